Context: an optimization exercise on an open-source flow, tuned for small area, a short achievable clock period and few clock cycles. The choices shown serve that exercise and are no tape-out recipe.
Only simulation tests tie the RTL to the original design; equivalence was not proved.
Order is by start time. A run may have started before the one above it ended, and the first run may already hold edits.
Some runs may be left out. An edit can pass the tests and still lose a function that they never use.

[flow/design.v]
module dxu (
    input              clk,
    input              rst,
    input              start,
    input      [2:0]   op,
    input      [5:0]   n,
    input              u,
    input              s,
    input              doe,
    input      [255:0] a,
    input      [255:0] b,
    output             ready,
    output reg         done,
    output     [255:0] res_hi,
    output     [255:0] res_lo,
    output     [1:0]   cc,
    output     [1:0]   exc,
    output     [15:0]  detail
);
    localparam K  = 2;                   
    localparam NG = (63 + K - 1) / K;    
    localparam W  = 63 + K;              
    localparam OP_DAD = 3'd0, OP_DSB = 3'd1, OP_DZP = 3'd2, OP_DMP = 3'd3,
               OP_DCP = 3'd4, OP_DTS = 3'd5;
    reg          busy;
    reg  [255:0] ra, rb;
    reg  [503:0] acc;
    reg          neg;
    reg  [4:0]   jcnt;
    reg          swp;
    reg  [2:0]   r_op;
    reg  [5:0]   r_n;
    reg          r_u, r_s, r_doe;
    assign ready = !busy;
    function minus_sign(input [3:0] sn);
        minus_sign = (sn == 4'hB) || (sn == 4'hD);
    endfunction
    wire [251:0] am = a[255:4];
    wire [251:0] bm = b[255:4];
    wire sa_in   = minus_sign(a[3:0]);
    wire sb_in   = minus_sign(b[3:0]);
    wire is_zp_in  = (op == OP_DZP);
    wire is_sub_in = (op == OP_DSB) || (op == OP_DCP);
    wire sbe_in  = !is_zp_in && (sb_in ^ is_sub_in);
    wire same_in = is_zp_in || (sa_in == sbe_in);
    function [1:0] gpd(input [4:0] x);
        begin
            gpd[0] = (x[3] & ~x[2] & ~x[1] & x[0]);
            gpd[1] = (x[3] & x[1]) | (x[3] & x[2]) | (x[4]);
        end
    endfunction
    reg  [4:0]  t  [0:62];
    reg  [62:0] g, p;
    reg  [3:0]  yb, bd;
    reg  [3:0]  cr;
    integer i;
    always @* begin
        for (i = 0; i < 63; i = i + 1) begin
            bd = bm[4*i +: 4];
            yb[0] = (bd[0] ^ !same_in) & !is_zp_in;
            yb[1] = bd[1] & !is_zp_in;
            yb[2] = (bd[2] ^ (bd[1] & !same_in)) & !is_zp_in;
            yb[3] = (same_in ? bd[3] : !(bd[3] | bd[2] | bd[1])) & !is_zp_in;
            {cr[0], t[i][0]} = am[4*i]   + yb[0];
            {cr[1], t[i][1]} = am[4*i+1] + yb[1] + cr[0];
            {cr[2], t[i][2]} = am[4*i+2] + yb[2] + cr[1];
            {cr[3], t[i][3]} = am[4*i+3] + yb[3] + cr[2];
            t[i][4] = cr[3];
            {g[i], p[i]} = gpd(t[i]);
        end
    end
    reg [62:0] G [0:6];
    reg [62:0] P [0:6];
    integer l, q;
    always @* begin
        G[0] = g;
        P[0] = p;
        for (l = 0; l < 6; l = l + 1) begin
            G[l+1] = G[l];
            P[l+1] = P[l];
            for (q = 0; q < 63; q = q + 1)
                if (q[l]) begin
                    G[l+1][q] = G[l][q] | (P[l][q] & G[l][((q >> l) << l) - 1]);
                    P[l+1][q] = P[l][q] & P[l][((q >> l) << l) - 1];
                end
        end
    end
    wire        cout0  = G[6][62];
    wire        cin_e  = !same_in && cout0;      
    wire        comp   = !same_in && !cout0;     
    reg  [255:0] mag_in;
    reg         ci, co;
    reg  [3:0]  dd, kk;
    always @* begin
        for (i = 0; i < 63; i = i + 1) begin
            ci = (i == 0) ? cin_e : (G[6][i-1] | (P[6][i-1] & cin_e));
            co = G[6][i] | (P[6][i] & cin_e);
            {kk[1], dd[0]} = t[i][0] + ci;
            {kk[2], dd[1]} = t[i][1] + co + kk[1];
            {kk[3], dd[2]} = t[i][2] + co + kk[2];
            dd[3] = t[i][3] ^ kk[3];
            mag_in[4*i]   = dd[0] ^ comp;
            mag_in[4*i+1] = dd[1];
            mag_in[4*i+2] = dd[2] ^ (dd[1] & comp);
            mag_in[4*i+3] = comp ? !(dd[3] | dd[2] | dd[1]) : dd[3];
        end
        mag_in[255:252] = {3'd0, same_in && cout0};
    end
    wire neg_as_in = same_in ? sa_in : (cout0 ? sa_in : sbe_in);
    function bad_any(input [255:0] x);
        integer k;
        begin
            bad_any = (x[3:0] < 4'hA);
            for (k = 1; k < 64; k = k + 1)
                if (x[4*k +: 4] > 4'd9) bad_any = 1'b1;
        end
    endfunction
    wire [4*NG*K-1:0] amx = {{(4*NG*K-252){1'b0}}, am};
    wire [4*NG*K-1:0] bmx = {{(4*NG*K-252){1'b0}}, bm};
    reg [NG-1:0] gza, gzb;           
    reg [NG-1:0] gta, gtb;           
    integer gg;
    always @* begin
        for (gg = 0; gg < NG; gg = gg + 1) begin
            gza[gg] = |amx[4*K*gg +: 4*K];
            gzb[gg] = |bmx[4*K*gg +: 4*K];
        end
        gta[NG-1] = gza[NG-1];
        gtb[NG-1] = gzb[NG-1];
        for (gg = NG-2; gg >= 0; gg = gg - 1) begin
            gta[gg] = gta[gg+1] | gza[gg];
            gtb[gg] = gtb[gg+1] | gzb[gg];
        end
    end
    wire [NG-1:0] gtm = gta & gtb;                  
    wire       swp_in = |(gtb & ~gta);              
    wire [4:0] j_in;
    wire       j_any;
    dxu_enc #(.L(5), .HIGH(1)) u_jenc (.v({{(32-NG){1'b0}}, gtm}), .idx(j_in), .any(j_any));
    wire       is_mul_in = (op == OP_DMP);
    wire       spec_in = (op == OP_DAD || op == OP_DSB || op == OP_DZP || (is_mul_in && s)) && (n == 6'd0);
    wire       bad_in  = bad_any(a) || bad_any(b);
    wire       go_mul  = is_mul_in && !spec_in && !bad_in && gtm[0];
    wire [251:0] mc = swp ? rb[255:4] : ra[255:4];
    wire [251:0] mq = swp ? ra[255:4] : rb[255:4];
    wire [4*NG*K-1:0] mqx = {{(4*NG*K-252){1'b0}}, mq};
    wire [4*K-1:0] dg = mqx[4*K*jcnt +: 4*K];
    wire [503:0] acc_step;
    dxu_mstep u_step (.mc(mc), .dg(dg), .acc(acc), .acc_next(acc_step));
    always @(posedge clk) begin
        if (rst) begin
            busy <= 1'b0;
            done <= 1'b0;
        end else if (!busy) begin
            busy <= start && go_mul;
            done <= start && !go_mul;
        end else begin
            busy <= (jcnt != 5'd0);
            done <= (jcnt == 5'd0);
        end
    end
    always @(posedge clk) begin
        if (!busy) begin
            ra    <= a;
            rb    <= b;
            r_op  <= op;
            r_n   <= n;
            r_u   <= u;
            r_s   <= s;
            r_doe <= doe;
            swp   <= swp_in;
            jcnt  <= j_in;
            acc   <= is_mul_in ? 504'd0 : {248'd0, mag_in};
            neg   <= is_mul_in ? (sa_in ^ sb_in) : neg_as_in;
        end else begin
            acc   <= acc_step;
            jcnt  <= jcnt - 5'd1;
        end
    end
    function [63:0] badv(input [255:0] x);
        integer k;
        begin
            badv[0] = (x[3:0] < 4'hA);
            for (k = 1; k < 64; k = k + 1)
                badv[k] = (x[4*k+3] & (x[4*k+2] | x[4*k+1]));
        end
    endfunction
    wire [63:0] bva = badv(ra);
    wire [63:0] bvb = badv(rb);
    wire [5:0]  pba, pbb;
    wire        fba, fbb;
    dxu_enc #(.L(6), .HIGH(0)) u_ea (.v(bva), .idx(pba), .any(fba));
    dxu_enc #(.L(6), .HIGH(0)) u_eb (.v(bvb), .idx(pbb), .any(fbb));
    wire [7:0] bad_a = {fba, 1'b0, pba};
    wire [7:0] bad_b = {fbb, 1'b0, pbb};
    wire is_dmp  = (r_op == OP_DMP);
    wire is_dcp  = (r_op == OP_DCP);
    wire is_dts  = (r_op == OP_DTS);
    wire uses_b  = (r_op == OP_DAD) || (r_op == OP_DSB) || is_dmp || is_dcp;
    wire uses_n  = (r_op == OP_DAD) || (r_op == OP_DSB) || (r_op == OP_DZP) || (is_dmp && r_s);
    wire spec    = uses_n && (r_n == 6'd0);
    wire data    = bad_a[7] || (uses_b && bad_b[7]);
    wire [15:0] data_detail =
        bad_a[7] ? {(bad_a[6:0] == 7'd0) ? 4'h2 : 4'h1, 4'h1, 1'b0, bad_a[6:0]}
                 : {(bad_b[6:0] == 7'd0) ? 4'h2 : 4'h1, 4'h2, 1'b0, bad_b[6:0]};
    wire       wide = (is_dmp && !r_s) || is_dcp;
    wire [6:0] lim  = wide ? 7'd126 : {1'b0, r_n};
    reg  [125:0] nz, inl;
    wire [6:0]   need;
    reg  [251:0] kept_lo;
    integer m;
    always @* begin
        for (m = 0; m < 126; m = m + 1) begin
            nz[m]  = (acc[4*m +: 4] != 4'd0);
            inl[m] = wide || (m < r_n);
        end
        for (m = 0; m < 63; m = m + 1)
            kept_lo[4*m +: 4] = inl[m] ? acc[4*m +: 4] : 4'd0;
    end
    wire need_any;
    dxu_enc #(.L(7), .HIGH(1)) u_need (.v({1'b0, nz, 1'b1}), .idx(need), .any(need_any));
    wire over    = |(nz & ~inl);
    wire kzero   = ~|(nz & inl);
    wire out_neg = neg && !kzero;
    wire [3:0] sgn = out_neg ? 4'hD : (r_u ? 4'hF : 4'hC);
    reg dinv_a;
    always @* begin
        dinv_a = 1'b0;
        for (m = 1; m < 64; m = m + 1)
            if (ra[4*m +: 4] > 4'd9) dinv_a = 1'b1;
    end
    assign exc    = is_dts ? 2'd0 : spec ? 2'd1 : data ? 2'd2 : (over && r_doe) ? 2'd3 : 2'd0;
    assign detail = data ? data_detail : {1'b0, need, 1'b0, lim};
    assign cc     = is_dts ? {dinv_a, ra[3:0] < 4'hA} :
                    over ? 2'd3 : kzero ? 2'd0 : out_neg ? 2'd1 : 2'd2;
    assign res_lo = {kept_lo, sgn};
    assign res_hi = {acc[503:252], sgn};
endmodule
module dxu_enc #(parameter L = 6, parameter HIGH = 1) (
    input  [(1<<L)-1:0] v,
    output [L-1:0]      idx,
    output              any
);
    genvar l, i;
    generate
        for (l = 0; l <= L; l = l + 1) begin : lv
            wire [(1<<(L-l))-1:0]     a;
            wire [(1<<(L-l))*L-1:0]   x;       
            for (i = 0; i < (1 << (L-l)); i = i + 1) begin : nd
                if (l == 0) begin : leaf
                    assign a[i] = v[i];
                    assign x[i*L +: L] = {L{1'b0}};
                end else begin : node
                    wire         ah = lv[l-1].a[2*i+1];
                    wire         al = lv[l-1].a[2*i];
                    wire [L-1:0] xh = lv[l-1].x[(2*i+1)*L +: L];
                    wire [L-1:0] xl = lv[l-1].x[(2*i)*L +: L];
                    wire         sh = HIGH ? ah : !al;
                    wire [L-1:0] xc = sh ? xh : xl;
                    assign a[i] = ah | al;
                    assign x[i*L +: L] = xc | ({{(L-1){1'b0}}, sh} << (l-1));
                end
            end
        end
    endgenerate
    assign any = lv[L].a[0];
    assign idx = lv[L].x[L-1:0];
endmodule
module dxu_mstep (
    input  [251:0]   mc,
    input  [7:0]  dg,
    input  [503:0]   acc,
    output [503:0]   acc_next
);
    function [2:0] mod5(input [3:0] x);
        begin
            mod5[0] = (x[3] & ~x[0]) | (~x[3] & ~x[2] & x[0]) | (x[2] & x[1] & ~x[0]);
            mod5[1] = (x[3] & ~x[0]) | (~x[2] & x[1]) | (x[1] & x[0]);
            mod5[2] = (x[3] & x[0]) | (x[2] & ~x[1] & ~x[0]);
        end
    endfunction
    function [3:0] m5d(input [3:0] x);
        begin
            m5d[0] = (~x[3] & x[0]) | (x[3] & ~x[0]);
            m5d[1] = (x[1] & ~x[0]) | (x[3] & ~x[1] & x[0]) | (~x[3] & x[1]);
            m5d[2] = (~x[3] & x[2]) | (x[3] & ~x[2] & ~x[0]) | (x[3] & ~x[2] & ~x[1]);
            m5d[3] = (x[3] & x[1] & x[0]) | (x[3] & x[2]);
        end
    endfunction
    function [1:0] tq(input [2:0] x);
        begin
            tq[0] = (x[1] & ~x[0]) | (x[2]);
            tq[1] = (x[1] & x[0]) | (x[2]);
        end
    endfunction
    function [1:0] gp(input [4:0] x);
        begin
            gp[0] = (x[3] & ~x[2] & ~x[1] & x[0]);
            gp[1] = (x[3] & x[1]) | (x[3] & x[2]) | (x[4]);
        end
    endfunction
    function [3:0] dinc(input [4:0] x);
        begin
            dinc[0] = (~x[4] & x[0]) | (x[4] & ~x[0]);
            dinc[1] = (~x[4] & x[1]) | (x[4] & ~x[3] & ~x[1] & x[0]) | (x[1] & ~x[0]);
            dinc[2] = (~x[4] & x[2]) | (x[4] & ~x[2] & x[1] & x[0]) | (x[2] & ~x[1]) | (x[2] & ~x[0]);
            dinc[3] = (~x[4] & x[3]) | (x[3] & ~x[0]) | (x[4] & x[2] & x[1] & x[0]);
        end
    endfunction
    wire [255:0] m1 = {4'd0, mc};
    wire [255:0] m2, m4, m5;
    genvar gi;
    generate
        for (gi = 0; gi < 64; gi = gi + 1) begin : mul
            if (gi == 0) begin : z
                assign m2[3:0] = {mod5(m1[3:0]), 1'b0};
                assign m4[3:0] = {mod5(m2[3:0]), 1'b0};
                assign m5[3:0] = {1'b0, m1[0], 1'b0, m1[0]};
            end else begin : nz
                assign m2[4*gi +: 4] = {mod5(m1[4*gi +: 4]), m1[4*gi-1] | (m1[4*gi-2] & (m1[4*gi-3] | m1[4*gi-4]))};
                assign m4[4*gi +: 4] = {mod5(m2[4*gi +: 4]), m2[4*gi-1] | (m2[4*gi-2] & (m2[4*gi-3] | m2[4*gi-4]))};
                assign m5[4*gi +: 4] = m5d({m1[4*gi], m1[4*gi-1 -: 3]});
            end
        end
    endgenerate
    wire [3:0] d0 = dg[3:0];
    wire x1_0 = (d0 == 4'd1);
    wire x2_0 = (d0 == 4'd2) | (d0 == 4'd3);
    wire x4_0 = (d0 == 4'd4) | (d0 == 4'd8);
    wire x5_0 = (d0 == 4'd5) | (d0 == 4'd6) | (d0 == 4'd7) | (d0 == 4'd9);
    wire y1_0 = (d0 == 4'd3) | (d0 == 4'd6);
    wire y2_0 = (d0 == 4'd7);
    wire y4_0 = (d0 == 4'd8) | (d0 == 4'd9);
    wire [255:0] xs0 = ({256{x1_0}} & m1) | ({256{x2_0}} & m2) | ({256{x4_0}} & m4) | ({256{x5_0}} & m5);
    wire [255:0] ys0 = ({256{y1_0}} & m1) | ({256{y2_0}} & m2) | ({256{y4_0}} & m4);
    wire [3:0] d1 = dg[7:4];
    wire x1_1 = (d1 == 4'd1);
    wire x2_1 = (d1 == 4'd2) | (d1 == 4'd3);
    wire x4_1 = (d1 == 4'd4) | (d1 == 4'd8);
    wire x5_1 = (d1 == 4'd5) | (d1 == 4'd6) | (d1 == 4'd7) | (d1 == 4'd9);
    wire y1_1 = (d1 == 4'd3) | (d1 == 4'd6);
    wire y2_1 = (d1 == 4'd7);
    wire y4_1 = (d1 == 4'd8) | (d1 == 4'd9);
    wire [255:0] xs1 = ({256{x1_1}} & m1) | ({256{x2_1}} & m2) | ({256{x4_1}} & m4) | ({256{x5_1}} & m5);
    wire [255:0] ys1 = ({256{y1_1}} & m1) | ({256{y2_1}} & m2) | ({256{y4_1}} & m4);
    wire s1, k2; assign {k2, s1} = {~xs0[0]} + {~ys0[0]} + 1'b1;
    wire s3, k4; assign {k4, s3} = {~xs0[1]} + {~ys0[1]} + k2;
    wire s5, k6; assign {k6, s5} = {~xs0[2]} + {~ys0[2]} + k4;
    wire s7, k8; assign {k8, s7} = {~xs0[3]} + {~ys0[3]} + k6;
    wire [5:0] cs0 = ~{1'b1, k8, s7, s5, s3, s1};
    wire [1:0] tc0 = tq(cs0[5:3]);
    wire [2:0] ra0 = {tc0[1] & ~tc0[0], tc0[1] ^ tc0[0], tc0[0]};
    wire ka0, kb0;
    wire [3:0] rc0;
    assign rc0[0] = cs0[0];
    assign {ka0, rc0[1]} = cs0[1] + ra0[0];
    assign {kb0, rc0[2]} = cs0[2] + ra0[1] + ka0;
    assign rc0[3] = cs0[3] ^ ra0[2] ^ kb0;
    wire s9, k10; assign {k10, s9} = {~xs0[4]} + {~ys0[4]} + {~xs1[0]};
    wire s11, k12; assign {k12, s11} = {~ys1[0]} + s9 + 1'b1;
    wire s13, k14; assign {k14, s13} = {~xs0[5]} + {~ys0[5]} + {~xs1[1]};
    wire s15, k16; assign {k16, s15} = {~ys1[1]} + k10 + k12;
    wire s17, k18; assign {k18, s17} = s13 + s15 + 1'b1;
    wire s19, k20; assign {k20, s19} = {~xs0[6]} + {~ys0[6]} + {~xs1[2]};
    wire s21, k22; assign {k22, s21} = {~ys1[2]} + k14 + k16;
    wire s23, k24; assign {k24, s23} = k18 + s19 + s21;
    wire s25, k26; assign {k26, s25} = {~xs0[7]} + {~ys0[7]} + {~xs1[3]};
    wire s27, k28; assign {k28, s27} = {~ys1[3]} + k20 + k22;
    wire s29, k30; assign {k30, s29} = k24 + s25 + s27;
    wire s31, k32; assign {k32, s31} = k26 + k28 + k30;
    wire [5:0] cs1 = ~{k32, s31, s29, s23, s17, s11};
    wire [1:0] tc1 = tq(cs1[5:3]);
    wire [2:0] ra1 = {tc1[1] & ~tc1[0], tc1[1] ^ tc1[0], tc1[0]};
    wire ka1, kb1;
    wire [3:0] rc1;
    assign rc1[0] = cs1[0];
    assign {ka1, rc1[1]} = cs1[1] + ra1[0];
    assign {kb1, rc1[2]} = cs1[2] + ra1[1] + ka1;
    assign rc1[3] = cs1[3] ^ ra1[2] ^ kb1;
    wire s33, k34; assign {k34, s33} = {~acc[0]} + {~xs0[8]} + {~ys0[8]};
    wire s35, k36; assign {k36, s35} = {~xs1[4]} + {~ys1[4]} + s33;
    wire s37, k38; assign {k38, s37} = {~acc[1]} + {~xs0[9]} + {~ys0[9]};
    wire s39, k40; assign {k40, s39} = {~xs1[5]} + {~ys1[5]} + k34;
    wire s41, k42; assign {k42, s41} = k36 + s37 + s39;
    wire s43, k44; assign {k44, s43} = {~acc[2]} + {~xs0[10]} + {~ys0[10]};
    wire s45, k46; assign {k46, s45} = {~xs1[6]} + {~ys1[6]} + k38;
    wire s47, k48; assign {k48, s47} = k40 + k42 + s43;
    wire s49, k50; assign {k50, s49} = s45 + s47 + 1'b1;
    wire s51, k52; assign {k52, s51} = {~acc[3]} + {~xs0[11]} + {~ys0[11]};
    wire s53, k54; assign {k54, s53} = {~xs1[7]} + {~ys1[7]} + k44;
    wire s55, k56; assign {k56, s55} = k46 + k48 + k50;
    wire s57, k58; assign {k58, s57} = s51 + s53 + s55;
    wire s59, k60; assign {k60, s59} = k52 + k54 + k56;
    wire s61, k62; assign {k62, s61} = k58 + s59 + 1'b1;
    wire o63 = k62 & k60;
    wire [5:0] cs2 = ~{o63, s61, s57, s49, s41, s35};
    wire [1:0] tc2 = tq(cs2[5:3]);
    wire [2:0] ra2 = {tc2[1] & ~tc2[0], tc2[1] ^ tc2[0], tc2[0]};
    wire ka2, kb2;
    wire [3:0] rc2;
    assign rc2[0] = cs2[0];
    assign {ka2, rc2[1]} = cs2[1] + ra2[0];
    assign {kb2, rc2[2]} = cs2[2] + ra2[1] + ka2;
    assign rc2[3] = cs2[3] ^ ra2[2] ^ kb2;
    wire s64, k65; assign {k65, s64} = {~acc[4]} + {~xs0[12]} + {~ys0[12]};
    wire s66, k67; assign {k67, s66} = {~xs1[8]} + {~ys1[8]} + s64;
    wire s68, k69; assign {k69, s68} = {~acc[5]} + {~xs0[13]} + {~ys0[13]};
    wire s70, k71; assign {k71, s70} = {~xs1[9]} + {~ys1[9]} + k65;
    wire s72, k73; assign {k73, s72} = k67 + s68 + s70;
    wire s74, k75; assign {k75, s74} = {~acc[6]} + {~xs0[14]} + {~ys0[14]};
    wire s76, k77; assign {k77, s76} = {~xs1[10]} + {~ys1[10]} + k69;
    wire s78, k79; assign {k79, s78} = k71 + k73 + s74;
    wire s80, k81; assign {k81, s80} = s76 + s78 + 1'b1;
    wire s82, k83; assign {k83, s82} = {~acc[7]} + {~xs0[15]} + {~ys0[15]};
    wire s84, k85; assign {k85, s84} = {~xs1[11]} + {~ys1[11]} + k75;
    wire s86, k87; assign {k87, s86} = k77 + k79 + k81;
    wire s88, k89; assign {k89, s88} = s82 + s84 + s86;
    wire s90, k91; assign {k91, s90} = k83 + k85 + k87;
    wire s92, k93; assign {k93, s92} = k89 + s90 + 1'b1;
    wire o94 = k93 & k91;
    wire [5:0] cs3 = ~{o94, s92, s88, s80, s72, s66};
    wire [1:0] tc3 = tq(cs3[5:3]);
    wire [2:0] ra3 = {tc3[1] & ~tc3[0], tc3[1] ^ tc3[0], tc3[0]};
    wire ka3, kb3;
    wire [3:0] rc3;
    assign rc3[0] = cs3[0];
    assign {ka3, rc3[1]} = cs3[1] + ra3[0];
    assign {kb3, rc3[2]} = cs3[2] + ra3[1] + ka3;
    assign rc3[3] = cs3[3] ^ ra3[2] ^ kb3;
    wire s95, k96; assign {k96, s95} = {~acc[8]} + {~xs0[16]} + {~ys0[16]};
    wire s97, k98; assign {k98, s97} = {~xs1[12]} + {~ys1[12]} + s95;
    wire s99, k100; assign {k100, s99} = {~acc[9]} + {~xs0[17]} + {~ys0[17]};
    wire s101, k102; assign {k102, s101} = {~xs1[13]} + {~ys1[13]} + k96;
    wire s103, k104; assign {k104, s103} = k98 + s99 + s101;
    wire s105, k106; assign {k106, s105} = {~acc[10]} + {~xs0[18]} + {~ys0[18]};
    wire s107, k108; assign {k108, s107} = {~xs1[14]} + {~ys1[14]} + k100;
    wire s109, k110; assign {k110, s109} = k102 + k104 + s105;
    wire s111, k112; assign {k112, s111} = s107 + s109 + 1'b1;
    wire s113, k114; assign {k114, s113} = {~acc[11]} + {~xs0[19]} + {~ys0[19]};
    wire s115, k116; assign {k116, s115} = {~xs1[15]} + {~ys1[15]} + k106;
    wire s117, k118; assign {k118, s117} = k108 + k110 + k112;
    wire s119, k120; assign {k120, s119} = s113 + s115 + s117;
    wire s121, k122; assign {k122, s121} = k114 + k116 + k118;
    wire s123, k124; assign {k124, s123} = k120 + s121 + 1'b1;
    wire o125 = k124 & k122;
    wire [5:0] cs4 = ~{o125, s123, s119, s111, s103, s97};
    wire [1:0] tc4 = tq(cs4[5:3]);
    wire [2:0] ra4 = {tc4[1] & ~tc4[0], tc4[1] ^ tc4[0], tc4[0]};
    wire ka4, kb4;
    wire [3:0] rc4;
    assign rc4[0] = cs4[0];
    assign {ka4, rc4[1]} = cs4[1] + ra4[0];
    assign {kb4, rc4[2]} = cs4[2] + ra4[1] + ka4;
    assign rc4[3] = cs4[3] ^ ra4[2] ^ kb4;
    wire s126, k127; assign {k127, s126} = {~acc[12]} + {~xs0[20]} + {~ys0[20]};
    wire s128, k129; assign {k129, s128} = {~xs1[16]} + {~ys1[16]} + s126;
    wire s130, k131; assign {k131, s130} = {~acc[13]} + {~xs0[21]} + {~ys0[21]};
    wire s132, k133; assign {k133, s132} = {~xs1[17]} + {~ys1[17]} + k127;
    wire s134, k135; assign {k135, s134} = k129 + s130 + s132;
    wire s136, k137; assign {k137, s136} = {~acc[14]} + {~xs0[22]} + {~ys0[22]};
    wire s138, k139; assign {k139, s138} = {~xs1[18]} + {~ys1[18]} + k131;
    wire s140, k141; assign {k141, s140} = k133 + k135 + s136;
    wire s142, k143; assign {k143, s142} = s138 + s140 + 1'b1;
    wire s144, k145; assign {k145, s144} = {~acc[15]} + {~xs0[23]} + {~ys0[23]};
    wire s146, k147; assign {k147, s146} = {~xs1[19]} + {~ys1[19]} + k137;
    wire s148, k149; assign {k149, s148} = k139 + k141 + k143;
    wire s150, k151; assign {k151, s150} = s144 + s146 + s148;
    wire s152, k153; assign {k153, s152} = k145 + k147 + k149;
    wire s154, k155; assign {k155, s154} = k151 + s152 + 1'b1;
    wire o156 = k155 & k153;
    wire [5:0] cs5 = ~{o156, s154, s150, s142, s134, s128};
    wire [1:0] tc5 = tq(cs5[5:3]);
    wire [2:0] ra5 = {tc5[1] & ~tc5[0], tc5[1] ^ tc5[0], tc5[0]};
    wire ka5, kb5;
    wire [3:0] rc5;
    assign rc5[0] = cs5[0];
    assign {ka5, rc5[1]} = cs5[1] + ra5[0];
    assign {kb5, rc5[2]} = cs5[2] + ra5[1] + ka5;
    assign rc5[3] = cs5[3] ^ ra5[2] ^ kb5;
    wire s157, k158; assign {k158, s157} = {~acc[16]} + {~xs0[24]} + {~ys0[24]};
    wire s159, k160; assign {k160, s159} = {~xs1[20]} + {~ys1[20]} + s157;
    wire s161, k162; assign {k162, s161} = {~acc[17]} + {~xs0[25]} + {~ys0[25]};
    wire s163, k164; assign {k164, s163} = {~xs1[21]} + {~ys1[21]} + k158;
    wire s165, k166; assign {k166, s165} = k160 + s161 + s163;
    wire s167, k168; assign {k168, s167} = {~acc[18]} + {~xs0[26]} + {~ys0[26]};
    wire s169, k170; assign {k170, s169} = {~xs1[22]} + {~ys1[22]} + k162;
    wire s171, k172; assign {k172, s171} = k164 + k166 + s167;
    wire s173, k174; assign {k174, s173} = s169 + s171 + 1'b1;
    wire s175, k176; assign {k176, s175} = {~acc[19]} + {~xs0[27]} + {~ys0[27]};
    wire s177, k178; assign {k178, s177} = {~xs1[23]} + {~ys1[23]} + k168;
    wire s179, k180; assign {k180, s179} = k170 + k172 + k174;
    wire s181, k182; assign {k182, s181} = s175 + s177 + s179;
    wire s183, k184; assign {k184, s183} = k176 + k178 + k180;
    wire s185, k186; assign {k186, s185} = k182 + s183 + 1'b1;
    wire o187 = k186 & k184;
    wire [5:0] cs6 = ~{o187, s185, s181, s173, s165, s159};
    wire [1:0] tc6 = tq(cs6[5:3]);
    wire [2:0] ra6 = {tc6[1] & ~tc6[0], tc6[1] ^ tc6[0], tc6[0]};
    wire ka6, kb6;
    wire [3:0] rc6;
    assign rc6[0] = cs6[0];
    assign {ka6, rc6[1]} = cs6[1] + ra6[0];
    assign {kb6, rc6[2]} = cs6[2] + ra6[1] + ka6;
    assign rc6[3] = cs6[3] ^ ra6[2] ^ kb6;
    wire s188, k189; assign {k189, s188} = {~acc[20]} + {~xs0[28]} + {~ys0[28]};
    wire s190, k191; assign {k191, s190} = {~xs1[24]} + {~ys1[24]} + s188;
    wire s192, k193; assign {k193, s192} = {~acc[21]} + {~xs0[29]} + {~ys0[29]};
    wire s194, k195; assign {k195, s194} = {~xs1[25]} + {~ys1[25]} + k189;
    wire s196, k197; assign {k197, s196} = k191 + s192 + s194;
    wire s198, k199; assign {k199, s198} = {~acc[22]} + {~xs0[30]} + {~ys0[30]};
    wire s200, k201; assign {k201, s200} = {~xs1[26]} + {~ys1[26]} + k193;
    wire s202, k203; assign {k203, s202} = k195 + k197 + s198;
    wire s204, k205; assign {k205, s204} = s200 + s202 + 1'b1;
    wire s206, k207; assign {k207, s206} = {~acc[23]} + {~xs0[31]} + {~ys0[31]};
    wire s208, k209; assign {k209, s208} = {~xs1[27]} + {~ys1[27]} + k199;
    wire s210, k211; assign {k211, s210} = k201 + k203 + k205;
    wire s212, k213; assign {k213, s212} = s206 + s208 + s210;
    wire s214, k215; assign {k215, s214} = k207 + k209 + k211;
    wire s216, k217; assign {k217, s216} = k213 + s214 + 1'b1;
    wire o218 = k217 & k215;
    wire [5:0] cs7 = ~{o218, s216, s212, s204, s196, s190};
    wire [1:0] tc7 = tq(cs7[5:3]);
    wire [2:0] ra7 = {tc7[1] & ~tc7[0], tc7[1] ^ tc7[0], tc7[0]};
    wire ka7, kb7;
    wire [3:0] rc7;
    assign rc7[0] = cs7[0];
    assign {ka7, rc7[1]} = cs7[1] + ra7[0];
    assign {kb7, rc7[2]} = cs7[2] + ra7[1] + ka7;
    assign rc7[3] = cs7[3] ^ ra7[2] ^ kb7;
    wire s219, k220; assign {k220, s219} = {~acc[24]} + {~xs0[32]} + {~ys0[32]};
    wire s221, k222; assign {k222, s221} = {~xs1[28]} + {~ys1[28]} + s219;
    wire s223, k224; assign {k224, s223} = {~acc[25]} + {~xs0[33]} + {~ys0[33]};
    wire s225, k226; assign {k226, s225} = {~xs1[29]} + {~ys1[29]} + k220;
    wire s227, k228; assign {k228, s227} = k222 + s223 + s225;
    wire s229, k230; assign {k230, s229} = {~acc[26]} + {~xs0[34]} + {~ys0[34]};
    wire s231, k232; assign {k232, s231} = {~xs1[30]} + {~ys1[30]} + k224;
    wire s233, k234; assign {k234, s233} = k226 + k228 + s229;
    wire s235, k236; assign {k236, s235} = s231 + s233 + 1'b1;
    wire s237, k238; assign {k238, s237} = {~acc[27]} + {~xs0[35]} + {~ys0[35]};
    wire s239, k240; assign {k240, s239} = {~xs1[31]} + {~ys1[31]} + k230;
    wire s241, k242; assign {k242, s241} = k232 + k234 + k236;
    wire s243, k244; assign {k244, s243} = s237 + s239 + s241;
    wire s245, k246; assign {k246, s245} = k238 + k240 + k242;
    wire s247, k248; assign {k248, s247} = k244 + s245 + 1'b1;
    wire o249 = k248 & k246;
    wire [5:0] cs8 = ~{o249, s247, s243, s235, s227, s221};
    wire [1:0] tc8 = tq(cs8[5:3]);
    wire [2:0] ra8 = {tc8[1] & ~tc8[0], tc8[1] ^ tc8[0], tc8[0]};
    wire ka8, kb8;
    wire [3:0] rc8;
    assign rc8[0] = cs8[0];
    assign {ka8, rc8[1]} = cs8[1] + ra8[0];
    assign {kb8, rc8[2]} = cs8[2] + ra8[1] + ka8;
    assign rc8[3] = cs8[3] ^ ra8[2] ^ kb8;
    wire s250, k251; assign {k251, s250} = {~acc[28]} + {~xs0[36]} + {~ys0[36]};
    wire s252, k253; assign {k253, s252} = {~xs1[32]} + {~ys1[32]} + s250;
    wire s254, k255; assign {k255, s254} = {~acc[29]} + {~xs0[37]} + {~ys0[37]};
    wire s256, k257; assign {k257, s256} = {~xs1[33]} + {~ys1[33]} + k251;
    wire s258, k259; assign {k259, s258} = k253 + s254 + s256;
    wire s260, k261; assign {k261, s260} = {~acc[30]} + {~xs0[38]} + {~ys0[38]};
    wire s262, k263; assign {k263, s262} = {~xs1[34]} + {~ys1[34]} + k255;
    wire s264, k265; assign {k265, s264} = k257 + k259 + s260;
    wire s266, k267; assign {k267, s266} = s262 + s264 + 1'b1;
    wire s268, k269; assign {k269, s268} = {~acc[31]} + {~xs0[39]} + {~ys0[39]};
    wire s270, k271; assign {k271, s270} = {~xs1[35]} + {~ys1[35]} + k261;
    wire s272, k273; assign {k273, s272} = k263 + k265 + k267;
    wire s274, k275; assign {k275, s274} = s268 + s270 + s272;
    wire s276, k277; assign {k277, s276} = k269 + k271 + k273;
    wire s278, k279; assign {k279, s278} = k275 + s276 + 1'b1;
    wire o280 = k279 & k277;
    wire [5:0] cs9 = ~{o280, s278, s274, s266, s258, s252};
    wire [1:0] tc9 = tq(cs9[5:3]);
    wire [2:0] ra9 = {tc9[1] & ~tc9[0], tc9[1] ^ tc9[0], tc9[0]};
    wire ka9, kb9;
    wire [3:0] rc9;
    assign rc9[0] = cs9[0];
    assign {ka9, rc9[1]} = cs9[1] + ra9[0];
    assign {kb9, rc9[2]} = cs9[2] + ra9[1] + ka9;
    assign rc9[3] = cs9[3] ^ ra9[2] ^ kb9;
    wire s281, k282; assign {k282, s281} = {~acc[32]} + {~xs0[40]} + {~ys0[40]};
    wire s283, k284; assign {k284, s283} = {~xs1[36]} + {~ys1[36]} + s281;
    wire s285, k286; assign {k286, s285} = {~acc[33]} + {~xs0[41]} + {~ys0[41]};
    wire s287, k288; assign {k288, s287} = {~xs1[37]} + {~ys1[37]} + k282;
    wire s289, k290; assign {k290, s289} = k284 + s285 + s287;
    wire s291, k292; assign {k292, s291} = {~acc[34]} + {~xs0[42]} + {~ys0[42]};
    wire s293, k294; assign {k294, s293} = {~xs1[38]} + {~ys1[38]} + k286;
    wire s295, k296; assign {k296, s295} = k288 + k290 + s291;
    wire s297, k298; assign {k298, s297} = s293 + s295 + 1'b1;
    wire s299, k300; assign {k300, s299} = {~acc[35]} + {~xs0[43]} + {~ys0[43]};
    wire s301, k302; assign {k302, s301} = {~xs1[39]} + {~ys1[39]} + k292;
    wire s303, k304; assign {k304, s303} = k294 + k296 + k298;
    wire s305, k306; assign {k306, s305} = s299 + s301 + s303;
    wire s307, k308; assign {k308, s307} = k300 + k302 + k304;
    wire s309, k310; assign {k310, s309} = k306 + s307 + 1'b1;
    wire o311 = k310 & k308;
    wire [5:0] cs10 = ~{o311, s309, s305, s297, s289, s283};
    wire [1:0] tc10 = tq(cs10[5:3]);
    wire [2:0] ra10 = {tc10[1] & ~tc10[0], tc10[1] ^ tc10[0], tc10[0]};
    wire ka10, kb10;
    wire [3:0] rc10;
    assign rc10[0] = cs10[0];
    assign {ka10, rc10[1]} = cs10[1] + ra10[0];
    assign {kb10, rc10[2]} = cs10[2] + ra10[1] + ka10;
    assign rc10[3] = cs10[3] ^ ra10[2] ^ kb10;
    wire s312, k313; assign {k313, s312} = {~acc[36]} + {~xs0[44]} + {~ys0[44]};
    wire s314, k315; assign {k315, s314} = {~xs1[40]} + {~ys1[40]} + s312;
    wire s316, k317; assign {k317, s316} = {~acc[37]} + {~xs0[45]} + {~ys0[45]};
    wire s318, k319; assign {k319, s318} = {~xs1[41]} + {~ys1[41]} + k313;
    wire s320, k321; assign {k321, s320} = k315 + s316 + s318;
    wire s322, k323; assign {k323, s322} = {~acc[38]} + {~xs0[46]} + {~ys0[46]};
    wire s324, k325; assign {k325, s324} = {~xs1[42]} + {~ys1[42]} + k317;
    wire s326, k327; assign {k327, s326} = k319 + k321 + s322;
    wire s328, k329; assign {k329, s328} = s324 + s326 + 1'b1;
    wire s330, k331; assign {k331, s330} = {~acc[39]} + {~xs0[47]} + {~ys0[47]};
    wire s332, k333; assign {k333, s332} = {~xs1[43]} + {~ys1[43]} + k323;
    wire s334, k335; assign {k335, s334} = k325 + k327 + k329;
    wire s336, k337; assign {k337, s336} = s330 + s332 + s334;
    wire s338, k339; assign {k339, s338} = k331 + k333 + k335;
    wire s340, k341; assign {k341, s340} = k337 + s338 + 1'b1;
    wire o342 = k341 & k339;
    wire [5:0] cs11 = ~{o342, s340, s336, s328, s320, s314};
    wire [1:0] tc11 = tq(cs11[5:3]);
    wire [2:0] ra11 = {tc11[1] & ~tc11[0], tc11[1] ^ tc11[0], tc11[0]};
    wire ka11, kb11;
    wire [3:0] rc11;
    assign rc11[0] = cs11[0];
    assign {ka11, rc11[1]} = cs11[1] + ra11[0];
    assign {kb11, rc11[2]} = cs11[2] + ra11[1] + ka11;
    assign rc11[3] = cs11[3] ^ ra11[2] ^ kb11;
    wire s343, k344; assign {k344, s343} = {~acc[40]} + {~xs0[48]} + {~ys0[48]};
    wire s345, k346; assign {k346, s345} = {~xs1[44]} + {~ys1[44]} + s343;
    wire s347, k348; assign {k348, s347} = {~acc[41]} + {~xs0[49]} + {~ys0[49]};
    wire s349, k350; assign {k350, s349} = {~xs1[45]} + {~ys1[45]} + k344;
    wire s351, k352; assign {k352, s351} = k346 + s347 + s349;
    wire s353, k354; assign {k354, s353} = {~acc[42]} + {~xs0[50]} + {~ys0[50]};
    wire s355, k356; assign {k356, s355} = {~xs1[46]} + {~ys1[46]} + k348;
    wire s357, k358; assign {k358, s357} = k350 + k352 + s353;
    wire s359, k360; assign {k360, s359} = s355 + s357 + 1'b1;
    wire s361, k362; assign {k362, s361} = {~acc[43]} + {~xs0[51]} + {~ys0[51]};
    wire s363, k364; assign {k364, s363} = {~xs1[47]} + {~ys1[47]} + k354;
    wire s365, k366; assign {k366, s365} = k356 + k358 + k360;
    wire s367, k368; assign {k368, s367} = s361 + s363 + s365;
    wire s369, k370; assign {k370, s369} = k362 + k364 + k366;
    wire s371, k372; assign {k372, s371} = k368 + s369 + 1'b1;
    wire o373 = k372 & k370;
    wire [5:0] cs12 = ~{o373, s371, s367, s359, s351, s345};
    wire [1:0] tc12 = tq(cs12[5:3]);
    wire [2:0] ra12 = {tc12[1] & ~tc12[0], tc12[1] ^ tc12[0], tc12[0]};
    wire ka12, kb12;
    wire [3:0] rc12;
    assign rc12[0] = cs12[0];
    assign {ka12, rc12[1]} = cs12[1] + ra12[0];
    assign {kb12, rc12[2]} = cs12[2] + ra12[1] + ka12;
    assign rc12[3] = cs12[3] ^ ra12[2] ^ kb12;
    wire s374, k375; assign {k375, s374} = {~acc[44]} + {~xs0[52]} + {~ys0[52]};
    wire s376, k377; assign {k377, s376} = {~xs1[48]} + {~ys1[48]} + s374;
    wire s378, k379; assign {k379, s378} = {~acc[45]} + {~xs0[53]} + {~ys0[53]};
    wire s380, k381; assign {k381, s380} = {~xs1[49]} + {~ys1[49]} + k375;
    wire s382, k383; assign {k383, s382} = k377 + s378 + s380;
    wire s384, k385; assign {k385, s384} = {~acc[46]} + {~xs0[54]} + {~ys0[54]};
    wire s386, k387; assign {k387, s386} = {~xs1[50]} + {~ys1[50]} + k379;
    wire s388, k389; assign {k389, s388} = k381 + k383 + s384;
    wire s390, k391; assign {k391, s390} = s386 + s388 + 1'b1;
    wire s392, k393; assign {k393, s392} = {~acc[47]} + {~xs0[55]} + {~ys0[55]};
    wire s394, k395; assign {k395, s394} = {~xs1[51]} + {~ys1[51]} + k385;
    wire s396, k397; assign {k397, s396} = k387 + k389 + k391;
    wire s398, k399; assign {k399, s398} = s392 + s394 + s396;
    wire s400, k401; assign {k401, s400} = k393 + k395 + k397;
    wire s402, k403; assign {k403, s402} = k399 + s400 + 1'b1;
    wire o404 = k403 & k401;
    wire [5:0] cs13 = ~{o404, s402, s398, s390, s382, s376};
    wire [1:0] tc13 = tq(cs13[5:3]);
    wire [2:0] ra13 = {tc13[1] & ~tc13[0], tc13[1] ^ tc13[0], tc13[0]};
    wire ka13, kb13;
    wire [3:0] rc13;
    assign rc13[0] = cs13[0];
    assign {ka13, rc13[1]} = cs13[1] + ra13[0];
    assign {kb13, rc13[2]} = cs13[2] + ra13[1] + ka13;
    assign rc13[3] = cs13[3] ^ ra13[2] ^ kb13;
    wire s405, k406; assign {k406, s405} = {~acc[48]} + {~xs0[56]} + {~ys0[56]};
    wire s407, k408; assign {k408, s407} = {~xs1[52]} + {~ys1[52]} + s405;
    wire s409, k410; assign {k410, s409} = {~acc[49]} + {~xs0[57]} + {~ys0[57]};
    wire s411, k412; assign {k412, s411} = {~xs1[53]} + {~ys1[53]} + k406;
    wire s413, k414; assign {k414, s413} = k408 + s409 + s411;
    wire s415, k416; assign {k416, s415} = {~acc[50]} + {~xs0[58]} + {~ys0[58]};
    wire s417, k418; assign {k418, s417} = {~xs1[54]} + {~ys1[54]} + k410;
    wire s419, k420; assign {k420, s419} = k412 + k414 + s415;
    wire s421, k422; assign {k422, s421} = s417 + s419 + 1'b1;
    wire s423, k424; assign {k424, s423} = {~acc[51]} + {~xs0[59]} + {~ys0[59]};
    wire s425, k426; assign {k426, s425} = {~xs1[55]} + {~ys1[55]} + k416;
    wire s427, k428; assign {k428, s427} = k418 + k420 + k422;
    wire s429, k430; assign {k430, s429} = s423 + s425 + s427;
    wire s431, k432; assign {k432, s431} = k424 + k426 + k428;
    wire s433, k434; assign {k434, s433} = k430 + s431 + 1'b1;
    wire o435 = k434 & k432;
    wire [5:0] cs14 = ~{o435, s433, s429, s421, s413, s407};
    wire [1:0] tc14 = tq(cs14[5:3]);
    wire [2:0] ra14 = {tc14[1] & ~tc14[0], tc14[1] ^ tc14[0], tc14[0]};
    wire ka14, kb14;
    wire [3:0] rc14;
    assign rc14[0] = cs14[0];
    assign {ka14, rc14[1]} = cs14[1] + ra14[0];
    assign {kb14, rc14[2]} = cs14[2] + ra14[1] + ka14;
    assign rc14[3] = cs14[3] ^ ra14[2] ^ kb14;
    wire s436, k437; assign {k437, s436} = {~acc[52]} + {~xs0[60]} + {~ys0[60]};
    wire s438, k439; assign {k439, s438} = {~xs1[56]} + {~ys1[56]} + s436;
    wire s440, k441; assign {k441, s440} = {~acc[53]} + {~xs0[61]} + {~ys0[61]};
    wire s442, k443; assign {k443, s442} = {~xs1[57]} + {~ys1[57]} + k437;
    wire s444, k445; assign {k445, s444} = k439 + s440 + s442;
    wire s446, k447; assign {k447, s446} = {~acc[54]} + {~xs0[62]} + {~ys0[62]};
    wire s448, k449; assign {k449, s448} = {~xs1[58]} + {~ys1[58]} + k441;
    wire s450, k451; assign {k451, s450} = k443 + k445 + s446;
    wire s452, k453; assign {k453, s452} = s448 + s450 + 1'b1;
    wire s454, k455; assign {k455, s454} = {~acc[55]} + {~xs0[63]} + {~ys0[63]};
    wire s456, k457; assign {k457, s456} = {~xs1[59]} + {~ys1[59]} + k447;
    wire s458, k459; assign {k459, s458} = k449 + k451 + k453;
    wire s460, k461; assign {k461, s460} = s454 + s456 + s458;
    wire s462, k463; assign {k463, s462} = k455 + k457 + k459;
    wire s464, k465; assign {k465, s464} = k461 + s462 + 1'b1;
    wire o466 = k465 & k463;
    wire [5:0] cs15 = ~{o466, s464, s460, s452, s444, s438};
    wire [1:0] tc15 = tq(cs15[5:3]);
    wire [2:0] ra15 = {tc15[1] & ~tc15[0], tc15[1] ^ tc15[0], tc15[0]};
    wire ka15, kb15;
    wire [3:0] rc15;
    assign rc15[0] = cs15[0];
    assign {ka15, rc15[1]} = cs15[1] + ra15[0];
    assign {kb15, rc15[2]} = cs15[2] + ra15[1] + ka15;
    assign rc15[3] = cs15[3] ^ ra15[2] ^ kb15;
    wire s467, k468; assign {k468, s467} = {~acc[56]} + {~xs0[64]} + {~ys0[64]};
    wire s469, k470; assign {k470, s469} = {~xs1[60]} + {~ys1[60]} + s467;
    wire s471, k472; assign {k472, s471} = {~acc[57]} + {~xs0[65]} + {~ys0[65]};
    wire s473, k474; assign {k474, s473} = {~xs1[61]} + {~ys1[61]} + k468;
    wire s475, k476; assign {k476, s475} = k470 + s471 + s473;
    wire s477, k478; assign {k478, s477} = {~acc[58]} + {~xs0[66]} + {~ys0[66]};
    wire s479, k480; assign {k480, s479} = {~xs1[62]} + {~ys1[62]} + k472;
    wire s481, k482; assign {k482, s481} = k474 + k476 + s477;
    wire s483, k484; assign {k484, s483} = s479 + s481 + 1'b1;
    wire s485, k486; assign {k486, s485} = {~acc[59]} + {~xs0[67]} + {~ys0[67]};
    wire s487, k488; assign {k488, s487} = {~xs1[63]} + {~ys1[63]} + k478;
    wire s489, k490; assign {k490, s489} = k480 + k482 + k484;
    wire s491, k492; assign {k492, s491} = s485 + s487 + s489;
    wire s493, k494; assign {k494, s493} = k486 + k488 + k490;
    wire s495, k496; assign {k496, s495} = k492 + s493 + 1'b1;
    wire o497 = k496 & k494;
    wire [5:0] cs16 = ~{o497, s495, s491, s483, s475, s469};
    wire [1:0] tc16 = tq(cs16[5:3]);
    wire [2:0] ra16 = {tc16[1] & ~tc16[0], tc16[1] ^ tc16[0], tc16[0]};
    wire ka16, kb16;
    wire [3:0] rc16;
    assign rc16[0] = cs16[0];
    assign {ka16, rc16[1]} = cs16[1] + ra16[0];
    assign {kb16, rc16[2]} = cs16[2] + ra16[1] + ka16;
    assign rc16[3] = cs16[3] ^ ra16[2] ^ kb16;
    wire s498, k499; assign {k499, s498} = {~acc[60]} + {~xs0[68]} + {~ys0[68]};
    wire s500, k501; assign {k501, s500} = {~xs1[64]} + {~ys1[64]} + s498;
    wire s502, k503; assign {k503, s502} = {~acc[61]} + {~xs0[69]} + {~ys0[69]};
    wire s504, k505; assign {k505, s504} = {~xs1[65]} + {~ys1[65]} + k499;
    wire s506, k507; assign {k507, s506} = k501 + s502 + s504;
    wire s508, k509; assign {k509, s508} = {~acc[62]} + {~xs0[70]} + {~ys0[70]};
    wire s510, k511; assign {k511, s510} = {~xs1[66]} + {~ys1[66]} + k503;
    wire s512, k513; assign {k513, s512} = k505 + k507 + s508;
    wire s514, k515; assign {k515, s514} = s510 + s512 + 1'b1;
    wire s516, k517; assign {k517, s516} = {~acc[63]} + {~xs0[71]} + {~ys0[71]};
    wire s518, k519; assign {k519, s518} = {~xs1[67]} + {~ys1[67]} + k509;
    wire s520, k521; assign {k521, s520} = k511 + k513 + k515;
    wire s522, k523; assign {k523, s522} = s516 + s518 + s520;
    wire s524, k525; assign {k525, s524} = k517 + k519 + k521;
    wire s526, k527; assign {k527, s526} = k523 + s524 + 1'b1;
    wire o528 = k527 & k525;
    wire [5:0] cs17 = ~{o528, s526, s522, s514, s506, s500};
    wire [1:0] tc17 = tq(cs17[5:3]);
    wire [2:0] ra17 = {tc17[1] & ~tc17[0], tc17[1] ^ tc17[0], tc17[0]};
    wire ka17, kb17;
    wire [3:0] rc17;
    assign rc17[0] = cs17[0];
    assign {ka17, rc17[1]} = cs17[1] + ra17[0];
    assign {kb17, rc17[2]} = cs17[2] + ra17[1] + ka17;
    assign rc17[3] = cs17[3] ^ ra17[2] ^ kb17;
    wire s529, k530; assign {k530, s529} = {~acc[64]} + {~xs0[72]} + {~ys0[72]};
    wire s531, k532; assign {k532, s531} = {~xs1[68]} + {~ys1[68]} + s529;
    wire s533, k534; assign {k534, s533} = {~acc[65]} + {~xs0[73]} + {~ys0[73]};
    wire s535, k536; assign {k536, s535} = {~xs1[69]} + {~ys1[69]} + k530;
    wire s537, k538; assign {k538, s537} = k532 + s533 + s535;
    wire s539, k540; assign {k540, s539} = {~acc[66]} + {~xs0[74]} + {~ys0[74]};
    wire s541, k542; assign {k542, s541} = {~xs1[70]} + {~ys1[70]} + k534;
    wire s543, k544; assign {k544, s543} = k536 + k538 + s539;
    wire s545, k546; assign {k546, s545} = s541 + s543 + 1'b1;
    wire s547, k548; assign {k548, s547} = {~acc[67]} + {~xs0[75]} + {~ys0[75]};
    wire s549, k550; assign {k550, s549} = {~xs1[71]} + {~ys1[71]} + k540;
    wire s551, k552; assign {k552, s551} = k542 + k544 + k546;
    wire s553, k554; assign {k554, s553} = s547 + s549 + s551;
    wire s555, k556; assign {k556, s555} = k548 + k550 + k552;
    wire s557, k558; assign {k558, s557} = k554 + s555 + 1'b1;
    wire o559 = k558 & k556;
    wire [5:0] cs18 = ~{o559, s557, s553, s545, s537, s531};
    wire [1:0] tc18 = tq(cs18[5:3]);
    wire [2:0] ra18 = {tc18[1] & ~tc18[0], tc18[1] ^ tc18[0], tc18[0]};
    wire ka18, kb18;
    wire [3:0] rc18;
    assign rc18[0] = cs18[0];
    assign {ka18, rc18[1]} = cs18[1] + ra18[0];
    assign {kb18, rc18[2]} = cs18[2] + ra18[1] + ka18;
    assign rc18[3] = cs18[3] ^ ra18[2] ^ kb18;
    wire s560, k561; assign {k561, s560} = {~acc[68]} + {~xs0[76]} + {~ys0[76]};
    wire s562, k563; assign {k563, s562} = {~xs1[72]} + {~ys1[72]} + s560;
    wire s564, k565; assign {k565, s564} = {~acc[69]} + {~xs0[77]} + {~ys0[77]};
    wire s566, k567; assign {k567, s566} = {~xs1[73]} + {~ys1[73]} + k561;
    wire s568, k569; assign {k569, s568} = k563 + s564 + s566;
    wire s570, k571; assign {k571, s570} = {~acc[70]} + {~xs0[78]} + {~ys0[78]};
    wire s572, k573; assign {k573, s572} = {~xs1[74]} + {~ys1[74]} + k565;
    wire s574, k575; assign {k575, s574} = k567 + k569 + s570;
    wire s576, k577; assign {k577, s576} = s572 + s574 + 1'b1;
    wire s578, k579; assign {k579, s578} = {~acc[71]} + {~xs0[79]} + {~ys0[79]};
    wire s580, k581; assign {k581, s580} = {~xs1[75]} + {~ys1[75]} + k571;
    wire s582, k583; assign {k583, s582} = k573 + k575 + k577;
    wire s584, k585; assign {k585, s584} = s578 + s580 + s582;
    wire s586, k587; assign {k587, s586} = k579 + k581 + k583;
    wire s588, k589; assign {k589, s588} = k585 + s586 + 1'b1;
    wire o590 = k589 & k587;
    wire [5:0] cs19 = ~{o590, s588, s584, s576, s568, s562};
    wire [1:0] tc19 = tq(cs19[5:3]);
    wire [2:0] ra19 = {tc19[1] & ~tc19[0], tc19[1] ^ tc19[0], tc19[0]};
    wire ka19, kb19;
    wire [3:0] rc19;
    assign rc19[0] = cs19[0];
    assign {ka19, rc19[1]} = cs19[1] + ra19[0];
    assign {kb19, rc19[2]} = cs19[2] + ra19[1] + ka19;
    assign rc19[3] = cs19[3] ^ ra19[2] ^ kb19;
    wire s591, k592; assign {k592, s591} = {~acc[72]} + {~xs0[80]} + {~ys0[80]};
    wire s593, k594; assign {k594, s593} = {~xs1[76]} + {~ys1[76]} + s591;
    wire s595, k596; assign {k596, s595} = {~acc[73]} + {~xs0[81]} + {~ys0[81]};
    wire s597, k598; assign {k598, s597} = {~xs1[77]} + {~ys1[77]} + k592;
    wire s599, k600; assign {k600, s599} = k594 + s595 + s597;
    wire s601, k602; assign {k602, s601} = {~acc[74]} + {~xs0[82]} + {~ys0[82]};
    wire s603, k604; assign {k604, s603} = {~xs1[78]} + {~ys1[78]} + k596;
    wire s605, k606; assign {k606, s605} = k598 + k600 + s601;
    wire s607, k608; assign {k608, s607} = s603 + s605 + 1'b1;
    wire s609, k610; assign {k610, s609} = {~acc[75]} + {~xs0[83]} + {~ys0[83]};
    wire s611, k612; assign {k612, s611} = {~xs1[79]} + {~ys1[79]} + k602;
    wire s613, k614; assign {k614, s613} = k604 + k606 + k608;
    wire s615, k616; assign {k616, s615} = s609 + s611 + s613;
    wire s617, k618; assign {k618, s617} = k610 + k612 + k614;
    wire s619, k620; assign {k620, s619} = k616 + s617 + 1'b1;
    wire o621 = k620 & k618;
    wire [5:0] cs20 = ~{o621, s619, s615, s607, s599, s593};
    wire [1:0] tc20 = tq(cs20[5:3]);
    wire [2:0] ra20 = {tc20[1] & ~tc20[0], tc20[1] ^ tc20[0], tc20[0]};
    wire ka20, kb20;
    wire [3:0] rc20;
    assign rc20[0] = cs20[0];
    assign {ka20, rc20[1]} = cs20[1] + ra20[0];
    assign {kb20, rc20[2]} = cs20[2] + ra20[1] + ka20;
    assign rc20[3] = cs20[3] ^ ra20[2] ^ kb20;
    wire s622, k623; assign {k623, s622} = {~acc[76]} + {~xs0[84]} + {~ys0[84]};
    wire s624, k625; assign {k625, s624} = {~xs1[80]} + {~ys1[80]} + s622;
    wire s626, k627; assign {k627, s626} = {~acc[77]} + {~xs0[85]} + {~ys0[85]};
    wire s628, k629; assign {k629, s628} = {~xs1[81]} + {~ys1[81]} + k623;
    wire s630, k631; assign {k631, s630} = k625 + s626 + s628;
    wire s632, k633; assign {k633, s632} = {~acc[78]} + {~xs0[86]} + {~ys0[86]};
    wire s634, k635; assign {k635, s634} = {~xs1[82]} + {~ys1[82]} + k627;
    wire s636, k637; assign {k637, s636} = k629 + k631 + s632;
    wire s638, k639; assign {k639, s638} = s634 + s636 + 1'b1;
    wire s640, k641; assign {k641, s640} = {~acc[79]} + {~xs0[87]} + {~ys0[87]};
    wire s642, k643; assign {k643, s642} = {~xs1[83]} + {~ys1[83]} + k633;
    wire s644, k645; assign {k645, s644} = k635 + k637 + k639;
    wire s646, k647; assign {k647, s646} = s640 + s642 + s644;
    wire s648, k649; assign {k649, s648} = k641 + k643 + k645;
    wire s650, k651; assign {k651, s650} = k647 + s648 + 1'b1;
    wire o652 = k651 & k649;
    wire [5:0] cs21 = ~{o652, s650, s646, s638, s630, s624};
    wire [1:0] tc21 = tq(cs21[5:3]);
    wire [2:0] ra21 = {tc21[1] & ~tc21[0], tc21[1] ^ tc21[0], tc21[0]};
    wire ka21, kb21;
    wire [3:0] rc21;
    assign rc21[0] = cs21[0];
    assign {ka21, rc21[1]} = cs21[1] + ra21[0];
    assign {kb21, rc21[2]} = cs21[2] + ra21[1] + ka21;
    assign rc21[3] = cs21[3] ^ ra21[2] ^ kb21;
    wire s653, k654; assign {k654, s653} = {~acc[80]} + {~xs0[88]} + {~ys0[88]};
    wire s655, k656; assign {k656, s655} = {~xs1[84]} + {~ys1[84]} + s653;
    wire s657, k658; assign {k658, s657} = {~acc[81]} + {~xs0[89]} + {~ys0[89]};
    wire s659, k660; assign {k660, s659} = {~xs1[85]} + {~ys1[85]} + k654;
    wire s661, k662; assign {k662, s661} = k656 + s657 + s659;
    wire s663, k664; assign {k664, s663} = {~acc[82]} + {~xs0[90]} + {~ys0[90]};
    wire s665, k666; assign {k666, s665} = {~xs1[86]} + {~ys1[86]} + k658;
    wire s667, k668; assign {k668, s667} = k660 + k662 + s663;
    wire s669, k670; assign {k670, s669} = s665 + s667 + 1'b1;
    wire s671, k672; assign {k672, s671} = {~acc[83]} + {~xs0[91]} + {~ys0[91]};
    wire s673, k674; assign {k674, s673} = {~xs1[87]} + {~ys1[87]} + k664;
    wire s675, k676; assign {k676, s675} = k666 + k668 + k670;
    wire s677, k678; assign {k678, s677} = s671 + s673 + s675;
    wire s679, k680; assign {k680, s679} = k672 + k674 + k676;
    wire s681, k682; assign {k682, s681} = k678 + s679 + 1'b1;
    wire o683 = k682 & k680;
    wire [5:0] cs22 = ~{o683, s681, s677, s669, s661, s655};
    wire [1:0] tc22 = tq(cs22[5:3]);
    wire [2:0] ra22 = {tc22[1] & ~tc22[0], tc22[1] ^ tc22[0], tc22[0]};
    wire ka22, kb22;
    wire [3:0] rc22;
    assign rc22[0] = cs22[0];
    assign {ka22, rc22[1]} = cs22[1] + ra22[0];
    assign {kb22, rc22[2]} = cs22[2] + ra22[1] + ka22;
    assign rc22[3] = cs22[3] ^ ra22[2] ^ kb22;
    wire s684, k685; assign {k685, s684} = {~acc[84]} + {~xs0[92]} + {~ys0[92]};
    wire s686, k687; assign {k687, s686} = {~xs1[88]} + {~ys1[88]} + s684;
    wire s688, k689; assign {k689, s688} = {~acc[85]} + {~xs0[93]} + {~ys0[93]};
    wire s690, k691; assign {k691, s690} = {~xs1[89]} + {~ys1[89]} + k685;
    wire s692, k693; assign {k693, s692} = k687 + s688 + s690;
    wire s694, k695; assign {k695, s694} = {~acc[86]} + {~xs0[94]} + {~ys0[94]};
    wire s696, k697; assign {k697, s696} = {~xs1[90]} + {~ys1[90]} + k689;
    wire s698, k699; assign {k699, s698} = k691 + k693 + s694;
    wire s700, k701; assign {k701, s700} = s696 + s698 + 1'b1;
    wire s702, k703; assign {k703, s702} = {~acc[87]} + {~xs0[95]} + {~ys0[95]};
    wire s704, k705; assign {k705, s704} = {~xs1[91]} + {~ys1[91]} + k695;
    wire s706, k707; assign {k707, s706} = k697 + k699 + k701;
    wire s708, k709; assign {k709, s708} = s702 + s704 + s706;
    wire s710, k711; assign {k711, s710} = k703 + k705 + k707;
    wire s712, k713; assign {k713, s712} = k709 + s710 + 1'b1;
    wire o714 = k713 & k711;
    wire [5:0] cs23 = ~{o714, s712, s708, s700, s692, s686};
    wire [1:0] tc23 = tq(cs23[5:3]);
    wire [2:0] ra23 = {tc23[1] & ~tc23[0], tc23[1] ^ tc23[0], tc23[0]};
    wire ka23, kb23;
    wire [3:0] rc23;
    assign rc23[0] = cs23[0];
    assign {ka23, rc23[1]} = cs23[1] + ra23[0];
    assign {kb23, rc23[2]} = cs23[2] + ra23[1] + ka23;
    assign rc23[3] = cs23[3] ^ ra23[2] ^ kb23;
    wire s715, k716; assign {k716, s715} = {~acc[88]} + {~xs0[96]} + {~ys0[96]};
    wire s717, k718; assign {k718, s717} = {~xs1[92]} + {~ys1[92]} + s715;
    wire s719, k720; assign {k720, s719} = {~acc[89]} + {~xs0[97]} + {~ys0[97]};
    wire s721, k722; assign {k722, s721} = {~xs1[93]} + {~ys1[93]} + k716;
    wire s723, k724; assign {k724, s723} = k718 + s719 + s721;
    wire s725, k726; assign {k726, s725} = {~acc[90]} + {~xs0[98]} + {~ys0[98]};
    wire s727, k728; assign {k728, s727} = {~xs1[94]} + {~ys1[94]} + k720;
    wire s729, k730; assign {k730, s729} = k722 + k724 + s725;
    wire s731, k732; assign {k732, s731} = s727 + s729 + 1'b1;
    wire s733, k734; assign {k734, s733} = {~acc[91]} + {~xs0[99]} + {~ys0[99]};
    wire s735, k736; assign {k736, s735} = {~xs1[95]} + {~ys1[95]} + k726;
    wire s737, k738; assign {k738, s737} = k728 + k730 + k732;
    wire s739, k740; assign {k740, s739} = s733 + s735 + s737;
    wire s741, k742; assign {k742, s741} = k734 + k736 + k738;
    wire s743, k744; assign {k744, s743} = k740 + s741 + 1'b1;
    wire o745 = k744 & k742;
    wire [5:0] cs24 = ~{o745, s743, s739, s731, s723, s717};
    wire [1:0] tc24 = tq(cs24[5:3]);
    wire [2:0] ra24 = {tc24[1] & ~tc24[0], tc24[1] ^ tc24[0], tc24[0]};
    wire ka24, kb24;
    wire [3:0] rc24;
    assign rc24[0] = cs24[0];
    assign {ka24, rc24[1]} = cs24[1] + ra24[0];
    assign {kb24, rc24[2]} = cs24[2] + ra24[1] + ka24;
    assign rc24[3] = cs24[3] ^ ra24[2] ^ kb24;
    wire s746, k747; assign {k747, s746} = {~acc[92]} + {~xs0[100]} + {~ys0[100]};
    wire s748, k749; assign {k749, s748} = {~xs1[96]} + {~ys1[96]} + s746;
    wire s750, k751; assign {k751, s750} = {~acc[93]} + {~xs0[101]} + {~ys0[101]};
    wire s752, k753; assign {k753, s752} = {~xs1[97]} + {~ys1[97]} + k747;
    wire s754, k755; assign {k755, s754} = k749 + s750 + s752;
    wire s756, k757; assign {k757, s756} = {~acc[94]} + {~xs0[102]} + {~ys0[102]};
    wire s758, k759; assign {k759, s758} = {~xs1[98]} + {~ys1[98]} + k751;
    wire s760, k761; assign {k761, s760} = k753 + k755 + s756;
    wire s762, k763; assign {k763, s762} = s758 + s760 + 1'b1;
    wire s764, k765; assign {k765, s764} = {~acc[95]} + {~xs0[103]} + {~ys0[103]};
    wire s766, k767; assign {k767, s766} = {~xs1[99]} + {~ys1[99]} + k757;
    wire s768, k769; assign {k769, s768} = k759 + k761 + k763;
    wire s770, k771; assign {k771, s770} = s764 + s766 + s768;
    wire s772, k773; assign {k773, s772} = k765 + k767 + k769;
    wire s774, k775; assign {k775, s774} = k771 + s772 + 1'b1;
    wire o776 = k775 & k773;
    wire [5:0] cs25 = ~{o776, s774, s770, s762, s754, s748};
    wire [1:0] tc25 = tq(cs25[5:3]);
    wire [2:0] ra25 = {tc25[1] & ~tc25[0], tc25[1] ^ tc25[0], tc25[0]};
    wire ka25, kb25;
    wire [3:0] rc25;
    assign rc25[0] = cs25[0];
    assign {ka25, rc25[1]} = cs25[1] + ra25[0];
    assign {kb25, rc25[2]} = cs25[2] + ra25[1] + ka25;
    assign rc25[3] = cs25[3] ^ ra25[2] ^ kb25;
    wire s777, k778; assign {k778, s777} = {~acc[96]} + {~xs0[104]} + {~ys0[104]};
    wire s779, k780; assign {k780, s779} = {~xs1[100]} + {~ys1[100]} + s777;
    wire s781, k782; assign {k782, s781} = {~acc[97]} + {~xs0[105]} + {~ys0[105]};
    wire s783, k784; assign {k784, s783} = {~xs1[101]} + {~ys1[101]} + k778;
    wire s785, k786; assign {k786, s785} = k780 + s781 + s783;
    wire s787, k788; assign {k788, s787} = {~acc[98]} + {~xs0[106]} + {~ys0[106]};
    wire s789, k790; assign {k790, s789} = {~xs1[102]} + {~ys1[102]} + k782;
    wire s791, k792; assign {k792, s791} = k784 + k786 + s787;
    wire s793, k794; assign {k794, s793} = s789 + s791 + 1'b1;
    wire s795, k796; assign {k796, s795} = {~acc[99]} + {~xs0[107]} + {~ys0[107]};
    wire s797, k798; assign {k798, s797} = {~xs1[103]} + {~ys1[103]} + k788;
    wire s799, k800; assign {k800, s799} = k790 + k792 + k794;
    wire s801, k802; assign {k802, s801} = s795 + s797 + s799;
    wire s803, k804; assign {k804, s803} = k796 + k798 + k800;
    wire s805, k806; assign {k806, s805} = k802 + s803 + 1'b1;
    wire o807 = k806 & k804;
    wire [5:0] cs26 = ~{o807, s805, s801, s793, s785, s779};
    wire [1:0] tc26 = tq(cs26[5:3]);
    wire [2:0] ra26 = {tc26[1] & ~tc26[0], tc26[1] ^ tc26[0], tc26[0]};
    wire ka26, kb26;
    wire [3:0] rc26;
    assign rc26[0] = cs26[0];
    assign {ka26, rc26[1]} = cs26[1] + ra26[0];
    assign {kb26, rc26[2]} = cs26[2] + ra26[1] + ka26;
    assign rc26[3] = cs26[3] ^ ra26[2] ^ kb26;
    wire s808, k809; assign {k809, s808} = {~acc[100]} + {~xs0[108]} + {~ys0[108]};
    wire s810, k811; assign {k811, s810} = {~xs1[104]} + {~ys1[104]} + s808;
    wire s812, k813; assign {k813, s812} = {~acc[101]} + {~xs0[109]} + {~ys0[109]};
    wire s814, k815; assign {k815, s814} = {~xs1[105]} + {~ys1[105]} + k809;
    wire s816, k817; assign {k817, s816} = k811 + s812 + s814;
    wire s818, k819; assign {k819, s818} = {~acc[102]} + {~xs0[110]} + {~ys0[110]};
    wire s820, k821; assign {k821, s820} = {~xs1[106]} + {~ys1[106]} + k813;
    wire s822, k823; assign {k823, s822} = k815 + k817 + s818;
    wire s824, k825; assign {k825, s824} = s820 + s822 + 1'b1;
    wire s826, k827; assign {k827, s826} = {~acc[103]} + {~xs0[111]} + {~ys0[111]};
    wire s828, k829; assign {k829, s828} = {~xs1[107]} + {~ys1[107]} + k819;
    wire s830, k831; assign {k831, s830} = k821 + k823 + k825;
    wire s832, k833; assign {k833, s832} = s826 + s828 + s830;
    wire s834, k835; assign {k835, s834} = k827 + k829 + k831;
    wire s836, k837; assign {k837, s836} = k833 + s834 + 1'b1;
    wire o838 = k837 & k835;
    wire [5:0] cs27 = ~{o838, s836, s832, s824, s816, s810};
    wire [1:0] tc27 = tq(cs27[5:3]);
    wire [2:0] ra27 = {tc27[1] & ~tc27[0], tc27[1] ^ tc27[0], tc27[0]};
    wire ka27, kb27;
    wire [3:0] rc27;
    assign rc27[0] = cs27[0];
    assign {ka27, rc27[1]} = cs27[1] + ra27[0];
    assign {kb27, rc27[2]} = cs27[2] + ra27[1] + ka27;
    assign rc27[3] = cs27[3] ^ ra27[2] ^ kb27;
    wire s839, k840; assign {k840, s839} = {~acc[104]} + {~xs0[112]} + {~ys0[112]};
    wire s841, k842; assign {k842, s841} = {~xs1[108]} + {~ys1[108]} + s839;
    wire s843, k844; assign {k844, s843} = {~acc[105]} + {~xs0[113]} + {~ys0[113]};
    wire s845, k846; assign {k846, s845} = {~xs1[109]} + {~ys1[109]} + k840;
    wire s847, k848; assign {k848, s847} = k842 + s843 + s845;
    wire s849, k850; assign {k850, s849} = {~acc[106]} + {~xs0[114]} + {~ys0[114]};
    wire s851, k852; assign {k852, s851} = {~xs1[110]} + {~ys1[110]} + k844;
    wire s853, k854; assign {k854, s853} = k846 + k848 + s849;
    wire s855, k856; assign {k856, s855} = s851 + s853 + 1'b1;
    wire s857, k858; assign {k858, s857} = {~acc[107]} + {~xs0[115]} + {~ys0[115]};
    wire s859, k860; assign {k860, s859} = {~xs1[111]} + {~ys1[111]} + k850;
    wire s861, k862; assign {k862, s861} = k852 + k854 + k856;
    wire s863, k864; assign {k864, s863} = s857 + s859 + s861;
    wire s865, k866; assign {k866, s865} = k858 + k860 + k862;
    wire s867, k868; assign {k868, s867} = k864 + s865 + 1'b1;
    wire o869 = k868 & k866;
    wire [5:0] cs28 = ~{o869, s867, s863, s855, s847, s841};
    wire [1:0] tc28 = tq(cs28[5:3]);
    wire [2:0] ra28 = {tc28[1] & ~tc28[0], tc28[1] ^ tc28[0], tc28[0]};
    wire ka28, kb28;
    wire [3:0] rc28;
    assign rc28[0] = cs28[0];
    assign {ka28, rc28[1]} = cs28[1] + ra28[0];
    assign {kb28, rc28[2]} = cs28[2] + ra28[1] + ka28;
    assign rc28[3] = cs28[3] ^ ra28[2] ^ kb28;
    wire s870, k871; assign {k871, s870} = {~acc[108]} + {~xs0[116]} + {~ys0[116]};
    wire s872, k873; assign {k873, s872} = {~xs1[112]} + {~ys1[112]} + s870;
    wire s874, k875; assign {k875, s874} = {~acc[109]} + {~xs0[117]} + {~ys0[117]};
    wire s876, k877; assign {k877, s876} = {~xs1[113]} + {~ys1[113]} + k871;
    wire s878, k879; assign {k879, s878} = k873 + s874 + s876;
    wire s880, k881; assign {k881, s880} = {~acc[110]} + {~xs0[118]} + {~ys0[118]};
    wire s882, k883; assign {k883, s882} = {~xs1[114]} + {~ys1[114]} + k875;
    wire s884, k885; assign {k885, s884} = k877 + k879 + s880;
    wire s886, k887; assign {k887, s886} = s882 + s884 + 1'b1;
    wire s888, k889; assign {k889, s888} = {~acc[111]} + {~xs0[119]} + {~ys0[119]};
    wire s890, k891; assign {k891, s890} = {~xs1[115]} + {~ys1[115]} + k881;
    wire s892, k893; assign {k893, s892} = k883 + k885 + k887;
    wire s894, k895; assign {k895, s894} = s888 + s890 + s892;
    wire s896, k897; assign {k897, s896} = k889 + k891 + k893;
    wire s898, k899; assign {k899, s898} = k895 + s896 + 1'b1;
    wire o900 = k899 & k897;
    wire [5:0] cs29 = ~{o900, s898, s894, s886, s878, s872};
    wire [1:0] tc29 = tq(cs29[5:3]);
    wire [2:0] ra29 = {tc29[1] & ~tc29[0], tc29[1] ^ tc29[0], tc29[0]};
    wire ka29, kb29;
    wire [3:0] rc29;
    assign rc29[0] = cs29[0];
    assign {ka29, rc29[1]} = cs29[1] + ra29[0];
    assign {kb29, rc29[2]} = cs29[2] + ra29[1] + ka29;
    assign rc29[3] = cs29[3] ^ ra29[2] ^ kb29;
    wire s901, k902; assign {k902, s901} = {~acc[112]} + {~xs0[120]} + {~ys0[120]};
    wire s903, k904; assign {k904, s903} = {~xs1[116]} + {~ys1[116]} + s901;
    wire s905, k906; assign {k906, s905} = {~acc[113]} + {~xs0[121]} + {~ys0[121]};
    wire s907, k908; assign {k908, s907} = {~xs1[117]} + {~ys1[117]} + k902;
    wire s909, k910; assign {k910, s909} = k904 + s905 + s907;
    wire s911, k912; assign {k912, s911} = {~acc[114]} + {~xs0[122]} + {~ys0[122]};
    wire s913, k914; assign {k914, s913} = {~xs1[118]} + {~ys1[118]} + k906;
    wire s915, k916; assign {k916, s915} = k908 + k910 + s911;
    wire s917, k918; assign {k918, s917} = s913 + s915 + 1'b1;
    wire s919, k920; assign {k920, s919} = {~acc[115]} + {~xs0[123]} + {~ys0[123]};
    wire s921, k922; assign {k922, s921} = {~xs1[119]} + {~ys1[119]} + k912;
    wire s923, k924; assign {k924, s923} = k914 + k916 + k918;
    wire s925, k926; assign {k926, s925} = s919 + s921 + s923;
    wire s927, k928; assign {k928, s927} = k920 + k922 + k924;
    wire s929, k930; assign {k930, s929} = k926 + s927 + 1'b1;
    wire o931 = k930 & k928;
    wire [5:0] cs30 = ~{o931, s929, s925, s917, s909, s903};
    wire [1:0] tc30 = tq(cs30[5:3]);
    wire [2:0] ra30 = {tc30[1] & ~tc30[0], tc30[1] ^ tc30[0], tc30[0]};
    wire ka30, kb30;
    wire [3:0] rc30;
    assign rc30[0] = cs30[0];
    assign {ka30, rc30[1]} = cs30[1] + ra30[0];
    assign {kb30, rc30[2]} = cs30[2] + ra30[1] + ka30;
    assign rc30[3] = cs30[3] ^ ra30[2] ^ kb30;
    wire s932, k933; assign {k933, s932} = {~acc[116]} + {~xs0[124]} + {~ys0[124]};
    wire s934, k935; assign {k935, s934} = {~xs1[120]} + {~ys1[120]} + s932;
    wire s936, k937; assign {k937, s936} = {~acc[117]} + {~xs0[125]} + {~ys0[125]};
    wire s938, k939; assign {k939, s938} = {~xs1[121]} + {~ys1[121]} + k933;
    wire s940, k941; assign {k941, s940} = k935 + s936 + s938;
    wire s942, k943; assign {k943, s942} = {~acc[118]} + {~xs0[126]} + {~ys0[126]};
    wire s944, k945; assign {k945, s944} = {~xs1[122]} + {~ys1[122]} + k937;
    wire s946, k947; assign {k947, s946} = k939 + k941 + s942;
    wire s948, k949; assign {k949, s948} = s944 + s946 + 1'b1;
    wire s950, k951; assign {k951, s950} = {~acc[119]} + {~xs0[127]} + {~ys0[127]};
    wire s952, k953; assign {k953, s952} = {~xs1[123]} + {~ys1[123]} + k943;
    wire s954, k955; assign {k955, s954} = k945 + k947 + k949;
    wire s956, k957; assign {k957, s956} = s950 + s952 + s954;
    wire s958, k959; assign {k959, s958} = k951 + k953 + k955;
    wire s960, k961; assign {k961, s960} = k957 + s958 + 1'b1;
    wire o962 = k961 & k959;
    wire [5:0] cs31 = ~{o962, s960, s956, s948, s940, s934};
    wire [1:0] tc31 = tq(cs31[5:3]);
    wire [2:0] ra31 = {tc31[1] & ~tc31[0], tc31[1] ^ tc31[0], tc31[0]};
    wire ka31, kb31;
    wire [3:0] rc31;
    assign rc31[0] = cs31[0];
    assign {ka31, rc31[1]} = cs31[1] + ra31[0];
    assign {kb31, rc31[2]} = cs31[2] + ra31[1] + ka31;
    assign rc31[3] = cs31[3] ^ ra31[2] ^ kb31;
    wire s963, k964; assign {k964, s963} = {~acc[120]} + {~xs0[128]} + {~ys0[128]};
    wire s965, k966; assign {k966, s965} = {~xs1[124]} + {~ys1[124]} + s963;
    wire s967, k968; assign {k968, s967} = {~acc[121]} + {~xs0[129]} + {~ys0[129]};
    wire s969, k970; assign {k970, s969} = {~xs1[125]} + {~ys1[125]} + k964;
    wire s971, k972; assign {k972, s971} = k966 + s967 + s969;
    wire s973, k974; assign {k974, s973} = {~acc[122]} + {~xs0[130]} + {~ys0[130]};
    wire s975, k976; assign {k976, s975} = {~xs1[126]} + {~ys1[126]} + k968;
    wire s977, k978; assign {k978, s977} = k970 + k972 + s973;
    wire s979, k980; assign {k980, s979} = s975 + s977 + 1'b1;
    wire s981, k982; assign {k982, s981} = {~acc[123]} + {~xs0[131]} + {~ys0[131]};
    wire s983, k984; assign {k984, s983} = {~xs1[127]} + {~ys1[127]} + k974;
    wire s985, k986; assign {k986, s985} = k976 + k978 + k980;
    wire s987, k988; assign {k988, s987} = s981 + s983 + s985;
    wire s989, k990; assign {k990, s989} = k982 + k984 + k986;
    wire s991, k992; assign {k992, s991} = k988 + s989 + 1'b1;
    wire o993 = k992 & k990;
    wire [5:0] cs32 = ~{o993, s991, s987, s979, s971, s965};
    wire [1:0] tc32 = tq(cs32[5:3]);
    wire [2:0] ra32 = {tc32[1] & ~tc32[0], tc32[1] ^ tc32[0], tc32[0]};
    wire ka32, kb32;
    wire [3:0] rc32;
    assign rc32[0] = cs32[0];
    assign {ka32, rc32[1]} = cs32[1] + ra32[0];
    assign {kb32, rc32[2]} = cs32[2] + ra32[1] + ka32;
    assign rc32[3] = cs32[3] ^ ra32[2] ^ kb32;
    wire s994, k995; assign {k995, s994} = {~acc[124]} + {~xs0[132]} + {~ys0[132]};
    wire s996, k997; assign {k997, s996} = {~xs1[128]} + {~ys1[128]} + s994;
    wire s998, k999; assign {k999, s998} = {~acc[125]} + {~xs0[133]} + {~ys0[133]};
    wire s1000, k1001; assign {k1001, s1000} = {~xs1[129]} + {~ys1[129]} + k995;
    wire s1002, k1003; assign {k1003, s1002} = k997 + s998 + s1000;
    wire s1004, k1005; assign {k1005, s1004} = {~acc[126]} + {~xs0[134]} + {~ys0[134]};
    wire s1006, k1007; assign {k1007, s1006} = {~xs1[130]} + {~ys1[130]} + k999;
    wire s1008, k1009; assign {k1009, s1008} = k1001 + k1003 + s1004;
    wire s1010, k1011; assign {k1011, s1010} = s1006 + s1008 + 1'b1;
    wire s1012, k1013; assign {k1013, s1012} = {~acc[127]} + {~xs0[135]} + {~ys0[135]};
    wire s1014, k1015; assign {k1015, s1014} = {~xs1[131]} + {~ys1[131]} + k1005;
    wire s1016, k1017; assign {k1017, s1016} = k1007 + k1009 + k1011;
    wire s1018, k1019; assign {k1019, s1018} = s1012 + s1014 + s1016;
    wire s1020, k1021; assign {k1021, s1020} = k1013 + k1015 + k1017;
    wire s1022, k1023; assign {k1023, s1022} = k1019 + s1020 + 1'b1;
    wire o1024 = k1023 & k1021;
    wire [5:0] cs33 = ~{o1024, s1022, s1018, s1010, s1002, s996};
    wire [1:0] tc33 = tq(cs33[5:3]);
    wire [2:0] ra33 = {tc33[1] & ~tc33[0], tc33[1] ^ tc33[0], tc33[0]};
    wire ka33, kb33;
    wire [3:0] rc33;
    assign rc33[0] = cs33[0];
    assign {ka33, rc33[1]} = cs33[1] + ra33[0];
    assign {kb33, rc33[2]} = cs33[2] + ra33[1] + ka33;
    assign rc33[3] = cs33[3] ^ ra33[2] ^ kb33;
    wire s1025, k1026; assign {k1026, s1025} = {~acc[128]} + {~xs0[136]} + {~ys0[136]};
    wire s1027, k1028; assign {k1028, s1027} = {~xs1[132]} + {~ys1[132]} + s1025;
    wire s1029, k1030; assign {k1030, s1029} = {~acc[129]} + {~xs0[137]} + {~ys0[137]};
    wire s1031, k1032; assign {k1032, s1031} = {~xs1[133]} + {~ys1[133]} + k1026;
    wire s1033, k1034; assign {k1034, s1033} = k1028 + s1029 + s1031;
    wire s1035, k1036; assign {k1036, s1035} = {~acc[130]} + {~xs0[138]} + {~ys0[138]};
    wire s1037, k1038; assign {k1038, s1037} = {~xs1[134]} + {~ys1[134]} + k1030;
    wire s1039, k1040; assign {k1040, s1039} = k1032 + k1034 + s1035;
    wire s1041, k1042; assign {k1042, s1041} = s1037 + s1039 + 1'b1;
    wire s1043, k1044; assign {k1044, s1043} = {~acc[131]} + {~xs0[139]} + {~ys0[139]};
    wire s1045, k1046; assign {k1046, s1045} = {~xs1[135]} + {~ys1[135]} + k1036;
    wire s1047, k1048; assign {k1048, s1047} = k1038 + k1040 + k1042;
    wire s1049, k1050; assign {k1050, s1049} = s1043 + s1045 + s1047;
    wire s1051, k1052; assign {k1052, s1051} = k1044 + k1046 + k1048;
    wire s1053, k1054; assign {k1054, s1053} = k1050 + s1051 + 1'b1;
    wire o1055 = k1054 & k1052;
    wire [5:0] cs34 = ~{o1055, s1053, s1049, s1041, s1033, s1027};
    wire [1:0] tc34 = tq(cs34[5:3]);
    wire [2:0] ra34 = {tc34[1] & ~tc34[0], tc34[1] ^ tc34[0], tc34[0]};
    wire ka34, kb34;
    wire [3:0] rc34;
    assign rc34[0] = cs34[0];
    assign {ka34, rc34[1]} = cs34[1] + ra34[0];
    assign {kb34, rc34[2]} = cs34[2] + ra34[1] + ka34;
    assign rc34[3] = cs34[3] ^ ra34[2] ^ kb34;
    wire s1056, k1057; assign {k1057, s1056} = {~acc[132]} + {~xs0[140]} + {~ys0[140]};
    wire s1058, k1059; assign {k1059, s1058} = {~xs1[136]} + {~ys1[136]} + s1056;
    wire s1060, k1061; assign {k1061, s1060} = {~acc[133]} + {~xs0[141]} + {~ys0[141]};
    wire s1062, k1063; assign {k1063, s1062} = {~xs1[137]} + {~ys1[137]} + k1057;
    wire s1064, k1065; assign {k1065, s1064} = k1059 + s1060 + s1062;
    wire s1066, k1067; assign {k1067, s1066} = {~acc[134]} + {~xs0[142]} + {~ys0[142]};
    wire s1068, k1069; assign {k1069, s1068} = {~xs1[138]} + {~ys1[138]} + k1061;
    wire s1070, k1071; assign {k1071, s1070} = k1063 + k1065 + s1066;
    wire s1072, k1073; assign {k1073, s1072} = s1068 + s1070 + 1'b1;
    wire s1074, k1075; assign {k1075, s1074} = {~acc[135]} + {~xs0[143]} + {~ys0[143]};
    wire s1076, k1077; assign {k1077, s1076} = {~xs1[139]} + {~ys1[139]} + k1067;
    wire s1078, k1079; assign {k1079, s1078} = k1069 + k1071 + k1073;
    wire s1080, k1081; assign {k1081, s1080} = s1074 + s1076 + s1078;
    wire s1082, k1083; assign {k1083, s1082} = k1075 + k1077 + k1079;
    wire s1084, k1085; assign {k1085, s1084} = k1081 + s1082 + 1'b1;
    wire o1086 = k1085 & k1083;
    wire [5:0] cs35 = ~{o1086, s1084, s1080, s1072, s1064, s1058};
    wire [1:0] tc35 = tq(cs35[5:3]);
    wire [2:0] ra35 = {tc35[1] & ~tc35[0], tc35[1] ^ tc35[0], tc35[0]};
    wire ka35, kb35;
    wire [3:0] rc35;
    assign rc35[0] = cs35[0];
    assign {ka35, rc35[1]} = cs35[1] + ra35[0];
    assign {kb35, rc35[2]} = cs35[2] + ra35[1] + ka35;
    assign rc35[3] = cs35[3] ^ ra35[2] ^ kb35;
    wire s1087, k1088; assign {k1088, s1087} = {~acc[136]} + {~xs0[144]} + {~ys0[144]};
    wire s1089, k1090; assign {k1090, s1089} = {~xs1[140]} + {~ys1[140]} + s1087;
    wire s1091, k1092; assign {k1092, s1091} = {~acc[137]} + {~xs0[145]} + {~ys0[145]};
    wire s1093, k1094; assign {k1094, s1093} = {~xs1[141]} + {~ys1[141]} + k1088;
    wire s1095, k1096; assign {k1096, s1095} = k1090 + s1091 + s1093;
    wire s1097, k1098; assign {k1098, s1097} = {~acc[138]} + {~xs0[146]} + {~ys0[146]};
    wire s1099, k1100; assign {k1100, s1099} = {~xs1[142]} + {~ys1[142]} + k1092;
    wire s1101, k1102; assign {k1102, s1101} = k1094 + k1096 + s1097;
    wire s1103, k1104; assign {k1104, s1103} = s1099 + s1101 + 1'b1;
    wire s1105, k1106; assign {k1106, s1105} = {~acc[139]} + {~xs0[147]} + {~ys0[147]};
    wire s1107, k1108; assign {k1108, s1107} = {~xs1[143]} + {~ys1[143]} + k1098;
    wire s1109, k1110; assign {k1110, s1109} = k1100 + k1102 + k1104;
    wire s1111, k1112; assign {k1112, s1111} = s1105 + s1107 + s1109;
    wire s1113, k1114; assign {k1114, s1113} = k1106 + k1108 + k1110;
    wire s1115, k1116; assign {k1116, s1115} = k1112 + s1113 + 1'b1;
    wire o1117 = k1116 & k1114;
    wire [5:0] cs36 = ~{o1117, s1115, s1111, s1103, s1095, s1089};
    wire [1:0] tc36 = tq(cs36[5:3]);
    wire [2:0] ra36 = {tc36[1] & ~tc36[0], tc36[1] ^ tc36[0], tc36[0]};
    wire ka36, kb36;
    wire [3:0] rc36;
    assign rc36[0] = cs36[0];
    assign {ka36, rc36[1]} = cs36[1] + ra36[0];
    assign {kb36, rc36[2]} = cs36[2] + ra36[1] + ka36;
    assign rc36[3] = cs36[3] ^ ra36[2] ^ kb36;
    wire s1118, k1119; assign {k1119, s1118} = {~acc[140]} + {~xs0[148]} + {~ys0[148]};
    wire s1120, k1121; assign {k1121, s1120} = {~xs1[144]} + {~ys1[144]} + s1118;
    wire s1122, k1123; assign {k1123, s1122} = {~acc[141]} + {~xs0[149]} + {~ys0[149]};
    wire s1124, k1125; assign {k1125, s1124} = {~xs1[145]} + {~ys1[145]} + k1119;
    wire s1126, k1127; assign {k1127, s1126} = k1121 + s1122 + s1124;
    wire s1128, k1129; assign {k1129, s1128} = {~acc[142]} + {~xs0[150]} + {~ys0[150]};
    wire s1130, k1131; assign {k1131, s1130} = {~xs1[146]} + {~ys1[146]} + k1123;
    wire s1132, k1133; assign {k1133, s1132} = k1125 + k1127 + s1128;
    wire s1134, k1135; assign {k1135, s1134} = s1130 + s1132 + 1'b1;
    wire s1136, k1137; assign {k1137, s1136} = {~acc[143]} + {~xs0[151]} + {~ys0[151]};
    wire s1138, k1139; assign {k1139, s1138} = {~xs1[147]} + {~ys1[147]} + k1129;
    wire s1140, k1141; assign {k1141, s1140} = k1131 + k1133 + k1135;
    wire s1142, k1143; assign {k1143, s1142} = s1136 + s1138 + s1140;
    wire s1144, k1145; assign {k1145, s1144} = k1137 + k1139 + k1141;
    wire s1146, k1147; assign {k1147, s1146} = k1143 + s1144 + 1'b1;
    wire o1148 = k1147 & k1145;
    wire [5:0] cs37 = ~{o1148, s1146, s1142, s1134, s1126, s1120};
    wire [1:0] tc37 = tq(cs37[5:3]);
    wire [2:0] ra37 = {tc37[1] & ~tc37[0], tc37[1] ^ tc37[0], tc37[0]};
    wire ka37, kb37;
    wire [3:0] rc37;
    assign rc37[0] = cs37[0];
    assign {ka37, rc37[1]} = cs37[1] + ra37[0];
    assign {kb37, rc37[2]} = cs37[2] + ra37[1] + ka37;
    assign rc37[3] = cs37[3] ^ ra37[2] ^ kb37;
    wire s1149, k1150; assign {k1150, s1149} = {~acc[144]} + {~xs0[152]} + {~ys0[152]};
    wire s1151, k1152; assign {k1152, s1151} = {~xs1[148]} + {~ys1[148]} + s1149;
    wire s1153, k1154; assign {k1154, s1153} = {~acc[145]} + {~xs0[153]} + {~ys0[153]};
    wire s1155, k1156; assign {k1156, s1155} = {~xs1[149]} + {~ys1[149]} + k1150;
    wire s1157, k1158; assign {k1158, s1157} = k1152 + s1153 + s1155;
    wire s1159, k1160; assign {k1160, s1159} = {~acc[146]} + {~xs0[154]} + {~ys0[154]};
    wire s1161, k1162; assign {k1162, s1161} = {~xs1[150]} + {~ys1[150]} + k1154;
    wire s1163, k1164; assign {k1164, s1163} = k1156 + k1158 + s1159;
    wire s1165, k1166; assign {k1166, s1165} = s1161 + s1163 + 1'b1;
    wire s1167, k1168; assign {k1168, s1167} = {~acc[147]} + {~xs0[155]} + {~ys0[155]};
    wire s1169, k1170; assign {k1170, s1169} = {~xs1[151]} + {~ys1[151]} + k1160;
    wire s1171, k1172; assign {k1172, s1171} = k1162 + k1164 + k1166;
    wire s1173, k1174; assign {k1174, s1173} = s1167 + s1169 + s1171;
    wire s1175, k1176; assign {k1176, s1175} = k1168 + k1170 + k1172;
    wire s1177, k1178; assign {k1178, s1177} = k1174 + s1175 + 1'b1;
    wire o1179 = k1178 & k1176;
    wire [5:0] cs38 = ~{o1179, s1177, s1173, s1165, s1157, s1151};
    wire [1:0] tc38 = tq(cs38[5:3]);
    wire [2:0] ra38 = {tc38[1] & ~tc38[0], tc38[1] ^ tc38[0], tc38[0]};
    wire ka38, kb38;
    wire [3:0] rc38;
    assign rc38[0] = cs38[0];
    assign {ka38, rc38[1]} = cs38[1] + ra38[0];
    assign {kb38, rc38[2]} = cs38[2] + ra38[1] + ka38;
    assign rc38[3] = cs38[3] ^ ra38[2] ^ kb38;
    wire s1180, k1181; assign {k1181, s1180} = {~acc[148]} + {~xs0[156]} + {~ys0[156]};
    wire s1182, k1183; assign {k1183, s1182} = {~xs1[152]} + {~ys1[152]} + s1180;
    wire s1184, k1185; assign {k1185, s1184} = {~acc[149]} + {~xs0[157]} + {~ys0[157]};
    wire s1186, k1187; assign {k1187, s1186} = {~xs1[153]} + {~ys1[153]} + k1181;
    wire s1188, k1189; assign {k1189, s1188} = k1183 + s1184 + s1186;
    wire s1190, k1191; assign {k1191, s1190} = {~acc[150]} + {~xs0[158]} + {~ys0[158]};
    wire s1192, k1193; assign {k1193, s1192} = {~xs1[154]} + {~ys1[154]} + k1185;
    wire s1194, k1195; assign {k1195, s1194} = k1187 + k1189 + s1190;
    wire s1196, k1197; assign {k1197, s1196} = s1192 + s1194 + 1'b1;
    wire s1198, k1199; assign {k1199, s1198} = {~acc[151]} + {~xs0[159]} + {~ys0[159]};
    wire s1200, k1201; assign {k1201, s1200} = {~xs1[155]} + {~ys1[155]} + k1191;
    wire s1202, k1203; assign {k1203, s1202} = k1193 + k1195 + k1197;
    wire s1204, k1205; assign {k1205, s1204} = s1198 + s1200 + s1202;
    wire s1206, k1207; assign {k1207, s1206} = k1199 + k1201 + k1203;
    wire s1208, k1209; assign {k1209, s1208} = k1205 + s1206 + 1'b1;
    wire o1210 = k1209 & k1207;
    wire [5:0] cs39 = ~{o1210, s1208, s1204, s1196, s1188, s1182};
    wire [1:0] tc39 = tq(cs39[5:3]);
    wire [2:0] ra39 = {tc39[1] & ~tc39[0], tc39[1] ^ tc39[0], tc39[0]};
    wire ka39, kb39;
    wire [3:0] rc39;
    assign rc39[0] = cs39[0];
    assign {ka39, rc39[1]} = cs39[1] + ra39[0];
    assign {kb39, rc39[2]} = cs39[2] + ra39[1] + ka39;
    assign rc39[3] = cs39[3] ^ ra39[2] ^ kb39;
    wire s1211, k1212; assign {k1212, s1211} = {~acc[152]} + {~xs0[160]} + {~ys0[160]};
    wire s1213, k1214; assign {k1214, s1213} = {~xs1[156]} + {~ys1[156]} + s1211;
    wire s1215, k1216; assign {k1216, s1215} = {~acc[153]} + {~xs0[161]} + {~ys0[161]};
    wire s1217, k1218; assign {k1218, s1217} = {~xs1[157]} + {~ys1[157]} + k1212;
    wire s1219, k1220; assign {k1220, s1219} = k1214 + s1215 + s1217;
    wire s1221, k1222; assign {k1222, s1221} = {~acc[154]} + {~xs0[162]} + {~ys0[162]};
    wire s1223, k1224; assign {k1224, s1223} = {~xs1[158]} + {~ys1[158]} + k1216;
    wire s1225, k1226; assign {k1226, s1225} = k1218 + k1220 + s1221;
    wire s1227, k1228; assign {k1228, s1227} = s1223 + s1225 + 1'b1;
    wire s1229, k1230; assign {k1230, s1229} = {~acc[155]} + {~xs0[163]} + {~ys0[163]};
    wire s1231, k1232; assign {k1232, s1231} = {~xs1[159]} + {~ys1[159]} + k1222;
    wire s1233, k1234; assign {k1234, s1233} = k1224 + k1226 + k1228;
    wire s1235, k1236; assign {k1236, s1235} = s1229 + s1231 + s1233;
    wire s1237, k1238; assign {k1238, s1237} = k1230 + k1232 + k1234;
    wire s1239, k1240; assign {k1240, s1239} = k1236 + s1237 + 1'b1;
    wire o1241 = k1240 & k1238;
    wire [5:0] cs40 = ~{o1241, s1239, s1235, s1227, s1219, s1213};
    wire [1:0] tc40 = tq(cs40[5:3]);
    wire [2:0] ra40 = {tc40[1] & ~tc40[0], tc40[1] ^ tc40[0], tc40[0]};
    wire ka40, kb40;
    wire [3:0] rc40;
    assign rc40[0] = cs40[0];
    assign {ka40, rc40[1]} = cs40[1] + ra40[0];
    assign {kb40, rc40[2]} = cs40[2] + ra40[1] + ka40;
    assign rc40[3] = cs40[3] ^ ra40[2] ^ kb40;
    wire s1242, k1243; assign {k1243, s1242} = {~acc[156]} + {~xs0[164]} + {~ys0[164]};
    wire s1244, k1245; assign {k1245, s1244} = {~xs1[160]} + {~ys1[160]} + s1242;
    wire s1246, k1247; assign {k1247, s1246} = {~acc[157]} + {~xs0[165]} + {~ys0[165]};
    wire s1248, k1249; assign {k1249, s1248} = {~xs1[161]} + {~ys1[161]} + k1243;
    wire s1250, k1251; assign {k1251, s1250} = k1245 + s1246 + s1248;
    wire s1252, k1253; assign {k1253, s1252} = {~acc[158]} + {~xs0[166]} + {~ys0[166]};
    wire s1254, k1255; assign {k1255, s1254} = {~xs1[162]} + {~ys1[162]} + k1247;
    wire s1256, k1257; assign {k1257, s1256} = k1249 + k1251 + s1252;
    wire s1258, k1259; assign {k1259, s1258} = s1254 + s1256 + 1'b1;
    wire s1260, k1261; assign {k1261, s1260} = {~acc[159]} + {~xs0[167]} + {~ys0[167]};
    wire s1262, k1263; assign {k1263, s1262} = {~xs1[163]} + {~ys1[163]} + k1253;
    wire s1264, k1265; assign {k1265, s1264} = k1255 + k1257 + k1259;
    wire s1266, k1267; assign {k1267, s1266} = s1260 + s1262 + s1264;
    wire s1268, k1269; assign {k1269, s1268} = k1261 + k1263 + k1265;
    wire s1270, k1271; assign {k1271, s1270} = k1267 + s1268 + 1'b1;
    wire o1272 = k1271 & k1269;
    wire [5:0] cs41 = ~{o1272, s1270, s1266, s1258, s1250, s1244};
    wire [1:0] tc41 = tq(cs41[5:3]);
    wire [2:0] ra41 = {tc41[1] & ~tc41[0], tc41[1] ^ tc41[0], tc41[0]};
    wire ka41, kb41;
    wire [3:0] rc41;
    assign rc41[0] = cs41[0];
    assign {ka41, rc41[1]} = cs41[1] + ra41[0];
    assign {kb41, rc41[2]} = cs41[2] + ra41[1] + ka41;
    assign rc41[3] = cs41[3] ^ ra41[2] ^ kb41;
    wire s1273, k1274; assign {k1274, s1273} = {~acc[160]} + {~xs0[168]} + {~ys0[168]};
    wire s1275, k1276; assign {k1276, s1275} = {~xs1[164]} + {~ys1[164]} + s1273;
    wire s1277, k1278; assign {k1278, s1277} = {~acc[161]} + {~xs0[169]} + {~ys0[169]};
    wire s1279, k1280; assign {k1280, s1279} = {~xs1[165]} + {~ys1[165]} + k1274;
    wire s1281, k1282; assign {k1282, s1281} = k1276 + s1277 + s1279;
    wire s1283, k1284; assign {k1284, s1283} = {~acc[162]} + {~xs0[170]} + {~ys0[170]};
    wire s1285, k1286; assign {k1286, s1285} = {~xs1[166]} + {~ys1[166]} + k1278;
    wire s1287, k1288; assign {k1288, s1287} = k1280 + k1282 + s1283;
    wire s1289, k1290; assign {k1290, s1289} = s1285 + s1287 + 1'b1;
    wire s1291, k1292; assign {k1292, s1291} = {~acc[163]} + {~xs0[171]} + {~ys0[171]};
    wire s1293, k1294; assign {k1294, s1293} = {~xs1[167]} + {~ys1[167]} + k1284;
    wire s1295, k1296; assign {k1296, s1295} = k1286 + k1288 + k1290;
    wire s1297, k1298; assign {k1298, s1297} = s1291 + s1293 + s1295;
    wire s1299, k1300; assign {k1300, s1299} = k1292 + k1294 + k1296;
    wire s1301, k1302; assign {k1302, s1301} = k1298 + s1299 + 1'b1;
    wire o1303 = k1302 & k1300;
    wire [5:0] cs42 = ~{o1303, s1301, s1297, s1289, s1281, s1275};
    wire [1:0] tc42 = tq(cs42[5:3]);
    wire [2:0] ra42 = {tc42[1] & ~tc42[0], tc42[1] ^ tc42[0], tc42[0]};
    wire ka42, kb42;
    wire [3:0] rc42;
    assign rc42[0] = cs42[0];
    assign {ka42, rc42[1]} = cs42[1] + ra42[0];
    assign {kb42, rc42[2]} = cs42[2] + ra42[1] + ka42;
    assign rc42[3] = cs42[3] ^ ra42[2] ^ kb42;
    wire s1304, k1305; assign {k1305, s1304} = {~acc[164]} + {~xs0[172]} + {~ys0[172]};
    wire s1306, k1307; assign {k1307, s1306} = {~xs1[168]} + {~ys1[168]} + s1304;
    wire s1308, k1309; assign {k1309, s1308} = {~acc[165]} + {~xs0[173]} + {~ys0[173]};
    wire s1310, k1311; assign {k1311, s1310} = {~xs1[169]} + {~ys1[169]} + k1305;
    wire s1312, k1313; assign {k1313, s1312} = k1307 + s1308 + s1310;
    wire s1314, k1315; assign {k1315, s1314} = {~acc[166]} + {~xs0[174]} + {~ys0[174]};
    wire s1316, k1317; assign {k1317, s1316} = {~xs1[170]} + {~ys1[170]} + k1309;
    wire s1318, k1319; assign {k1319, s1318} = k1311 + k1313 + s1314;
    wire s1320, k1321; assign {k1321, s1320} = s1316 + s1318 + 1'b1;
    wire s1322, k1323; assign {k1323, s1322} = {~acc[167]} + {~xs0[175]} + {~ys0[175]};
    wire s1324, k1325; assign {k1325, s1324} = {~xs1[171]} + {~ys1[171]} + k1315;
    wire s1326, k1327; assign {k1327, s1326} = k1317 + k1319 + k1321;
    wire s1328, k1329; assign {k1329, s1328} = s1322 + s1324 + s1326;
    wire s1330, k1331; assign {k1331, s1330} = k1323 + k1325 + k1327;
    wire s1332, k1333; assign {k1333, s1332} = k1329 + s1330 + 1'b1;
    wire o1334 = k1333 & k1331;
    wire [5:0] cs43 = ~{o1334, s1332, s1328, s1320, s1312, s1306};
    wire [1:0] tc43 = tq(cs43[5:3]);
    wire [2:0] ra43 = {tc43[1] & ~tc43[0], tc43[1] ^ tc43[0], tc43[0]};
    wire ka43, kb43;
    wire [3:0] rc43;
    assign rc43[0] = cs43[0];
    assign {ka43, rc43[1]} = cs43[1] + ra43[0];
    assign {kb43, rc43[2]} = cs43[2] + ra43[1] + ka43;
    assign rc43[3] = cs43[3] ^ ra43[2] ^ kb43;
    wire s1335, k1336; assign {k1336, s1335} = {~acc[168]} + {~xs0[176]} + {~ys0[176]};
    wire s1337, k1338; assign {k1338, s1337} = {~xs1[172]} + {~ys1[172]} + s1335;
    wire s1339, k1340; assign {k1340, s1339} = {~acc[169]} + {~xs0[177]} + {~ys0[177]};
    wire s1341, k1342; assign {k1342, s1341} = {~xs1[173]} + {~ys1[173]} + k1336;
    wire s1343, k1344; assign {k1344, s1343} = k1338 + s1339 + s1341;
    wire s1345, k1346; assign {k1346, s1345} = {~acc[170]} + {~xs0[178]} + {~ys0[178]};
    wire s1347, k1348; assign {k1348, s1347} = {~xs1[174]} + {~ys1[174]} + k1340;
    wire s1349, k1350; assign {k1350, s1349} = k1342 + k1344 + s1345;
    wire s1351, k1352; assign {k1352, s1351} = s1347 + s1349 + 1'b1;
    wire s1353, k1354; assign {k1354, s1353} = {~acc[171]} + {~xs0[179]} + {~ys0[179]};
    wire s1355, k1356; assign {k1356, s1355} = {~xs1[175]} + {~ys1[175]} + k1346;
    wire s1357, k1358; assign {k1358, s1357} = k1348 + k1350 + k1352;
    wire s1359, k1360; assign {k1360, s1359} = s1353 + s1355 + s1357;
    wire s1361, k1362; assign {k1362, s1361} = k1354 + k1356 + k1358;
    wire s1363, k1364; assign {k1364, s1363} = k1360 + s1361 + 1'b1;
    wire o1365 = k1364 & k1362;
    wire [5:0] cs44 = ~{o1365, s1363, s1359, s1351, s1343, s1337};
    wire [1:0] tc44 = tq(cs44[5:3]);
    wire [2:0] ra44 = {tc44[1] & ~tc44[0], tc44[1] ^ tc44[0], tc44[0]};
    wire ka44, kb44;
    wire [3:0] rc44;
    assign rc44[0] = cs44[0];
    assign {ka44, rc44[1]} = cs44[1] + ra44[0];
    assign {kb44, rc44[2]} = cs44[2] + ra44[1] + ka44;
    assign rc44[3] = cs44[3] ^ ra44[2] ^ kb44;
    wire s1366, k1367; assign {k1367, s1366} = {~acc[172]} + {~xs0[180]} + {~ys0[180]};
    wire s1368, k1369; assign {k1369, s1368} = {~xs1[176]} + {~ys1[176]} + s1366;
    wire s1370, k1371; assign {k1371, s1370} = {~acc[173]} + {~xs0[181]} + {~ys0[181]};
    wire s1372, k1373; assign {k1373, s1372} = {~xs1[177]} + {~ys1[177]} + k1367;
    wire s1374, k1375; assign {k1375, s1374} = k1369 + s1370 + s1372;
    wire s1376, k1377; assign {k1377, s1376} = {~acc[174]} + {~xs0[182]} + {~ys0[182]};
    wire s1378, k1379; assign {k1379, s1378} = {~xs1[178]} + {~ys1[178]} + k1371;
    wire s1380, k1381; assign {k1381, s1380} = k1373 + k1375 + s1376;
    wire s1382, k1383; assign {k1383, s1382} = s1378 + s1380 + 1'b1;
    wire s1384, k1385; assign {k1385, s1384} = {~acc[175]} + {~xs0[183]} + {~ys0[183]};
    wire s1386, k1387; assign {k1387, s1386} = {~xs1[179]} + {~ys1[179]} + k1377;
    wire s1388, k1389; assign {k1389, s1388} = k1379 + k1381 + k1383;
    wire s1390, k1391; assign {k1391, s1390} = s1384 + s1386 + s1388;
    wire s1392, k1393; assign {k1393, s1392} = k1385 + k1387 + k1389;
    wire s1394, k1395; assign {k1395, s1394} = k1391 + s1392 + 1'b1;
    wire o1396 = k1395 & k1393;
    wire [5:0] cs45 = ~{o1396, s1394, s1390, s1382, s1374, s1368};
    wire [1:0] tc45 = tq(cs45[5:3]);
    wire [2:0] ra45 = {tc45[1] & ~tc45[0], tc45[1] ^ tc45[0], tc45[0]};
    wire ka45, kb45;
    wire [3:0] rc45;
    assign rc45[0] = cs45[0];
    assign {ka45, rc45[1]} = cs45[1] + ra45[0];
    assign {kb45, rc45[2]} = cs45[2] + ra45[1] + ka45;
    assign rc45[3] = cs45[3] ^ ra45[2] ^ kb45;
    wire s1397, k1398; assign {k1398, s1397} = {~acc[176]} + {~xs0[184]} + {~ys0[184]};
    wire s1399, k1400; assign {k1400, s1399} = {~xs1[180]} + {~ys1[180]} + s1397;
    wire s1401, k1402; assign {k1402, s1401} = {~acc[177]} + {~xs0[185]} + {~ys0[185]};
    wire s1403, k1404; assign {k1404, s1403} = {~xs1[181]} + {~ys1[181]} + k1398;
    wire s1405, k1406; assign {k1406, s1405} = k1400 + s1401 + s1403;
    wire s1407, k1408; assign {k1408, s1407} = {~acc[178]} + {~xs0[186]} + {~ys0[186]};
    wire s1409, k1410; assign {k1410, s1409} = {~xs1[182]} + {~ys1[182]} + k1402;
    wire s1411, k1412; assign {k1412, s1411} = k1404 + k1406 + s1407;
    wire s1413, k1414; assign {k1414, s1413} = s1409 + s1411 + 1'b1;
    wire s1415, k1416; assign {k1416, s1415} = {~acc[179]} + {~xs0[187]} + {~ys0[187]};
    wire s1417, k1418; assign {k1418, s1417} = {~xs1[183]} + {~ys1[183]} + k1408;
    wire s1419, k1420; assign {k1420, s1419} = k1410 + k1412 + k1414;
    wire s1421, k1422; assign {k1422, s1421} = s1415 + s1417 + s1419;
    wire s1423, k1424; assign {k1424, s1423} = k1416 + k1418 + k1420;
    wire s1425, k1426; assign {k1426, s1425} = k1422 + s1423 + 1'b1;
    wire o1427 = k1426 & k1424;
    wire [5:0] cs46 = ~{o1427, s1425, s1421, s1413, s1405, s1399};
    wire [1:0] tc46 = tq(cs46[5:3]);
    wire [2:0] ra46 = {tc46[1] & ~tc46[0], tc46[1] ^ tc46[0], tc46[0]};
    wire ka46, kb46;
    wire [3:0] rc46;
    assign rc46[0] = cs46[0];
    assign {ka46, rc46[1]} = cs46[1] + ra46[0];
    assign {kb46, rc46[2]} = cs46[2] + ra46[1] + ka46;
    assign rc46[3] = cs46[3] ^ ra46[2] ^ kb46;
    wire s1428, k1429; assign {k1429, s1428} = {~acc[180]} + {~xs0[188]} + {~ys0[188]};
    wire s1430, k1431; assign {k1431, s1430} = {~xs1[184]} + {~ys1[184]} + s1428;
    wire s1432, k1433; assign {k1433, s1432} = {~acc[181]} + {~xs0[189]} + {~ys0[189]};
    wire s1434, k1435; assign {k1435, s1434} = {~xs1[185]} + {~ys1[185]} + k1429;
    wire s1436, k1437; assign {k1437, s1436} = k1431 + s1432 + s1434;
    wire s1438, k1439; assign {k1439, s1438} = {~acc[182]} + {~xs0[190]} + {~ys0[190]};
    wire s1440, k1441; assign {k1441, s1440} = {~xs1[186]} + {~ys1[186]} + k1433;
    wire s1442, k1443; assign {k1443, s1442} = k1435 + k1437 + s1438;
    wire s1444, k1445; assign {k1445, s1444} = s1440 + s1442 + 1'b1;
    wire s1446, k1447; assign {k1447, s1446} = {~acc[183]} + {~xs0[191]} + {~ys0[191]};
    wire s1448, k1449; assign {k1449, s1448} = {~xs1[187]} + {~ys1[187]} + k1439;
    wire s1450, k1451; assign {k1451, s1450} = k1441 + k1443 + k1445;
    wire s1452, k1453; assign {k1453, s1452} = s1446 + s1448 + s1450;
    wire s1454, k1455; assign {k1455, s1454} = k1447 + k1449 + k1451;
    wire s1456, k1457; assign {k1457, s1456} = k1453 + s1454 + 1'b1;
    wire o1458 = k1457 & k1455;
    wire [5:0] cs47 = ~{o1458, s1456, s1452, s1444, s1436, s1430};
    wire [1:0] tc47 = tq(cs47[5:3]);
    wire [2:0] ra47 = {tc47[1] & ~tc47[0], tc47[1] ^ tc47[0], tc47[0]};
    wire ka47, kb47;
    wire [3:0] rc47;
    assign rc47[0] = cs47[0];
    assign {ka47, rc47[1]} = cs47[1] + ra47[0];
    assign {kb47, rc47[2]} = cs47[2] + ra47[1] + ka47;
    assign rc47[3] = cs47[3] ^ ra47[2] ^ kb47;
    wire s1459, k1460; assign {k1460, s1459} = {~acc[184]} + {~xs0[192]} + {~ys0[192]};
    wire s1461, k1462; assign {k1462, s1461} = {~xs1[188]} + {~ys1[188]} + s1459;
    wire s1463, k1464; assign {k1464, s1463} = {~acc[185]} + {~xs0[193]} + {~ys0[193]};
    wire s1465, k1466; assign {k1466, s1465} = {~xs1[189]} + {~ys1[189]} + k1460;
    wire s1467, k1468; assign {k1468, s1467} = k1462 + s1463 + s1465;
    wire s1469, k1470; assign {k1470, s1469} = {~acc[186]} + {~xs0[194]} + {~ys0[194]};
    wire s1471, k1472; assign {k1472, s1471} = {~xs1[190]} + {~ys1[190]} + k1464;
    wire s1473, k1474; assign {k1474, s1473} = k1466 + k1468 + s1469;
    wire s1475, k1476; assign {k1476, s1475} = s1471 + s1473 + 1'b1;
    wire s1477, k1478; assign {k1478, s1477} = {~acc[187]} + {~xs0[195]} + {~ys0[195]};
    wire s1479, k1480; assign {k1480, s1479} = {~xs1[191]} + {~ys1[191]} + k1470;
    wire s1481, k1482; assign {k1482, s1481} = k1472 + k1474 + k1476;
    wire s1483, k1484; assign {k1484, s1483} = s1477 + s1479 + s1481;
    wire s1485, k1486; assign {k1486, s1485} = k1478 + k1480 + k1482;
    wire s1487, k1488; assign {k1488, s1487} = k1484 + s1485 + 1'b1;
    wire o1489 = k1488 & k1486;
    wire [5:0] cs48 = ~{o1489, s1487, s1483, s1475, s1467, s1461};
    wire [1:0] tc48 = tq(cs48[5:3]);
    wire [2:0] ra48 = {tc48[1] & ~tc48[0], tc48[1] ^ tc48[0], tc48[0]};
    wire ka48, kb48;
    wire [3:0] rc48;
    assign rc48[0] = cs48[0];
    assign {ka48, rc48[1]} = cs48[1] + ra48[0];
    assign {kb48, rc48[2]} = cs48[2] + ra48[1] + ka48;
    assign rc48[3] = cs48[3] ^ ra48[2] ^ kb48;
    wire s1490, k1491; assign {k1491, s1490} = {~acc[188]} + {~xs0[196]} + {~ys0[196]};
    wire s1492, k1493; assign {k1493, s1492} = {~xs1[192]} + {~ys1[192]} + s1490;
    wire s1494, k1495; assign {k1495, s1494} = {~acc[189]} + {~xs0[197]} + {~ys0[197]};
    wire s1496, k1497; assign {k1497, s1496} = {~xs1[193]} + {~ys1[193]} + k1491;
    wire s1498, k1499; assign {k1499, s1498} = k1493 + s1494 + s1496;
    wire s1500, k1501; assign {k1501, s1500} = {~acc[190]} + {~xs0[198]} + {~ys0[198]};
    wire s1502, k1503; assign {k1503, s1502} = {~xs1[194]} + {~ys1[194]} + k1495;
    wire s1504, k1505; assign {k1505, s1504} = k1497 + k1499 + s1500;
    wire s1506, k1507; assign {k1507, s1506} = s1502 + s1504 + 1'b1;
    wire s1508, k1509; assign {k1509, s1508} = {~acc[191]} + {~xs0[199]} + {~ys0[199]};
    wire s1510, k1511; assign {k1511, s1510} = {~xs1[195]} + {~ys1[195]} + k1501;
    wire s1512, k1513; assign {k1513, s1512} = k1503 + k1505 + k1507;
    wire s1514, k1515; assign {k1515, s1514} = s1508 + s1510 + s1512;
    wire s1516, k1517; assign {k1517, s1516} = k1509 + k1511 + k1513;
    wire s1518, k1519; assign {k1519, s1518} = k1515 + s1516 + 1'b1;
    wire o1520 = k1519 & k1517;
    wire [5:0] cs49 = ~{o1520, s1518, s1514, s1506, s1498, s1492};
    wire [1:0] tc49 = tq(cs49[5:3]);
    wire [2:0] ra49 = {tc49[1] & ~tc49[0], tc49[1] ^ tc49[0], tc49[0]};
    wire ka49, kb49;
    wire [3:0] rc49;
    assign rc49[0] = cs49[0];
    assign {ka49, rc49[1]} = cs49[1] + ra49[0];
    assign {kb49, rc49[2]} = cs49[2] + ra49[1] + ka49;
    assign rc49[3] = cs49[3] ^ ra49[2] ^ kb49;
    wire s1521, k1522; assign {k1522, s1521} = {~acc[192]} + {~xs0[200]} + {~ys0[200]};
    wire s1523, k1524; assign {k1524, s1523} = {~xs1[196]} + {~ys1[196]} + s1521;
    wire s1525, k1526; assign {k1526, s1525} = {~acc[193]} + {~xs0[201]} + {~ys0[201]};
    wire s1527, k1528; assign {k1528, s1527} = {~xs1[197]} + {~ys1[197]} + k1522;
    wire s1529, k1530; assign {k1530, s1529} = k1524 + s1525 + s1527;
    wire s1531, k1532; assign {k1532, s1531} = {~acc[194]} + {~xs0[202]} + {~ys0[202]};
    wire s1533, k1534; assign {k1534, s1533} = {~xs1[198]} + {~ys1[198]} + k1526;
    wire s1535, k1536; assign {k1536, s1535} = k1528 + k1530 + s1531;
    wire s1537, k1538; assign {k1538, s1537} = s1533 + s1535 + 1'b1;
    wire s1539, k1540; assign {k1540, s1539} = {~acc[195]} + {~xs0[203]} + {~ys0[203]};
    wire s1541, k1542; assign {k1542, s1541} = {~xs1[199]} + {~ys1[199]} + k1532;
    wire s1543, k1544; assign {k1544, s1543} = k1534 + k1536 + k1538;
    wire s1545, k1546; assign {k1546, s1545} = s1539 + s1541 + s1543;
    wire s1547, k1548; assign {k1548, s1547} = k1540 + k1542 + k1544;
    wire s1549, k1550; assign {k1550, s1549} = k1546 + s1547 + 1'b1;
    wire o1551 = k1550 & k1548;
    wire [5:0] cs50 = ~{o1551, s1549, s1545, s1537, s1529, s1523};
    wire [1:0] tc50 = tq(cs50[5:3]);
    wire [2:0] ra50 = {tc50[1] & ~tc50[0], tc50[1] ^ tc50[0], tc50[0]};
    wire ka50, kb50;
    wire [3:0] rc50;
    assign rc50[0] = cs50[0];
    assign {ka50, rc50[1]} = cs50[1] + ra50[0];
    assign {kb50, rc50[2]} = cs50[2] + ra50[1] + ka50;
    assign rc50[3] = cs50[3] ^ ra50[2] ^ kb50;
    wire s1552, k1553; assign {k1553, s1552} = {~acc[196]} + {~xs0[204]} + {~ys0[204]};
    wire s1554, k1555; assign {k1555, s1554} = {~xs1[200]} + {~ys1[200]} + s1552;
    wire s1556, k1557; assign {k1557, s1556} = {~acc[197]} + {~xs0[205]} + {~ys0[205]};
    wire s1558, k1559; assign {k1559, s1558} = {~xs1[201]} + {~ys1[201]} + k1553;
    wire s1560, k1561; assign {k1561, s1560} = k1555 + s1556 + s1558;
    wire s1562, k1563; assign {k1563, s1562} = {~acc[198]} + {~xs0[206]} + {~ys0[206]};
    wire s1564, k1565; assign {k1565, s1564} = {~xs1[202]} + {~ys1[202]} + k1557;
    wire s1566, k1567; assign {k1567, s1566} = k1559 + k1561 + s1562;
    wire s1568, k1569; assign {k1569, s1568} = s1564 + s1566 + 1'b1;
    wire s1570, k1571; assign {k1571, s1570} = {~acc[199]} + {~xs0[207]} + {~ys0[207]};
    wire s1572, k1573; assign {k1573, s1572} = {~xs1[203]} + {~ys1[203]} + k1563;
    wire s1574, k1575; assign {k1575, s1574} = k1565 + k1567 + k1569;
    wire s1576, k1577; assign {k1577, s1576} = s1570 + s1572 + s1574;
    wire s1578, k1579; assign {k1579, s1578} = k1571 + k1573 + k1575;
    wire s1580, k1581; assign {k1581, s1580} = k1577 + s1578 + 1'b1;
    wire o1582 = k1581 & k1579;
    wire [5:0] cs51 = ~{o1582, s1580, s1576, s1568, s1560, s1554};
    wire [1:0] tc51 = tq(cs51[5:3]);
    wire [2:0] ra51 = {tc51[1] & ~tc51[0], tc51[1] ^ tc51[0], tc51[0]};
    wire ka51, kb51;
    wire [3:0] rc51;
    assign rc51[0] = cs51[0];
    assign {ka51, rc51[1]} = cs51[1] + ra51[0];
    assign {kb51, rc51[2]} = cs51[2] + ra51[1] + ka51;
    assign rc51[3] = cs51[3] ^ ra51[2] ^ kb51;
    wire s1583, k1584; assign {k1584, s1583} = {~acc[200]} + {~xs0[208]} + {~ys0[208]};
    wire s1585, k1586; assign {k1586, s1585} = {~xs1[204]} + {~ys1[204]} + s1583;
    wire s1587, k1588; assign {k1588, s1587} = {~acc[201]} + {~xs0[209]} + {~ys0[209]};
    wire s1589, k1590; assign {k1590, s1589} = {~xs1[205]} + {~ys1[205]} + k1584;
    wire s1591, k1592; assign {k1592, s1591} = k1586 + s1587 + s1589;
    wire s1593, k1594; assign {k1594, s1593} = {~acc[202]} + {~xs0[210]} + {~ys0[210]};
    wire s1595, k1596; assign {k1596, s1595} = {~xs1[206]} + {~ys1[206]} + k1588;
    wire s1597, k1598; assign {k1598, s1597} = k1590 + k1592 + s1593;
    wire s1599, k1600; assign {k1600, s1599} = s1595 + s1597 + 1'b1;
    wire s1601, k1602; assign {k1602, s1601} = {~acc[203]} + {~xs0[211]} + {~ys0[211]};
    wire s1603, k1604; assign {k1604, s1603} = {~xs1[207]} + {~ys1[207]} + k1594;
    wire s1605, k1606; assign {k1606, s1605} = k1596 + k1598 + k1600;
    wire s1607, k1608; assign {k1608, s1607} = s1601 + s1603 + s1605;
    wire s1609, k1610; assign {k1610, s1609} = k1602 + k1604 + k1606;
    wire s1611, k1612; assign {k1612, s1611} = k1608 + s1609 + 1'b1;
    wire o1613 = k1612 & k1610;
    wire [5:0] cs52 = ~{o1613, s1611, s1607, s1599, s1591, s1585};
    wire [1:0] tc52 = tq(cs52[5:3]);
    wire [2:0] ra52 = {tc52[1] & ~tc52[0], tc52[1] ^ tc52[0], tc52[0]};
    wire ka52, kb52;
    wire [3:0] rc52;
    assign rc52[0] = cs52[0];
    assign {ka52, rc52[1]} = cs52[1] + ra52[0];
    assign {kb52, rc52[2]} = cs52[2] + ra52[1] + ka52;
    assign rc52[3] = cs52[3] ^ ra52[2] ^ kb52;
    wire s1614, k1615; assign {k1615, s1614} = {~acc[204]} + {~xs0[212]} + {~ys0[212]};
    wire s1616, k1617; assign {k1617, s1616} = {~xs1[208]} + {~ys1[208]} + s1614;
    wire s1618, k1619; assign {k1619, s1618} = {~acc[205]} + {~xs0[213]} + {~ys0[213]};
    wire s1620, k1621; assign {k1621, s1620} = {~xs1[209]} + {~ys1[209]} + k1615;
    wire s1622, k1623; assign {k1623, s1622} = k1617 + s1618 + s1620;
    wire s1624, k1625; assign {k1625, s1624} = {~acc[206]} + {~xs0[214]} + {~ys0[214]};
    wire s1626, k1627; assign {k1627, s1626} = {~xs1[210]} + {~ys1[210]} + k1619;
    wire s1628, k1629; assign {k1629, s1628} = k1621 + k1623 + s1624;
    wire s1630, k1631; assign {k1631, s1630} = s1626 + s1628 + 1'b1;
    wire s1632, k1633; assign {k1633, s1632} = {~acc[207]} + {~xs0[215]} + {~ys0[215]};
    wire s1634, k1635; assign {k1635, s1634} = {~xs1[211]} + {~ys1[211]} + k1625;
    wire s1636, k1637; assign {k1637, s1636} = k1627 + k1629 + k1631;
    wire s1638, k1639; assign {k1639, s1638} = s1632 + s1634 + s1636;
    wire s1640, k1641; assign {k1641, s1640} = k1633 + k1635 + k1637;
    wire s1642, k1643; assign {k1643, s1642} = k1639 + s1640 + 1'b1;
    wire o1644 = k1643 & k1641;
    wire [5:0] cs53 = ~{o1644, s1642, s1638, s1630, s1622, s1616};
    wire [1:0] tc53 = tq(cs53[5:3]);
    wire [2:0] ra53 = {tc53[1] & ~tc53[0], tc53[1] ^ tc53[0], tc53[0]};
    wire ka53, kb53;
    wire [3:0] rc53;
    assign rc53[0] = cs53[0];
    assign {ka53, rc53[1]} = cs53[1] + ra53[0];
    assign {kb53, rc53[2]} = cs53[2] + ra53[1] + ka53;
    assign rc53[3] = cs53[3] ^ ra53[2] ^ kb53;
    wire s1645, k1646; assign {k1646, s1645} = {~acc[208]} + {~xs0[216]} + {~ys0[216]};
    wire s1647, k1648; assign {k1648, s1647} = {~xs1[212]} + {~ys1[212]} + s1645;
    wire s1649, k1650; assign {k1650, s1649} = {~acc[209]} + {~xs0[217]} + {~ys0[217]};
    wire s1651, k1652; assign {k1652, s1651} = {~xs1[213]} + {~ys1[213]} + k1646;
    wire s1653, k1654; assign {k1654, s1653} = k1648 + s1649 + s1651;
    wire s1655, k1656; assign {k1656, s1655} = {~acc[210]} + {~xs0[218]} + {~ys0[218]};
    wire s1657, k1658; assign {k1658, s1657} = {~xs1[214]} + {~ys1[214]} + k1650;
    wire s1659, k1660; assign {k1660, s1659} = k1652 + k1654 + s1655;
    wire s1661, k1662; assign {k1662, s1661} = s1657 + s1659 + 1'b1;
    wire s1663, k1664; assign {k1664, s1663} = {~acc[211]} + {~xs0[219]} + {~ys0[219]};
    wire s1665, k1666; assign {k1666, s1665} = {~xs1[215]} + {~ys1[215]} + k1656;
    wire s1667, k1668; assign {k1668, s1667} = k1658 + k1660 + k1662;
    wire s1669, k1670; assign {k1670, s1669} = s1663 + s1665 + s1667;
    wire s1671, k1672; assign {k1672, s1671} = k1664 + k1666 + k1668;
    wire s1673, k1674; assign {k1674, s1673} = k1670 + s1671 + 1'b1;
    wire o1675 = k1674 & k1672;
    wire [5:0] cs54 = ~{o1675, s1673, s1669, s1661, s1653, s1647};
    wire [1:0] tc54 = tq(cs54[5:3]);
    wire [2:0] ra54 = {tc54[1] & ~tc54[0], tc54[1] ^ tc54[0], tc54[0]};
    wire ka54, kb54;
    wire [3:0] rc54;
    assign rc54[0] = cs54[0];
    assign {ka54, rc54[1]} = cs54[1] + ra54[0];
    assign {kb54, rc54[2]} = cs54[2] + ra54[1] + ka54;
    assign rc54[3] = cs54[3] ^ ra54[2] ^ kb54;
    wire s1676, k1677; assign {k1677, s1676} = {~acc[212]} + {~xs0[220]} + {~ys0[220]};
    wire s1678, k1679; assign {k1679, s1678} = {~xs1[216]} + {~ys1[216]} + s1676;
    wire s1680, k1681; assign {k1681, s1680} = {~acc[213]} + {~xs0[221]} + {~ys0[221]};
    wire s1682, k1683; assign {k1683, s1682} = {~xs1[217]} + {~ys1[217]} + k1677;
    wire s1684, k1685; assign {k1685, s1684} = k1679 + s1680 + s1682;
    wire s1686, k1687; assign {k1687, s1686} = {~acc[214]} + {~xs0[222]} + {~ys0[222]};
    wire s1688, k1689; assign {k1689, s1688} = {~xs1[218]} + {~ys1[218]} + k1681;
    wire s1690, k1691; assign {k1691, s1690} = k1683 + k1685 + s1686;
    wire s1692, k1693; assign {k1693, s1692} = s1688 + s1690 + 1'b1;
    wire s1694, k1695; assign {k1695, s1694} = {~acc[215]} + {~xs0[223]} + {~ys0[223]};
    wire s1696, k1697; assign {k1697, s1696} = {~xs1[219]} + {~ys1[219]} + k1687;
    wire s1698, k1699; assign {k1699, s1698} = k1689 + k1691 + k1693;
    wire s1700, k1701; assign {k1701, s1700} = s1694 + s1696 + s1698;
    wire s1702, k1703; assign {k1703, s1702} = k1695 + k1697 + k1699;
    wire s1704, k1705; assign {k1705, s1704} = k1701 + s1702 + 1'b1;
    wire o1706 = k1705 & k1703;
    wire [5:0] cs55 = ~{o1706, s1704, s1700, s1692, s1684, s1678};
    wire [1:0] tc55 = tq(cs55[5:3]);
    wire [2:0] ra55 = {tc55[1] & ~tc55[0], tc55[1] ^ tc55[0], tc55[0]};
    wire ka55, kb55;
    wire [3:0] rc55;
    assign rc55[0] = cs55[0];
    assign {ka55, rc55[1]} = cs55[1] + ra55[0];
    assign {kb55, rc55[2]} = cs55[2] + ra55[1] + ka55;
    assign rc55[3] = cs55[3] ^ ra55[2] ^ kb55;
    wire s1707, k1708; assign {k1708, s1707} = {~acc[216]} + {~xs0[224]} + {~ys0[224]};
    wire s1709, k1710; assign {k1710, s1709} = {~xs1[220]} + {~ys1[220]} + s1707;
    wire s1711, k1712; assign {k1712, s1711} = {~acc[217]} + {~xs0[225]} + {~ys0[225]};
    wire s1713, k1714; assign {k1714, s1713} = {~xs1[221]} + {~ys1[221]} + k1708;
    wire s1715, k1716; assign {k1716, s1715} = k1710 + s1711 + s1713;
    wire s1717, k1718; assign {k1718, s1717} = {~acc[218]} + {~xs0[226]} + {~ys0[226]};
    wire s1719, k1720; assign {k1720, s1719} = {~xs1[222]} + {~ys1[222]} + k1712;
    wire s1721, k1722; assign {k1722, s1721} = k1714 + k1716 + s1717;
    wire s1723, k1724; assign {k1724, s1723} = s1719 + s1721 + 1'b1;
    wire s1725, k1726; assign {k1726, s1725} = {~acc[219]} + {~xs0[227]} + {~ys0[227]};
    wire s1727, k1728; assign {k1728, s1727} = {~xs1[223]} + {~ys1[223]} + k1718;
    wire s1729, k1730; assign {k1730, s1729} = k1720 + k1722 + k1724;
    wire s1731, k1732; assign {k1732, s1731} = s1725 + s1727 + s1729;
    wire s1733, k1734; assign {k1734, s1733} = k1726 + k1728 + k1730;
    wire s1735, k1736; assign {k1736, s1735} = k1732 + s1733 + 1'b1;
    wire o1737 = k1736 & k1734;
    wire [5:0] cs56 = ~{o1737, s1735, s1731, s1723, s1715, s1709};
    wire [1:0] tc56 = tq(cs56[5:3]);
    wire [2:0] ra56 = {tc56[1] & ~tc56[0], tc56[1] ^ tc56[0], tc56[0]};
    wire ka56, kb56;
    wire [3:0] rc56;
    assign rc56[0] = cs56[0];
    assign {ka56, rc56[1]} = cs56[1] + ra56[0];
    assign {kb56, rc56[2]} = cs56[2] + ra56[1] + ka56;
    assign rc56[3] = cs56[3] ^ ra56[2] ^ kb56;
    wire s1738, k1739; assign {k1739, s1738} = {~acc[220]} + {~xs0[228]} + {~ys0[228]};
    wire s1740, k1741; assign {k1741, s1740} = {~xs1[224]} + {~ys1[224]} + s1738;
    wire s1742, k1743; assign {k1743, s1742} = {~acc[221]} + {~xs0[229]} + {~ys0[229]};
    wire s1744, k1745; assign {k1745, s1744} = {~xs1[225]} + {~ys1[225]} + k1739;
    wire s1746, k1747; assign {k1747, s1746} = k1741 + s1742 + s1744;
    wire s1748, k1749; assign {k1749, s1748} = {~acc[222]} + {~xs0[230]} + {~ys0[230]};
    wire s1750, k1751; assign {k1751, s1750} = {~xs1[226]} + {~ys1[226]} + k1743;
    wire s1752, k1753; assign {k1753, s1752} = k1745 + k1747 + s1748;
    wire s1754, k1755; assign {k1755, s1754} = s1750 + s1752 + 1'b1;
    wire s1756, k1757; assign {k1757, s1756} = {~acc[223]} + {~xs0[231]} + {~ys0[231]};
    wire s1758, k1759; assign {k1759, s1758} = {~xs1[227]} + {~ys1[227]} + k1749;
    wire s1760, k1761; assign {k1761, s1760} = k1751 + k1753 + k1755;
    wire s1762, k1763; assign {k1763, s1762} = s1756 + s1758 + s1760;
    wire s1764, k1765; assign {k1765, s1764} = k1757 + k1759 + k1761;
    wire s1766, k1767; assign {k1767, s1766} = k1763 + s1764 + 1'b1;
    wire o1768 = k1767 & k1765;
    wire [5:0] cs57 = ~{o1768, s1766, s1762, s1754, s1746, s1740};
    wire [1:0] tc57 = tq(cs57[5:3]);
    wire [2:0] ra57 = {tc57[1] & ~tc57[0], tc57[1] ^ tc57[0], tc57[0]};
    wire ka57, kb57;
    wire [3:0] rc57;
    assign rc57[0] = cs57[0];
    assign {ka57, rc57[1]} = cs57[1] + ra57[0];
    assign {kb57, rc57[2]} = cs57[2] + ra57[1] + ka57;
    assign rc57[3] = cs57[3] ^ ra57[2] ^ kb57;
    wire s1769, k1770; assign {k1770, s1769} = {~acc[224]} + {~xs0[232]} + {~ys0[232]};
    wire s1771, k1772; assign {k1772, s1771} = {~xs1[228]} + {~ys1[228]} + s1769;
    wire s1773, k1774; assign {k1774, s1773} = {~acc[225]} + {~xs0[233]} + {~ys0[233]};
    wire s1775, k1776; assign {k1776, s1775} = {~xs1[229]} + {~ys1[229]} + k1770;
    wire s1777, k1778; assign {k1778, s1777} = k1772 + s1773 + s1775;
    wire s1779, k1780; assign {k1780, s1779} = {~acc[226]} + {~xs0[234]} + {~ys0[234]};
    wire s1781, k1782; assign {k1782, s1781} = {~xs1[230]} + {~ys1[230]} + k1774;
    wire s1783, k1784; assign {k1784, s1783} = k1776 + k1778 + s1779;
    wire s1785, k1786; assign {k1786, s1785} = s1781 + s1783 + 1'b1;
    wire s1787, k1788; assign {k1788, s1787} = {~acc[227]} + {~xs0[235]} + {~ys0[235]};
    wire s1789, k1790; assign {k1790, s1789} = {~xs1[231]} + {~ys1[231]} + k1780;
    wire s1791, k1792; assign {k1792, s1791} = k1782 + k1784 + k1786;
    wire s1793, k1794; assign {k1794, s1793} = s1787 + s1789 + s1791;
    wire s1795, k1796; assign {k1796, s1795} = k1788 + k1790 + k1792;
    wire s1797, k1798; assign {k1798, s1797} = k1794 + s1795 + 1'b1;
    wire o1799 = k1798 & k1796;
    wire [5:0] cs58 = ~{o1799, s1797, s1793, s1785, s1777, s1771};
    wire [1:0] tc58 = tq(cs58[5:3]);
    wire [2:0] ra58 = {tc58[1] & ~tc58[0], tc58[1] ^ tc58[0], tc58[0]};
    wire ka58, kb58;
    wire [3:0] rc58;
    assign rc58[0] = cs58[0];
    assign {ka58, rc58[1]} = cs58[1] + ra58[0];
    assign {kb58, rc58[2]} = cs58[2] + ra58[1] + ka58;
    assign rc58[3] = cs58[3] ^ ra58[2] ^ kb58;
    wire s1800, k1801; assign {k1801, s1800} = {~acc[228]} + {~xs0[236]} + {~ys0[236]};
    wire s1802, k1803; assign {k1803, s1802} = {~xs1[232]} + {~ys1[232]} + s1800;
    wire s1804, k1805; assign {k1805, s1804} = {~acc[229]} + {~xs0[237]} + {~ys0[237]};
    wire s1806, k1807; assign {k1807, s1806} = {~xs1[233]} + {~ys1[233]} + k1801;
    wire s1808, k1809; assign {k1809, s1808} = k1803 + s1804 + s1806;
    wire s1810, k1811; assign {k1811, s1810} = {~acc[230]} + {~xs0[238]} + {~ys0[238]};
    wire s1812, k1813; assign {k1813, s1812} = {~xs1[234]} + {~ys1[234]} + k1805;
    wire s1814, k1815; assign {k1815, s1814} = k1807 + k1809 + s1810;
    wire s1816, k1817; assign {k1817, s1816} = s1812 + s1814 + 1'b1;
    wire s1818, k1819; assign {k1819, s1818} = {~acc[231]} + {~xs0[239]} + {~ys0[239]};
    wire s1820, k1821; assign {k1821, s1820} = {~xs1[235]} + {~ys1[235]} + k1811;
    wire s1822, k1823; assign {k1823, s1822} = k1813 + k1815 + k1817;
    wire s1824, k1825; assign {k1825, s1824} = s1818 + s1820 + s1822;
    wire s1826, k1827; assign {k1827, s1826} = k1819 + k1821 + k1823;
    wire s1828, k1829; assign {k1829, s1828} = k1825 + s1826 + 1'b1;
    wire o1830 = k1829 & k1827;
    wire [5:0] cs59 = ~{o1830, s1828, s1824, s1816, s1808, s1802};
    wire [1:0] tc59 = tq(cs59[5:3]);
    wire [2:0] ra59 = {tc59[1] & ~tc59[0], tc59[1] ^ tc59[0], tc59[0]};
    wire ka59, kb59;
    wire [3:0] rc59;
    assign rc59[0] = cs59[0];
    assign {ka59, rc59[1]} = cs59[1] + ra59[0];
    assign {kb59, rc59[2]} = cs59[2] + ra59[1] + ka59;
    assign rc59[3] = cs59[3] ^ ra59[2] ^ kb59;
    wire s1831, k1832; assign {k1832, s1831} = {~acc[232]} + {~xs0[240]} + {~ys0[240]};
    wire s1833, k1834; assign {k1834, s1833} = {~xs1[236]} + {~ys1[236]} + s1831;
    wire s1835, k1836; assign {k1836, s1835} = {~acc[233]} + {~xs0[241]} + {~ys0[241]};
    wire s1837, k1838; assign {k1838, s1837} = {~xs1[237]} + {~ys1[237]} + k1832;
    wire s1839, k1840; assign {k1840, s1839} = k1834 + s1835 + s1837;
    wire s1841, k1842; assign {k1842, s1841} = {~acc[234]} + {~xs0[242]} + {~ys0[242]};
    wire s1843, k1844; assign {k1844, s1843} = {~xs1[238]} + {~ys1[238]} + k1836;
    wire s1845, k1846; assign {k1846, s1845} = k1838 + k1840 + s1841;
    wire s1847, k1848; assign {k1848, s1847} = s1843 + s1845 + 1'b1;
    wire s1849, k1850; assign {k1850, s1849} = {~acc[235]} + {~xs0[243]} + {~ys0[243]};
    wire s1851, k1852; assign {k1852, s1851} = {~xs1[239]} + {~ys1[239]} + k1842;
    wire s1853, k1854; assign {k1854, s1853} = k1844 + k1846 + k1848;
    wire s1855, k1856; assign {k1856, s1855} = s1849 + s1851 + s1853;
    wire s1857, k1858; assign {k1858, s1857} = k1850 + k1852 + k1854;
    wire s1859, k1860; assign {k1860, s1859} = k1856 + s1857 + 1'b1;
    wire o1861 = k1860 & k1858;
    wire [5:0] cs60 = ~{o1861, s1859, s1855, s1847, s1839, s1833};
    wire [1:0] tc60 = tq(cs60[5:3]);
    wire [2:0] ra60 = {tc60[1] & ~tc60[0], tc60[1] ^ tc60[0], tc60[0]};
    wire ka60, kb60;
    wire [3:0] rc60;
    assign rc60[0] = cs60[0];
    assign {ka60, rc60[1]} = cs60[1] + ra60[0];
    assign {kb60, rc60[2]} = cs60[2] + ra60[1] + ka60;
    assign rc60[3] = cs60[3] ^ ra60[2] ^ kb60;
    wire s1862, k1863; assign {k1863, s1862} = {~acc[236]} + {~xs0[244]} + {~ys0[244]};
    wire s1864, k1865; assign {k1865, s1864} = {~xs1[240]} + {~ys1[240]} + s1862;
    wire s1866, k1867; assign {k1867, s1866} = {~acc[237]} + {~xs0[245]} + {~ys0[245]};
    wire s1868, k1869; assign {k1869, s1868} = {~xs1[241]} + {~ys1[241]} + k1863;
    wire s1870, k1871; assign {k1871, s1870} = k1865 + s1866 + s1868;
    wire s1872, k1873; assign {k1873, s1872} = {~acc[238]} + {~xs0[246]} + {~ys0[246]};
    wire s1874, k1875; assign {k1875, s1874} = {~xs1[242]} + {~ys1[242]} + k1867;
    wire s1876, k1877; assign {k1877, s1876} = k1869 + k1871 + s1872;
    wire s1878, k1879; assign {k1879, s1878} = s1874 + s1876 + 1'b1;
    wire s1880, k1881; assign {k1881, s1880} = {~acc[239]} + {~xs0[247]} + {~ys0[247]};
    wire s1882, k1883; assign {k1883, s1882} = {~xs1[243]} + {~ys1[243]} + k1873;
    wire s1884, k1885; assign {k1885, s1884} = k1875 + k1877 + k1879;
    wire s1886, k1887; assign {k1887, s1886} = s1880 + s1882 + s1884;
    wire s1888, k1889; assign {k1889, s1888} = k1881 + k1883 + k1885;
    wire s1890, k1891; assign {k1891, s1890} = k1887 + s1888 + 1'b1;
    wire o1892 = k1891 & k1889;
    wire [5:0] cs61 = ~{o1892, s1890, s1886, s1878, s1870, s1864};
    wire [1:0] tc61 = tq(cs61[5:3]);
    wire [2:0] ra61 = {tc61[1] & ~tc61[0], tc61[1] ^ tc61[0], tc61[0]};
    wire ka61, kb61;
    wire [3:0] rc61;
    assign rc61[0] = cs61[0];
    assign {ka61, rc61[1]} = cs61[1] + ra61[0];
    assign {kb61, rc61[2]} = cs61[2] + ra61[1] + ka61;
    assign rc61[3] = cs61[3] ^ ra61[2] ^ kb61;
    wire s1893, k1894; assign {k1894, s1893} = {~acc[240]} + {~xs0[248]} + {~ys0[248]};
    wire s1895, k1896; assign {k1896, s1895} = {~xs1[244]} + {~ys1[244]} + s1893;
    wire s1897, k1898; assign {k1898, s1897} = {~acc[241]} + {~xs0[249]} + {~ys0[249]};
    wire s1899, k1900; assign {k1900, s1899} = {~xs1[245]} + {~ys1[245]} + k1894;
    wire s1901, k1902; assign {k1902, s1901} = k1896 + s1897 + s1899;
    wire s1903, k1904; assign {k1904, s1903} = {~acc[242]} + {~xs0[250]} + {~ys0[250]};
    wire s1905, k1906; assign {k1906, s1905} = {~xs1[246]} + {~ys1[246]} + k1898;
    wire s1907, k1908; assign {k1908, s1907} = k1900 + k1902 + s1903;
    wire s1909, k1910; assign {k1910, s1909} = s1905 + s1907 + 1'b1;
    wire s1911, k1912; assign {k1912, s1911} = {~acc[243]} + {~xs0[251]} + {~ys0[251]};
    wire s1913, k1914; assign {k1914, s1913} = {~xs1[247]} + {~ys1[247]} + k1904;
    wire s1915, k1916; assign {k1916, s1915} = k1906 + k1908 + k1910;
    wire s1917, k1918; assign {k1918, s1917} = s1911 + s1913 + s1915;
    wire s1919, k1920; assign {k1920, s1919} = k1912 + k1914 + k1916;
    wire s1921, k1922; assign {k1922, s1921} = k1918 + s1919 + 1'b1;
    wire o1923 = k1922 & k1920;
    wire [5:0] cs62 = ~{o1923, s1921, s1917, s1909, s1901, s1895};
    wire [1:0] tc62 = tq(cs62[5:3]);
    wire [2:0] ra62 = {tc62[1] & ~tc62[0], tc62[1] ^ tc62[0], tc62[0]};
    wire ka62, kb62;
    wire [3:0] rc62;
    assign rc62[0] = cs62[0];
    assign {ka62, rc62[1]} = cs62[1] + ra62[0];
    assign {kb62, rc62[2]} = cs62[2] + ra62[1] + ka62;
    assign rc62[3] = cs62[3] ^ ra62[2] ^ kb62;
    wire s1924, k1925; assign {k1925, s1924} = {~acc[244]} + {~xs0[252]} + {~ys0[252]};
    wire s1926, k1927; assign {k1927, s1926} = {~xs1[248]} + {~ys1[248]} + s1924;
    wire s1928, k1929; assign {k1929, s1928} = {~acc[245]} + {~xs0[253]} + {~ys0[253]};
    wire s1930, k1931; assign {k1931, s1930} = {~xs1[249]} + {~ys1[249]} + k1925;
    wire s1932, k1933; assign {k1933, s1932} = k1927 + s1928 + s1930;
    wire s1934, k1935; assign {k1935, s1934} = {~acc[246]} + {~xs0[254]} + {~ys0[254]};
    wire s1936, k1937; assign {k1937, s1936} = {~xs1[250]} + {~ys1[250]} + k1929;
    wire s1938, k1939; assign {k1939, s1938} = k1931 + k1933 + s1934;
    wire s1940, k1941; assign {k1941, s1940} = s1936 + s1938 + 1'b1;
    wire s1942, k1943; assign {k1943, s1942} = {~acc[247]} + {~xs0[255]} + {~ys0[255]};
    wire s1944, k1945; assign {k1945, s1944} = {~xs1[251]} + {~ys1[251]} + k1935;
    wire s1946, k1947; assign {k1947, s1946} = k1937 + k1939 + k1941;
    wire s1948, k1949; assign {k1949, s1948} = s1942 + s1944 + s1946;
    wire s1950, k1951; assign {k1951, s1950} = k1943 + k1945 + k1947;
    wire s1952, k1953; assign {k1953, s1952} = k1949 + s1950 + 1'b1;
    wire o1954 = k1953 & k1951;
    wire [5:0] cs63 = ~{o1954, s1952, s1948, s1940, s1932, s1926};
    wire [1:0] tc63 = tq(cs63[5:3]);
    wire [2:0] ra63 = {tc63[1] & ~tc63[0], tc63[1] ^ tc63[0], tc63[0]};
    wire ka63, kb63;
    wire [3:0] rc63;
    assign rc63[0] = cs63[0];
    assign {ka63, rc63[1]} = cs63[1] + ra63[0];
    assign {kb63, rc63[2]} = cs63[2] + ra63[1] + ka63;
    assign rc63[3] = cs63[3] ^ ra63[2] ^ kb63;
    wire s1955, k1956; assign {k1956, s1955} = {~acc[248]} + {~xs1[252]} + {~ys1[252]};
    wire s1957, k1958; assign {k1958, s1957} = {~acc[249]} + {~xs1[253]} + {~ys1[253]};
    wire s1959, k1960; assign {k1960, s1959} = k1956 + s1957 + 1'b1;
    wire s1961, k1962; assign {k1962, s1961} = {~acc[250]} + {~xs1[254]} + {~ys1[254]};
    wire s1963, k1964; assign {k1964, s1963} = k1958 + k1960 + s1961;
    wire s1965, k1966; assign {k1966, s1965} = {~acc[251]} + {~xs1[255]} + {~ys1[255]};
    wire s1967, k1968; assign {k1968, s1967} = k1962 + k1964 + s1965;
    wire o1969 = k1968 & k1966;
    wire [5:0] cs64 = ~{1'b1, o1969, s1967, s1963, s1959, s1955};
    wire [1:0] tc64 = tq(cs64[5:3]);
    wire [2:0] ra64 = {tc64[1] & ~tc64[0], tc64[1] ^ tc64[0], tc64[0]};
    wire ka64, kb64;
    wire [3:0] rc64;
    assign rc64[0] = cs64[0];
    assign {ka64, rc64[1]} = cs64[1] + ra64[0];
    assign {kb64, rc64[2]} = cs64[2] + ra64[1] + ka64;
    assign rc64[3] = cs64[3] ^ ra64[2] ^ kb64;
    wire [65:0] cy;
    assign cy[0] = 1'b0;
    wire [4:0] u0 = {1'b0, rc0};
    wire [1:0] gp0 = gp(u0);
    assign cy[1] = gp0[1] | (gp0[0] & cy[0]);
    wire da0, db0, dc0;
    assign {da0, acc_next[0]} = u0[0] + cy[0];
    assign {db0, acc_next[1]} = u0[1] + cy[1] + da0;
    assign {dc0, acc_next[2]} = u0[2] + cy[1] + db0;
    assign acc_next[3] = u0[3] ^ dc0;
    wire ua1, ub1, uc1, ud1;
    wire [4:0] u1;
    assign {ua1, u1[0]} = rc1[0] + tc0[0];
    assign {ub1, u1[1]} = rc1[1] + tc0[1] + ua1;
    assign {uc1, u1[2]} = rc1[2] + ub1;
    assign {ud1, u1[3]} = rc1[3] + uc1;
    assign u1[4] = ud1;
    wire [1:0] gp1 = gp(u1);
    assign cy[2] = gp1[1] | (gp1[0] & cy[1]);
    wire da1, db1, dc1;
    assign {da1, acc_next[4]} = u1[0] + cy[1];
    assign {db1, acc_next[5]} = u1[1] + cy[2] + da1;
    assign {dc1, acc_next[6]} = u1[2] + cy[2] + db1;
    assign acc_next[7] = u1[3] ^ dc1;
    wire ua2, ub2, uc2, ud2;
    wire [4:0] u2;
    assign {ua2, u2[0]} = rc2[0] + tc1[0];
    assign {ub2, u2[1]} = rc2[1] + tc1[1] + ua2;
    assign {uc2, u2[2]} = rc2[2] + ub2;
    assign {ud2, u2[3]} = rc2[3] + uc2;
    assign u2[4] = ud2;
    wire [1:0] gp2 = gp(u2);
    assign cy[3] = gp2[1] | (gp2[0] & cy[2]);
    wire da2, db2, dc2;
    assign {da2, acc_next[8]} = u2[0] + cy[2];
    assign {db2, acc_next[9]} = u2[1] + cy[3] + da2;
    assign {dc2, acc_next[10]} = u2[2] + cy[3] + db2;
    assign acc_next[11] = u2[3] ^ dc2;
    wire ua3, ub3, uc3, ud3;
    wire [4:0] u3;
    assign {ua3, u3[0]} = rc3[0] + tc2[0];
    assign {ub3, u3[1]} = rc3[1] + tc2[1] + ua3;
    assign {uc3, u3[2]} = rc3[2] + ub3;
    assign {ud3, u3[3]} = rc3[3] + uc3;
    assign u3[4] = ud3;
    wire [1:0] gp3 = gp(u3);
    assign cy[4] = gp3[1] | (gp3[0] & cy[3]);
    wire da3, db3, dc3;
    assign {da3, acc_next[12]} = u3[0] + cy[3];
    assign {db3, acc_next[13]} = u3[1] + cy[4] + da3;
    assign {dc3, acc_next[14]} = u3[2] + cy[4] + db3;
    assign acc_next[15] = u3[3] ^ dc3;
    wire ua4, ub4, uc4, ud4;
    wire [4:0] u4;
    assign {ua4, u4[0]} = rc4[0] + tc3[0];
    assign {ub4, u4[1]} = rc4[1] + tc3[1] + ua4;
    assign {uc4, u4[2]} = rc4[2] + ub4;
    assign {ud4, u4[3]} = rc4[3] + uc4;
    assign u4[4] = ud4;
    wire [1:0] gp4 = gp(u4);
    assign cy[5] = gp4[1] | (gp4[0] & cy[4]);
    wire da4, db4, dc4;
    assign {da4, acc_next[16]} = u4[0] + cy[4];
    assign {db4, acc_next[17]} = u4[1] + cy[5] + da4;
    assign {dc4, acc_next[18]} = u4[2] + cy[5] + db4;
    assign acc_next[19] = u4[3] ^ dc4;
    wire ua5, ub5, uc5, ud5;
    wire [4:0] u5;
    assign {ua5, u5[0]} = rc5[0] + tc4[0];
    assign {ub5, u5[1]} = rc5[1] + tc4[1] + ua5;
    assign {uc5, u5[2]} = rc5[2] + ub5;
    assign {ud5, u5[3]} = rc5[3] + uc5;
    assign u5[4] = ud5;
    wire [1:0] gp5 = gp(u5);
    assign cy[6] = gp5[1] | (gp5[0] & cy[5]);
    wire da5, db5, dc5;
    assign {da5, acc_next[20]} = u5[0] + cy[5];
    assign {db5, acc_next[21]} = u5[1] + cy[6] + da5;
    assign {dc5, acc_next[22]} = u5[2] + cy[6] + db5;
    assign acc_next[23] = u5[3] ^ dc5;
    wire ua6, ub6, uc6, ud6;
    wire [4:0] u6;
    assign {ua6, u6[0]} = rc6[0] + tc5[0];
    assign {ub6, u6[1]} = rc6[1] + tc5[1] + ua6;
    assign {uc6, u6[2]} = rc6[2] + ub6;
    assign {ud6, u6[3]} = rc6[3] + uc6;
    assign u6[4] = ud6;
    wire [1:0] gp6 = gp(u6);
    assign cy[7] = gp6[1] | (gp6[0] & cy[6]);
    wire da6, db6, dc6;
    assign {da6, acc_next[24]} = u6[0] + cy[6];
    assign {db6, acc_next[25]} = u6[1] + cy[7] + da6;
    assign {dc6, acc_next[26]} = u6[2] + cy[7] + db6;
    assign acc_next[27] = u6[3] ^ dc6;
    wire ua7, ub7, uc7, ud7;
    wire [4:0] u7;
    assign {ua7, u7[0]} = rc7[0] + tc6[0];
    assign {ub7, u7[1]} = rc7[1] + tc6[1] + ua7;
    assign {uc7, u7[2]} = rc7[2] + ub7;
    assign {ud7, u7[3]} = rc7[3] + uc7;
    assign u7[4] = ud7;
    wire [1:0] gp7 = gp(u7);
    assign cy[8] = gp7[1] | (gp7[0] & cy[7]);
    wire da7, db7, dc7;
    assign {da7, acc_next[28]} = u7[0] + cy[7];
    assign {db7, acc_next[29]} = u7[1] + cy[8] + da7;
    assign {dc7, acc_next[30]} = u7[2] + cy[8] + db7;
    assign acc_next[31] = u7[3] ^ dc7;
    wire ua8, ub8, uc8, ud8;
    wire [4:0] u8;
    assign {ua8, u8[0]} = rc8[0] + tc7[0];
    assign {ub8, u8[1]} = rc8[1] + tc7[1] + ua8;
    assign {uc8, u8[2]} = rc8[2] + ub8;
    assign {ud8, u8[3]} = rc8[3] + uc8;
    assign u8[4] = ud8;
    wire [1:0] gp8 = gp(u8);
    assign cy[9] = gp8[1] | (gp8[0] & cy[8]);
    wire da8, db8, dc8;
    assign {da8, acc_next[32]} = u8[0] + cy[8];
    assign {db8, acc_next[33]} = u8[1] + cy[9] + da8;
    assign {dc8, acc_next[34]} = u8[2] + cy[9] + db8;
    assign acc_next[35] = u8[3] ^ dc8;
    wire ua9, ub9, uc9, ud9;
    wire [4:0] u9;
    assign {ua9, u9[0]} = rc9[0] + tc8[0];
    assign {ub9, u9[1]} = rc9[1] + tc8[1] + ua9;
    assign {uc9, u9[2]} = rc9[2] + ub9;
    assign {ud9, u9[3]} = rc9[3] + uc9;
    assign u9[4] = ud9;
    wire [1:0] gp9 = gp(u9);
    assign cy[10] = gp9[1] | (gp9[0] & cy[9]);
    wire da9, db9, dc9;
    assign {da9, acc_next[36]} = u9[0] + cy[9];
    assign {db9, acc_next[37]} = u9[1] + cy[10] + da9;
    assign {dc9, acc_next[38]} = u9[2] + cy[10] + db9;
    assign acc_next[39] = u9[3] ^ dc9;
    wire ua10, ub10, uc10, ud10;
    wire [4:0] u10;
    assign {ua10, u10[0]} = rc10[0] + tc9[0];
    assign {ub10, u10[1]} = rc10[1] + tc9[1] + ua10;
    assign {uc10, u10[2]} = rc10[2] + ub10;
    assign {ud10, u10[3]} = rc10[3] + uc10;
    assign u10[4] = ud10;
    wire [1:0] gp10 = gp(u10);
    assign cy[11] = gp10[1] | (gp10[0] & cy[10]);
    wire da10, db10, dc10;
    assign {da10, acc_next[40]} = u10[0] + cy[10];
    assign {db10, acc_next[41]} = u10[1] + cy[11] + da10;
    assign {dc10, acc_next[42]} = u10[2] + cy[11] + db10;
    assign acc_next[43] = u10[3] ^ dc10;
    wire ua11, ub11, uc11, ud11;
    wire [4:0] u11;
    assign {ua11, u11[0]} = rc11[0] + tc10[0];
    assign {ub11, u11[1]} = rc11[1] + tc10[1] + ua11;
    assign {uc11, u11[2]} = rc11[2] + ub11;
    assign {ud11, u11[3]} = rc11[3] + uc11;
    assign u11[4] = ud11;
    wire [1:0] gp11 = gp(u11);
    assign cy[12] = gp11[1] | (gp11[0] & cy[11]);
    wire da11, db11, dc11;
    assign {da11, acc_next[44]} = u11[0] + cy[11];
    assign {db11, acc_next[45]} = u11[1] + cy[12] + da11;
    assign {dc11, acc_next[46]} = u11[2] + cy[12] + db11;
    assign acc_next[47] = u11[3] ^ dc11;
    wire ua12, ub12, uc12, ud12;
    wire [4:0] u12;
    assign {ua12, u12[0]} = rc12[0] + tc11[0];
    assign {ub12, u12[1]} = rc12[1] + tc11[1] + ua12;
    assign {uc12, u12[2]} = rc12[2] + ub12;
    assign {ud12, u12[3]} = rc12[3] + uc12;
    assign u12[4] = ud12;
    wire [1:0] gp12 = gp(u12);
    assign cy[13] = gp12[1] | (gp12[0] & cy[12]);
    wire da12, db12, dc12;
    assign {da12, acc_next[48]} = u12[0] + cy[12];
    assign {db12, acc_next[49]} = u12[1] + cy[13] + da12;
    assign {dc12, acc_next[50]} = u12[2] + cy[13] + db12;
    assign acc_next[51] = u12[3] ^ dc12;
    wire ua13, ub13, uc13, ud13;
    wire [4:0] u13;
    assign {ua13, u13[0]} = rc13[0] + tc12[0];
    assign {ub13, u13[1]} = rc13[1] + tc12[1] + ua13;
    assign {uc13, u13[2]} = rc13[2] + ub13;
    assign {ud13, u13[3]} = rc13[3] + uc13;
    assign u13[4] = ud13;
    wire [1:0] gp13 = gp(u13);
    assign cy[14] = gp13[1] | (gp13[0] & cy[13]);
    wire da13, db13, dc13;
    assign {da13, acc_next[52]} = u13[0] + cy[13];
    assign {db13, acc_next[53]} = u13[1] + cy[14] + da13;
    assign {dc13, acc_next[54]} = u13[2] + cy[14] + db13;
    assign acc_next[55] = u13[3] ^ dc13;
    wire ua14, ub14, uc14, ud14;
    wire [4:0] u14;
    assign {ua14, u14[0]} = rc14[0] + tc13[0];
    assign {ub14, u14[1]} = rc14[1] + tc13[1] + ua14;
    assign {uc14, u14[2]} = rc14[2] + ub14;
    assign {ud14, u14[3]} = rc14[3] + uc14;
    assign u14[4] = ud14;
    wire [1:0] gp14 = gp(u14);
    assign cy[15] = gp14[1] | (gp14[0] & cy[14]);
    wire da14, db14, dc14;
    assign {da14, acc_next[56]} = u14[0] + cy[14];
    assign {db14, acc_next[57]} = u14[1] + cy[15] + da14;
    assign {dc14, acc_next[58]} = u14[2] + cy[15] + db14;
    assign acc_next[59] = u14[3] ^ dc14;
    wire ua15, ub15, uc15, ud15;
    wire [4:0] u15;
    assign {ua15, u15[0]} = rc15[0] + tc14[0];
    assign {ub15, u15[1]} = rc15[1] + tc14[1] + ua15;
    assign {uc15, u15[2]} = rc15[2] + ub15;
    assign {ud15, u15[3]} = rc15[3] + uc15;
    assign u15[4] = ud15;
    wire [1:0] gp15 = gp(u15);
    assign cy[16] = gp15[1] | (gp15[0] & cy[15]);
    wire da15, db15, dc15;
    assign {da15, acc_next[60]} = u15[0] + cy[15];
    assign {db15, acc_next[61]} = u15[1] + cy[16] + da15;
    assign {dc15, acc_next[62]} = u15[2] + cy[16] + db15;
    assign acc_next[63] = u15[3] ^ dc15;
    wire ua16, ub16, uc16, ud16;
    wire [4:0] u16;
    assign {ua16, u16[0]} = rc16[0] + tc15[0];
    assign {ub16, u16[1]} = rc16[1] + tc15[1] + ua16;
    assign {uc16, u16[2]} = rc16[2] + ub16;
    assign {ud16, u16[3]} = rc16[3] + uc16;
    assign u16[4] = ud16;
    wire [1:0] gp16 = gp(u16);
    assign cy[17] = gp16[1] | (gp16[0] & cy[16]);
    wire da16, db16, dc16;
    assign {da16, acc_next[64]} = u16[0] + cy[16];
    assign {db16, acc_next[65]} = u16[1] + cy[17] + da16;
    assign {dc16, acc_next[66]} = u16[2] + cy[17] + db16;
    assign acc_next[67] = u16[3] ^ dc16;
    wire ua17, ub17, uc17, ud17;
    wire [4:0] u17;
    assign {ua17, u17[0]} = rc17[0] + tc16[0];
    assign {ub17, u17[1]} = rc17[1] + tc16[1] + ua17;
    assign {uc17, u17[2]} = rc17[2] + ub17;
    assign {ud17, u17[3]} = rc17[3] + uc17;
    assign u17[4] = ud17;
    wire [1:0] gp17 = gp(u17);
    assign cy[18] = gp17[1] | (gp17[0] & cy[17]);
    wire da17, db17, dc17;
    assign {da17, acc_next[68]} = u17[0] + cy[17];
    assign {db17, acc_next[69]} = u17[1] + cy[18] + da17;
    assign {dc17, acc_next[70]} = u17[2] + cy[18] + db17;
    assign acc_next[71] = u17[3] ^ dc17;
    wire ua18, ub18, uc18, ud18;
    wire [4:0] u18;
    assign {ua18, u18[0]} = rc18[0] + tc17[0];
    assign {ub18, u18[1]} = rc18[1] + tc17[1] + ua18;
    assign {uc18, u18[2]} = rc18[2] + ub18;
    assign {ud18, u18[3]} = rc18[3] + uc18;
    assign u18[4] = ud18;
    wire [1:0] gp18 = gp(u18);
    assign cy[19] = gp18[1] | (gp18[0] & cy[18]);
    wire da18, db18, dc18;
    assign {da18, acc_next[72]} = u18[0] + cy[18];
    assign {db18, acc_next[73]} = u18[1] + cy[19] + da18;
    assign {dc18, acc_next[74]} = u18[2] + cy[19] + db18;
    assign acc_next[75] = u18[3] ^ dc18;
    wire ua19, ub19, uc19, ud19;
    wire [4:0] u19;
    assign {ua19, u19[0]} = rc19[0] + tc18[0];
    assign {ub19, u19[1]} = rc19[1] + tc18[1] + ua19;
    assign {uc19, u19[2]} = rc19[2] + ub19;
    assign {ud19, u19[3]} = rc19[3] + uc19;
    assign u19[4] = ud19;
    wire [1:0] gp19 = gp(u19);
    assign cy[20] = gp19[1] | (gp19[0] & cy[19]);
    wire da19, db19, dc19;
    assign {da19, acc_next[76]} = u19[0] + cy[19];
    assign {db19, acc_next[77]} = u19[1] + cy[20] + da19;
    assign {dc19, acc_next[78]} = u19[2] + cy[20] + db19;
    assign acc_next[79] = u19[3] ^ dc19;
    wire ua20, ub20, uc20, ud20;
    wire [4:0] u20;
    assign {ua20, u20[0]} = rc20[0] + tc19[0];
    assign {ub20, u20[1]} = rc20[1] + tc19[1] + ua20;
    assign {uc20, u20[2]} = rc20[2] + ub20;
    assign {ud20, u20[3]} = rc20[3] + uc20;
    assign u20[4] = ud20;
    wire [1:0] gp20 = gp(u20);
    assign cy[21] = gp20[1] | (gp20[0] & cy[20]);
    wire da20, db20, dc20;
    assign {da20, acc_next[80]} = u20[0] + cy[20];
    assign {db20, acc_next[81]} = u20[1] + cy[21] + da20;
    assign {dc20, acc_next[82]} = u20[2] + cy[21] + db20;
    assign acc_next[83] = u20[3] ^ dc20;
    wire ua21, ub21, uc21, ud21;
    wire [4:0] u21;
    assign {ua21, u21[0]} = rc21[0] + tc20[0];
    assign {ub21, u21[1]} = rc21[1] + tc20[1] + ua21;
    assign {uc21, u21[2]} = rc21[2] + ub21;
    assign {ud21, u21[3]} = rc21[3] + uc21;
    assign u21[4] = ud21;
    wire [1:0] gp21 = gp(u21);
    assign cy[22] = gp21[1] | (gp21[0] & cy[21]);
    wire da21, db21, dc21;
    assign {da21, acc_next[84]} = u21[0] + cy[21];
    assign {db21, acc_next[85]} = u21[1] + cy[22] + da21;
    assign {dc21, acc_next[86]} = u21[2] + cy[22] + db21;
    assign acc_next[87] = u21[3] ^ dc21;
    wire ua22, ub22, uc22, ud22;
    wire [4:0] u22;
    assign {ua22, u22[0]} = rc22[0] + tc21[0];
    assign {ub22, u22[1]} = rc22[1] + tc21[1] + ua22;
    assign {uc22, u22[2]} = rc22[2] + ub22;
    assign {ud22, u22[3]} = rc22[3] + uc22;
    assign u22[4] = ud22;
    wire [1:0] gp22 = gp(u22);
    assign cy[23] = gp22[1] | (gp22[0] & cy[22]);
    wire da22, db22, dc22;
    assign {da22, acc_next[88]} = u22[0] + cy[22];
    assign {db22, acc_next[89]} = u22[1] + cy[23] + da22;
    assign {dc22, acc_next[90]} = u22[2] + cy[23] + db22;
    assign acc_next[91] = u22[3] ^ dc22;
    wire ua23, ub23, uc23, ud23;
    wire [4:0] u23;
    assign {ua23, u23[0]} = rc23[0] + tc22[0];
    assign {ub23, u23[1]} = rc23[1] + tc22[1] + ua23;
    assign {uc23, u23[2]} = rc23[2] + ub23;
    assign {ud23, u23[3]} = rc23[3] + uc23;
    assign u23[4] = ud23;
    wire [1:0] gp23 = gp(u23);
    assign cy[24] = gp23[1] | (gp23[0] & cy[23]);
    wire da23, db23, dc23;
    assign {da23, acc_next[92]} = u23[0] + cy[23];
    assign {db23, acc_next[93]} = u23[1] + cy[24] + da23;
    assign {dc23, acc_next[94]} = u23[2] + cy[24] + db23;
    assign acc_next[95] = u23[3] ^ dc23;
    wire ua24, ub24, uc24, ud24;
    wire [4:0] u24;
    assign {ua24, u24[0]} = rc24[0] + tc23[0];
    assign {ub24, u24[1]} = rc24[1] + tc23[1] + ua24;
    assign {uc24, u24[2]} = rc24[2] + ub24;
    assign {ud24, u24[3]} = rc24[3] + uc24;
    assign u24[4] = ud24;
    wire [1:0] gp24 = gp(u24);
    assign cy[25] = gp24[1] | (gp24[0] & cy[24]);
    wire da24, db24, dc24;
    assign {da24, acc_next[96]} = u24[0] + cy[24];
    assign {db24, acc_next[97]} = u24[1] + cy[25] + da24;
    assign {dc24, acc_next[98]} = u24[2] + cy[25] + db24;
    assign acc_next[99] = u24[3] ^ dc24;
    wire ua25, ub25, uc25, ud25;
    wire [4:0] u25;
    assign {ua25, u25[0]} = rc25[0] + tc24[0];
    assign {ub25, u25[1]} = rc25[1] + tc24[1] + ua25;
    assign {uc25, u25[2]} = rc25[2] + ub25;
    assign {ud25, u25[3]} = rc25[3] + uc25;
    assign u25[4] = ud25;
    wire [1:0] gp25 = gp(u25);
    assign cy[26] = gp25[1] | (gp25[0] & cy[25]);
    wire da25, db25, dc25;
    assign {da25, acc_next[100]} = u25[0] + cy[25];
    assign {db25, acc_next[101]} = u25[1] + cy[26] + da25;
    assign {dc25, acc_next[102]} = u25[2] + cy[26] + db25;
    assign acc_next[103] = u25[3] ^ dc25;
    wire ua26, ub26, uc26, ud26;
    wire [4:0] u26;
    assign {ua26, u26[0]} = rc26[0] + tc25[0];
    assign {ub26, u26[1]} = rc26[1] + tc25[1] + ua26;
    assign {uc26, u26[2]} = rc26[2] + ub26;
    assign {ud26, u26[3]} = rc26[3] + uc26;
    assign u26[4] = ud26;
    wire [1:0] gp26 = gp(u26);
    assign cy[27] = gp26[1] | (gp26[0] & cy[26]);
    wire da26, db26, dc26;
    assign {da26, acc_next[104]} = u26[0] + cy[26];
    assign {db26, acc_next[105]} = u26[1] + cy[27] + da26;
    assign {dc26, acc_next[106]} = u26[2] + cy[27] + db26;
    assign acc_next[107] = u26[3] ^ dc26;
    wire ua27, ub27, uc27, ud27;
    wire [4:0] u27;
    assign {ua27, u27[0]} = rc27[0] + tc26[0];
    assign {ub27, u27[1]} = rc27[1] + tc26[1] + ua27;
    assign {uc27, u27[2]} = rc27[2] + ub27;
    assign {ud27, u27[3]} = rc27[3] + uc27;
    assign u27[4] = ud27;
    wire [1:0] gp27 = gp(u27);
    assign cy[28] = gp27[1] | (gp27[0] & cy[27]);
    wire da27, db27, dc27;
    assign {da27, acc_next[108]} = u27[0] + cy[27];
    assign {db27, acc_next[109]} = u27[1] + cy[28] + da27;
    assign {dc27, acc_next[110]} = u27[2] + cy[28] + db27;
    assign acc_next[111] = u27[3] ^ dc27;
    wire ua28, ub28, uc28, ud28;
    wire [4:0] u28;
    assign {ua28, u28[0]} = rc28[0] + tc27[0];
    assign {ub28, u28[1]} = rc28[1] + tc27[1] + ua28;
    assign {uc28, u28[2]} = rc28[2] + ub28;
    assign {ud28, u28[3]} = rc28[3] + uc28;
    assign u28[4] = ud28;
    wire [1:0] gp28 = gp(u28);
    assign cy[29] = gp28[1] | (gp28[0] & cy[28]);
    wire da28, db28, dc28;
    assign {da28, acc_next[112]} = u28[0] + cy[28];
    assign {db28, acc_next[113]} = u28[1] + cy[29] + da28;
    assign {dc28, acc_next[114]} = u28[2] + cy[29] + db28;
    assign acc_next[115] = u28[3] ^ dc28;
    wire ua29, ub29, uc29, ud29;
    wire [4:0] u29;
    assign {ua29, u29[0]} = rc29[0] + tc28[0];
    assign {ub29, u29[1]} = rc29[1] + tc28[1] + ua29;
    assign {uc29, u29[2]} = rc29[2] + ub29;
    assign {ud29, u29[3]} = rc29[3] + uc29;
    assign u29[4] = ud29;
    wire [1:0] gp29 = gp(u29);
    assign cy[30] = gp29[1] | (gp29[0] & cy[29]);
    wire da29, db29, dc29;
    assign {da29, acc_next[116]} = u29[0] + cy[29];
    assign {db29, acc_next[117]} = u29[1] + cy[30] + da29;
    assign {dc29, acc_next[118]} = u29[2] + cy[30] + db29;
    assign acc_next[119] = u29[3] ^ dc29;
    wire ua30, ub30, uc30, ud30;
    wire [4:0] u30;
    assign {ua30, u30[0]} = rc30[0] + tc29[0];
    assign {ub30, u30[1]} = rc30[1] + tc29[1] + ua30;
    assign {uc30, u30[2]} = rc30[2] + ub30;
    assign {ud30, u30[3]} = rc30[3] + uc30;
    assign u30[4] = ud30;
    wire [1:0] gp30 = gp(u30);
    assign cy[31] = gp30[1] | (gp30[0] & cy[30]);
    wire da30, db30, dc30;
    assign {da30, acc_next[120]} = u30[0] + cy[30];
    assign {db30, acc_next[121]} = u30[1] + cy[31] + da30;
    assign {dc30, acc_next[122]} = u30[2] + cy[31] + db30;
    assign acc_next[123] = u30[3] ^ dc30;
    wire ua31, ub31, uc31, ud31;
    wire [4:0] u31;
    assign {ua31, u31[0]} = rc31[0] + tc30[0];
    assign {ub31, u31[1]} = rc31[1] + tc30[1] + ua31;
    assign {uc31, u31[2]} = rc31[2] + ub31;
    assign {ud31, u31[3]} = rc31[3] + uc31;
    assign u31[4] = ud31;
    wire [1:0] gp31 = gp(u31);
    assign cy[32] = gp31[1] | (gp31[0] & cy[31]);
    wire da31, db31, dc31;
    assign {da31, acc_next[124]} = u31[0] + cy[31];
    assign {db31, acc_next[125]} = u31[1] + cy[32] + da31;
    assign {dc31, acc_next[126]} = u31[2] + cy[32] + db31;
    assign acc_next[127] = u31[3] ^ dc31;
    wire ua32, ub32, uc32, ud32;
    wire [4:0] u32;
    assign {ua32, u32[0]} = rc32[0] + tc31[0];
    assign {ub32, u32[1]} = rc32[1] + tc31[1] + ua32;
    assign {uc32, u32[2]} = rc32[2] + ub32;
    assign {ud32, u32[3]} = rc32[3] + uc32;
    assign u32[4] = ud32;
    wire [1:0] gp32 = gp(u32);
    assign cy[33] = gp32[1] | (gp32[0] & cy[32]);
    wire da32, db32, dc32;
    assign {da32, acc_next[128]} = u32[0] + cy[32];
    assign {db32, acc_next[129]} = u32[1] + cy[33] + da32;
    assign {dc32, acc_next[130]} = u32[2] + cy[33] + db32;
    assign acc_next[131] = u32[3] ^ dc32;
    wire ua33, ub33, uc33, ud33;
    wire [4:0] u33;
    assign {ua33, u33[0]} = rc33[0] + tc32[0];
    assign {ub33, u33[1]} = rc33[1] + tc32[1] + ua33;
    assign {uc33, u33[2]} = rc33[2] + ub33;
    assign {ud33, u33[3]} = rc33[3] + uc33;
    assign u33[4] = ud33;
    wire [1:0] gp33 = gp(u33);
    assign cy[34] = gp33[1] | (gp33[0] & cy[33]);
    wire da33, db33, dc33;
    assign {da33, acc_next[132]} = u33[0] + cy[33];
    assign {db33, acc_next[133]} = u33[1] + cy[34] + da33;
    assign {dc33, acc_next[134]} = u33[2] + cy[34] + db33;
    assign acc_next[135] = u33[3] ^ dc33;
    wire ua34, ub34, uc34, ud34;
    wire [4:0] u34;
    assign {ua34, u34[0]} = rc34[0] + tc33[0];
    assign {ub34, u34[1]} = rc34[1] + tc33[1] + ua34;
    assign {uc34, u34[2]} = rc34[2] + ub34;
    assign {ud34, u34[3]} = rc34[3] + uc34;
    assign u34[4] = ud34;
    wire [1:0] gp34 = gp(u34);
    assign cy[35] = gp34[1] | (gp34[0] & cy[34]);
    wire da34, db34, dc34;
    assign {da34, acc_next[136]} = u34[0] + cy[34];
    assign {db34, acc_next[137]} = u34[1] + cy[35] + da34;
    assign {dc34, acc_next[138]} = u34[2] + cy[35] + db34;
    assign acc_next[139] = u34[3] ^ dc34;
    wire ua35, ub35, uc35, ud35;
    wire [4:0] u35;
    assign {ua35, u35[0]} = rc35[0] + tc34[0];
    assign {ub35, u35[1]} = rc35[1] + tc34[1] + ua35;
    assign {uc35, u35[2]} = rc35[2] + ub35;
    assign {ud35, u35[3]} = rc35[3] + uc35;
    assign u35[4] = ud35;
    wire [1:0] gp35 = gp(u35);
    assign cy[36] = gp35[1] | (gp35[0] & cy[35]);
    wire da35, db35, dc35;
    assign {da35, acc_next[140]} = u35[0] + cy[35];
    assign {db35, acc_next[141]} = u35[1] + cy[36] + da35;
    assign {dc35, acc_next[142]} = u35[2] + cy[36] + db35;
    assign acc_next[143] = u35[3] ^ dc35;
    wire ua36, ub36, uc36, ud36;
    wire [4:0] u36;
    assign {ua36, u36[0]} = rc36[0] + tc35[0];
    assign {ub36, u36[1]} = rc36[1] + tc35[1] + ua36;
    assign {uc36, u36[2]} = rc36[2] + ub36;
    assign {ud36, u36[3]} = rc36[3] + uc36;
    assign u36[4] = ud36;
    wire [1:0] gp36 = gp(u36);
    assign cy[37] = gp36[1] | (gp36[0] & cy[36]);
    wire da36, db36, dc36;
    assign {da36, acc_next[144]} = u36[0] + cy[36];
    assign {db36, acc_next[145]} = u36[1] + cy[37] + da36;
    assign {dc36, acc_next[146]} = u36[2] + cy[37] + db36;
    assign acc_next[147] = u36[3] ^ dc36;
    wire ua37, ub37, uc37, ud37;
    wire [4:0] u37;
    assign {ua37, u37[0]} = rc37[0] + tc36[0];
    assign {ub37, u37[1]} = rc37[1] + tc36[1] + ua37;
    assign {uc37, u37[2]} = rc37[2] + ub37;
    assign {ud37, u37[3]} = rc37[3] + uc37;
    assign u37[4] = ud37;
    wire [1:0] gp37 = gp(u37);
    assign cy[38] = gp37[1] | (gp37[0] & cy[37]);
    wire da37, db37, dc37;
    assign {da37, acc_next[148]} = u37[0] + cy[37];
    assign {db37, acc_next[149]} = u37[1] + cy[38] + da37;
    assign {dc37, acc_next[150]} = u37[2] + cy[38] + db37;
    assign acc_next[151] = u37[3] ^ dc37;
    wire ua38, ub38, uc38, ud38;
    wire [4:0] u38;
    assign {ua38, u38[0]} = rc38[0] + tc37[0];
    assign {ub38, u38[1]} = rc38[1] + tc37[1] + ua38;
    assign {uc38, u38[2]} = rc38[2] + ub38;
    assign {ud38, u38[3]} = rc38[3] + uc38;
    assign u38[4] = ud38;
    wire [1:0] gp38 = gp(u38);
    assign cy[39] = gp38[1] | (gp38[0] & cy[38]);
    wire da38, db38, dc38;
    assign {da38, acc_next[152]} = u38[0] + cy[38];
    assign {db38, acc_next[153]} = u38[1] + cy[39] + da38;
    assign {dc38, acc_next[154]} = u38[2] + cy[39] + db38;
    assign acc_next[155] = u38[3] ^ dc38;
    wire ua39, ub39, uc39, ud39;
    wire [4:0] u39;
    assign {ua39, u39[0]} = rc39[0] + tc38[0];
    assign {ub39, u39[1]} = rc39[1] + tc38[1] + ua39;
    assign {uc39, u39[2]} = rc39[2] + ub39;
    assign {ud39, u39[3]} = rc39[3] + uc39;
    assign u39[4] = ud39;
    wire [1:0] gp39 = gp(u39);
    assign cy[40] = gp39[1] | (gp39[0] & cy[39]);
    wire da39, db39, dc39;
    assign {da39, acc_next[156]} = u39[0] + cy[39];
    assign {db39, acc_next[157]} = u39[1] + cy[40] + da39;
    assign {dc39, acc_next[158]} = u39[2] + cy[40] + db39;
    assign acc_next[159] = u39[3] ^ dc39;
    wire ua40, ub40, uc40, ud40;
    wire [4:0] u40;
    assign {ua40, u40[0]} = rc40[0] + tc39[0];
    assign {ub40, u40[1]} = rc40[1] + tc39[1] + ua40;
    assign {uc40, u40[2]} = rc40[2] + ub40;
    assign {ud40, u40[3]} = rc40[3] + uc40;
    assign u40[4] = ud40;
    wire [1:0] gp40 = gp(u40);
    assign cy[41] = gp40[1] | (gp40[0] & cy[40]);
    wire da40, db40, dc40;
    assign {da40, acc_next[160]} = u40[0] + cy[40];
    assign {db40, acc_next[161]} = u40[1] + cy[41] + da40;
    assign {dc40, acc_next[162]} = u40[2] + cy[41] + db40;
    assign acc_next[163] = u40[3] ^ dc40;
    wire ua41, ub41, uc41, ud41;
    wire [4:0] u41;
    assign {ua41, u41[0]} = rc41[0] + tc40[0];
    assign {ub41, u41[1]} = rc41[1] + tc40[1] + ua41;
    assign {uc41, u41[2]} = rc41[2] + ub41;
    assign {ud41, u41[3]} = rc41[3] + uc41;
    assign u41[4] = ud41;
    wire [1:0] gp41 = gp(u41);
    assign cy[42] = gp41[1] | (gp41[0] & cy[41]);
    wire da41, db41, dc41;
    assign {da41, acc_next[164]} = u41[0] + cy[41];
    assign {db41, acc_next[165]} = u41[1] + cy[42] + da41;
    assign {dc41, acc_next[166]} = u41[2] + cy[42] + db41;
    assign acc_next[167] = u41[3] ^ dc41;
    wire ua42, ub42, uc42, ud42;
    wire [4:0] u42;
    assign {ua42, u42[0]} = rc42[0] + tc41[0];
    assign {ub42, u42[1]} = rc42[1] + tc41[1] + ua42;
    assign {uc42, u42[2]} = rc42[2] + ub42;
    assign {ud42, u42[3]} = rc42[3] + uc42;
    assign u42[4] = ud42;
    wire [1:0] gp42 = gp(u42);
    assign cy[43] = gp42[1] | (gp42[0] & cy[42]);
    wire da42, db42, dc42;
    assign {da42, acc_next[168]} = u42[0] + cy[42];
    assign {db42, acc_next[169]} = u42[1] + cy[43] + da42;
    assign {dc42, acc_next[170]} = u42[2] + cy[43] + db42;
    assign acc_next[171] = u42[3] ^ dc42;
    wire ua43, ub43, uc43, ud43;
    wire [4:0] u43;
    assign {ua43, u43[0]} = rc43[0] + tc42[0];
    assign {ub43, u43[1]} = rc43[1] + tc42[1] + ua43;
    assign {uc43, u43[2]} = rc43[2] + ub43;
    assign {ud43, u43[3]} = rc43[3] + uc43;
    assign u43[4] = ud43;
    wire [1:0] gp43 = gp(u43);
    assign cy[44] = gp43[1] | (gp43[0] & cy[43]);
    wire da43, db43, dc43;
    assign {da43, acc_next[172]} = u43[0] + cy[43];
    assign {db43, acc_next[173]} = u43[1] + cy[44] + da43;
    assign {dc43, acc_next[174]} = u43[2] + cy[44] + db43;
    assign acc_next[175] = u43[3] ^ dc43;
    wire ua44, ub44, uc44, ud44;
    wire [4:0] u44;
    assign {ua44, u44[0]} = rc44[0] + tc43[0];
    assign {ub44, u44[1]} = rc44[1] + tc43[1] + ua44;
    assign {uc44, u44[2]} = rc44[2] + ub44;
    assign {ud44, u44[3]} = rc44[3] + uc44;
    assign u44[4] = ud44;
    wire [1:0] gp44 = gp(u44);
    assign cy[45] = gp44[1] | (gp44[0] & cy[44]);
    wire da44, db44, dc44;
    assign {da44, acc_next[176]} = u44[0] + cy[44];
    assign {db44, acc_next[177]} = u44[1] + cy[45] + da44;
    assign {dc44, acc_next[178]} = u44[2] + cy[45] + db44;
    assign acc_next[179] = u44[3] ^ dc44;
    wire ua45, ub45, uc45, ud45;
    wire [4:0] u45;
    assign {ua45, u45[0]} = rc45[0] + tc44[0];
    assign {ub45, u45[1]} = rc45[1] + tc44[1] + ua45;
    assign {uc45, u45[2]} = rc45[2] + ub45;
    assign {ud45, u45[3]} = rc45[3] + uc45;
    assign u45[4] = ud45;
    wire [1:0] gp45 = gp(u45);
    assign cy[46] = gp45[1] | (gp45[0] & cy[45]);
    wire da45, db45, dc45;
    assign {da45, acc_next[180]} = u45[0] + cy[45];
    assign {db45, acc_next[181]} = u45[1] + cy[46] + da45;
    assign {dc45, acc_next[182]} = u45[2] + cy[46] + db45;
    assign acc_next[183] = u45[3] ^ dc45;
    wire ua46, ub46, uc46, ud46;
    wire [4:0] u46;
    assign {ua46, u46[0]} = rc46[0] + tc45[0];
    assign {ub46, u46[1]} = rc46[1] + tc45[1] + ua46;
    assign {uc46, u46[2]} = rc46[2] + ub46;
    assign {ud46, u46[3]} = rc46[3] + uc46;
    assign u46[4] = ud46;
    wire [1:0] gp46 = gp(u46);
    assign cy[47] = gp46[1] | (gp46[0] & cy[46]);
    wire da46, db46, dc46;
    assign {da46, acc_next[184]} = u46[0] + cy[46];
    assign {db46, acc_next[185]} = u46[1] + cy[47] + da46;
    assign {dc46, acc_next[186]} = u46[2] + cy[47] + db46;
    assign acc_next[187] = u46[3] ^ dc46;
    wire ua47, ub47, uc47, ud47;
    wire [4:0] u47;
    assign {ua47, u47[0]} = rc47[0] + tc46[0];
    assign {ub47, u47[1]} = rc47[1] + tc46[1] + ua47;
    assign {uc47, u47[2]} = rc47[2] + ub47;
    assign {ud47, u47[3]} = rc47[3] + uc47;
    assign u47[4] = ud47;
    wire [1:0] gp47 = gp(u47);
    assign cy[48] = gp47[1] | (gp47[0] & cy[47]);
    wire da47, db47, dc47;
    assign {da47, acc_next[188]} = u47[0] + cy[47];
    assign {db47, acc_next[189]} = u47[1] + cy[48] + da47;
    assign {dc47, acc_next[190]} = u47[2] + cy[48] + db47;
    assign acc_next[191] = u47[3] ^ dc47;
    wire ua48, ub48, uc48, ud48;
    wire [4:0] u48;
    assign {ua48, u48[0]} = rc48[0] + tc47[0];
    assign {ub48, u48[1]} = rc48[1] + tc47[1] + ua48;
    assign {uc48, u48[2]} = rc48[2] + ub48;
    assign {ud48, u48[3]} = rc48[3] + uc48;
    assign u48[4] = ud48;
    wire [1:0] gp48 = gp(u48);
    assign cy[49] = gp48[1] | (gp48[0] & cy[48]);
    wire da48, db48, dc48;
    assign {da48, acc_next[192]} = u48[0] + cy[48];
    assign {db48, acc_next[193]} = u48[1] + cy[49] + da48;
    assign {dc48, acc_next[194]} = u48[2] + cy[49] + db48;
    assign acc_next[195] = u48[3] ^ dc48;
    wire ua49, ub49, uc49, ud49;
    wire [4:0] u49;
    assign {ua49, u49[0]} = rc49[0] + tc48[0];
    assign {ub49, u49[1]} = rc49[1] + tc48[1] + ua49;
    assign {uc49, u49[2]} = rc49[2] + ub49;
    assign {ud49, u49[3]} = rc49[3] + uc49;
    assign u49[4] = ud49;
    wire [1:0] gp49 = gp(u49);
    assign cy[50] = gp49[1] | (gp49[0] & cy[49]);
    wire da49, db49, dc49;
    assign {da49, acc_next[196]} = u49[0] + cy[49];
    assign {db49, acc_next[197]} = u49[1] + cy[50] + da49;
    assign {dc49, acc_next[198]} = u49[2] + cy[50] + db49;
    assign acc_next[199] = u49[3] ^ dc49;
    wire ua50, ub50, uc50, ud50;
    wire [4:0] u50;
    assign {ua50, u50[0]} = rc50[0] + tc49[0];
    assign {ub50, u50[1]} = rc50[1] + tc49[1] + ua50;
    assign {uc50, u50[2]} = rc50[2] + ub50;
    assign {ud50, u50[3]} = rc50[3] + uc50;
    assign u50[4] = ud50;
    wire [1:0] gp50 = gp(u50);
    assign cy[51] = gp50[1] | (gp50[0] & cy[50]);
    wire da50, db50, dc50;
    assign {da50, acc_next[200]} = u50[0] + cy[50];
    assign {db50, acc_next[201]} = u50[1] + cy[51] + da50;
    assign {dc50, acc_next[202]} = u50[2] + cy[51] + db50;
    assign acc_next[203] = u50[3] ^ dc50;
    wire ua51, ub51, uc51, ud51;
    wire [4:0] u51;
    assign {ua51, u51[0]} = rc51[0] + tc50[0];
    assign {ub51, u51[1]} = rc51[1] + tc50[1] + ua51;
    assign {uc51, u51[2]} = rc51[2] + ub51;
    assign {ud51, u51[3]} = rc51[3] + uc51;
    assign u51[4] = ud51;
    wire [1:0] gp51 = gp(u51);
    assign cy[52] = gp51[1] | (gp51[0] & cy[51]);
    wire da51, db51, dc51;
    assign {da51, acc_next[204]} = u51[0] + cy[51];
    assign {db51, acc_next[205]} = u51[1] + cy[52] + da51;
    assign {dc51, acc_next[206]} = u51[2] + cy[52] + db51;
    assign acc_next[207] = u51[3] ^ dc51;
    wire ua52, ub52, uc52, ud52;
    wire [4:0] u52;
    assign {ua52, u52[0]} = rc52[0] + tc51[0];
    assign {ub52, u52[1]} = rc52[1] + tc51[1] + ua52;
    assign {uc52, u52[2]} = rc52[2] + ub52;
    assign {ud52, u52[3]} = rc52[3] + uc52;
    assign u52[4] = ud52;
    wire [1:0] gp52 = gp(u52);
    assign cy[53] = gp52[1] | (gp52[0] & cy[52]);
    wire da52, db52, dc52;
    assign {da52, acc_next[208]} = u52[0] + cy[52];
    assign {db52, acc_next[209]} = u52[1] + cy[53] + da52;
    assign {dc52, acc_next[210]} = u52[2] + cy[53] + db52;
    assign acc_next[211] = u52[3] ^ dc52;
    wire ua53, ub53, uc53, ud53;
    wire [4:0] u53;
    assign {ua53, u53[0]} = rc53[0] + tc52[0];
    assign {ub53, u53[1]} = rc53[1] + tc52[1] + ua53;
    assign {uc53, u53[2]} = rc53[2] + ub53;
    assign {ud53, u53[3]} = rc53[3] + uc53;
    assign u53[4] = ud53;
    wire [1:0] gp53 = gp(u53);
    assign cy[54] = gp53[1] | (gp53[0] & cy[53]);
    wire da53, db53, dc53;
    assign {da53, acc_next[212]} = u53[0] + cy[53];
    assign {db53, acc_next[213]} = u53[1] + cy[54] + da53;
    assign {dc53, acc_next[214]} = u53[2] + cy[54] + db53;
    assign acc_next[215] = u53[3] ^ dc53;
    wire ua54, ub54, uc54, ud54;
    wire [4:0] u54;
    assign {ua54, u54[0]} = rc54[0] + tc53[0];
    assign {ub54, u54[1]} = rc54[1] + tc53[1] + ua54;
    assign {uc54, u54[2]} = rc54[2] + ub54;
    assign {ud54, u54[3]} = rc54[3] + uc54;
    assign u54[4] = ud54;
    wire [1:0] gp54 = gp(u54);
    assign cy[55] = gp54[1] | (gp54[0] & cy[54]);
    wire da54, db54, dc54;
    assign {da54, acc_next[216]} = u54[0] + cy[54];
    assign {db54, acc_next[217]} = u54[1] + cy[55] + da54;
    assign {dc54, acc_next[218]} = u54[2] + cy[55] + db54;
    assign acc_next[219] = u54[3] ^ dc54;
    wire ua55, ub55, uc55, ud55;
    wire [4:0] u55;
    assign {ua55, u55[0]} = rc55[0] + tc54[0];
    assign {ub55, u55[1]} = rc55[1] + tc54[1] + ua55;
    assign {uc55, u55[2]} = rc55[2] + ub55;
    assign {ud55, u55[3]} = rc55[3] + uc55;
    assign u55[4] = ud55;
    wire [1:0] gp55 = gp(u55);
    assign cy[56] = gp55[1] | (gp55[0] & cy[55]);
    wire da55, db55, dc55;
    assign {da55, acc_next[220]} = u55[0] + cy[55];
    assign {db55, acc_next[221]} = u55[1] + cy[56] + da55;
    assign {dc55, acc_next[222]} = u55[2] + cy[56] + db55;
    assign acc_next[223] = u55[3] ^ dc55;
    wire ua56, ub56, uc56, ud56;
    wire [4:0] u56;
    assign {ua56, u56[0]} = rc56[0] + tc55[0];
    assign {ub56, u56[1]} = rc56[1] + tc55[1] + ua56;
    assign {uc56, u56[2]} = rc56[2] + ub56;
    assign {ud56, u56[3]} = rc56[3] + uc56;
    assign u56[4] = ud56;
    wire [1:0] gp56 = gp(u56);
    assign cy[57] = gp56[1] | (gp56[0] & cy[56]);
    wire da56, db56, dc56;
    assign {da56, acc_next[224]} = u56[0] + cy[56];
    assign {db56, acc_next[225]} = u56[1] + cy[57] + da56;
    assign {dc56, acc_next[226]} = u56[2] + cy[57] + db56;
    assign acc_next[227] = u56[3] ^ dc56;
    wire ua57, ub57, uc57, ud57;
    wire [4:0] u57;
    assign {ua57, u57[0]} = rc57[0] + tc56[0];
    assign {ub57, u57[1]} = rc57[1] + tc56[1] + ua57;
    assign {uc57, u57[2]} = rc57[2] + ub57;
    assign {ud57, u57[3]} = rc57[3] + uc57;
    assign u57[4] = ud57;
    wire [1:0] gp57 = gp(u57);
    assign cy[58] = gp57[1] | (gp57[0] & cy[57]);
    wire da57, db57, dc57;
    assign {da57, acc_next[228]} = u57[0] + cy[57];
    assign {db57, acc_next[229]} = u57[1] + cy[58] + da57;
    assign {dc57, acc_next[230]} = u57[2] + cy[58] + db57;
    assign acc_next[231] = u57[3] ^ dc57;
    wire ua58, ub58, uc58, ud58;
    wire [4:0] u58;
    assign {ua58, u58[0]} = rc58[0] + tc57[0];
    assign {ub58, u58[1]} = rc58[1] + tc57[1] + ua58;
    assign {uc58, u58[2]} = rc58[2] + ub58;
    assign {ud58, u58[3]} = rc58[3] + uc58;
    assign u58[4] = ud58;
    wire [1:0] gp58 = gp(u58);
    assign cy[59] = gp58[1] | (gp58[0] & cy[58]);
    wire da58, db58, dc58;
    assign {da58, acc_next[232]} = u58[0] + cy[58];
    assign {db58, acc_next[233]} = u58[1] + cy[59] + da58;
    assign {dc58, acc_next[234]} = u58[2] + cy[59] + db58;
    assign acc_next[235] = u58[3] ^ dc58;
    wire ua59, ub59, uc59, ud59;
    wire [4:0] u59;
    assign {ua59, u59[0]} = rc59[0] + tc58[0];
    assign {ub59, u59[1]} = rc59[1] + tc58[1] + ua59;
    assign {uc59, u59[2]} = rc59[2] + ub59;
    assign {ud59, u59[3]} = rc59[3] + uc59;
    assign u59[4] = ud59;
    wire [1:0] gp59 = gp(u59);
    assign cy[60] = gp59[1] | (gp59[0] & cy[59]);
    wire da59, db59, dc59;
    assign {da59, acc_next[236]} = u59[0] + cy[59];
    assign {db59, acc_next[237]} = u59[1] + cy[60] + da59;
    assign {dc59, acc_next[238]} = u59[2] + cy[60] + db59;
    assign acc_next[239] = u59[3] ^ dc59;
    wire ua60, ub60, uc60, ud60;
    wire [4:0] u60;
    assign {ua60, u60[0]} = rc60[0] + tc59[0];
    assign {ub60, u60[1]} = rc60[1] + tc59[1] + ua60;
    assign {uc60, u60[2]} = rc60[2] + ub60;
    assign {ud60, u60[3]} = rc60[3] + uc60;
    assign u60[4] = ud60;
    wire [1:0] gp60 = gp(u60);
    assign cy[61] = gp60[1] | (gp60[0] & cy[60]);
    wire da60, db60, dc60;
    assign {da60, acc_next[240]} = u60[0] + cy[60];
    assign {db60, acc_next[241]} = u60[1] + cy[61] + da60;
    assign {dc60, acc_next[242]} = u60[2] + cy[61] + db60;
    assign acc_next[243] = u60[3] ^ dc60;
    wire ua61, ub61, uc61, ud61;
    wire [4:0] u61;
    assign {ua61, u61[0]} = rc61[0] + tc60[0];
    assign {ub61, u61[1]} = rc61[1] + tc60[1] + ua61;
    assign {uc61, u61[2]} = rc61[2] + ub61;
    assign {ud61, u61[3]} = rc61[3] + uc61;
    assign u61[4] = ud61;
    wire [1:0] gp61 = gp(u61);
    assign cy[62] = gp61[1] | (gp61[0] & cy[61]);
    wire da61, db61, dc61;
    assign {da61, acc_next[244]} = u61[0] + cy[61];
    assign {db61, acc_next[245]} = u61[1] + cy[62] + da61;
    assign {dc61, acc_next[246]} = u61[2] + cy[62] + db61;
    assign acc_next[247] = u61[3] ^ dc61;
    wire ua62, ub62, uc62, ud62;
    wire [4:0] u62;
    assign {ua62, u62[0]} = rc62[0] + tc61[0];
    assign {ub62, u62[1]} = rc62[1] + tc61[1] + ua62;
    assign {uc62, u62[2]} = rc62[2] + ub62;
    assign {ud62, u62[3]} = rc62[3] + uc62;
    assign u62[4] = ud62;
    wire [1:0] gp62 = gp(u62);
    assign cy[63] = gp62[1] | (gp62[0] & cy[62]);
    wire da62, db62, dc62;
    assign {da62, acc_next[248]} = u62[0] + cy[62];
    assign {db62, acc_next[249]} = u62[1] + cy[63] + da62;
    assign {dc62, acc_next[250]} = u62[2] + cy[63] + db62;
    assign acc_next[251] = u62[3] ^ dc62;
    wire ua63, ub63, uc63, ud63;
    wire [4:0] u63;
    assign {ua63, u63[0]} = rc63[0] + tc62[0];
    assign {ub63, u63[1]} = rc63[1] + tc62[1] + ua63;
    assign {uc63, u63[2]} = rc63[2] + ub63;
    assign {ud63, u63[3]} = rc63[3] + uc63;
    assign u63[4] = ud63;
    wire [1:0] gp63 = gp(u63);
    assign cy[64] = gp63[1] | (gp63[0] & cy[63]);
    wire da63, db63, dc63;
    assign {da63, acc_next[252]} = u63[0] + cy[63];
    assign {db63, acc_next[253]} = u63[1] + cy[64] + da63;
    assign {dc63, acc_next[254]} = u63[2] + cy[64] + db63;
    assign acc_next[255] = u63[3] ^ dc63;
    wire ua64, ub64, uc64, ud64;
    wire [4:0] u64;
    assign {ua64, u64[0]} = rc64[0] + tc63[0];
    assign {ub64, u64[1]} = rc64[1] + tc63[1] + ua64;
    assign {uc64, u64[2]} = rc64[2] + ub64;
    assign {ud64, u64[3]} = rc64[3] + uc64;
    assign u64[4] = ud64;
    wire [1:0] gp64 = gp(u64);
    assign cy[65] = gp64[1] | (gp64[0] & cy[64]);
    wire da64, db64, dc64;
    assign {da64, acc_next[256]} = u64[0] + cy[64];
    assign {db64, acc_next[257]} = u64[1] + cy[65] + da64;
    assign {dc64, acc_next[258]} = u64[2] + cy[65] + db64;
    assign acc_next[259] = u64[3] ^ dc64;
    wire [61:0] iy;
    assign iy[0] = cy[65] | tc64[0];
    assign iy[1] = iy[0] & acc[255] & acc[252];
    assign acc_next[263:260] = dinc({iy[0], acc[255:252]});
    assign iy[2] = iy[1] & acc[259] & acc[256];
    assign acc_next[267:264] = dinc({iy[1], acc[259:256]});
    assign iy[3] = iy[2] & acc[263] & acc[260];
    assign acc_next[271:268] = dinc({iy[2], acc[263:260]});
    assign iy[4] = iy[3] & acc[267] & acc[264];
    assign acc_next[275:272] = dinc({iy[3], acc[267:264]});
    assign iy[5] = iy[4] & acc[271] & acc[268];
    assign acc_next[279:276] = dinc({iy[4], acc[271:268]});
    assign iy[6] = iy[5] & acc[275] & acc[272];
    assign acc_next[283:280] = dinc({iy[5], acc[275:272]});
    assign iy[7] = iy[6] & acc[279] & acc[276];
    assign acc_next[287:284] = dinc({iy[6], acc[279:276]});
    assign iy[8] = iy[7] & acc[283] & acc[280];
    assign acc_next[291:288] = dinc({iy[7], acc[283:280]});
    assign iy[9] = iy[8] & acc[287] & acc[284];
    assign acc_next[295:292] = dinc({iy[8], acc[287:284]});
    assign iy[10] = iy[9] & acc[291] & acc[288];
    assign acc_next[299:296] = dinc({iy[9], acc[291:288]});
    assign iy[11] = iy[10] & acc[295] & acc[292];
    assign acc_next[303:300] = dinc({iy[10], acc[295:292]});
    assign iy[12] = iy[11] & acc[299] & acc[296];
    assign acc_next[307:304] = dinc({iy[11], acc[299:296]});
    assign iy[13] = iy[12] & acc[303] & acc[300];
    assign acc_next[311:308] = dinc({iy[12], acc[303:300]});
    assign iy[14] = iy[13] & acc[307] & acc[304];
    assign acc_next[315:312] = dinc({iy[13], acc[307:304]});
    assign iy[15] = iy[14] & acc[311] & acc[308];
    assign acc_next[319:316] = dinc({iy[14], acc[311:308]});
    assign iy[16] = iy[15] & acc[315] & acc[312];
    assign acc_next[323:320] = dinc({iy[15], acc[315:312]});
    assign iy[17] = iy[16] & acc[319] & acc[316];
    assign acc_next[327:324] = dinc({iy[16], acc[319:316]});
    assign iy[18] = iy[17] & acc[323] & acc[320];
    assign acc_next[331:328] = dinc({iy[17], acc[323:320]});
    assign iy[19] = iy[18] & acc[327] & acc[324];
    assign acc_next[335:332] = dinc({iy[18], acc[327:324]});
    assign iy[20] = iy[19] & acc[331] & acc[328];
    assign acc_next[339:336] = dinc({iy[19], acc[331:328]});
    assign iy[21] = iy[20] & acc[335] & acc[332];
    assign acc_next[343:340] = dinc({iy[20], acc[335:332]});
    assign iy[22] = iy[21] & acc[339] & acc[336];
    assign acc_next[347:344] = dinc({iy[21], acc[339:336]});
    assign iy[23] = iy[22] & acc[343] & acc[340];
    assign acc_next[351:348] = dinc({iy[22], acc[343:340]});
    assign iy[24] = iy[23] & acc[347] & acc[344];
    assign acc_next[355:352] = dinc({iy[23], acc[347:344]});
    assign iy[25] = iy[24] & acc[351] & acc[348];
    assign acc_next[359:356] = dinc({iy[24], acc[351:348]});
    assign iy[26] = iy[25] & acc[355] & acc[352];
    assign acc_next[363:360] = dinc({iy[25], acc[355:352]});
    assign iy[27] = iy[26] & acc[359] & acc[356];
    assign acc_next[367:364] = dinc({iy[26], acc[359:356]});
    assign iy[28] = iy[27] & acc[363] & acc[360];
    assign acc_next[371:368] = dinc({iy[27], acc[363:360]});
    assign iy[29] = iy[28] & acc[367] & acc[364];
    assign acc_next[375:372] = dinc({iy[28], acc[367:364]});
    assign iy[30] = iy[29] & acc[371] & acc[368];
    assign acc_next[379:376] = dinc({iy[29], acc[371:368]});
    assign iy[31] = iy[30] & acc[375] & acc[372];
    assign acc_next[383:380] = dinc({iy[30], acc[375:372]});
    assign iy[32] = iy[31] & acc[379] & acc[376];
    assign acc_next[387:384] = dinc({iy[31], acc[379:376]});
    assign iy[33] = iy[32] & acc[383] & acc[380];
    assign acc_next[391:388] = dinc({iy[32], acc[383:380]});
    assign iy[34] = iy[33] & acc[387] & acc[384];
    assign acc_next[395:392] = dinc({iy[33], acc[387:384]});
    assign iy[35] = iy[34] & acc[391] & acc[388];
    assign acc_next[399:396] = dinc({iy[34], acc[391:388]});
    assign iy[36] = iy[35] & acc[395] & acc[392];
    assign acc_next[403:400] = dinc({iy[35], acc[395:392]});
    assign iy[37] = iy[36] & acc[399] & acc[396];
    assign acc_next[407:404] = dinc({iy[36], acc[399:396]});
    assign iy[38] = iy[37] & acc[403] & acc[400];
    assign acc_next[411:408] = dinc({iy[37], acc[403:400]});
    assign iy[39] = iy[38] & acc[407] & acc[404];
    assign acc_next[415:412] = dinc({iy[38], acc[407:404]});
    assign iy[40] = iy[39] & acc[411] & acc[408];
    assign acc_next[419:416] = dinc({iy[39], acc[411:408]});
    assign iy[41] = iy[40] & acc[415] & acc[412];
    assign acc_next[423:420] = dinc({iy[40], acc[415:412]});
    assign iy[42] = iy[41] & acc[419] & acc[416];
    assign acc_next[427:424] = dinc({iy[41], acc[419:416]});
    assign iy[43] = iy[42] & acc[423] & acc[420];
    assign acc_next[431:428] = dinc({iy[42], acc[423:420]});
    assign iy[44] = iy[43] & acc[427] & acc[424];
    assign acc_next[435:432] = dinc({iy[43], acc[427:424]});
    assign iy[45] = iy[44] & acc[431] & acc[428];
    assign acc_next[439:436] = dinc({iy[44], acc[431:428]});
    assign iy[46] = iy[45] & acc[435] & acc[432];
    assign acc_next[443:440] = dinc({iy[45], acc[435:432]});
    assign iy[47] = iy[46] & acc[439] & acc[436];
    assign acc_next[447:444] = dinc({iy[46], acc[439:436]});
    assign iy[48] = iy[47] & acc[443] & acc[440];
    assign acc_next[451:448] = dinc({iy[47], acc[443:440]});
    assign iy[49] = iy[48] & acc[447] & acc[444];
    assign acc_next[455:452] = dinc({iy[48], acc[447:444]});
    assign iy[50] = iy[49] & acc[451] & acc[448];
    assign acc_next[459:456] = dinc({iy[49], acc[451:448]});
    assign iy[51] = iy[50] & acc[455] & acc[452];
    assign acc_next[463:460] = dinc({iy[50], acc[455:452]});
    assign iy[52] = iy[51] & acc[459] & acc[456];
    assign acc_next[467:464] = dinc({iy[51], acc[459:456]});
    assign iy[53] = iy[52] & acc[463] & acc[460];
    assign acc_next[471:468] = dinc({iy[52], acc[463:460]});
    assign iy[54] = iy[53] & acc[467] & acc[464];
    assign acc_next[475:472] = dinc({iy[53], acc[467:464]});
    assign iy[55] = iy[54] & acc[471] & acc[468];
    assign acc_next[479:476] = dinc({iy[54], acc[471:468]});
    assign iy[56] = iy[55] & acc[475] & acc[472];
    assign acc_next[483:480] = dinc({iy[55], acc[475:472]});
    assign iy[57] = iy[56] & acc[479] & acc[476];
    assign acc_next[487:484] = dinc({iy[56], acc[479:476]});
    assign iy[58] = iy[57] & acc[483] & acc[480];
    assign acc_next[491:488] = dinc({iy[57], acc[483:480]});
    assign iy[59] = iy[58] & acc[487] & acc[484];
    assign acc_next[495:492] = dinc({iy[58], acc[487:484]});
    assign iy[60] = iy[59] & acc[491] & acc[488];
    assign acc_next[499:496] = dinc({iy[59], acc[491:488]});
    assign iy[61] = iy[60] & acc[495] & acc[492];
    assign acc_next[503:500] = dinc({iy[60], acc[495:492]});
endmodule
[flow/constraint.sdc]
create_clock -name core_clock -period 200.0 [get_ports {clk}]
set_input_delay 40.0000 -clock core_clock [delete_from_list [all_inputs] [get_ports {clk}]]
set_output_delay 40.0000 -clock core_clock [all_outputs]
set_load 0.01 [all_outputs]
[flow/config.mk]
export PLATFORM = sky130hd
export DESIGN_NAME = dxu
export DESIGN_NICKNAME = dxu
export VERILOG_FILES = /design/flow/design.v
export SDC_FILE = /design/flow/constraint.sdc
export NUM_CORES = 4
export LEC_CHECK = 0
export ABC_AREA = 1
export CAP_MARGIN = 20
export CORE_MARGIN = 2
export CORE_UTILIZATION = 30
export PLACE_DENSITY = 0.35
export SLEW_MARGIN = 20
[flow/run.sh]
#!/bin/bash
# synth_recipe.tcl (not shown) runs the flow's synth.tcl, then flattens the netlist and writes it again
# the make line also repeats each setting of config.mk as NAME=value (left out here)
make -C /OpenROAD-flow-scripts/flow DESIGN_CONFIG=/design/flow/config.mk WORK_HOME=/design/flow/orfs CLKGATE_MAP_FILE= SYNTH_SCRIPT=/design/flow/synth_recipe.tcl finish
==> flow_metrics.tcl, run 1 <==
set metrics [dict create \
    status "finished clean" \
    seq_area_frac_synth_pct 18.8 \
    fillers 49500 \
    final_nets 22000 \
    worstMarginPinSlew_ns 1.30 \
    critical_path_buf_inv_count 19 \
    rows 249 \
    syn_area_per_cell_sq_um 7.35 \
    synth.distinct_cells 71 \
    via_count 144000 \
    core-area_sq_um 459000 \
    gp_congestion 0.996 \
    synth_ff_type "edfxtp_1" \
    finalSetupViolCount 0 \
    numPortBuffers 1054 \
    grt_antenna_before_repair 103 \
    cts_sinks 1035 \
    cts_tree "built" \
    drive_gt1_share_pct 5.88 \
    start_util_pct 30.1 \
    critPathSlowestCell "o21ai_0" \
    fin_crit_ns 52.22 \
    max_stage_delay_ns 0.61 \
    ios 1061 \
    wl_per_cell_um 33.9 \
    overflow 0 \
    critPathLaunchType "input pin" \
    wirelength_um 874000 \
    hold_violations 0 \
    crit_fanout 40 \
    place_hpwl_um 721000 \
    clock-skew-final_ns 0.108 \
    required_ns 200.79 \
    critPathMostFrequentCell "inv_1" \
    mostFrequentLayoutCells "inv_1 (4,040), nand2_1 (2,592), nor2_1 (1,602)" \
    cp-end-kind "flip-flop" \
    drtAntennaViolNets 0 \
    cts_setup_buffers 0 \
    worst_ep_arrival_time_ns 53.01 \
    finalCritPeriodShare_pct 26.1 \
    die_height_um 682 \
    grt_use_total_pct 36.3 \
    cts_made_buffers 155 \
    synth_area_sq_um 138000 \
    dp_slack_ns 146.95 \
    root_buffer "clkbuf_16" \
    drc 0 \
    die_width_um 682 \
    clock_latency_ns 0.95 \
    rsz0062_at_grt "false" \
    ys_ff_latch 1035 \
    hp-class "flip-flop to flip-flop" \
    clk_pin_slew_ns 0.05 \
    viasPerCell 5.57 \
    drtIter0Drc 18800 \
    setup_ws_ns 147.78 \
    cp_top_family "buffers and inverters" \
    syn_to_final_growth_pct 16.7 \
    fmax_mhz 19.1 \
    synthCells 18800 \
    worst-setup-path-type "input pin to flip-flop" \
    cts_buffer_depth 4 \
    synth-edff-count 524 \
    die_area_sq_um 465000 \
    grt_max_degree 134 \
    drv_cap 0 \
    final_common_cell "inv_1" \
    rrSetupSlack_ns 171.20 \
    synth_warnings 5 \
    drv_slew 0 \
    htree_levels 4 \
    dr.pass1.iters 9 \
    max_slew_margin_pct 13.3 \
    cts_hold_buf 0 \
    grt_pass1_wl_um 1170000 \
    finalSetupTns_ns 0 \
    synthArstFlopShare_pct 0 \
    post_cts_resized 0 \
    grt_pass1_vias 135000 \
]
## area by class of cell
type | count | area [sq um] | area share [%]
Antenna cell | 46 | 115 | 0.0715
Clock buffer | 208 | 4370 | 2.71
Clock inverter | 66 | 681 | 0.423
Inverter | 4087 | 15400 | 9.59
Multi-Input combinational cell | 12700 | 92600 | 57.5
Sequential cell | 1035 | 26000 | 16.1
Tap cell | 6149 | 7690 | 4.78
Timing Repair Buffer | 1501 | 14100 | 8.76
## flip-flops by register name, indices dropped and copies added (netlist names)
name   flops
acc      504
busy       1
done       1
jcnt       5
neg        1
r_doe      1
r_n        6
r_op       3
r_s        1
r_u        1
ra       255
rb       255
swp        1
## synth_stat cells, types with 13 or more instances
master     count  area share (%)
xnor2_1      153            0.97
or4_1         17           0.092
o21ai_1      126            0.46
nand2_4       96            0.78
clkinv_1      29           0.079
o22ai_1      838             3.8
nor2_4        14            0.11
o2111ai_1    214             1.4
buf_4        262             1.4
or2_2        174            0.79
nor2_1      1608             4.4
o211ai_1      54            0.29
a22o_1        17            0.11
inv_1       4046              11
nor4_1       199            0.90
o31ai_1       16           0.087
a211oi_1      23            0.13
fa_1        1394              20
edfxtp_1     524              11
nor3_1       195            0.71
o21a_1        43            0.23
a22oi_1       73            0.40
buf_1         45            0.12
nand4_1       64            0.29
nand2_2       32            0.15
o221ai_1     284             1.8
a21oi_1     1094             4.0
nor3b_1       25            0.14
ha_1         641             5.8
and3_1        13           0.059
dfxtp_1      511             7.4
a221oi_1     282             1.8
clkbuf_1     675             1.8
xor2_1       191             1.2
mux2i_1       33            0.24
o21ai_0     1577             5.7
nand4_4       15            0.23
nand2_1     2603             7.1
nand3_1      412             1.5
a31oi_1       79            0.36
## worst min-delay path: cells and delay by family, from the launching register on
family | cells | cell delay (ns)
buffers and inverters | 1 | 0.06
flip-flops | 1 | 0.34
AO/OA/AOI/OAI | 1 | 0.06
## cell families after synthesis
| kind of cell | share of synthesized area, % |
|---|---|
| buffers and inverters | 14.5 |
| other | 0.00544 |
| muxes | 0.239 |
| adders and majority gates | 26.0 |
| xor gates and xnor gates | 2.18 |
| AOI/OAI and AO/OA | 20.9 |
| DFF | 18.8 |
| and+or+nand+nor | 17.3 |
## layer usage
layer	vias to the layer above	share of wire (%)	track usage (%)
li1	63200	-	-
met1	71400	44	51.6
met2	7789	39	49.6
met3	1111	12	12.7
met4	20	4.6	14.3
met5	-	0.015	0
## through the flow
step           instance area [sq um]  cells  utilization (%)  hold WS, ns
2_1_floorplan                 138000  18800                -        0.453
3_3_place_gp                  156000  25500             33.9        0.488
3_5_place_dp                  156000  25500             33.9        0.489
4_1_cts                       161000  25700             35.0        0.498
5_1_grt                       161000  25700             35.1        0.537
6_report                      161000  25800             35.1        0.495
## final timing paths
check / cells past startpoint / start / end
max: 51 / op[0] / acc[123]
min reg2reg: 2 / acc[493] / acc[501]
max reg2reg: 193 / swp / acc[502]
min: 2 / acc[493] / acc[501]
Testbench counts, summed over its fixed seeds: cycles 5,242.
Power of run 1 is left out: the tool's default activity adds up to more than one toggle a clock period on the data nets, which glitch-free logic cannot reach.
==> run 2, diff against run 1 <==
--- a/flow/design.v
+++ b/flow/design.v
@@ -120,3 +120,2 @@
     reg [NG-1:0] gza, gzb;           
-    reg [NG-1:0] gta, gtb;           
     integer gg;
@@ -127,14 +126,9 @@
         end
-        gta[NG-1] = gza[NG-1];
-        gtb[NG-1] = gzb[NG-1];
-        for (gg = NG-2; gg >= 0; gg = gg - 1) begin
-            gta[gg] = gta[gg+1] | gza[gg];
-            gtb[gg] = gtb[gg+1] | gzb[gg];
-        end
     end
-    wire [NG-1:0] gtm = gta & gtb;                  
-    wire       swp_in = |(gtb & ~gta);              
-    wire [4:0] j_in;
-    wire       j_any;
-    dxu_enc #(.L(5), .HIGH(1)) u_jenc (.v({{(32-NG){1'b0}}, gtm}), .idx(j_in), .any(j_any));
+    wire [4:0] ga_top, gb_top;                      
+    wire       a_nz, b_nz;
+    dxu_enc #(.L(5), .HIGH(1)) u_ga (.v({{(32-NG){1'b0}}, gza}), .idx(ga_top), .any(a_nz));
+    dxu_enc #(.L(5), .HIGH(1)) u_gb (.v({{(32-NG){1'b0}}, gzb}), .idx(gb_top), .any(b_nz));
+    wire       swp_in = (ga_top < gb_top);          
+    wire [4:0] j_in   = swp_in ? ga_top : gb_top;
     wire       is_mul_in = (op == OP_DMP);
@@ -142,3 +136,3 @@
     wire       bad_in  = bad_any(a) || bad_any(b);
-    wire       go_mul  = is_mul_in && !spec_in && !bad_in && gtm[0];
+    wire       go_mul  = is_mul_in && !spec_in && !bad_in && a_nz && b_nz;
     wire [251:0] mc = swp ? rb[255:4] : ra[255:4];
--- a/flow/config.mk
+++ b/flow/config.mk
@@ -9,2 +9,4 @@
 export CAP_MARGIN = 20
+export CELL_PAD_IN_SITES_DETAIL_PLACEMENT = 1
+export CELL_PAD_IN_SITES_GLOBAL_PLACEMENT = 2
 export CORE_MARGIN = 2
==> run 2 against run 1 <==
Design area about the same. Final cell count shrank 0.61%. Synthesized area decreased by 0.38%. Still clean on timing, DRC and antenna. Non-clock buffer count rose by 117. Critical path depth unchanged. Sequential cell count stayed put.
==> flow_metrics.tcl, run 2 <==
set metrics [dict create \
    synth_xor_area_share_pct 1.85 \
    yosysTopAreaCellShare_pct 20.3 \
    grt_max_degree 173 \
    final_nets 22000 \
    final_core_util_pct 35.3 \
    cts_made_buffers 155 \
    core-area_sq_um 456000 \
    fillers 55600 \
    synth_common_cells "inv_1 (3,984), nand2_1 (2,017), o21ai_0 (1,835)" \
    via_count 148000 \
    worst-setup-path-type "input pin to flip-flop" \
    wl_per_cell_um 36.5 \
    hold_violations 0 \
    synth_most_common_cell "inv_1" \
    critPathLaunchType "input pin" \
    cts_tree "built" \
    crit_fanout 63 \
    r2r_cells 195 \
    final_common_cell "inv_1" \
    synthTopCellsByArea "fa_1 (20%), edfxtp_1 (11%), inv_1 (11%)" \
    rrSetupSlack_ns 172.04 \
    drtIter0Drc 18200 \
    critPathMostFrequentCell "inv_1" \
    die_area_sq_um 464000 \
    critPathSlowestCell "o21ai_0" \
    place_area_sq_um 156000 \
    synth_ff_type "edfxtp_1" \
    wirelength_um 936000 \
    rsz0062_at_grt "false" \
    fin_crit_ns 53.43 \
    finalSetupTns_ns 0 \
    drv_cap 0 \
    drv_slew 0 \
    post-route-cell-area_sq_um 161000 \
    hold_depth 2 \
    muxShareOfSynthArea_pct 0 \
    rows 248 \
    cts_sinks 1035 \
    fmax_mhz 18.7 \
    place_hpwl_um 770000 \
    drtAntennaViolNets 0 \
    worst_ep_arrival_time_ns 54.18 \
    clock-skew-final_ns 0.0906 \
    max_stage_delay_ns 0.99 \
    die_width_um 681 \
    die_height_um 681 \
    syn_to_final_growth_pct 17.2 \
    seq_area_frac_synth_pct 18.9 \
    htree_levels 4 \
    hp-class "flip-flop to flip-flop" \
    cts_buffer_depth 4 \
    worstMarginPinSlew_ns 1.36 \
    synth_comb_area_leader "adder cells" \
    drc 0 \
    synth_warnings 5 \
    drive_gt1_share_pct 6.43 \
    post_cts_resized 0 \
    cts_setup_buffers 0 \
    gp_congestion 1.05 \
    regMostFlops "acc" \
    mostFrequentLayoutCells "inv_1 (3,974), nand2_1 (2,006), o21ai_0 (1,761)" \
    r2r-end "acc[502]" \
    required_ns 200.75 \
    clock_latency_ns 0.94 \
    grt_pass1_wl_um 1260000 \
    grt_use_total_pct 39.2 \
    synthSimpleGateAreaFrac_pct 15.6 \
    viasPerCell 5.78 \
    syn_area_per_cell_sq_um 7.37 \
    min_to "acc[294]" \
    ios 1061 \
    grt_antenna_before_repair 190 \
    synth_area_sq_um 137000 \
    hp-start "acc[286]" \
    reg_top3 "acc (504), ra (255), rb (255)" \
    worstReg2RegStart "swp" \
    yosys.area.top_type "fa_1" \
    synth-edff-count 524 \
    synth.distinct_cells 70 \
    cp-end-kind "flip-flop" \
    dr.pass1.iters 6 \
    synth_compound_area_share_pct 23.0 \
    ys_ff_latch 1035 \
    finalSetupViolCount 0 \
    grt_pass1_vias 145000 \
    finalCritPeriodShare_pct 26.7 \
    synthArstFlopShare_pct 0 \
    overflow 0 \
    yosys.area_share.adder_pct 26.2 \
    dp_cells 25300 \
    numPortBuffers 1054 \
    root_buffer "clkbuf_16" \
    stdcell_count 25600 \
    cts_hold_buf 0 \
    start_util_pct 30.1 \
    clk_pin_slew_ns 0.07 \
    max_slew_margin_pct 8.60 \
    status "finished clean" \
    synthCells 18600 \
    largest_reg_flops 504 \
]
run 2: kinds of logic after synthesis:
kind of cell,after synthesis
buf+inv,5026
other cells,2
simple gates,4871
compound gates,5383
xor+xnor,290
flops,1035
fa+ha+maj,2039
run 2: area by class of cell:
type,count,area (sq um),area share (%)
Antenna cell,76,190,0.118
Sequential cell,1035,26000,16.1
Timing Repair Buffer,1618,15000,9.33
Clock inverter,80,830,0.515
Tap cell,6000,7510,4.66
Multi-Input combinational cell,12600,92100,57.2
Inverter,4020,15200,9.42
Clock buffer,201,4260,2.64
run 2: critical path: cells and delay by family:
| kind | cells | cell delay (ns) |
|---|---|---|
| buffers and inverters | 18 | 5.01 |
| AO/OA/AOI/OAI | 14 | 3.75 |
| AND/OR/NAND/NOR | 14 | 3.11 |
| adder cells (fa/ha/maj) | 5 | 2.02 |
run 2: stage by stage:
step	hold slack [ns]	setup WS [ns]
3_5_place_dp	0.487	146.12
2_1_floorplan	0.453	144.98
6_report	0.489	146.57
4_1_cts	0.495	147.09
3_3_place_gp	0.483	146.27
5_1_grt	0.532	146.19
run 2: how the worst max path moves through the flow:
stage / startpoint / to / cells past startpoint
6_report: op[2] / acc[198] / 51
5_1_grt: op[2] / acc[214] / 53
4_1_cts: op[2] / acc[214] / 53
3_5_place_dp: op[2] / acc[214] / 53
3_3_place_gp: op[2] / acc[214] / 53
2_1_floorplan: busy / ready / 3
run 2: metal layers:
metal / vias up / wire, um / GRT usage [%]
met5: - / 618 / 0
met4: 58 / 42400 / 15.1
met3: 1221 / 111000 / 13.4
met2: 7452 / 365000 / 53.6
met1: 76000 / 417000 / 56.0
li1: 63400 / - / -
Testbench counts for the RTL of run 2, summed over its fixed seeds: cycles 5,242.
Power of run 2 is not shown: the default activity estimate is doubtful for this run.
==> run 3, diff against run 2 <==
--- a/flow/config.mk
+++ b/flow/config.mk
@@ -9,7 +9,5 @@
 export CAP_MARGIN = 20
-export CELL_PAD_IN_SITES_DETAIL_PLACEMENT = 1
-export CELL_PAD_IN_SITES_GLOBAL_PLACEMENT = 2
 export CORE_MARGIN = 2
-export CORE_UTILIZATION = 30
-export PLACE_DENSITY = 0.35
+export CORE_UTILIZATION = 40
+export PLACE_DENSITY = 0.45
 export SLEW_MARGIN = 20
==> run 3 against run 2 <==
Clock-buffer cell count shrank 5. Core utilization grew 11 points. Via count shrank 0.52%. Global-route usage grew 6.6 points. Critical path depth grew 1. Sequential share of layout area grew 0.31 points. Largest cell class unchanged. Synthesized area is the same. Non-clock buffer count shrank 124. Highest routed layer unchanged. Synthesized cell count is the same. Sequential cell count is the same. Register-to-register slack gained 0.22 ns.
==> flow_metrics.tcl, run 3 <==
set metrics [dict create \
    status "finished clean" \
    cts_buffer_depth 4 \
    final_nets 21800 \
    finalSetupViolCount 0 \
    rows 215 \
    cp-end-kind "flip-flop" \
    via_count 147000 \
    wirelength_um 823000 \
    syn_area_per_cell_sq_um 7.37 \
    setup_ws_ns 147.56 \
    mostFrequentLayoutCells "inv_1 (3,975), nand2_1 (2,008), o21ai_0 (1,726)" \
    htree_levels 4 \
    cts_sinks 1035 \
    final_common_cell "inv_1" \
    cts_setup_buffers 0 \
    place_area_sq_um 153000 \
    grt_antenna_before_repair 129 \
    worst-setup-path-type "input pin to flip-flop" \
    worst_ep_arrival_time_ns 53.13 \
    synth_warnings 5 \
    yosysTopAreaCellShare_pct 20.3 \
    dp_slack_ns 147.13 \
    clock-skew-final_ns 0.111 \
    seq_area_frac_synth_pct 18.9 \
    critPathSlowestCell "buf_4" \
    die_area_sq_um 348000 \
    fmax_mhz 19.1 \
    ys_ff_latch 1035 \
    synthArstFlopShare_pct 0 \
    viasPerCell 6.14 \
    regMostFlops "acc" \
    drive_gt1_share_pct 5.81 \
    drc 0 \
    hp-class "flip-flop to flip-flop" \
    max_stage_delay_ns 0.76 \
    cts_hold_buf 0 \
    hold_violations 0 \
    drtIter0Drc 23400 \
    grt_pass1_wl_um 1110000 \
    wl_per_cell_um 34.3 \
    largest_reg_flops 504 \
    core-area_sq_um 342000 \
    place_hpwl_um 671000 \
    synthTopCellsByArea "fa_1 (20%), edfxtp_1 (11%), inv_1 (11%)" \
    start_util_pct 40.1 \
    post-route-cell-area_sq_um 158000 \
    reg_top3 "acc (504), ra (255), rb (255)" \
    drv_slew 0 \
    syn_to_final_growth_pct 14.9 \
    dr.pass1.iters 7 \
    root_buffer "clkbuf_16" \
    critPathLaunchType "input pin" \
    gp_congestion 1.08 \
    rrSetupSlack_ns 172.26 \
    grt_pass1_vias 134000 \
    yosys.area.top_type "fa_1" \
    critPathMostFrequentCell "inv_1" \
    finalSetupTns_ns 0 \
    synth_most_common_cell "inv_1" \
    synth_area_sq_um 137000 \
    required_ns 200.68 \
    grt_use_total_pct 45.8 \
    synthCells 18600 \
    max_slew_margin_pct 8.68 \
    rsz0062_at_grt "false" \
    cts_tree "built" \
    grt_max_degree 158 \
    drv_cap 0 \
    finalCritPeriodShare_pct 26.2 \
    synth_common_cells "inv_1 (3,984), nand2_1 (2,017), o21ai_0 (1,835)" \
    crit_fanout 51 \
    fin_crit_ns 52.44 \
    cts_made_buffers 143 \
    clk_pin_slew_ns 0.06 \
    synth.distinct_cells 70 \
    synth_ff_type "edfxtp_1" \
    die_height_um 590 \
    synth-edff-count 524 \
    worstMarginPinSlew_ns 1.36 \
    fillers 34900 \
    clock_latency_ns 0.89 \
    ios 1061 \
    drtAntennaViolNets 0 \
    numPortBuffers 1054 \
    post_cts_resized 0 \
    die_width_um 590 \
    overflow 0 \
]
==> run 3: cell counts after synthesis <==
Identical to the previous run, type by type.
==> run 3: path summary, 6_finish.rpt <==
kind / startpoint / end / cells after the start
setup / recovery: op[2] / acc[207] / 52
hold / removal: acc[472] / acc[480] / 2
setup reg to reg: swp / acc[503] / 196
hold reg to reg: acc[472] / acc[480] / 2
==> run 3: final cells by class <==
| cell class | instances | area (sq um) | share of cell area [%] |
|---|---|---|---|
| clock inverters | 52 | 599 | 0.379 |
| flip-flops and latches | 1035 | 26000 | 16.4 |
| repair buffers | 1494 | 14100 | 8.92 |
| well taps | 4557 | 5700 | 3.61 |
| inverters | 4020 | 15200 | 9.60 |
| multi-input cells | 12600 | 92200 | 58.4 |
| diodes | 81 | 203 | 0.128 |
| clock buffers | 196 | 4060 | 2.57 |
==> run 3: stage by stage <==
stage	cells	util (%)	hold WS (ns)
2_1_floorplan	18700	-	0.453
3_3_place_gp	23700	44.7	0.483
3_5_place_dp	23700	44.7	0.484
4_1_cts	23900	46.0	0.490
5_1_grt	24000	46.1	0.528
6_report	24000	46.1	0.488
==> run 3: critical path: cells and delay by family <==
kind | cells | cell delay [ns]
and+or+nand+nor | 15 | 2.35
adders and majority gates | 5 | 1.61
buffers and inverters | 17 | 4.84
xor gates and xnor gates | 1 | 0.20
AOI/OAI and AO/OA | 14 | 3.87
==> run 3: routing by layer <==
metal,wire (um),vias to the layer above,part of all wire (%),GRT usage [%]
li1,-,63200,-,-
met1,328000,71500,40,62.2
met2,299000,11100,36,57.6
met3,153000,1505,19,26.4
met4,42000,66,5.1,19.5
met5,1020,-,0.12,0
==> run 3: kinds of logic after synthesis <==
group	synth area share (%)
simple gates	15.6
other cells	0.00546
compound gates	23.0
fa+ha+maj	26.2
buf+inv	14.4
flops	18.9
xor+xnor	1.85
Power of run 3 is not shown: the default activity estimate is doubtful for this run.
==> run 4, diff against run 3 <==
--- a/flow/design.v
+++ b/flow/design.v
@@ -120,2 +120,3 @@
     reg [NG-1:0] gza, gzb;           
+    reg [NG-1:0] gta, gtb;           
     integer gg;
@@ -126,9 +127,14 @@
         end
+        gta[NG-1] = gza[NG-1];
+        gtb[NG-1] = gzb[NG-1];
+        for (gg = NG-2; gg >= 0; gg = gg - 1) begin
+            gta[gg] = gta[gg+1] | gza[gg];
+            gtb[gg] = gtb[gg+1] | gzb[gg];
+        end
     end
-    wire [4:0] ga_top, gb_top;                      
-    wire       a_nz, b_nz;
-    dxu_enc #(.L(5), .HIGH(1)) u_ga (.v({{(32-NG){1'b0}}, gza}), .idx(ga_top), .any(a_nz));
-    dxu_enc #(.L(5), .HIGH(1)) u_gb (.v({{(32-NG){1'b0}}, gzb}), .idx(gb_top), .any(b_nz));
-    wire       swp_in = (ga_top < gb_top);          
-    wire [4:0] j_in   = swp_in ? ga_top : gb_top;
+    wire [NG-1:0] gtm = gta & gtb;                  
+    wire       swp_in = |(gtb & ~gta);              
+    wire [4:0] j_in;
+    wire       j_any;
+    dxu_enc #(.L(5), .HIGH(1)) u_jenc (.v({{(32-NG){1'b0}}, gtm}), .idx(j_in), .any(j_any));
     wire       is_mul_in = (op == OP_DMP);
@@ -136,3 +142,3 @@
     wire       bad_in  = bad_any(a) || bad_any(b);
-    wire       go_mul  = is_mul_in && !spec_in && !bad_in && a_nz && b_nz;
+    wire       go_mul  = is_mul_in && !spec_in && !bad_in && gtm[0];
     wire [251:0] mc = swp ? rb[255:4] : ra[255:4];
==> flow/flow/run.sh (new file) <==
#!/bin/bash
# The standard layout, with the port buffers made of the smallest plain buffer
# (sky130_fd_sc_hd__buf_1) instead of the default choice.
set -euo pipefail
export BUFFER_PORTS_ARGS="-buffer_cell sky130_fd_sc_hd__buf_1"
bash standard.sh > standard.log 2>&1
==> flow/standard.sh (new file) <==
#!/bin/bash
# synth_recipe.tcl (not shown) runs the flow's synth.tcl, then flattens the netlist and writes it again
# the make line also repeats each setting of config.mk as NAME=value (left out here)
make -C /OpenROAD-flow-scripts/flow DESIGN_CONFIG=/design/flow/config.mk WORK_HOME=/design/flow/orfs CLKGATE_MAP_FILE= SYNTH_SCRIPT=/design/flow/synth_recipe.tcl "${@:-finish}"
--- a/flow/config.mk
+++ b/flow/config.mk
@@ -10,4 +10,4 @@
 export CORE_MARGIN = 2
-export CORE_UTILIZATION = 40
-export PLACE_DENSITY = 0.45
+export CORE_UTILIZATION = 30
+export PLACE_DENSITY = 0.35
 export SLEW_MARGIN = 20
removed: flow/run.sh
==> run 4 against run 3 <==
Synthesized cell count up 0.75%. Synthesized area up 0.39%. Design area down 2.1%. Clock skew up 0.0043 ns. Worst setup slack better by 0.90 ns. Sequential cell count unchanged. Register-to-register slack worse by 0.25 ns. Hold slack about the same. Via count down 2.6%. First-iteration DRC count down 23%. Sequential share of layout area up 0.35 points. Core utilization down 12 points. Largest cell class unchanged.
==> flow_metrics.tcl, run 4 <==
set metrics [dict create \
    rows 249 \
    rsz0062_at_grt "false" \
    r2r_cells 195 \
    htree_levels 4 \
    clock-skew-final_ns 0.116 \
    setup_ws_ns 148.45 \
    reg_top3 "acc (504), ra (255), rb (255)" \
    min_to "acc[501]" \
    drv_cap 0 \
    grt_pass1_vias 136000 \
    cts_made_buffers 157 \
    final_nets 22100 \
    grt_antenna_before_repair 122 \
    worst_ep_arrival_time_ns 52.36 \
    mostFrequentLayoutCells "inv_1 (4,040), nand2_1 (2,592), nor2_1 (1,600)" \
    synth-edff-count 524 \
    overflow 0 \
    gp_congestion 0.981 \
    worst-setup-path-type "input pin to flip-flop" \
    finalSetupTns_ns 0 \
    synth_ff_type "edfxtp_1" \
    synthCells 18800 \
    hold_depth 2 \
    rrSetupSlack_ns 172.01 \
    ios 1061 \
    max_slew_margin_pct 11.7 \
    synth_most_common_cell "inv_1" \
    dp_cells 25500 \
    largest_reg_flops 504 \
    grt_pass1_wl_um 1170000 \
    synth.distinct_cells 71 \
    clock_latency_ns 0.96 \
    start_util_pct 30.1 \
    die_height_um 682 \
    cp-end-kind "flip-flop" \
    root_buffer "clkbuf_16" \
    viasPerCell 5.56 \
    synth_common_cells "inv_1 (4,046), nand2_1 (2,603), nor2_1 (1,608)" \
    drtIter0Drc 17900 \
    place_hpwl_um 717000 \
    stdcell_count 25800 \
    seq_area_frac_synth_pct 18.8 \
    core-area_sq_um 459000 \
    grt_max_degree 140 \
    finalSetupViolCount 0 \
    critPathLaunchType "input pin" \
    synth_warnings 5 \
    syn_to_final_growth_pct 12.1 \
    r2r-end "acc[503]" \
    post_cts_resized 0 \
    yosysTopAreaCellShare_pct 20.2 \
    final_common_cell "inv_1" \
    worstReg2RegStart "swp" \
    fmax_mhz 19.4 \
    syn_area_per_cell_sq_um 7.35 \
    die_area_sq_um 465000 \
    cts_setup_buffers 0 \
    hp-class "flip-flop to flip-flop" \
    numPortBuffers 1054 \
    worstMarginPinSlew_ns 1.32 \
    cts_buffer_depth 4 \
    die_width_um 682 \
    hp-start "acc[493]" \
    wl_per_cell_um 33.7 \
    cts_tree "built" \
    finalCritPeriodShare_pct 25.8 \
    drtAntennaViolNets 0 \
    crit_fanout 26 \
    ys_ff_latch 1035 \
    drc 0 \
    grt_use_total_pct 36.3 \
    cts_sinks 1035 \
    via_count 144000 \
    yosys.area.top_type "fa_1" \
    required_ns 200.81 \
    synthArstFlopShare_pct 0 \
    drv_slew 0 \
    critPathSlowestCell "buf_4" \
    synth_area_sq_um 138000 \
    dp_slack_ns 147.33 \
    status "finished clean" \
    fin_crit_ns 51.55 \
    clk_pin_slew_ns 0.06 \
    wirelength_um 870000 \
    max_stage_delay_ns 0.66 \
    cts_hold_buf 0 \
    regMostFlops "acc" \
    dr.pass1.iters 10 \
    critPathMostFrequentCell "inv_1" \
    drive_gt1_share_pct 6.01 \
    hold_violations 0 \
    synthTopCellsByArea "fa_1 (20%), edfxtp_1 (11%), inv_1 (11%)" \
]
[run 4: cell type report]
cell class / instances / area, sq um
Antenna cell: 44 / 110
Clock buffer: 200 / 4270
Clock inverter: 78 / 733
Fill cell: 50500 / 304000
Inverter: 4087 / 15400
Multi-Input combinational cell: 12700 / 92600
Sequential cell: 1035 / 26000
Tap cell: 6149 / 7690
Timing Repair Buffer: 1546 / 7900
[run 4: layer usage]
layer	up-vias	part of all wire (%)	track usage (%)
li1	63300	-	-
met1	71700	45	52.0
met2	7292	39	49.6
met3	1141	12	11.5
met4	82	4.9	14.8
met5	-	0.062	0
[run 4: per-stage QoR]
step / utilization, % / hold slack (ns) / cell area, sq um
floorplan: - / 0.453 / 138000
global placement: 32.5 / 0.486 / 149000
detailed placement: 32.6 / 0.484 / 149000
CTS: 33.7 / 0.500 / 154000
global route: 33.7 / 0.524 / 155000
finish: 33.7 / 0.488 / 155000
[run 4: cell families after synthesis]
family	count (synthesis)	share of synthesized area, %
other	2	0.00544
XOR/XNOR	344	2.18
flip-flops	1035	18.8
adder cells (fa/ha/maj)	2035	26.0
buffers and inverters	5072	14.5
multiplexers	33	0.239
AO/OA/AOI/OAI	4785	20.9
AND/OR/NAND/NOR	5480	17.3
[run 4: how the worst max path moves through the flow]
stage / depth (start not counted) / to / from / slack, ns
finish: 52 / acc[123] / op[2] / 148.45
detailed placement: 52 / acc[123] / op[2] / 147.33
CTS: 52 / acc[123] / op[2] / 148.33
global placement: 52 / acc[123] / op[2] / 147.26
global route: 52 / acc[123] / op[2] / 147.28
floorplan: 4 / ready / busy / 144.91
[run 4: worst max-delay path, delay by kind of cell]
| family | cells | cell delay [ns] |
|---|---|---|
| simple gates | 10 | 2.15 |
| xor+xnor | 2 | 0.47 |
| compound gates | 14 | 3.93 |
| buf+inv | 19 | 3.41 |
| fa+ha+maj | 7 | 2.15 |
Testbench counts for the RTL of run 4, summed over its fixed seeds: cycles 5,242.
Power of run 4 is left out: the tool's default activity adds up to more than one toggle a clock period on the data nets, which glitch-free logic cannot reach.

## port drivers added, routing unchanged
The results above use ideal ports. As a check the final layouts listed here were re-extracted and re-timed, cells and wires unchanged. Step 1 (the two cells are an assumption about what drives the block):
set clk [get_ports {clk}]
set_driving_cell -lib_cell sky130_fd_sc_hd__clkbuf_16 $clk
set_driving_cell -lib_cell sky130_fd_sc_hd__buf_2 [delete_from_list [all_inputs] $clk]
Step 2 also shifts input and output timing later by t, the mid clock arrival at the registers, as if the neighbouring blocks saw the same clock. Three values: ideal ports, drivers, drivers and shift; two values: the first two.
| run | t, ns | setup slack, ns | worst setup path after step 2 | clock arrival spread, ns | cell pins on the clock port's net |
|---|---|---|---|---|---|
| run 1 | 1.035 | 147.776 / 147.890 / 146.854 | input to register | 0.108 / 0.107 | 1 |
| run 2 | 1.030 | 146.574 / 146.675 / 145.645 | input to register | 0.093 / 0.093 | 1 |
| run 3 | 0.955 | 147.555 / 147.442 / 146.487 | input to register | 0.111 / 0.112 | 1 |
| run 4 | 1.044 | 148.452 / 148.570 / 147.526 | input to register | 0.116 / 0.116 | 1 |
After both steps setup and hold are still met in every run listed. The setup slack of run 3, which loses most, moves by -0.113 ns with the drivers and by -1.068 ns with both steps.
